Background: an optimization exercise with open tools, aiming at small area, a short achievable clock period and few clock cycles per item. Do not read the settings as production practice. Where RTL was checked, it was by simulation tests only, not by an equivalence proof against the original. Order is by start time. A run may have started before the one above it ended, and the first run may already hold edits. Some runs may be left out. An edit can pass the tests and still lose a function that they never use. No functional check of the RTL was part of run 1. No activity file was given, so power comes from the tool's default toggle rates.

[flow/design.v]
module vint_mul (
    input  wire [16:0] a,
    input  wire [16:0] b,
    output wire [35:0] r0,
    output wire [35:0] r1
);
    wire s1;
    wire c2;
    wire s3;
    wire c4;
    wire s5;
    wire c6;
    wire s7;
    wire c8;
    wire s9;
    wire c10;
    wire s11;
    wire c12;
    wire s13;
    wire c14;
    wire s15;
    wire c16;
    wire s17;
    wire c18;
    wire s19;
    wire c20;
    wire s21;
    wire c22;
    wire s23;
    wire c24;
    wire s25;
    wire c26;
    wire s27;
    wire c28;
    wire s29;
    wire c30;
    wire s31;
    wire c32;
    wire s33;
    wire c34;
    wire s35;
    wire c36;
    wire s37;
    wire c38;
    wire s39;
    wire c40;
    wire s41;
    wire c42;
    wire s43;
    wire c44;
    wire s45;
    wire c46;
    wire s47;
    wire c48;
    wire s49;
    wire c50;
    wire s51;
    wire c52;
    wire s53;
    wire c54;
    wire s55;
    wire c56;
    wire s57;
    wire c58;
    wire s59;
    wire c60;
    wire s61;
    wire c62;
    wire s63;
    wire c64;
    wire s65;
    wire c66;
    wire s67;
    wire c68;
    wire s69;
    wire c70;
    wire s71;
    wire c72;
    wire s73;
    wire c74;
    wire s75;
    wire c76;
    wire s77;
    wire c78;
    wire s79;
    wire c80;
    wire s81;
    wire c82;
    wire s83;
    wire c84;
    wire s85;
    wire c86;
    wire s87;
    wire c88;
    wire s89;
    wire c90;
    wire s91;
    wire c92;
    wire s93;
    wire c94;
    wire s95;
    wire c96;
    wire s97;
    wire c98;
    wire s99;
    wire c100;
    wire s101;
    wire c102;
    wire s103;
    wire c104;
    wire s105;
    wire c106;
    wire s107;
    wire c108;
    wire s109;
    wire c110;
    wire s111;
    wire c112;
    wire s113;
    wire c114;
    wire s115;
    wire c116;
    wire s117;
    wire c118;
    wire s119;
    wire c120;
    wire s121;
    wire c122;
    wire s123;
    wire c124;
    wire s125;
    wire c126;
    wire s127;
    wire c128;
    wire s129;
    wire c130;
    wire s131;
    wire c132;
    wire s133;
    wire c134;
    wire s135;
    wire c136;
    wire s137;
    wire c138;
    wire s139;
    wire c140;
    wire s141;
    wire c142;
    wire s143;
    wire c144;
    wire s145;
    wire c146;
    wire s147;
    wire c148;
    wire s149;
    wire c150;
    wire s151;
    wire c152;
    wire s153;
    wire c154;
    wire s155;
    wire c156;
    wire s157;
    wire c158;
    wire s159;
    wire c160;
    wire s161;
    wire c162;
    wire s163;
    wire c164;
    wire s165;
    wire c166;
    wire s167;
    wire c168;
    wire s169;
    wire c170;
    wire s171;
    wire c172;
    wire s173;
    wire c174;
    wire s175;
    wire c176;
    wire s177;
    wire c178;
    wire s179;
    wire c180;
    wire s181;
    wire c182;
    wire s183;
    wire c184;
    wire s185;
    wire c186;
    wire s187;
    wire c188;
    wire s189;
    wire c190;
    wire s191;
    wire c192;
    wire s193;
    wire c194;
    wire s195;
    wire c196;
    wire s197;
    wire c198;
    wire s199;
    wire c200;
    wire s201;
    wire c202;
    wire s203;
    wire c204;
    wire s205;
    wire c206;
    wire s207;
    wire c208;
    wire s209;
    wire c210;
    wire s211;
    wire c212;
    wire s213;
    wire c214;
    wire s215;
    wire c216;
    wire s217;
    wire c218;
    wire s219;
    wire c220;
    wire s221;
    wire c222;
    wire s223;
    wire c224;
    wire s225;
    wire c226;
    wire s227;
    wire c228;
    wire s229;
    wire c230;
    wire s231;
    wire c232;
    wire s233;
    wire c234;
    wire s235;
    wire c236;
    wire s237;
    wire c238;
    wire s239;
    wire c240;
    wire s241;
    wire c242;
    wire s243;
    wire c244;
    wire s245;
    wire c246;
    wire s247;
    wire c248;
    wire s249;
    wire c250;
    wire s251;
    wire c252;
    wire s253;
    wire c254;
    wire s255;
    wire c256;
    wire s257;
    wire c258;
    wire s259;
    wire c260;
    wire s261;
    wire c262;
    wire s263;
    wire c264;
    wire s265;
    wire c266;
    wire s267;
    wire c268;
    wire s269;
    wire c270;
    wire s271;
    wire c272;
    wire one0 = b[0] ^ 1'b0;
    wire two0 = (b[1] & ~b[0] & ~1'b0) | (~b[1] & b[0] & 1'b0);
    wire neg0 = b[1];
    wire pp0_0 = ((one0 & a[0]) | (two0 & 1'b0)) ^ neg0;
    wire pp0_1 = ((one0 & a[1]) | (two0 & a[0])) ^ neg0;
    wire pp0_2 = ((one0 & a[2]) | (two0 & a[1])) ^ neg0;
    wire pp0_3 = ((one0 & a[3]) | (two0 & a[2])) ^ neg0;
    wire pp0_4 = ((one0 & a[4]) | (two0 & a[3])) ^ neg0;
    wire pp0_5 = ((one0 & a[5]) | (two0 & a[4])) ^ neg0;
    wire pp0_6 = ((one0 & a[6]) | (two0 & a[5])) ^ neg0;
    wire pp0_7 = ((one0 & a[7]) | (two0 & a[6])) ^ neg0;
    wire pp0_8 = ((one0 & a[8]) | (two0 & a[7])) ^ neg0;
    wire pp0_9 = ((one0 & a[9]) | (two0 & a[8])) ^ neg0;
    wire pp0_10 = ((one0 & a[10]) | (two0 & a[9])) ^ neg0;
    wire pp0_11 = ((one0 & a[11]) | (two0 & a[10])) ^ neg0;
    wire pp0_12 = ((one0 & a[12]) | (two0 & a[11])) ^ neg0;
    wire pp0_13 = ((one0 & a[13]) | (two0 & a[12])) ^ neg0;
    wire pp0_14 = ((one0 & a[14]) | (two0 & a[13])) ^ neg0;
    wire pp0_15 = ((one0 & a[15]) | (two0 & a[14])) ^ neg0;
    wire pp0_16 = ((one0 & a[16]) | (two0 & a[15])) ^ neg0;
    wire pp0_17 = ((one0 & a[16]) | (two0 & a[16])) ^ neg0;
    wire pn0 = ~pp0_17;
    wire one1 = b[2] ^ b[1];
    wire two1 = (b[3] & ~b[2] & ~b[1]) | (~b[3] & b[2] & b[1]);
    wire neg1 = b[3];
    wire pp1_0 = ((one1 & a[0]) | (two1 & 1'b0)) ^ neg1;
    wire pp1_1 = ((one1 & a[1]) | (two1 & a[0])) ^ neg1;
    wire pp1_2 = ((one1 & a[2]) | (two1 & a[1])) ^ neg1;
    wire pp1_3 = ((one1 & a[3]) | (two1 & a[2])) ^ neg1;
    wire pp1_4 = ((one1 & a[4]) | (two1 & a[3])) ^ neg1;
    wire pp1_5 = ((one1 & a[5]) | (two1 & a[4])) ^ neg1;
    wire pp1_6 = ((one1 & a[6]) | (two1 & a[5])) ^ neg1;
    wire pp1_7 = ((one1 & a[7]) | (two1 & a[6])) ^ neg1;
    wire pp1_8 = ((one1 & a[8]) | (two1 & a[7])) ^ neg1;
    wire pp1_9 = ((one1 & a[9]) | (two1 & a[8])) ^ neg1;
    wire pp1_10 = ((one1 & a[10]) | (two1 & a[9])) ^ neg1;
    wire pp1_11 = ((one1 & a[11]) | (two1 & a[10])) ^ neg1;
    wire pp1_12 = ((one1 & a[12]) | (two1 & a[11])) ^ neg1;
    wire pp1_13 = ((one1 & a[13]) | (two1 & a[12])) ^ neg1;
    wire pp1_14 = ((one1 & a[14]) | (two1 & a[13])) ^ neg1;
    wire pp1_15 = ((one1 & a[15]) | (two1 & a[14])) ^ neg1;
    wire pp1_16 = ((one1 & a[16]) | (two1 & a[15])) ^ neg1;
    wire pp1_17 = ((one1 & a[16]) | (two1 & a[16])) ^ neg1;
    wire pn1 = ~pp1_17;
    wire one2 = b[4] ^ b[3];
    wire two2 = (b[5] & ~b[4] & ~b[3]) | (~b[5] & b[4] & b[3]);
    wire neg2 = b[5];
    wire pp2_0 = ((one2 & a[0]) | (two2 & 1'b0)) ^ neg2;
    wire pp2_1 = ((one2 & a[1]) | (two2 & a[0])) ^ neg2;
    wire pp2_2 = ((one2 & a[2]) | (two2 & a[1])) ^ neg2;
    wire pp2_3 = ((one2 & a[3]) | (two2 & a[2])) ^ neg2;
    wire pp2_4 = ((one2 & a[4]) | (two2 & a[3])) ^ neg2;
    wire pp2_5 = ((one2 & a[5]) | (two2 & a[4])) ^ neg2;
    wire pp2_6 = ((one2 & a[6]) | (two2 & a[5])) ^ neg2;
    wire pp2_7 = ((one2 & a[7]) | (two2 & a[6])) ^ neg2;
    wire pp2_8 = ((one2 & a[8]) | (two2 & a[7])) ^ neg2;
    wire pp2_9 = ((one2 & a[9]) | (two2 & a[8])) ^ neg2;
    wire pp2_10 = ((one2 & a[10]) | (two2 & a[9])) ^ neg2;
    wire pp2_11 = ((one2 & a[11]) | (two2 & a[10])) ^ neg2;
    wire pp2_12 = ((one2 & a[12]) | (two2 & a[11])) ^ neg2;
    wire pp2_13 = ((one2 & a[13]) | (two2 & a[12])) ^ neg2;
    wire pp2_14 = ((one2 & a[14]) | (two2 & a[13])) ^ neg2;
    wire pp2_15 = ((one2 & a[15]) | (two2 & a[14])) ^ neg2;
    wire pp2_16 = ((one2 & a[16]) | (two2 & a[15])) ^ neg2;
    wire pp2_17 = ((one2 & a[16]) | (two2 & a[16])) ^ neg2;
    wire pn2 = ~pp2_17;
    wire one3 = b[6] ^ b[5];
    wire two3 = (b[7] & ~b[6] & ~b[5]) | (~b[7] & b[6] & b[5]);
    wire neg3 = b[7];
    wire pp3_0 = ((one3 & a[0]) | (two3 & 1'b0)) ^ neg3;
    wire pp3_1 = ((one3 & a[1]) | (two3 & a[0])) ^ neg3;
    wire pp3_2 = ((one3 & a[2]) | (two3 & a[1])) ^ neg3;
    wire pp3_3 = ((one3 & a[3]) | (two3 & a[2])) ^ neg3;
    wire pp3_4 = ((one3 & a[4]) | (two3 & a[3])) ^ neg3;
    wire pp3_5 = ((one3 & a[5]) | (two3 & a[4])) ^ neg3;
    wire pp3_6 = ((one3 & a[6]) | (two3 & a[5])) ^ neg3;
    wire pp3_7 = ((one3 & a[7]) | (two3 & a[6])) ^ neg3;
    wire pp3_8 = ((one3 & a[8]) | (two3 & a[7])) ^ neg3;
    wire pp3_9 = ((one3 & a[9]) | (two3 & a[8])) ^ neg3;
    wire pp3_10 = ((one3 & a[10]) | (two3 & a[9])) ^ neg3;
    wire pp3_11 = ((one3 & a[11]) | (two3 & a[10])) ^ neg3;
    wire pp3_12 = ((one3 & a[12]) | (two3 & a[11])) ^ neg3;
    wire pp3_13 = ((one3 & a[13]) | (two3 & a[12])) ^ neg3;
    wire pp3_14 = ((one3 & a[14]) | (two3 & a[13])) ^ neg3;
    wire pp3_15 = ((one3 & a[15]) | (two3 & a[14])) ^ neg3;
    wire pp3_16 = ((one3 & a[16]) | (two3 & a[15])) ^ neg3;
    wire pp3_17 = ((one3 & a[16]) | (two3 & a[16])) ^ neg3;
    wire pn3 = ~pp3_17;
    wire one4 = b[8] ^ b[7];
    wire two4 = (b[9] & ~b[8] & ~b[7]) | (~b[9] & b[8] & b[7]);
    wire neg4 = b[9];
    wire pp4_0 = ((one4 & a[0]) | (two4 & 1'b0)) ^ neg4;
    wire pp4_1 = ((one4 & a[1]) | (two4 & a[0])) ^ neg4;
    wire pp4_2 = ((one4 & a[2]) | (two4 & a[1])) ^ neg4;
    wire pp4_3 = ((one4 & a[3]) | (two4 & a[2])) ^ neg4;
    wire pp4_4 = ((one4 & a[4]) | (two4 & a[3])) ^ neg4;
    wire pp4_5 = ((one4 & a[5]) | (two4 & a[4])) ^ neg4;
    wire pp4_6 = ((one4 & a[6]) | (two4 & a[5])) ^ neg4;
    wire pp4_7 = ((one4 & a[7]) | (two4 & a[6])) ^ neg4;
    wire pp4_8 = ((one4 & a[8]) | (two4 & a[7])) ^ neg4;
    wire pp4_9 = ((one4 & a[9]) | (two4 & a[8])) ^ neg4;
    wire pp4_10 = ((one4 & a[10]) | (two4 & a[9])) ^ neg4;
    wire pp4_11 = ((one4 & a[11]) | (two4 & a[10])) ^ neg4;
    wire pp4_12 = ((one4 & a[12]) | (two4 & a[11])) ^ neg4;
    wire pp4_13 = ((one4 & a[13]) | (two4 & a[12])) ^ neg4;
    wire pp4_14 = ((one4 & a[14]) | (two4 & a[13])) ^ neg4;
    wire pp4_15 = ((one4 & a[15]) | (two4 & a[14])) ^ neg4;
    wire pp4_16 = ((one4 & a[16]) | (two4 & a[15])) ^ neg4;
    wire pp4_17 = ((one4 & a[16]) | (two4 & a[16])) ^ neg4;
    wire pn4 = ~pp4_17;
    wire one5 = b[10] ^ b[9];
    wire two5 = (b[11] & ~b[10] & ~b[9]) | (~b[11] & b[10] & b[9]);
    wire neg5 = b[11];
    wire pp5_0 = ((one5 & a[0]) | (two5 & 1'b0)) ^ neg5;
    wire pp5_1 = ((one5 & a[1]) | (two5 & a[0])) ^ neg5;
    wire pp5_2 = ((one5 & a[2]) | (two5 & a[1])) ^ neg5;
    wire pp5_3 = ((one5 & a[3]) | (two5 & a[2])) ^ neg5;
    wire pp5_4 = ((one5 & a[4]) | (two5 & a[3])) ^ neg5;
    wire pp5_5 = ((one5 & a[5]) | (two5 & a[4])) ^ neg5;
    wire pp5_6 = ((one5 & a[6]) | (two5 & a[5])) ^ neg5;
    wire pp5_7 = ((one5 & a[7]) | (two5 & a[6])) ^ neg5;
    wire pp5_8 = ((one5 & a[8]) | (two5 & a[7])) ^ neg5;
    wire pp5_9 = ((one5 & a[9]) | (two5 & a[8])) ^ neg5;
    wire pp5_10 = ((one5 & a[10]) | (two5 & a[9])) ^ neg5;
    wire pp5_11 = ((one5 & a[11]) | (two5 & a[10])) ^ neg5;
    wire pp5_12 = ((one5 & a[12]) | (two5 & a[11])) ^ neg5;
    wire pp5_13 = ((one5 & a[13]) | (two5 & a[12])) ^ neg5;
    wire pp5_14 = ((one5 & a[14]) | (two5 & a[13])) ^ neg5;
    wire pp5_15 = ((one5 & a[15]) | (two5 & a[14])) ^ neg5;
    wire pp5_16 = ((one5 & a[16]) | (two5 & a[15])) ^ neg5;
    wire pp5_17 = ((one5 & a[16]) | (two5 & a[16])) ^ neg5;
    wire pn5 = ~pp5_17;
    wire one6 = b[12] ^ b[11];
    wire two6 = (b[13] & ~b[12] & ~b[11]) | (~b[13] & b[12] & b[11]);
    wire neg6 = b[13];
    wire pp6_0 = ((one6 & a[0]) | (two6 & 1'b0)) ^ neg6;
    wire pp6_1 = ((one6 & a[1]) | (two6 & a[0])) ^ neg6;
    wire pp6_2 = ((one6 & a[2]) | (two6 & a[1])) ^ neg6;
    wire pp6_3 = ((one6 & a[3]) | (two6 & a[2])) ^ neg6;
    wire pp6_4 = ((one6 & a[4]) | (two6 & a[3])) ^ neg6;
    wire pp6_5 = ((one6 & a[5]) | (two6 & a[4])) ^ neg6;
    wire pp6_6 = ((one6 & a[6]) | (two6 & a[5])) ^ neg6;
    wire pp6_7 = ((one6 & a[7]) | (two6 & a[6])) ^ neg6;
    wire pp6_8 = ((one6 & a[8]) | (two6 & a[7])) ^ neg6;
    wire pp6_9 = ((one6 & a[9]) | (two6 & a[8])) ^ neg6;
    wire pp6_10 = ((one6 & a[10]) | (two6 & a[9])) ^ neg6;
    wire pp6_11 = ((one6 & a[11]) | (two6 & a[10])) ^ neg6;
    wire pp6_12 = ((one6 & a[12]) | (two6 & a[11])) ^ neg6;
    wire pp6_13 = ((one6 & a[13]) | (two6 & a[12])) ^ neg6;
    wire pp6_14 = ((one6 & a[14]) | (two6 & a[13])) ^ neg6;
    wire pp6_15 = ((one6 & a[15]) | (two6 & a[14])) ^ neg6;
    wire pp6_16 = ((one6 & a[16]) | (two6 & a[15])) ^ neg6;
    wire pp6_17 = ((one6 & a[16]) | (two6 & a[16])) ^ neg6;
    wire pn6 = ~pp6_17;
    wire one7 = b[14] ^ b[13];
    wire two7 = (b[15] & ~b[14] & ~b[13]) | (~b[15] & b[14] & b[13]);
    wire neg7 = b[15];
    wire pp7_0 = ((one7 & a[0]) | (two7 & 1'b0)) ^ neg7;
    wire pp7_1 = ((one7 & a[1]) | (two7 & a[0])) ^ neg7;
    wire pp7_2 = ((one7 & a[2]) | (two7 & a[1])) ^ neg7;
    wire pp7_3 = ((one7 & a[3]) | (two7 & a[2])) ^ neg7;
    wire pp7_4 = ((one7 & a[4]) | (two7 & a[3])) ^ neg7;
    wire pp7_5 = ((one7 & a[5]) | (two7 & a[4])) ^ neg7;
    wire pp7_6 = ((one7 & a[6]) | (two7 & a[5])) ^ neg7;
    wire pp7_7 = ((one7 & a[7]) | (two7 & a[6])) ^ neg7;
    wire pp7_8 = ((one7 & a[8]) | (two7 & a[7])) ^ neg7;
    wire pp7_9 = ((one7 & a[9]) | (two7 & a[8])) ^ neg7;
    wire pp7_10 = ((one7 & a[10]) | (two7 & a[9])) ^ neg7;
    wire pp7_11 = ((one7 & a[11]) | (two7 & a[10])) ^ neg7;
    wire pp7_12 = ((one7 & a[12]) | (two7 & a[11])) ^ neg7;
    wire pp7_13 = ((one7 & a[13]) | (two7 & a[12])) ^ neg7;
    wire pp7_14 = ((one7 & a[14]) | (two7 & a[13])) ^ neg7;
    wire pp7_15 = ((one7 & a[15]) | (two7 & a[14])) ^ neg7;
    wire pp7_16 = ((one7 & a[16]) | (two7 & a[15])) ^ neg7;
    wire pp7_17 = ((one7 & a[16]) | (two7 & a[16])) ^ neg7;
    wire pn7 = ~pp7_17;
    wire one8 = b[16] ^ b[15];
    wire two8 = (b[16] & ~b[16] & ~b[15]) | (~b[16] & b[16] & b[15]);
    wire neg8 = b[16];
    wire pp8_0 = ((one8 & a[0]) | (two8 & 1'b0)) ^ neg8;
    wire pp8_1 = ((one8 & a[1]) | (two8 & a[0])) ^ neg8;
    wire pp8_2 = ((one8 & a[2]) | (two8 & a[1])) ^ neg8;
    wire pp8_3 = ((one8 & a[3]) | (two8 & a[2])) ^ neg8;
    wire pp8_4 = ((one8 & a[4]) | (two8 & a[3])) ^ neg8;
    wire pp8_5 = ((one8 & a[5]) | (two8 & a[4])) ^ neg8;
    wire pp8_6 = ((one8 & a[6]) | (two8 & a[5])) ^ neg8;
    wire pp8_7 = ((one8 & a[7]) | (two8 & a[6])) ^ neg8;
    wire pp8_8 = ((one8 & a[8]) | (two8 & a[7])) ^ neg8;
    wire pp8_9 = ((one8 & a[9]) | (two8 & a[8])) ^ neg8;
    wire pp8_10 = ((one8 & a[10]) | (two8 & a[9])) ^ neg8;
    wire pp8_11 = ((one8 & a[11]) | (two8 & a[10])) ^ neg8;
    wire pp8_12 = ((one8 & a[12]) | (two8 & a[11])) ^ neg8;
    wire pp8_13 = ((one8 & a[13]) | (two8 & a[12])) ^ neg8;
    wire pp8_14 = ((one8 & a[14]) | (two8 & a[13])) ^ neg8;
    wire pp8_15 = ((one8 & a[15]) | (two8 & a[14])) ^ neg8;
    wire pp8_16 = ((one8 & a[16]) | (two8 & a[15])) ^ neg8;
    wire pp8_17 = ((one8 & a[16]) | (two8 & a[16])) ^ neg8;
    wire pn8 = ~pp8_17;
    assign s1 = neg8 ^ pp0_16;
    assign c2 = neg8 & pp0_16;
    assign s3 = 1'b1 ^ pn0 ^ pp1_15;
    assign c4 = (1'b1 & pn0) | (1'b1 & pp1_15) | (pn0 & pp1_15);
    assign s5 = 1'b1 ^ pp1_16;
    assign c6 = 1'b1 & pp1_16;
    assign s7 = neg5 ^ pp0_10;
    assign c8 = neg5 & pp0_10;
    assign s9 = pp0_11 ^ pp1_9;
    assign c10 = pp0_11 & pp1_9;
    assign s11 = neg6 ^ pp0_12 ^ pp1_10;
    assign c12 = (neg6 & pp0_12) | (neg6 & pp1_10) | (pp0_12 & pp1_10);
    assign s13 = pp2_8 ^ pp3_6;
    assign c14 = pp2_8 & pp3_6;
    assign s15 = pp0_13 ^ pp1_11 ^ pp2_9;
    assign c16 = (pp0_13 & pp1_11) | (pp0_13 & pp2_9) | (pp1_11 & pp2_9);
    assign s17 = pp3_7 ^ pp4_5;
    assign c18 = pp3_7 & pp4_5;
    assign s19 = neg7 ^ pp0_14 ^ pp1_12;
    assign c20 = (neg7 & pp0_14) | (neg7 & pp1_12) | (pp0_14 & pp1_12);
    assign s21 = pp2_10 ^ pp3_8 ^ pp4_6;
    assign c22 = (pp2_10 & pp3_8) | (pp2_10 & pp4_6) | (pp3_8 & pp4_6);
    assign s23 = pp5_4 ^ pp6_2;
    assign c24 = pp5_4 & pp6_2;
    assign s25 = pp0_15 ^ pp1_13 ^ pp2_11;
    assign c26 = (pp0_15 & pp1_13) | (pp0_15 & pp2_11) | (pp1_13 & pp2_11);
    assign s27 = pp3_9 ^ pp4_7 ^ pp5_5;
    assign c28 = (pp3_9 & pp4_7) | (pp3_9 & pp5_5) | (pp4_7 & pp5_5);
    assign s29 = pp6_3 ^ pp7_1;
    assign c30 = pp6_3 & pp7_1;
    assign s31 = pp1_14 ^ pp2_12 ^ pp3_10;
    assign c32 = (pp1_14 & pp2_12) | (pp1_14 & pp3_10) | (pp2_12 & pp3_10);
    assign s33 = pp4_8 ^ pp5_6 ^ pp6_4;
    assign c34 = (pp4_8 & pp5_6) | (pp4_8 & pp6_4) | (pp5_6 & pp6_4);
    assign s35 = pp7_2 ^ pp8_0 ^ s1;
    assign c36 = (pp7_2 & pp8_0) | (pp7_2 & s1) | (pp8_0 & s1);
    assign s37 = pp2_13 ^ pp3_11 ^ pp4_9;
    assign c38 = (pp2_13 & pp3_11) | (pp2_13 & pp4_9) | (pp3_11 & pp4_9);
    assign s39 = pp5_7 ^ pp6_5 ^ pp7_3;
    assign c40 = (pp5_7 & pp6_5) | (pp5_7 & pp7_3) | (pp6_5 & pp7_3);
    assign s41 = pp8_1 ^ c2 ^ s3;
    assign c42 = (pp8_1 & c2) | (pp8_1 & s3) | (c2 & s3);
    assign s43 = pp2_14 ^ pp3_12 ^ pp4_10;
    assign c44 = (pp2_14 & pp3_12) | (pp2_14 & pp4_10) | (pp3_12 & pp4_10);
    assign s45 = pp5_8 ^ pp6_6 ^ pp7_4;
    assign c46 = (pp5_8 & pp6_6) | (pp5_8 & pp7_4) | (pp6_6 & pp7_4);
    assign s47 = pp8_2 ^ c4 ^ s5;
    assign c48 = (pp8_2 & c4) | (pp8_2 & s5) | (c4 & s5);
    assign s49 = pn1 ^ pp2_15 ^ pp3_13;
    assign c50 = (pn1 & pp2_15) | (pn1 & pp3_13) | (pp2_15 & pp3_13);
    assign s51 = pp4_11 ^ pp5_9 ^ pp6_7;
    assign c52 = (pp4_11 & pp5_9) | (pp4_11 & pp6_7) | (pp5_9 & pp6_7);
    assign s53 = pp7_5 ^ pp8_3 ^ c6;
    assign c54 = (pp7_5 & pp8_3) | (pp7_5 & c6) | (pp8_3 & c6);
    assign s55 = 1'b1 ^ pp2_16 ^ pp3_14;
    assign c56 = (1'b1 & pp2_16) | (1'b1 & pp3_14) | (pp2_16 & pp3_14);
    assign s57 = pp4_12 ^ pp5_10 ^ pp6_8;
    assign c58 = (pp4_12 & pp5_10) | (pp4_12 & pp6_8) | (pp5_10 & pp6_8);
    assign s59 = pp7_6 ^ pp8_4;
    assign c60 = pp7_6 & pp8_4;
    assign s61 = pn2 ^ pp3_15 ^ pp4_13;
    assign c62 = (pn2 & pp3_15) | (pn2 & pp4_13) | (pp3_15 & pp4_13);
    assign s63 = pp5_11 ^ pp6_9 ^ pp7_7;
    assign c64 = (pp5_11 & pp6_9) | (pp5_11 & pp7_7) | (pp6_9 & pp7_7);
    assign s65 = 1'b1 ^ pp3_16 ^ pp4_14;
    assign c66 = (1'b1 & pp3_16) | (1'b1 & pp4_14) | (pp3_16 & pp4_14);
    assign s67 = pp5_12 ^ pp6_10;
    assign c68 = pp5_12 & pp6_10;
    assign s69 = pn3 ^ pp4_15 ^ pp5_13;
    assign c70 = (pn3 & pp4_15) | (pn3 & pp5_13) | (pp4_15 & pp5_13);
    assign s71 = 1'b1 ^ pp4_16;
    assign c72 = 1'b1 & pp4_16;
    assign s73 = neg3 ^ pp0_6;
    assign c74 = neg3 & pp0_6;
    assign s75 = pp0_7 ^ pp1_5;
    assign c76 = pp0_7 & pp1_5;
    assign s77 = neg4 ^ pp0_8 ^ pp1_6;
    assign c78 = (neg4 & pp0_8) | (neg4 & pp1_6) | (pp0_8 & pp1_6);
    assign s79 = pp2_4 ^ pp3_2;
    assign c80 = pp2_4 & pp3_2;
    assign s81 = pp0_9 ^ pp1_7 ^ pp2_5;
    assign c82 = (pp0_9 & pp1_7) | (pp0_9 & pp2_5) | (pp1_7 & pp2_5);
    assign s83 = pp3_3 ^ pp4_1;
    assign c84 = pp3_3 & pp4_1;
    assign s85 = pp1_8 ^ pp2_6 ^ pp3_4;
    assign c86 = (pp1_8 & pp2_6) | (pp1_8 & pp3_4) | (pp2_6 & pp3_4);
    assign s87 = pp4_2 ^ pp5_0 ^ s7;
    assign c88 = (pp4_2 & pp5_0) | (pp4_2 & s7) | (pp5_0 & s7);
    assign s89 = pp2_7 ^ pp3_5 ^ pp4_3;
    assign c90 = (pp2_7 & pp3_5) | (pp2_7 & pp4_3) | (pp3_5 & pp4_3);
    assign s91 = pp5_1 ^ c8 ^ s9;
    assign c92 = (pp5_1 & c8) | (pp5_1 & s9) | (c8 & s9);
    assign s93 = pp4_4 ^ pp5_2 ^ pp6_0;
    assign c94 = (pp4_4 & pp5_2) | (pp4_4 & pp6_0) | (pp5_2 & pp6_0);
    assign s95 = c10 ^ s11 ^ s13;
    assign c96 = (c10 & s11) | (c10 & s13) | (s11 & s13);
    assign s97 = pp5_3 ^ pp6_1 ^ c12;
    assign c98 = (pp5_3 & pp6_1) | (pp5_3 & c12) | (pp6_1 & c12);
    assign s99 = c14 ^ s15 ^ s17;
    assign c100 = (c14 & s15) | (c14 & s17) | (s15 & s17);
    assign s101 = pp7_0 ^ c16 ^ c18;
    assign c102 = (pp7_0 & c16) | (pp7_0 & c18) | (c16 & c18);
    assign s103 = s19 ^ s21 ^ s23;
    assign c104 = (s19 & s21) | (s19 & s23) | (s21 & s23);
    assign s105 = c20 ^ c22 ^ c24;
    assign c106 = (c20 & c22) | (c20 & c24) | (c22 & c24);
    assign s107 = s25 ^ s27 ^ s29;
    assign c108 = (s25 & s27) | (s25 & s29) | (s27 & s29);
    assign s109 = c26 ^ c28 ^ c30;
    assign c110 = (c26 & c28) | (c26 & c30) | (c28 & c30);
    assign s111 = s31 ^ s33 ^ s35;
    assign c112 = (s31 & s33) | (s31 & s35) | (s33 & s35);
    assign s113 = c32 ^ c34 ^ s37;
    assign c114 = (c32 & c34) | (c32 & s37) | (c34 & s37);
    assign s115 = s39 ^ c36 ^ s41;
    assign c116 = (s39 & c36) | (s39 & s41) | (c36 & s41);
    assign s117 = c38 ^ c40 ^ s43;
    assign c118 = (c38 & c40) | (c38 & s43) | (c40 & s43);
    assign s119 = s45 ^ c42 ^ s47;
    assign c120 = (s45 & c42) | (s45 & s47) | (c42 & s47);
    assign s121 = c44 ^ c46 ^ s49;
    assign c122 = (c44 & c46) | (c44 & s49) | (c46 & s49);
    assign s123 = s51 ^ c48 ^ s53;
    assign c124 = (s51 & c48) | (s51 & s53) | (c48 & s53);
    assign s125 = c50 ^ c52 ^ s55;
    assign c126 = (c50 & c52) | (c50 & s55) | (c52 & s55);
    assign s127 = s57 ^ s59 ^ c54;
    assign c128 = (s57 & s59) | (s57 & c54) | (s59 & c54);
    assign s129 = pp8_5 ^ c56 ^ c58;
    assign c130 = (pp8_5 & c56) | (pp8_5 & c58) | (c56 & c58);
    assign s131 = c60 ^ s61 ^ s63;
    assign c132 = (c60 & s61) | (c60 & s63) | (s61 & s63);
    assign s133 = pp7_8 ^ pp8_6 ^ c62;
    assign c134 = (pp7_8 & pp8_6) | (pp7_8 & c62) | (pp8_6 & c62);
    assign s135 = c64 ^ s65 ^ s67;
    assign c136 = (c64 & s65) | (c64 & s67) | (s65 & s67);
    assign s137 = pp6_11 ^ pp7_9 ^ pp8_7;
    assign c138 = (pp6_11 & pp7_9) | (pp6_11 & pp8_7) | (pp7_9 & pp8_7);
    assign s139 = c66 ^ c68 ^ s69;
    assign c140 = (c66 & c68) | (c66 & s69) | (c68 & s69);
    assign s141 = pp5_14 ^ pp6_12 ^ pp7_10;
    assign c142 = (pp5_14 & pp6_12) | (pp5_14 & pp7_10) | (pp6_12 & pp7_10);
    assign s143 = pp8_8 ^ c70 ^ s71;
    assign c144 = (pp8_8 & c70) | (pp8_8 & s71) | (c70 & s71);
    assign s145 = pn4 ^ pp5_15 ^ pp6_13;
    assign c146 = (pn4 & pp5_15) | (pn4 & pp6_13) | (pp5_15 & pp6_13);
    assign s147 = pp7_11 ^ pp8_9 ^ c72;
    assign c148 = (pp7_11 & pp8_9) | (pp7_11 & c72) | (pp8_9 & c72);
    assign s149 = 1'b1 ^ pp5_16 ^ pp6_14;
    assign c150 = (1'b1 & pp5_16) | (1'b1 & pp6_14) | (pp5_16 & pp6_14);
    assign s151 = pp7_12 ^ pp8_10;
    assign c152 = pp7_12 & pp8_10;
    assign s153 = pn5 ^ pp6_15 ^ pp7_13;
    assign c154 = (pn5 & pp6_15) | (pn5 & pp7_13) | (pp6_15 & pp7_13);
    assign s155 = 1'b1 ^ pp6_16;
    assign c156 = 1'b1 & pp6_16;
    assign s157 = neg2 ^ pp0_4;
    assign c158 = neg2 & pp0_4;
    assign s159 = pp0_5 ^ pp1_3;
    assign c160 = pp0_5 & pp1_3;
    assign s161 = pp1_4 ^ pp2_2 ^ pp3_0;
    assign c162 = (pp1_4 & pp2_2) | (pp1_4 & pp3_0) | (pp2_2 & pp3_0);
    assign s163 = pp2_3 ^ pp3_1 ^ c74;
    assign c164 = (pp2_3 & pp3_1) | (pp2_3 & c74) | (pp3_1 & c74);
    assign s165 = pp4_0 ^ c76 ^ s77;
    assign c166 = (pp4_0 & c76) | (pp4_0 & s77) | (c76 & s77);
    assign s167 = c78 ^ c80 ^ s81;
    assign c168 = (c78 & c80) | (c78 & s81) | (c80 & s81);
    assign s169 = c82 ^ c84 ^ s85;
    assign c170 = (c82 & c84) | (c82 & s85) | (c84 & s85);
    assign s171 = c86 ^ s89 ^ c88;
    assign c172 = (c86 & s89) | (c86 & c88) | (s89 & c88);
    assign s173 = c90 ^ s93 ^ c92;
    assign c174 = (c90 & s93) | (c90 & c92) | (s93 & c92);
    assign s175 = c94 ^ c96 ^ s97;
    assign c176 = (c94 & c96) | (c94 & s97) | (c96 & s97);
    assign s177 = c98 ^ c100 ^ s101;
    assign c178 = (c98 & c100) | (c98 & s101) | (c100 & s101);
    assign s179 = c102 ^ c104 ^ s105;
    assign c180 = (c102 & c104) | (c102 & s105) | (c104 & s105);
    assign s181 = c106 ^ c108 ^ s109;
    assign c182 = (c106 & c108) | (c106 & s109) | (c108 & s109);
    assign s183 = c110 ^ s113 ^ c112;
    assign c184 = (c110 & s113) | (c110 & c112) | (s113 & c112);
    assign s185 = c114 ^ s117 ^ c116;
    assign c186 = (c114 & s117) | (c114 & c116) | (s117 & c116);
    assign s187 = c118 ^ s121 ^ c120;
    assign c188 = (c118 & s121) | (c118 & c120) | (s121 & c120);
    assign s189 = c122 ^ s125 ^ c124;
    assign c190 = (c122 & s125) | (c122 & c124) | (s125 & c124);
    assign s191 = c126 ^ s129 ^ s131;
    assign c192 = (c126 & s129) | (c126 & s131) | (s129 & s131);
    assign s193 = c130 ^ c132 ^ s133;
    assign c194 = (c130 & c132) | (c130 & s133) | (c132 & s133);
    assign s195 = s137 ^ c134 ^ c136;
    assign c196 = (s137 & c134) | (s137 & c136) | (c134 & c136);
    assign s197 = c138 ^ s141 ^ c140;
    assign c198 = (c138 & s141) | (c138 & c140) | (s141 & c140);
    assign s199 = c142 ^ s145 ^ c144;
    assign c200 = (c142 & s145) | (c142 & c144) | (s145 & c144);
    assign s201 = c146 ^ s149 ^ s151;
    assign c202 = (c146 & s149) | (c146 & s151) | (s149 & s151);
    assign s203 = pp8_11 ^ c150 ^ c152;
    assign c204 = (pp8_11 & c150) | (pp8_11 & c152) | (c150 & c152);
    assign s205 = pp7_14 ^ pp8_12 ^ c154;
    assign c206 = (pp7_14 & pp8_12) | (pp7_14 & c154) | (pp8_12 & c154);
    assign s207 = pn6 ^ pp7_15 ^ pp8_13;
    assign c208 = (pn6 & pp7_15) | (pn6 & pp8_13) | (pp7_15 & pp8_13);
    assign s209 = 1'b1 ^ pp7_16;
    assign c210 = 1'b1 & pp7_16;
    assign s211 = neg1 ^ pp0_2;
    assign c212 = neg1 & pp0_2;
    assign s213 = pp0_3 ^ pp1_1;
    assign c214 = pp0_3 & pp1_1;
    assign s215 = pp1_2 ^ pp2_0 ^ s157;
    assign c216 = (pp1_2 & pp2_0) | (pp1_2 & s157) | (pp2_0 & s157);
    assign s217 = pp2_1 ^ c158 ^ s159;
    assign c218 = (pp2_1 & c158) | (pp2_1 & s159) | (c158 & s159);
    assign s219 = c160 ^ s161 ^ s73;
    assign c220 = (c160 & s161) | (c160 & s73) | (s161 & s73);
    assign s221 = c162 ^ s75 ^ s163;
    assign c222 = (c162 & s75) | (c162 & s163) | (s75 & s163);
    assign s223 = s79 ^ c164 ^ s165;
    assign c224 = (s79 & c164) | (s79 & s165) | (c164 & s165);
    assign s225 = s83 ^ c166 ^ s167;
    assign c226 = (s83 & c166) | (s83 & s167) | (c166 & s167);
    assign s227 = c168 ^ s169 ^ s87;
    assign c228 = (c168 & s169) | (c168 & s87) | (s169 & s87);
    assign s229 = c170 ^ s91 ^ s171;
    assign c230 = (c170 & s91) | (c170 & s171) | (s91 & s171);
    assign s231 = s95 ^ c172 ^ s173;
    assign c232 = (s95 & c172) | (s95 & s173) | (c172 & s173);
    assign s233 = s99 ^ c174 ^ s175;
    assign c234 = (s99 & c174) | (s99 & s175) | (c174 & s175);
    assign s235 = s103 ^ c176 ^ s177;
    assign c236 = (s103 & c176) | (s103 & s177) | (c176 & s177);
    assign s237 = s107 ^ c178 ^ s179;
    assign c238 = (s107 & c178) | (s107 & s179) | (c178 & s179);
    assign s239 = c180 ^ s181 ^ s111;
    assign c240 = (c180 & s181) | (c180 & s111) | (s181 & s111);
    assign s241 = c182 ^ s115 ^ s183;
    assign c242 = (c182 & s115) | (c182 & s183) | (s115 & s183);
    assign s243 = s119 ^ c184 ^ s185;
    assign c244 = (s119 & c184) | (s119 & s185) | (c184 & s185);
    assign s245 = s123 ^ c186 ^ s187;
    assign c246 = (s123 & c186) | (s123 & s187) | (c186 & s187);
    assign s247 = s127 ^ c188 ^ s189;
    assign c248 = (s127 & c188) | (s127 & s189) | (c188 & s189);
    assign s249 = s191 ^ c128 ^ c190;
    assign c250 = (s191 & c128) | (s191 & c190) | (c128 & c190);
    assign s251 = s135 ^ c192 ^ s193;
    assign c252 = (s135 & c192) | (s135 & s193) | (c192 & s193);
    assign s253 = s139 ^ c194 ^ s195;
    assign c254 = (s139 & c194) | (s139 & s195) | (c194 & s195);
    assign s255 = s143 ^ c196 ^ s197;
    assign c256 = (s143 & c196) | (s143 & s197) | (c196 & s197);
    assign s257 = s147 ^ c198 ^ s199;
    assign c258 = (s147 & c198) | (s147 & s199) | (c198 & s199);
    assign s259 = s201 ^ c148 ^ c200;
    assign c260 = (s201 & c148) | (s201 & c200) | (c148 & c200);
    assign s261 = s153 ^ c202 ^ s203;
    assign c262 = (s153 & c202) | (s153 & s203) | (c202 & s203);
    assign s263 = s155 ^ c204 ^ s205;
    assign c264 = (s155 & c204) | (s155 & s205) | (c204 & s205);
    assign s265 = s207 ^ c156 ^ c206;
    assign c266 = (s207 & c156) | (s207 & c206) | (c156 & c206);
    assign s267 = pp8_14 ^ c208 ^ s209;
    assign c268 = (pp8_14 & c208) | (pp8_14 & s209) | (c208 & s209);
    assign s269 = pn7 ^ pp8_15 ^ c210;
    assign c270 = (pn7 & pp8_15) | (pn7 & c210) | (pp8_15 & c210);
    assign s271 = 1'b1 ^ pp8_16;
    assign c272 = 1'b1 & pp8_16;
    assign r0[0] = neg0;
    assign r1[0] = pp0_0;
    assign r0[1] = pp0_1;
    assign r1[1] = 1'b0;
    assign r0[2] = s211;
    assign r1[2] = pp1_0;
    assign r0[3] = c212;
    assign r1[3] = s213;
    assign r0[4] = c214;
    assign r1[4] = s215;
    assign r0[5] = c216;
    assign r1[5] = s217;
    assign r0[6] = c218;
    assign r1[6] = s219;
    assign r0[7] = c220;
    assign r1[7] = s221;
    assign r0[8] = c222;
    assign r1[8] = s223;
    assign r0[9] = c224;
    assign r1[9] = s225;
    assign r0[10] = c226;
    assign r1[10] = s227;
    assign r0[11] = c228;
    assign r1[11] = s229;
    assign r0[12] = c230;
    assign r1[12] = s231;
    assign r0[13] = c232;
    assign r1[13] = s233;
    assign r0[14] = c234;
    assign r1[14] = s235;
    assign r0[15] = c236;
    assign r1[15] = s237;
    assign r0[16] = c238;
    assign r1[16] = s239;
    assign r0[17] = c240;
    assign r1[17] = s241;
    assign r0[18] = c242;
    assign r1[18] = s243;
    assign r0[19] = c244;
    assign r1[19] = s245;
    assign r0[20] = c246;
    assign r1[20] = s247;
    assign r0[21] = c248;
    assign r1[21] = s249;
    assign r0[22] = c250;
    assign r1[22] = s251;
    assign r0[23] = c252;
    assign r1[23] = s253;
    assign r0[24] = c254;
    assign r1[24] = s255;
    assign r0[25] = c256;
    assign r1[25] = s257;
    assign r0[26] = c258;
    assign r1[26] = s259;
    assign r0[27] = c260;
    assign r1[27] = s261;
    assign r0[28] = c262;
    assign r1[28] = s263;
    assign r0[29] = c264;
    assign r1[29] = s265;
    assign r0[30] = c266;
    assign r1[30] = s267;
    assign r0[31] = c268;
    assign r1[31] = s269;
    assign r0[32] = c270;
    assign r1[32] = s271;
    assign r0[33] = c272;
    assign r1[33] = pn8;
    assign r0[34] = 1'b1;
    assign r1[34] = 1'b0;
    assign r0[35] = 1'b1;
    assign r1[35] = 1'b0;
endmodule
module vint_unit (
    input  wire        clk,
    input  wire        rst,
    input  wire        in_valid,
    output wire        in_ready,
    input  wire [5:0]  in_func,
    input  wire        in_type,
    input  wire        in_zero,
    input  wire [3:0]  in_pred,
    input  wire [63:0] in_a,
    input  wire [63:0] in_b,
    input  wire [63:0] in_d,
    output reg         out_valid,
    output reg  [63:0] out_d,
    output reg  [3:0]  out_p,
    output reg         out_sat
);
    function [7:0] pass_mask(input [5:0] f, input t, input [3:0] p);
        reg mul, hi;
        begin
            mul = (f == 6'h06) | (f == 6'h07) | (f == 6'h08);
            hi  = (f == 6'h07) | (f == 6'h08);
            if (!mul)
                pass_mask = 8'h00;
            else if (!t)
                pass_mask = {4'h0, p};
            else
                pass_mask = {p[1] & hi, {3{p[1]}}, p[0] & hi, {3{p[0]}}};
        end
    endfunction
    function [7:0] lowbit(input [7:0] m);
        lowbit = m & (~m + 8'd1);
    endfunction
    reg        rdy;           
    reg  [7:0] cur;           
    reg  [7:0] rem;           
    assign in_ready = rdy;
    wire en = (rem == 8'h00);   
    wire take = in_valid & en;
    wire [7:0] in_mask  = pass_mask(in_func, in_type, in_pred);
    wire [7:0] in_low   = lowbit(in_mask);
    wire [7:0] in_rest  = in_mask & ~in_low;
    wire [7:0] rem_low  = lowbit(rem);
    wire [7:0] rem_rest = rem & ~rem_low;
    reg        s1_v;
    reg [5:0]  s1_f;
    reg        s1_t;
    reg        s1_z;
    reg [3:0]  s1_p;
    reg [63:0] s1_a, s1_b, s1_d;
    reg        s1_sub, s1_neg, s1_cin;    
    wire i_sub = (in_func == 6'h01) | (in_func == 6'h04) | (in_func == 6'h05) |
                 (in_func == 6'h09) | (in_func == 6'h0A) | (in_func == 6'h0B) |
                 (in_func == 6'h0C) | (in_func[5:3] == 3'b100);
    wire i_neg = (in_func == 6'h14) | (in_func == 6'h15);
    always @(posedge clk) begin
        if (en) begin
            s1_f <= in_func;
            s1_t <= in_type;
            s1_z <= in_zero;
            s1_p <= in_pred;
            s1_a <= in_a;
            s1_b <= in_b;
            s1_d <= in_d;
            s1_sub <= i_sub;
            s1_neg <= i_neg;
            s1_cin <= i_sub | i_neg | (in_func == 6'h16);
        end
        if (rst) begin
            s1_v <= 1'b0;
            rdy  <= 1'b1;
            cur  <= 8'h00;
            rem  <= 8'h00;
        end else if (en) begin
            s1_v <= in_valid;
            cur  <= take ? in_low : 8'h00;
            rem  <= take ? in_rest : 8'h00;
            rdy  <= !(take && (in_rest != 8'h00));
        end else begin
            cur  <= rem_low;
            rem  <= rem_rest;
            rdy  <= (rem_rest == 8'h00);
        end
    end
    wire [63:0] merged;
    wire [3:0]  pres;
    wire        sat_any;
    vint_alu u_alu (
        .f(s1_f), .t(s1_t), .z(s1_z), .p(s1_p), .a(s1_a), .b(s1_b), .d(s1_d),
        .op_sub(s1_sub), .op_neg(s1_neg), .cin(s1_cin),
        .merged(merged), .pres(pres), .sat_any(sat_any)
    );
    wire [5:0] f = s1_f;
    wire t = s1_t;
    wire [63:0] a = s1_a;
    wire [63:0] b = s1_b;
    wire [3:0] act = t ? {s1_p[1], s1_p[1], s1_p[0], s1_p[0]} : s1_p;
    genvar i;
    wire m_hi = (f == 6'h07) | (f == 6'h08);    
    wire m_sg = (f == 6'h07);                   
    wire [3:0] ca = t ? {cur[6] | cur[7], cur[4] | cur[5], cur[2] | cur[3], cur[0] | cur[1]}
                      : cur[3:0];
    wire [3:0] cb = t ? {cur[5] | cur[7], cur[4] | cur[6], cur[1] | cur[3], cur[0] | cur[2]}
                      : cur[3:0];
    wire a_top = ~t | cur[2] | cur[3] | cur[6] | cur[7];
    wire b_top = ~t | cur[1] | cur[3] | cur[5] | cur[7];
    wire [15:0] ma16 = ({16{ca[0]}} & a[15:0])  | ({16{ca[1]}} & a[31:16]) |
                       ({16{ca[2]}} & a[47:32]) | ({16{ca[3]}} & a[63:48]);
    wire [15:0] mb16 = ({16{cb[0]}} & b[15:0])  | ({16{cb[1]}} & b[31:16]) |
                       ({16{cb[2]}} & b[47:32]) | ({16{cb[3]}} & b[63:48]);
    wire [16:0] ma = {m_sg & a_top & ma16[15], ma16};
    wire [16:0] mb = {m_sg & b_top & mb16[15], mb16};
    wire [35:0] mr0, mr1;
    vint_mul u_mul (.a(ma), .b(mb), .r0(mr0), .r1(mr1));
    wire [3:0] wr_f;       
    wire [3:0] hsel;       
    wire [1:0] accm;       
    assign wr_f = t ? {cur[6] | cur[7], cur[4] | cur[7], cur[2] | cur[3], cur[0] | cur[3]}
                    : cur[3:0];
    assign hsel = t ? {cur[7], 1'b0, cur[3], 1'b0} : {4{m_hi}};
    assign accm = !t ? 2'd0 :
                  (cur[1] | cur[3] | cur[5] | cur[7]) ? 2'd1 :
                  (cur[2] | cur[6]) ? 2'd2 : 2'd0;
    wire [3:0] mfield = (cur != 8'h00) ? act : 4'b0000;    
    reg        s2_v;
    reg [63:0] s2_merged;
    reg [3:0]  s2_p;
    reg        s2_sat;
    reg [35:0] s2_r0, s2_r1;
    reg [3:0]  s2_wr, s2_hsel, s2_mf;
    reg [1:0]  s2_accm;
    reg        s2_any;
    always @(posedge clk) begin
        if (rst) s2_v <= 1'b0;
        else     s2_v <= s1_v & en;
        s2_any    <= s1_v;
        s2_merged <= merged;
        s2_p      <= pres;
        s2_sat    <= sat_any;
        s2_r0     <= mr0;
        s2_r1     <= mr1;
        s2_wr     <= wr_f;
        s2_hsel   <= hsel;
        s2_mf     <= mfield;
        s2_accm   <= accm;
    end
    reg  [35:0] acc;
    wire [35:0] acc_in = (s2_accm == 2'd1) ? {{16{acc[35]}}, acc[35:16]} :
                         (s2_accm == 2'd2) ? acc : 36'd0;
    wire [35:0] msum = s2_r0 + s2_r1 + acc_in;
    always @(posedge clk) begin
        acc <= msum;
        if (rst) out_valid <= 1'b0;
        else     out_valid <= s2_v;
        out_p   <= s2_p;
        out_sat <= s2_sat;
    end
    generate
        for (i = 0; i < 4; i = i + 1) begin : g_out
            always @(posedge clk) begin
                if (s2_wr[i])
                    out_d[16*i +: 16] <= s2_hsel[i] ? msum[31:16] : msum[15:0];
                else if (s2_any & ~s2_mf[i])
                    out_d[16*i +: 16] <= s2_merged[16*i +: 16];
            end
        end
    endgenerate
endmodule
module vint_alu (
    input  wire [5:0]  f,
    input  wire        t,
    input  wire        z,
    input  wire [3:0]  p,
    input  wire [63:0] a,
    input  wire [63:0] b,
    input  wire [63:0] d,
    input  wire        op_sub,    
    input  wire        op_neg,    
    input  wire        cin,
    output wire [63:0] merged,
    output wire [3:0]  pres,
    output wire        sat_any
);
    wire f_add   = (f == 6'h00);
    wire f_sub   = (f == 6'h01);
    wire f_adds  = (f == 6'h02);
    wire f_addus = (f == 6'h03);
    wire f_subs  = (f == 6'h04);
    wire f_subus = (f == 6'h05);
    wire f_min   = (f == 6'h09);
    wire f_max   = (f == 6'h0A);
    wire f_minu  = (f == 6'h0B);
    wire f_maxu  = (f == 6'h0C);
    wire f_and   = (f == 6'h0D);
    wire f_or    = (f == 6'h0E);
    wire f_xor   = (f == 6'h0F);
    wire f_andn  = (f == 6'h10);
    wire f_shl   = (f == 6'h11);
    wire f_shr   = (f == 6'h12);
    wire f_sar   = (f == 6'h13);
    wire f_abs   = (f == 6'h14);
    wire f_neg   = (f == 6'h15);
    wire f_avgu  = (f == 6'h16);
    wire f_cmp   = (f[5:3] == 3'b100);
    wire f_eq    = (f == 6'h20);
    wire f_ne    = (f == 6'h21);
    wire f_lt    = (f == 6'h22);
    wire f_le    = (f == 6'h23);
    wire f_ltu   = (f == 6'h24);
    wire f_leu   = (f == 6'h25);
    wire [63:0] x = a ^ {64{op_neg}};
    wire [63:0] y = (b & {64{~op_neg}}) ^ {64{op_sub}};
    wire gx1 = t | cin, gy1 = ~t & cin;
    wire gx2 = cin,     gy2 = cin;
    wire [68:0] sum_g = {1'b0, x[63:48], gx1, x[47:32], gx2, x[31:16], gx1, x[15:0], 1'b1}
                      + {1'b0, y[63:48], gy1, y[47:32], gy2, y[31:16], gy1, y[15:0], cin};
    wire [63:0] s = {sum_g[67:52], sum_g[50:35], sum_g[33:18], sum_g[16:1]};
    wire [3:0] co = {sum_g[68], sum_g[51], sum_g[34], sum_g[17]};
    wire [3:0] sa, sx, sy, sr, eq16;
    genvar i, lv, L, j;
    generate
        for (i = 0; i < 4; i = i + 1) begin : g_lane
            assign sa[i]   = a[16*i+15];
            assign sx[i]   = x[16*i+15];
            assign sy[i]   = y[16*i+15];
            assign sr[i]   = s[16*i+15];
            assign eq16[i] = (a[16*i +: 16] == b[16*i +: 16]);
        end
    endgenerate
    wire [3:0] ovf_l = ~(sx ^ sy) & (sr ^ sx);
    wire [3:0] e_ovf  = t ? {ovf_l[3], ovf_l[3], ovf_l[1], ovf_l[1]} : ovf_l;
    wire [3:0] e_co   = t ? {co[3], co[3], co[1], co[1]} : co;
    wire [3:0] e_sa   = t ? {sa[3], sa[3], sa[1], sa[1]} : sa;
    wire [3:0] e_sr   = t ? {sr[3], sr[3], sr[1], sr[1]} : sr;
    wire [3:0] e_eq   = t ? {{2{eq16[3] & eq16[2]}}, {2{eq16[1] & eq16[0]}}} : eq16;
    wire [3:0] e_lts  = e_sr ^ e_ovf;
    wire [3:0] e_ltu  = ~e_co;
    wire [3:0] top    = t ? 4'b1010 : 4'b1111;    
    wire [4:0] n0 = {t & b[4],  b[3:0]};
    wire [4:0] n1 = t ? {b[4], b[3:0]}   : {1'b0, b[19:16]};
    wire [4:0] n2 = {t & b[36], b[35:32]};
    wire [4:0] n3 = t ? {b[36], b[35:32]} : {1'b0, b[51:48]};
    wire [4:0] r0 = f_shl ? n0 : (5'd0 - n0);
    wire [4:0] r1 = f_shl ? n1 : (5'd0 - n1);
    wire [4:0] r2 = f_shl ? n2 : (5'd0 - n2);
    wire [4:0] r3 = f_shl ? n3 : (5'd0 - n3);
    wire [19:0] ra = {r3, r2, r1, r0};
    wire [63:0] rot_l [0:4];
    assign rot_l[0] = a;
    generate
        for (lv = 0; lv < 4; lv = lv + 1) begin : g_rot
            for (L = 0; L < 4; L = L + 1) begin : g_rl
                for (j = 0; j < 16; j = j + 1) begin : g_rb
                    if (j >= (1 << lv)) begin : g_in
                        assign rot_l[lv+1][16*L+j] = ra[5*L+lv] ? rot_l[lv][16*L+j-(1<<lv)]
                                                                : rot_l[lv][16*L+j];
                    end else begin : g_wrap
                        wire src = t ? rot_l[lv][16*(L^1)+j+16-(1<<lv)]
                                     : rot_l[lv][16*L+j+16-(1<<lv)];
                        assign rot_l[lv+1][16*L+j] = ra[5*L+lv] ? src : rot_l[lv][16*L+j];
                    end
                end
            end
        end
    endgenerate
    wire [63:0] rot;
    assign rot[15:0]  = (t & ra[4])  ? rot_l[4][31:16] : rot_l[4][15:0];
    assign rot[31:16] = (t & ra[4])  ? rot_l[4][15:0]  : rot_l[4][31:16];
    assign rot[47:32] = (t & ra[14]) ? rot_l[4][63:48] : rot_l[4][47:32];
    assign rot[63:48] = (t & ra[14]) ? rot_l[4][47:32] : rot_l[4][63:48];
    wire [63:0] keep;
    generate
        for (L = 0; L < 4; L = L + 1) begin : g_keep
            wire [3:0]  nl = t ? b[32*(L/2) +: 4] : b[16*L +: 4];
            wire        n4 = t & b[32*(L/2) + 4];
            wire [15:0] tl = 16'hFFFF << nl;
            wire [15:0] rl = 16'hFFFF >> nl;
            wire [15:0] kl, kr;
            if (L % 2 == 0) begin : g_lo
                assign kl = n4 ? 16'h0000 : tl;
                assign kr = (t & ~n4) ? 16'hFFFF : rl;
            end else begin : g_hi
                assign kl = (t & ~n4) ? 16'hFFFF : tl;
                assign kr = n4 ? 16'h0000 : rl;
            end
            assign keep[16*L +: 16] = f_shl ? kl : kr;
        end
    endgenerate
    wire [3:0] fill = {4{f_sar}} & e_sa;
    wire [3:0] pick_a = ({4{f_min}} & e_lts) | ({4{f_max}} & ~e_lts) |
                        ({4{f_minu}} & e_ltu) | ({4{f_maxu}} & ~e_ltu) |
                        ({4{f_abs}} & ~e_sa);
    wire [3:0] pick_b = ({4{f_min}} & ~e_lts) | ({4{f_max}} & e_lts) |
                        ({4{f_minu}} & ~e_ltu) | ({4{f_maxu}} & e_ltu);
    wire [3:0] sat_s  = {4{f_adds | f_subs}} & e_ovf;
    wire [3:0] sat_us = {4{f_addus}} & e_co;
    wire [3:0] sat_su = {4{f_subus}} & ~e_co;
    wire [3:0] pick_s = ({4{f_add | f_sub | f_neg}}) |
                        ({4{f_adds | f_subs}} & ~e_ovf) |
                        ({4{f_addus}} & ~e_co) |
                        ({4{f_subus}} & e_co) |
                        ({4{f_abs}} & e_sa);
    wire is_shift = f_shl | f_shr | f_sar;
    wire [63:0] avg;
    assign avg[14:0]  = s[15:1];
    assign avg[15]    = t ? s[16] : co[0];
    assign avg[30:16] = s[31:17];
    assign avg[31]    = co[1];
    assign avg[46:32] = s[47:33];
    assign avg[47]    = t ? s[48] : co[2];
    assign avg[62:48] = s[63:49];
    assign avg[63]    = co[3];
    wire [63:0] logic_r = ({64{f_and}} & (a & b)) | ({64{f_or}} & (a | b)) |
                          ({64{f_xor}} & (a ^ b)) | ({64{f_andn}} & (a & ~b));
    reg [63:0] res;
    integer ln;
    always @* begin
        for (ln = 0; ln < 4; ln = ln + 1) begin
            res[16*ln +: 16] =
                  ({16{pick_s[ln]}} & s[16*ln +: 16])
                | ({16{pick_a[ln]}} & a[16*ln +: 16])
                | ({16{pick_b[ln]}} & b[16*ln +: 16])
                | ({16{f_avgu}} & avg[16*ln +: 16])
                | logic_r[16*ln +: 16]
                | ({16{is_shift}} & ((rot[16*ln +: 16] & keep[16*ln +: 16]) |
                                     ({16{fill[ln]}} & ~keep[16*ln +: 16])))
                | ({16{sat_us[ln]}})
                | ({16{sat_s[ln]}} & {top[ln] ? e_sa[ln] : ~e_sa[ln], {15{~e_sa[ln]}}});
        end
    end
    wire [3:0] act = t ? {p[1], p[1], p[0], p[0]} : p;
    reg [63:0] mg;
    assign merged = mg;
    always @* begin
        for (ln = 0; ln < 4; ln = ln + 1) begin
            if (f_cmp)
                mg[16*ln +: 16] = d[16*ln +: 16];
            else if (act[ln])
                mg[16*ln +: 16] = res[16*ln +: 16];
            else
                mg[16*ln +: 16] = z ? 16'h0000 : d[16*ln +: 16];
        end
    end
    wire [3:0] rel = ({4{f_eq}} & e_eq) | ({4{f_ne}} & ~e_eq) |
                     ({4{f_lt}} & e_lts) | ({4{f_le}} & (e_lts | e_eq)) |
                     ({4{f_ltu}} & e_ltu) | ({4{f_leu}} & (e_ltu | e_eq));
    assign pres = !f_cmp ? 4'b0000 :
                      t ? {2'b00, rel[3] & p[1], rel[1] & p[0]} : (rel & p);
    assign sat_any = |((sat_s | sat_us | sat_su) & act);
endmodule
[flow/run.sh]
#!/bin/bash
# synth_recipe.tcl (not shown) runs the flow's synth.tcl, then flattens the netlist and writes it again
# the make line also repeats each setting of config.mk as NAME=value (left out here)
make -C /OpenROAD-flow-scripts/flow DESIGN_CONFIG=/design/flow/config.mk WORK_HOME=/design/flow/orfs CLKGATE_MAP_FILE= SYNTH_SCRIPT=/design/flow/synth_recipe.tcl finish
[flow/config.mk]
export PLATFORM = sky130hd
export DESIGN_NAME = vint_unit
export DESIGN_NICKNAME = vint_unit
export VERILOG_FILES = /design/flow/design.v
export SDC_FILE = /design/flow/constraint.sdc
export NUM_CORES = 4
export LEC_CHECK = 0
export CAP_MARGIN = 20
export CORE_MARGIN = 2
export CORE_UTILIZATION = 25
export SLEW_MARGIN = 20
[flow/constraint.sdc]
create_clock -name core_clock -period 16.0 [get_ports {clk}]
set_input_delay 3.2000 -clock core_clock [delete_from_list [all_inputs] [get_ports {clk}]]
set_output_delay 3.2000 -clock core_clock [all_outputs]
set_load 0.01 [all_outputs]
==> results of run 1 <==
## through the flow
| step | hold slack (ns) | power (uW) | setup slack, ns | area [um^2] |
|---|---|---|---|---|
| 2_1_floorplan | 0.310 | 3810 | 4.03 | 46500 |
| 3_3_place_gp | 0.318 | 5170 | 8.75 | 52300 |
| 3_5_place_dp | 0.317 | 5180 | 8.54 | 52300 |
| 4_1_cts | 0.331 | 6670 | 8.50 | 54400 |
| 5_1_grt | 0.333 | 7060 | 7.86 | 54400 |
| 6_report | 0.329 | 6720 | 8.26 | 54400 |
## synth_stat cells (all sizes together) (117+ instances only)
cell      n
dfxtp   209
mux2i   139
nand2   481
fa      146
clkbuf  355
edfxtp  271
o22ai   117
nor2    433
xnor2   144
ha      329
a21oi   585
inv     297
o21ai   385
## layout by cell type, fill, tap and decap left out, drive strengths merged, types with 82 or more instances in the layout
master	netlist	routed
a22oi	108	108
ha	329	329
inv	297	302
mux2i	139	139
clkdlybuf4s50	0	277
o221ai	110	110
edfxtp	271	271
nor3	83	83
nor2	433	433
a21o	84	84
xnor2	144	144
nand2	481	481
nand2b	82	82
dfxtp	209	209
xor2	101	101
buf	110	207
a221oi	88	88
o22ai	117	117
o21ai	385	385
a21oi	585	585
nand3	90	90
fa	146	146
## power by group through the flow
stage                     Sequential (uW)  Combinational [uW]  Clock, uW
after floorplan                      1680                2130          0
after global placement               1800                3370          0
after detailed placement             1800                3380          0
after CTS                            1780                3400       1500
after global routing                 1790                3730       1530
final                                1780                3480       1460
## per-layer routing
metal  wire [um]  track usage  up-vias
li1            -            -    20891
met2      110000        0.392     2824
met3       23700       0.0516      586
met1      103000        0.333    23886
met4       17000        0.144        8
met5          42            0        -
## area by class of cell
type	instances	area (um^2)
diodes	5	12.5
clock buffers	67	1570
clock inverters	46	515
fillers	19809	131000
inverters	302	1130
multi-input cells	4352	31400
flip-flops and latches	480	12300
well taps	2480	3100
repair buffers	484	4340
## state kept, by name (all words and copies together) (netlist names), 32 cells and up
register   count
out_d         64
s1_a          64
s1_b          64
s1_d          64
s2_merged     64
acc           36
s2_r0         34
s2_r1         32
## logic make-up (layout without fill, tap and decap cells)
logic type | after synthesis | count (layout) | synth area share
muxes | 191 | 191 | 0.0448
AOI/OAI and AO/OA | 2041 | 2041 | 0.290
DFF | 480 | 480 | 0.265
xor gates and xnor gates | 245 | 245 | 0.0462
adders and majority gates | 476 | 476 | 0.152
other | 0 | 5 | 0
and+or+nand+nor | 1399 | 1399 | 0.137
buffers and inverters | 767 | 899 | 0.0653
## worst max-delay path by stage
| stage | start | endpoint | slack (ns) | cells after the start |
|---|---|---|---|---|
| after floorplan | rem[2] | cur[4] | 4.03 | 11 |
| after global placement | s1_neg | s2_merged[47] | 8.75 | 25 |
| after detailed placement | s1_neg | s2_merged[40] | 8.54 | 26 |
| after CTS | s1_neg | s2_merged[40] | 8.50 | 26 |
| after global routing | s1_neg | s2_merged[40] | 7.86 | 26 |
| final | s1_neg | s2_merged[40] | 8.26 | 26 |
## critical path: cells and delay by family, from the launching register on
family | cells | cell delay [ns]
and+or+nand+nor | 5 | 0.79
AOI/OAI and AO/OA | 13 | 3.65
DFF | 1 | 0.38
adders and majority gates | 2 | 1.06
buffers and inverters | 4 | 1.31
xor gates and xnor gates | 2 | 0.30
==> results.sh, run 1 <==
export IMPL_cts_setup_buffers=0
export IMPL_initial_core_util=0.251
export IMPL_io_pin_count=278
export IMPL_cts_buffer_depth=3
export IMPL_drc_errors=0
export IMPL_die_w_um=435
export IMPL_synthTopCellsByArea="edfxtp_1, dfxtp_1, ha_1"
export IMPL_fin_util=0.294
export IMPL_cts_hold_fix_buffers=0
export IMPL_ant_nets=0
export IMPL_clk_pin_slew_worst_paths_ns=0.06
export IMPL_synth_nets=6281
export IMPL_cpMostUsedCell="nand2_1"
export IMPL_synth_edf_count=271
export IMPL_synth_area_mm2=0.0465
export IMPL_cts_max_level=2
export IMPL_ff2ff_setup_slack_ns=8.26
export IMPL_viasPerCell=5.87
export IMPL_grt_max_degree=98
export IMPL_vias=48195
export IMPL_yosysUniqueCellTypes=104
export IMPL_p_sw_frac=0.470
export IMPL_synthFlopType="edfxtp_1"
export IMPL_worst_setup_path_start_kind="register"
export IMPL_die_height_um=435
export IMPL_antenna_found_initial=18
export IMPL_hold_depth=0
export IMPL_fin_skew_ns=0.0514
export IMPL_ys_seq_elements=480
export IMPL_cts_tree="done"
export IMPL_leakage_uw=0.0217
export IMPL_cts_root_buf="clkbuf_16"
export IMPL_grt_ovfl_total=0
export IMPL_core_mm2=0.185
export IMPL_yosysTopAreaCell="edfxtp_1"
export IMPL_critPathMaxStageDelay_ns=0.96
export IMPL_dieArea_mm2=0.189
export IMPL_fin_crit_ns=7.74
export IMPL_r2r_start="s1_neg"
export IMPL_reg2reg_to="s2_merged[40]"
export IMPL_finalSetupTns_ns=0
export IMPL_routedWlPerCell_um=30.9
export IMPL_path_class="register to register"
export IMPL_async_flop_share=0
export IMPL_maxCapViolations=0
export IMPL_fin_nets=6362
export IMPL_required_ns=16.62
export IMPL_place_inst=8098
export IMPL_drt_total_wl_mm=254
export IMPL_ir_worst_vdd_mv=0.0769
export IMPL_holdPathEnd="out_p[0]"
export IMPL_power_density_mw_per_mm2=123
export IMPL_power_internal_uw=3560
export IMPL_final_cells=8216
export IMPL_numClockSinks=480
export IMPL_worstMarginPinSlew_ns=1.22
export IMPL_rsz0062_at_grt="no"
export IMPL_drive_gt1_frac=0.0776
export IMPL_critPathMaxFanout=58
export IMPL_yosysSeqAreaShare=0.265
export IMPL_worstHoldStart="s2_p[0]"
export IMPL_hold_viol=0
export IMPL_area_growth_pct=17.0
export IMPL_row_count=158
export IMPL_period_share=0.484
export IMPL_cp_end_kind="register"
export IMPL_dr_pass1_iters=7
export IMPL_worstPathArrival_ns=8.35
export IMPL_setup_violations=0
export IMPL_place_congestion=1.06
export IMPL_p_clk_frac=0.217
export IMPL_hold_path_class="register to register"
export IMPL_yosysWarnings=2
export IMPL_port_buffers=277
export IMPL_grt_pass1_wl_mm=351
export IMPL_grt_pass1_vias=45078
export IMPL_avgSynthCellArea_um2=8.30
export IMPL_p_sw_uw=3150
export IMPL_grt_usage=0.255
export IMPL_power_frac_comb=0.518
export IMPL_slowest_stage="o21bai_1"
export IMPL_slew_headroom=0.179
export IMPL_reg2reg_depth=26
export IMPL_pwr_share_seq=0.265
export IMPL_place_hpwl_mm=196
export IMPL_drv_slew=0
export IMPL_cts_resized=0
export IMPL_status="finished clean"
export IMPL_worstSkewPairLatency_ns=0.75
export IMPL_fmax_mhz=129
export IMPL_numCtsBuffers=60
export IMPL_synth_top_area_frac=0.175
export IMPL_drtIter0Drc=7048
export IMPL_synthCells=5599
==> run 2, diff against run 1 <==
--- a/flow/design.v
+++ b/flow/design.v
@@ -871,6 +871,7 @@
     reg [63:0] s1_a, s1_b, s1_d;
-    reg        s1_sub, s1_neg, s1_cin;    
+    reg [3:0]  s1_sub, s1_neg, s1_cin;
+    wire [3:0] in_act = in_type ? {in_pred[1], in_pred[1], in_pred[0], in_pred[0]} : in_pred;
     wire i_sub = (in_func == 6'h01) | (in_func == 6'h04) | (in_func == 6'h05) |
                  (in_func == 6'h09) | (in_func == 6'h0A) | (in_func == 6'h0B) |
-                 (in_func == 6'h0C) | (in_func[5:3] == 3'b100);
+                 (in_func == 6'h0C) | (in_func == 6'h10) | (in_func[5:3] == 3'b100);
     wire i_neg = (in_func == 6'h14) | (in_func == 6'h15);
@@ -885,5 +886,5 @@
             s1_d <= in_d;
-            s1_sub <= i_sub;
-            s1_neg <= i_neg;
-            s1_cin <= i_sub | i_neg | (in_func == 6'h16);
+            s1_sub <= {4{i_sub}} & in_act;
+            s1_neg <= {4{i_neg}} & in_act;
+            s1_cin <= {4{i_sub | i_neg | (in_func == 6'h16)}} & in_act;
         end
@@ -997,5 +998,5 @@
     input  wire [63:0] d,
-    input  wire        op_sub,    
-    input  wire        op_neg,    
-    input  wire        cin,
+    input  wire [3:0]  op_sub,    
+    input  wire [3:0]  op_neg,    
+    input  wire [3:0]  cin,       
     output wire [63:0] merged,
@@ -1031,10 +1032,16 @@
     wire f_leu   = (f == 6'h25);
-    wire [63:0] x = a ^ {64{op_neg}};
-    wire [63:0] y = (b & {64{~op_neg}}) ^ {64{op_sub}};
-    wire gx1 = t | cin, gy1 = ~t & cin;
-    wire gx2 = cin,     gy2 = cin;
-    wire [68:0] sum_g = {1'b0, x[63:48], gx1, x[47:32], gx2, x[31:16], gx1, x[15:0], 1'b1}
-                      + {1'b0, y[63:48], gy1, y[47:32], gy2, y[31:16], gy1, y[15:0], cin};
-    wire [63:0] s = {sum_g[67:52], sum_g[50:35], sum_g[33:18], sum_g[16:1]};
-    wire [3:0] co = {sum_g[68], sum_g[51], sum_g[34], sum_g[17]};
+    wire [63:0] negm = {{16{op_neg[3]}}, {16{op_neg[2]}}, {16{op_neg[1]}}, {16{op_neg[0]}}};
+    wire [63:0] subm = {{16{op_sub[3]}}, {16{op_sub[2]}}, {16{op_sub[1]}}, {16{op_sub[0]}}};
+    wire [63:0] x = a ^ negm;
+    wire [63:0] y = (b & ~negm) ^ subm;
+    wire gx1 = t | cin[1], gy1 = ~t & cin[1];
+    wire gx3 = t | cin[3], gy3 = ~t & cin[3];
+    wire [34:0] sum_l = {1'b0, x[31:16], gx1, x[15:0], 1'b1}
+                      + {1'b0, y[31:16], gy1, y[15:0], cin[0]};
+    wire [34:0] sum_h = {1'b0, x[63:48], gx3, x[47:32], 1'b1}
+                      + {1'b0, y[63:48], gy3, y[47:32], cin[2]};
+    wire [63:0] s = {sum_h[33:18], sum_h[16:1], sum_l[33:18], sum_l[16:1]};
+    wire [3:0] co = {sum_h[34], sum_h[17], sum_l[34], sum_l[17]};
+    wire [63:0] pb = x ^ y;
+    wire [63:0] gb = x & y;
     wire [3:0] sa, sx, sy, sr, eq16;
@@ -1047,3 +1054,3 @@
             assign sr[i]   = s[16*i+15];
-            assign eq16[i] = (a[16*i +: 16] == b[16*i +: 16]);
+            assign eq16[i] = &pb[16*i +: 16];    
         end
@@ -1133,4 +1140,5 @@
     assign avg[63]    = co[3];
-    wire [63:0] logic_r = ({64{f_and}} & (a & b)) | ({64{f_or}} & (a | b)) |
-                          ({64{f_xor}} & (a ^ b)) | ({64{f_andn}} & (a & ~b));
+    wire l_g = f_and | f_or | f_andn;
+    wire l_p = f_or | f_xor;
+    wire [63:0] logic_r = ({64{l_g}} & gb) | ({64{l_p}} & pb);
     reg [63:0] res;
==> flow/flow/run.sh (new file) <==
#!/bin/bash
# The standard layout, with timing repair aimed well below the (loose) clock
# period so that the achieved period is short.
set -euo pipefail
cd "$(dirname "$0")/.."
bash standard.sh SETUP_SLACK_MARGIN=${MARGIN:-10.5} finish > standard.log 2>&1
==> flow/standard.sh (new file) <==
#!/bin/bash
# synth_recipe.tcl (not shown) runs the flow's synth.tcl, then flattens the netlist and writes it again
# the make line also repeats each setting of config.mk as NAME=value (left out here)
make -C /OpenROAD-flow-scripts/flow DESIGN_CONFIG=/design/flow/config.mk WORK_HOME=/design/flow/orfs CLKGATE_MAP_FILE= SYNTH_SCRIPT=/design/flow/synth_recipe.tcl "${@:-finish}"
--- a/flow/config.mk
+++ b/flow/config.mk
@@ -7,5 +7,6 @@
 export LEC_CHECK = 0
+export ABC_AREA = 1
 export CAP_MARGIN = 20
 export CORE_MARGIN = 2
-export CORE_UTILIZATION = 25
+export CORE_UTILIZATION = 45
 export SLEW_MARGIN = 20
removed: flow/run.sh
==> run 2 against run 1 <==
Effect of this change: register-to-register slack gained 2.2 ns; sequential share of layout area increased by 2.8 points; synthesized area fell by 9.2%; hold slack gained 0.0075 ns; first-iteration DRC count decreased by 5.4%; total power is 2.8% higher; sequential cell count is 9 higher.
==> results.sh, run 2 <==
export IMPL_ys_seq_elements=489
export IMPL_worstSkewPairLatency_ns=0.73
export IMPL_post_dp_cell_area_mm2=0.0460
export IMPL_status="finished clean"
export IMPL_avgSynthCellArea_um2=7.24
export IMPL_cts_root_buf="clkbuf_16"
export IMPL_numCtsBuffers=58
export IMPL_synthCells=5831
export IMPL_core_mm2=0.0932
export IMPL_numClockSinks=489
export IMPL_initial_core_util=0.453
export IMPL_viasPerCell=5.94
export IMPL_fin_skew_ns=0.0768
export IMPL_drtIter0Drc=6667
export IMPL_cpMostUsedCell="nand2_2"
export IMPL_cts_max_level=2
export IMPL_grt_ovfl_total=0
export IMPL_leakage_uw=0.0230
export IMPL_grt_usage=0.406
export IMPL_drt_total_wl_mm=200
export IMPL_yosysTopAreaCell="edfxtp_1"
export IMPL_final_common_cell="nand2_1"
export IMPL_synthFlopType="edfxtp_1"
export IMPL_async_flop_share=0
export IMPL_finalSetupTns_ns=0
export IMPL_rsz0062_at_grt="yes"
export IMPL_grt_max_degree=70
export IMPL_fin_crit_ns=5.53
export IMPL_worstMarginPinSlew_ns=1.24
export IMPL_fmax_mhz=181
export IMPL_cts_tree="done"
export IMPL_synth_area_mm2=0.0422
export IMPL_die_w_um=310
export IMPL_slowest_stage="fa_1"
export IMPL_synth_common_cells="nand2_1, inv_1, nand3_1, nor2_1, o21ai_0"
export IMPL_fin_area_mm2=0.0494
export IMPL_critPathMaxStageDelay_ns=0.55
export IMPL_fin_nets=6578
export IMPL_synth_nets=6321
export IMPL_regArea_mm2=0.0126
export IMPL_cts_buffer_depth=3
export IMPL_grt_pass1_wl_mm=282
export IMPL_critPathMaxFanout=16
export IMPL_multiInputGateArea_mm2=0.0261
export IMPL_die_height_um=310
export IMPL_place_hpwl_mm=158
export IMPL_total_power_uw=6900
export IMPL_dieArea_mm2=0.0963
export IMPL_yosysSeqAreaShare=0.298
export IMPL_cts_hold_fix_buffers=0
export IMPL_routedWlPerCell_um=27.1
export IMPL_ir_worst_vdd_mv=0.114
export IMPL_required_ns=16.56
export IMPL_synth_top_area_frac=0.199
export IMPL_synthTopCellsByArea="edfxtp_1, nand2_1, dfxtp_1"
export IMPL_port_buffers=277
export IMPL_antenna_found_initial=11
export IMPL_worstPathArrival_ns=6.08
export IMPL_period_share=0.345
export IMPL_yosysUniqueCellTypes=74
export IMPL_yosysWarnings=2
export IMPL_yosysMostFrequentCell="nand2_1"
export IMPL_fin_ws_ns=10.47
export IMPL_worst_setup_path_start_kind="register"
export IMPL_ant_nets=0
export IMPL_fin_util=0.530
export IMPL_final_cell_mix="nand2_1, inv_1, nand3_1"
export IMPL_hold_path_class="register to register"
export IMPL_cp_end_kind="register"
export IMPL_power_density_mw_per_mm2=140
export IMPL_grt_pass1_vias=41030
export IMPL_synth_edf_count=280
export IMPL_drv_slew=0
export IMPL_drive_gt1_frac=0.0816
export IMPL_drc_errors=0
export IMPL_vias=43954
export IMPL_slew_headroom=0.167
export IMPL_clk_pin_slew_worst_paths_ns=0.07
export IMPL_path_class="register to register"
export IMPL_maxCapViolations=0
export IMPL_setup_violations=0
export IMPL_fillCellCount=9232
export IMPL_dr_pass1_iters=9
export IMPL_place_congestion=1.06
export IMPL_area_growth_pct=17.1
export IMPL_hold_viol=0
export IMPL_io_pin_count=278
export IMPL_pre_cts_ws_ns=8.41
export IMPL_row_count=112
-- run 2: changes by cell type after synthesis, moves of 71 or more --
cell	previous run	this run
a21o_1	84	13
nand3_1	90	562
nand2_1	479	1513
clkbuf_1	355	111
a21oi_1	585	234
mux2i_1	136	2
nand2b_1	82	0
xnor2_1	144	19
o221ai_1	110	17
ha_1	329	137
xor2_1	101	311
inv_1	296	723
-- run 2: routing by layer --
layer / vias up / GRT usage / part of all wire
met1: 20805 / 0.535 / 0.39
li1: 19868 / - / -
met5: - / 0 / 0.00025
met2: 2696 / 0.610 / 0.42
met4: 8 / 0.264 / 0.079
met3: 577 / 0.0768 / 0.10
-- run 2: area by class of cell --
cell class	instances	share of cell area
diodes	6	0.000304
clock buffers	73	0.0324
clock inverters	36	0.00777
inverters	757	0.0584
flip-flops and latches	489	0.255
multi-input cells	4343	0.529
repair buffers	439	0.0858
well taps	1254	0.0317
-- run 2: kinds of logic (layout without fill, tap and decap cells) --
group                    Yosys count  count (layout)  synth area share
AND/OR/NAND/NOR                 2652            2652             0.267
AO/OA/AOI/OAI                   1073            1073             0.158
buffers and inverters            999            1305            0.0967
flip-flops                       489             489             0.298
XOR/XNOR                         333             333            0.0696
adder cells (fa/ha/maj)          283             283             0.110
multiplexers                       2               2          0.000474
other                              0               6                 0
-- run 2: what timing repair did --
action | 4_1_cts | 5_1_grt
gates cloned | 0 | 2
endpoints found under the setup margin | 87 | 51
hold endpoints to repair | 0 | 0
gates resized for setup | 89 | 71
pin swaps | 17 | 23
setup buffers | 35 | 45
-- run 2: power breakdown --
part	internal, uW	switching (uW)	leakage, uW	total [uW]
sequential	1610	187	0.00467	1800
clock	781	600	0.000963	1380
combinational	1170	2560	0.0173	3720
total	3560	3340	0.0230	6900
-- run 2: worst max-delay path, delay by kind of cell (launching register included) --
family                     cells  cell delay [ns]
DFF                            1             0.41
AOI/OAI and AO/OA              6             0.92
and+or+nand+nor               14             2.17
xor gates and xnor gates       1             0.23
adders and majority gates      2             0.86
buffers and inverters          7             0.70
-- run 2: path summary, 6_finish.rpt --
| check | to | slack, ns | startpoint | cells past startpoint |
|---|---|---|---|---|
| worst min-delay path | out_p[1] | 0.34 | s2_p[1] | 0 |
| worst min register to register | out_p[1] | 0.34 | s2_p[1] | 0 |
| worst max register to register | s2_merged[45] | 10.47 | s1_neg[2] | 30 |
| worst max-delay path | s2_merged[45] | 10.47 | s1_neg[2] | 30 |
-- run 2: metrics by stage --
step	hold slack, ns	instances
4_1_cts	0.340	7343
6_report	0.336	7397
3_3_place_gp	0.312	7199
3_5_place_dp	0.316	7199
2_1_floorplan	0.310	5831
5_1_grt	0.352	7391
Testbench counts for the RTL of run 2, summed over its fixed seeds: cycles 20,548, items 16,000.
==> run 3, diff against run 2 <==
--- a/flow/design.v
+++ b/flow/design.v
@@ -838,2 +838,3 @@
 );
+    genvar i;
     function [7:0] pass_mask(input [5:0] f, input t, input [3:0] p);
@@ -854,2 +855,13 @@
     endfunction
+    function [9:0] pass_ctl(input [7:0] c, input t, input sg);
+        begin
+            if (t)
+                pass_ctl = {sg & (c[1] | c[3] | c[5] | c[7]),
+                            sg & (c[2] | c[3] | c[6] | c[7]),
+                            c[5] | c[7], c[4] | c[6], c[1] | c[3], c[0] | c[2],
+                            c[6] | c[7], c[4] | c[5], c[2] | c[3], c[0] | c[1]};
+            else
+                pass_ctl = {sg, sg, c[3:0], c[3:0]};
+        end
+    endfunction
     reg        rdy;           
@@ -857,5 +869,10 @@
     reg  [7:0] rem;           
+    reg  [9:0] mctl;          
     assign in_ready = rdy;
-    wire en = (rem == 8'h00);   
+    wire en   = (rem == 8'h00);    
     wire take = in_valid & en;
+    wire       in_mul   = (in_func == 6'h06) | (in_func == 6'h07) | (in_func == 6'h08);
+    wire       in_two   = (in_pred[0] & in_pred[1]) | (in_pred[2] & in_pred[3]) |
+                          ((in_pred[0] | in_pred[1]) & (in_pred[2] | in_pred[3]));
+    wire       in_multi = in_mul & (in_type ? (in_pred[0] | in_pred[1]) : in_two);
     wire [7:0] in_mask  = pass_mask(in_func, in_type, in_pred);
@@ -870,5 +887,4 @@
     reg [3:0]  s1_p;
-    reg [63:0] s1_a, s1_b, s1_d;
+    reg [63:0] s1_x, s1_y, s1_d;
     reg [3:0]  s1_sub, s1_neg, s1_cin;
-    wire [3:0] in_act = in_type ? {in_pred[1], in_pred[1], in_pred[0], in_pred[0]} : in_pred;
     wire i_sub = (in_func == 6'h01) | (in_func == 6'h04) | (in_func == 6'h05) |
@@ -877,14 +893,20 @@
     wire i_neg = (in_func == 6'h14) | (in_func == 6'h15);
+    wire i_cin = i_sub | i_neg | (in_func == 6'h16);
+    wire [3:0]  in_act = in_type ? {in_pred[1], in_pred[1], in_pred[0], in_pred[0]} : in_pred;
+    wire [3:0]  i_negl = {4{i_neg}} & in_act;
+    wire [3:0]  i_subl = {4{i_sub}} & in_act;
+    wire [63:0] i_negm = {{16{i_negl[3]}}, {16{i_negl[2]}}, {16{i_negl[1]}}, {16{i_negl[0]}}};
+    wire [63:0] i_subm = {{16{i_subl[3]}}, {16{i_subl[2]}}, {16{i_subl[1]}}, {16{i_subl[0]}}};
     always @(posedge clk) begin
         if (en) begin
-            s1_f <= in_func;
-            s1_t <= in_type;
-            s1_z <= in_zero;
-            s1_p <= in_pred;
-            s1_a <= in_a;
-            s1_b <= in_b;
-            s1_d <= in_d;
-            s1_sub <= {4{i_sub}} & in_act;
-            s1_neg <= {4{i_neg}} & in_act;
-            s1_cin <= {4{i_sub | i_neg | (in_func == 6'h16)}} & in_act;
+            s1_f   <= in_func;
+            s1_t   <= in_type;
+            s1_z   <= in_zero;
+            s1_p   <= in_pred;
+            s1_x   <= in_a ^ i_negm;
+            s1_y   <= (in_b & ~i_negm) ^ i_subm;
+            s1_d   <= in_d;
+            s1_sub <= i_subl;
+            s1_neg <= i_negl;
+            s1_cin <= {4{i_cin}} & in_act;
         end
@@ -895,2 +917,3 @@
             rem  <= 8'h00;
+            mctl <= 10'd0;
         end else if (en) begin
@@ -899,3 +922,4 @@
             rem  <= take ? in_rest : 8'h00;
-            rdy  <= !(take && (in_rest != 8'h00));
+            rdy  <= !(take & in_multi);
+            mctl <= pass_ctl(take ? in_low : 8'h00, in_type, in_func == 6'h07);
         end else begin
@@ -904,2 +928,3 @@
             rdy  <= (rem_rest == 8'h00);
+            mctl <= pass_ctl(rem_low, s1_t, s1_f == 6'h07);
         end
@@ -910,3 +935,3 @@
     vint_alu u_alu (
-        .f(s1_f), .t(s1_t), .z(s1_z), .p(s1_p), .a(s1_a), .b(s1_b), .d(s1_d),
+        .f(s1_f), .t(s1_t), .z(s1_z), .p(s1_p), .x(s1_x), .y(s1_y), .d(s1_d),
         .op_sub(s1_sub), .op_neg(s1_neg), .cin(s1_cin),
@@ -914,34 +939,22 @@
     );
-    wire [5:0] f = s1_f;
-    wire t = s1_t;
-    wire [63:0] a = s1_a;
-    wire [63:0] b = s1_b;
-    wire [3:0] act = t ? {s1_p[1], s1_p[1], s1_p[0], s1_p[0]} : s1_p;
-    genvar i;
-    wire m_hi = (f == 6'h07) | (f == 6'h08);    
-    wire m_sg = (f == 6'h07);                   
-    wire [3:0] ca = t ? {cur[6] | cur[7], cur[4] | cur[5], cur[2] | cur[3], cur[0] | cur[1]}
-                      : cur[3:0];
-    wire [3:0] cb = t ? {cur[5] | cur[7], cur[4] | cur[6], cur[1] | cur[3], cur[0] | cur[2]}
-                      : cur[3:0];
-    wire a_top = ~t | cur[2] | cur[3] | cur[6] | cur[7];
-    wire b_top = ~t | cur[1] | cur[3] | cur[5] | cur[7];
-    wire [15:0] ma16 = ({16{ca[0]}} & a[15:0])  | ({16{ca[1]}} & a[31:16]) |
-                       ({16{ca[2]}} & a[47:32]) | ({16{ca[3]}} & a[63:48]);
-    wire [15:0] mb16 = ({16{cb[0]}} & b[15:0])  | ({16{cb[1]}} & b[31:16]) |
-                       ({16{cb[2]}} & b[47:32]) | ({16{cb[3]}} & b[63:48]);
-    wire [16:0] ma = {m_sg & a_top & ma16[15], ma16};
-    wire [16:0] mb = {m_sg & b_top & mb16[15], mb16};
+    wire        t    = s1_t;
+    wire        m_hi = (s1_f == 6'h07) | (s1_f == 6'h08);    
+    wire [3:0]  ca   = mctl[3:0];
+    wire [3:0]  cb   = mctl[7:4];
+    wire [15:0] ma16 = ({16{ca[0]}} & s1_x[15:0])  | ({16{ca[1]}} & s1_x[31:16]) |
+                       ({16{ca[2]}} & s1_x[47:32]) | ({16{ca[3]}} & s1_x[63:48]);
+    wire [15:0] mb16 = ({16{cb[0]}} & s1_y[15:0])  | ({16{cb[1]}} & s1_y[31:16]) |
+                       ({16{cb[2]}} & s1_y[47:32]) | ({16{cb[3]}} & s1_y[63:48]);
+    wire [16:0] ma = {mctl[8] & ma16[15], ma16};
+    wire [16:0] mb = {mctl[9] & mb16[15], mb16};
     wire [35:0] mr0, mr1;
     vint_mul u_mul (.a(ma), .b(mb), .r0(mr0), .r1(mr1));
-    wire [3:0] wr_f;       
-    wire [3:0] hsel;       
-    wire [1:0] accm;       
-    assign wr_f = t ? {cur[6] | cur[7], cur[4] | cur[7], cur[2] | cur[3], cur[0] | cur[3]}
-                    : cur[3:0];
-    assign hsel = t ? {cur[7], 1'b0, cur[3], 1'b0} : {4{m_hi}};
-    assign accm = !t ? 2'd0 :
-                  (cur[1] | cur[3] | cur[5] | cur[7]) ? 2'd1 :
-                  (cur[2] | cur[6]) ? 2'd2 : 2'd0;
-    wire [3:0] mfield = (cur != 8'h00) ? act : 4'b0000;    
+    wire [3:0] act  = t ? {s1_p[1], s1_p[1], s1_p[0], s1_p[0]} : s1_p;
+    wire [3:0] wr_f = t ? {cur[6] | cur[7], cur[4] | cur[7], cur[2] | cur[3], cur[0] | cur[3]}
+                        : cur[3:0];                        
+    wire [3:0] hsel = t ? {cur[7], 1'b0, cur[3], 1'b0} : {4{m_hi}};   
+    wire       acc_sh   = t & (cur[1] | cur[3] | cur[5] | cur[7]);   
+    wire       acc_full = t & (cur[2] | cur[6]);                     
+    wire [3:0] mfield   = (cur != 8'h00) ? act : 4'b0000;   
+    wire [3:0] ld_m     = {4{s1_v}} & ~mfield;              
     reg        s2_v;
@@ -951,5 +964,4 @@
     reg [35:0] s2_r0, s2_r1;
-    reg [3:0]  s2_wr, s2_hsel, s2_mf;
-    reg [1:0]  s2_accm;
-    reg        s2_any;
+    reg [3:0]  s2_wr, s2_hsel, s2_ldm;
+    reg        s2_acc_sh, s2_acc_full;
     always @(posedge clk) begin
@@ -957,16 +969,16 @@
         else     s2_v <= s1_v & en;
-        s2_any    <= s1_v;
-        s2_merged <= merged;
-        s2_p      <= pres;
-        s2_sat    <= sat_any;
-        s2_r0     <= mr0;
-        s2_r1     <= mr1;
-        s2_wr     <= wr_f;
-        s2_hsel   <= hsel;
-        s2_mf     <= mfield;
-        s2_accm   <= accm;
+        s2_merged   <= merged;
+        s2_p        <= pres;
+        s2_sat      <= sat_any;
+        s2_r0       <= mr0;
+        s2_r1       <= mr1;
+        s2_wr       <= wr_f;
+        s2_hsel     <= hsel;
+        s2_ldm      <= ld_m & ~wr_f;
+        s2_acc_sh   <= acc_sh;
+        s2_acc_full <= acc_full;
     end
     reg  [35:0] acc;
-    wire [35:0] acc_in = (s2_accm == 2'd1) ? {{16{acc[35]}}, acc[35:16]} :
-                         (s2_accm == 2'd2) ? acc : 36'd0;
+    wire [35:0] acc_in = ({36{s2_acc_sh}} & {{16{acc[35]}}, acc[35:16]}) |
+                         ({36{s2_acc_full}} & acc);
     wire [35:0] msum = s2_r0 + s2_r1 + acc_in;
@@ -984,3 +996,3 @@
                     out_d[16*i +: 16] <= s2_hsel[i] ? msum[31:16] : msum[15:0];
-                else if (s2_any & ~s2_mf[i])
+                else if (s2_ldm[i])
                     out_d[16*i +: 16] <= s2_merged[16*i +: 16];
@@ -995,4 +1007,4 @@
     input  wire [3:0]  p,
-    input  wire [63:0] a,
-    input  wire [63:0] b,
+    input  wire [63:0] x,
+    input  wire [63:0] y,
     input  wire [63:0] d,
@@ -1005,2 +1017,3 @@
 );
+    genvar i, L;
     wire f_add   = (f == 6'h00);
@@ -1033,5 +1046,4 @@
     wire [63:0] negm = {{16{op_neg[3]}}, {16{op_neg[2]}}, {16{op_neg[1]}}, {16{op_neg[0]}}};
-    wire [63:0] subm = {{16{op_sub[3]}}, {16{op_sub[2]}}, {16{op_sub[1]}}, {16{op_sub[0]}}};
-    wire [63:0] x = a ^ negm;
-    wire [63:0] y = (b & ~negm) ^ subm;
+    wire [63:0] a  = x ^ negm;
+    wire [63:0] bn = ~y;
     wire gx1 = t | cin[1], gy1 = ~t & cin[1];
@@ -1047,3 +1059,2 @@
     wire [3:0] sa, sx, sy, sr, eq16;
-    genvar i, lv, L, j;
     generate
@@ -1058,61 +1069,47 @@
     wire [3:0] ovf_l = ~(sx ^ sy) & (sr ^ sx);
-    wire [3:0] e_ovf  = t ? {ovf_l[3], ovf_l[3], ovf_l[1], ovf_l[1]} : ovf_l;
-    wire [3:0] e_co   = t ? {co[3], co[3], co[1], co[1]} : co;
-    wire [3:0] e_sa   = t ? {sa[3], sa[3], sa[1], sa[1]} : sa;
-    wire [3:0] e_sr   = t ? {sr[3], sr[3], sr[1], sr[1]} : sr;
-    wire [3:0] e_eq   = t ? {{2{eq16[3] & eq16[2]}}, {2{eq16[1] & eq16[0]}}} : eq16;
-    wire [3:0] e_lts  = e_sr ^ e_ovf;
-    wire [3:0] e_ltu  = ~e_co;
-    wire [3:0] top    = t ? 4'b1010 : 4'b1111;    
-    wire [4:0] n0 = {t & b[4],  b[3:0]};
-    wire [4:0] n1 = t ? {b[4], b[3:0]}   : {1'b0, b[19:16]};
-    wire [4:0] n2 = {t & b[36], b[35:32]};
-    wire [4:0] n3 = t ? {b[36], b[35:32]} : {1'b0, b[51:48]};
-    wire [4:0] r0 = f_shl ? n0 : (5'd0 - n0);
-    wire [4:0] r1 = f_shl ? n1 : (5'd0 - n1);
-    wire [4:0] r2 = f_shl ? n2 : (5'd0 - n2);
-    wire [4:0] r3 = f_shl ? n3 : (5'd0 - n3);
-    wire [19:0] ra = {r3, r2, r1, r0};
-    wire [63:0] rot_l [0:4];
-    assign rot_l[0] = a;
+    wire [3:0] e_ovf = t ? {ovf_l[3], ovf_l[3], ovf_l[1], ovf_l[1]} : ovf_l;
+    wire [3:0] e_co  = t ? {co[3], co[3], co[1], co[1]} : co;
+    wire [3:0] e_sa  = t ? {sa[3], sa[3], sa[1], sa[1]} : sa;
+    wire [3:0] e_sr  = t ? {sr[3], sr[3], sr[1], sr[1]} : sr;
+    wire [3:0] e_eq  = t ? {{2{eq16[3] & eq16[2]}}, {2{eq16[1] & eq16[0]}}} : eq16;
+    wire [3:0] e_lts = e_sr ^ e_ovf;
+    wire [3:0] e_ltu = ~e_co;
+    wire [3:0] top   = t ? 4'b1010 : 4'b1111;    
+    wire [3:0]  fill = {4{f_sar}} & e_sa;
+    wire [63:0] shres;
+    wire [63:0] rotv;
     generate
-        for (lv = 0; lv < 4; lv = lv + 1) begin : g_rot
-            for (L = 0; L < 4; L = L + 1) begin : g_rl
-                for (j = 0; j < 16; j = j + 1) begin : g_rb
-                    if (j >= (1 << lv)) begin : g_in
-                        assign rot_l[lv+1][16*L+j] = ra[5*L+lv] ? rot_l[lv][16*L+j-(1<<lv)]
-                                                                : rot_l[lv][16*L+j];
-                    end else begin : g_wrap
-                        wire src = t ? rot_l[lv][16*(L^1)+j+16-(1<<lv)]
-                                     : rot_l[lv][16*L+j+16-(1<<lv)];
-                        assign rot_l[lv+1][16*L+j] = ra[5*L+lv] ? src : rot_l[lv][16*L+j];
-                    end
-                end
-            end
+        for (L = 0; L < 4; L = L + 1) begin : g_sh
+            wire [4:0]  n   = t ? {y[32*(L/2) + 4], y[32*(L/2) +: 4]} : {1'b0, y[16*L +: 4]};
+            wire [3:0]  rl  = f_shl ? n[3:0] : (4'd0 - n[3:0]);
+            wire [15:0] x0  = x[16*L +: 16];
+            wire [15:0] x1  = rl[0] ? {x0[14:0], x0[15]}    : x0;
+            wire [15:0] x2  = rl[1] ? {x1[13:0], x1[15:14]} : x1;
+            wire [15:0] x3  = rl[2] ? {x2[11:0], x2[15:12]} : x2;
+            wire [15:0] x4  = rl[3] ? {x3[7:0],  x3[15:8]}  : x3;
+            assign rotv[16*L +: 16] = x4;
         end
-    endgenerate
-    wire [63:0] rot;
-    assign rot[15:0]  = (t & ra[4])  ? rot_l[4][31:16] : rot_l[4][15:0];
-    assign rot[31:16] = (t & ra[4])  ? rot_l[4][15:0]  : rot_l[4][31:16];
-    assign rot[47:32] = (t & ra[14]) ? rot_l[4][63:48] : rot_l[4][47:32];
-    assign rot[63:48] = (t & ra[14]) ? rot_l[4][47:32] : rot_l[4][63:48];
-    wire [63:0] keep;
-    generate
-        for (L = 0; L < 4; L = L + 1) begin : g_keep
-            wire [3:0]  nl = t ? b[32*(L/2) +: 4] : b[16*L +: 4];
-            wire        n4 = t & b[32*(L/2) + 4];
-            wire [15:0] tl = 16'hFFFF << nl;
-            wire [15:0] rl = 16'hFFFF >> nl;
-            wire [15:0] kl, kr;
-            if (L % 2 == 0) begin : g_lo
-                assign kl = n4 ? 16'h0000 : tl;
-                assign kr = (t & ~n4) ? 16'hFFFF : rl;
-            end else begin : g_hi
-                assign kl = (t & ~n4) ? 16'hFFFF : tl;
-                assign kr = n4 ? 16'h0000 : rl;
+        for (L = 0; L < 4; L = L + 1) begin : g_shsel
+            wire [4:0]  n   = t ? {y[32*(L/2) + 4], y[32*(L/2) +: 4]} : {1'b0, y[16*L +: 4]};
+            wire [15:0] k   = f_shl ? (16'hFFFF << n[3:0]) : (16'hFFFF >> n[3:0]);
+            wire [15:0] ro  = rotv[16*L +: 16];
+            wire [15:0] rp  = rotv[16*(L^1) +: 16];
+            wire [15:0] fb  = {16{fill[L]}};
+            wire        hi  = (L % 2 == 1);
+            wire        big = t & n[4];
+            reg  [15:0] xv, yv;
+            always @* begin
+                if (!t) begin
+                    xv = ro; yv = fb;
+                end else if (f_shl) begin
+                    if (!hi) begin xv = big ? 16'h0000 : ro; yv = 16'h0000; end
+                    else     begin xv = big ? rp : ro;       yv = big ? 16'h0000 : rp; end
+                end else begin
+                    if (!hi) begin xv = big ? rp : ro;       yv = big ? fb : rp; end
+                    else     begin xv = big ? fb : ro;       yv = fb; end
+                end
             end
-            assign keep[16*L +: 16] = f_shl ? kl : kr;
+            assign shres[16*L +: 16] = (k & xv) | (~k & yv);
         end
     endgenerate
-    wire [3:0] fill = {4{f_sar}} & e_sa;
     wire [3:0] pick_a = ({4{f_min}} & e_lts) | ({4{f_max}} & ~e_lts) |
@@ -1150,7 +1147,6 @@
                 | ({16{pick_a[ln]}} & a[16*ln +: 16])
-                | ({16{pick_b[ln]}} & b[16*ln +: 16])
+                | ({16{pick_b[ln]}} & bn[16*ln +: 16])
                 | ({16{f_avgu}} & avg[16*ln +: 16])
                 | logic_r[16*ln +: 16]
-                | ({16{is_shift}} & ((rot[16*ln +: 16] & keep[16*ln +: 16]) |
-                                     ({16{fill[ln]}} & ~keep[16*ln +: 16])))
+                | ({16{is_shift}} & shres[16*ln +: 16])
                 | ({16{sat_us[ln]}})
@@ -1176,3 +1172,3 @@
     assign pres = !f_cmp ? 4'b0000 :
-                      t ? {2'b00, rel[3] & p[1], rel[1] & p[0]} : (rel & p);
+                  t ? {2'b00, rel[3] & p[1], rel[1] & p[0]} : (rel & p);
     assign sat_any = |((sat_s | sat_us | sat_su) & act);
--- a/flow/flow/run.sh
+++ b/flow/flow/run.sh
@@ -5,2 +5,2 @@
 cd "$(dirname "$0")/.."
-bash standard.sh SETUP_SLACK_MARGIN=${MARGIN:-10.5} finish > standard.log 2>&1
+bash standard.sh SETUP_SLACK_MARGIN=${MARGIN:-11.6} finish > standard.log 2>&1
==> run 3 against run 2 <==
Effect of this change: die area decreased by 0.22%; critical path type unchanged; combinational power fell by 45%; clock power grew 4%; sequential share of layout area down 0.92 points; global-route usage is 1.8 points higher; core utilization is 2.5 points higher; clock-buffer cell count grew 1; synthesized cell count increased by 1.4%; total power fell by 26%; worst setup slack better by 0.93 ns; synthesized area decreased by 0.23%; critical path depth shrank 7.
==> results.sh, run 3 <==
export IMPL_fin_crit_ns=4.60
export IMPL_worstMarginPinSlew_ns=1.13
export IMPL_drt_total_wl_mm=209
export IMPL_hold_viol=0
export IMPL_required_ns=16.57
export IMPL_synthCells=5915
export IMPL_grt_max_degree=74
export IMPL_row_count=112
export IMPL_synth_common_cells="nand2_1, inv_1, o21ai_0, nor2_1, xor2_1"
export IMPL_crit_path_cell_trace="ha_4, inv_4, o21ai_4, a31oi_4, o21ai_4, a21oi_2, o21ai_2, nand4_1, nand2_2, a31oi_4, fa_2, nor2_4, nor3_4, nor2_1, a211oi_2, nand3_2, buf_4, nand3_1, o21ai_0, nor2_1, nand2_1, nand2_1, nand2_1"
export IMPL_grt_pass1_vias=41724
export IMPL_die_height_um=310
export IMPL_drive_gt1_frac=0.138
export IMPL_die_w_um=310
export IMPL_port_buffers=277
export IMPL_yosysTopAreaCell="edfxtp_1"
export IMPL_yosysSeqAreaShare=0.300
export IMPL_synth_edf_count=276
export IMPL_multiInputGateArea_mm2=0.0271
export IMPL_cts_tree="done"
export IMPL_grt_ovfl_total=0
export IMPL_async_flop_share=0
export IMPL_power_density_mw_per_mm2=98.6
export IMPL_cts_buffer_depth=3
export IMPL_setup_violations=0
export IMPL_worst_setup_path_start_kind="register"
export IMPL_rsz0062_at_grt="yes"
export IMPL_synthTopCellsByArea="edfxtp_1, nand2_1, dfxtp_1"
export IMPL_io_pin_count=278
export IMPL_period_share=0.287
export IMPL_fillCellCount=9232
export IMPL_ys_seq_elements=494
export IMPL_cts_root_buf="clkbuf_16"
export IMPL_ant_nets=0
export IMPL_post_dp_cell_area_mm2=0.0461
export IMPL_viasPerCell=5.90
export IMPL_drtIter0Drc=5967
export IMPL_drv_slew=0
export IMPL_core_mm2=0.0930
export IMPL_slew_headroom=0.247
export IMPL_fin_skew_ns=0.0665
export IMPL_numClockSinks=494
export IMPL_synth_top_area_frac=0.197
export IMPL_ir_worst_vdd_mv=0.0893
export IMPL_grt_pass1_wl_mm=292
export IMPL_yosysMostFrequentCell="nand2_1"
export IMPL_slowest_stage="fa_2"
export IMPL_dieArea_mm2=0.0961
export IMPL_total_power_uw=5090
export IMPL_vias=45030
export IMPL_worstPathArrival_ns=5.17
export IMPL_dr_pass1_iters=7
export IMPL_maxCapViolations=0
export IMPL_routedWlPerCell_um=27.4
export IMPL_cts_max_level=2
export IMPL_place_congestion=1.09
export IMPL_place_hpwl_mm=162
export IMPL_final_cells=7629
export IMPL_place_inst=7265
export IMPL_critPathMaxStageDelay_ns=0.61
export IMPL_critPathMaxFanout=5
export IMPL_fin_area_mm2=0.0516
export IMPL_fmax_mhz=218
export IMPL_worstSkewPairLatency_ns=0.73
export IMPL_synthFlopType="edfxtp_1"
export IMPL_regArea_mm2=0.0127
export IMPL_fin_util=0.555
export IMPL_cp_end_kind="register"
export IMPL_synth_nets=6405
export IMPL_cpMostUsedCell="nand2_1"
export IMPL_cts_hold_fix_buffers=0
export IMPL_grt_usage=0.424
export IMPL_numCtsBuffers=59
export IMPL_drc_errors=0
export IMPL_yosysWarnings=2
export IMPL_finalSetupTns_ns=0
export IMPL_final_common_cell="nand2_1"
export IMPL_antenna_found_initial=20
export IMPL_yosysUniqueCellTypes=73
export IMPL_hold_path_class="register to register"
export IMPL_clk_pin_slew_worst_paths_ns=0.06
export IMPL_initial_core_util=0.453
export IMPL_avgSynthCellArea_um2=7.12
export IMPL_final_cell_mix="nand2_1, inv_1, xor2_1"
export IMPL_fin_nets=6803
export IMPL_leakage_uw=0.0243
export IMPL_synth_area_mm2=0.0421
export IMPL_status="finished clean"
export IMPL_area_growth_pct=22.6
export IMPL_path_class="register to register"
## run 3: cell count changes after synthesis, moves of 19 or more
cell,delta
nand2_1,+107
clkbuf_1,+35
o21ai_0,+40
nor2_1,+24
nand3_1,-192
a22oi_1,-19
inv_1,+32
o21ai_1,+22
a21oi_1,+60
nand4_1,-21
xor2_1,+74
o22ai_1,+23
## run 3: layout make-up
| cell class | count | share of cell area |
|---|---|---|
| diodes | 12 | 0.000581 |
| clock buffers | 74 | 0.0309 |
| clock inverters | 37 | 0.00843 |
| inverters | 783 | 0.0597 |
| multi-input cells | 4393 | 0.525 |
| flip-flops and latches | 494 | 0.246 |
| well taps | 1254 | 0.0304 |
| repair buffers | 578 | 0.0990 |
| repair inverters | 4 | 0.000484 |
## run 3: path summary, 6_finish.rpt
path / endpoint / depth (start not counted) / start / slack (ns)
worst min register to register: out_p[2] / 0 / s2_p[2] / 0.33
worst max register to register: s2_merged[49] / 23 / s1_x[37] / 11.40
worst max-delay path: s2_merged[49] / 23 / s1_x[37] / 11.40
worst min-delay path: out_p[2] / 0 / s2_p[2] / 0.33
## run 3: timing repair
action | 4_1_cts | 5_1_grt
pin swaps | 51 | 78
gates resized for setup | 574 | 216
setup buffers | 146 | 84
gates cloned | 5 | 5
endpoints found under the setup margin | 385 | 236
## run 3: stage by stage
stage / hold WS, ns / worst slack (ns)
finish: 0.326 / 11.40
global route: 0.332 / 11.39
CTS: 0.326 / 11.50
detailed placement: 0.316 / 10.01
global placement: 0.310 / 10.02
floorplan: 0.310 / 10.40
## run 3: cell families (layout without fill, tap and decap cells)
group | Yosys count | in the layout | share of synthesized area
xor gates and xnor gates | 406 | 406 | 0.0848
other | 0 | 12 | 0
DFF | 494 | 494 | 0.300
adders and majority gates | 283 | 283 | 0.110
buffers and inverters | 1030 | 1476 | 0.0964
and+or+nand+nor | 2549 | 2551 | 0.251
muxes | 2 | 2 | 0.000475
AOI/OAI and AO/OA | 1151 | 1151 | 0.157
## run 3: power breakdown
| part | leakage [uW] | internal (uW) | switching (uW) |
|---|---|---|---|
| Clock | 0.000970 | 825 | 607 |
| Sequential | 0.00467 | 1490 | 128 |
| Combinational | 0.0186 | 645 | 1400 |
## run 3: layer usage
layer | wire length [um] | vias up | GRT usage
met5 | 98 | - | 0
met4 | 20100 | 14 | 0.324
met3 | 22700 | 736 | 0.105
met2 | 87600 | 2806 | 0.627
met1 | 78700 | 21284 | 0.532
li1 | - | 20190 | -
## run 3: critical path: cells and delay by family (launching register included)
| kind | cells | cell delay [ns] |
|---|---|---|
| buffers and inverters | 2 | 0.28 |
| AO/OA/AOI/OAI | 8 | 1.10 |
| adder cells (fa/ha/maj) | 2 | 0.99 |
| AND/OR/NAND/NOR | 11 | 1.54 |
| flip-flops | 1 | 0.56 |
Testbench counts for the RTL of run 3, summed over its fixed seeds: cycles 20,548, items 16,000.
==> run 4, diff against run 3 <==
--- a/flow/design.v
+++ b/flow/design.v
@@ -899,2 +899,3 @@
     wire [63:0] i_subm = {{16{i_subl[3]}}, {16{i_subl[2]}}, {16{i_subl[1]}}, {16{i_subl[0]}}};
+    reg        s1_first;      
     always @(posedge clk) begin
@@ -903,11 +904,14 @@
             s1_t   <= in_type;
-            s1_z   <= in_zero;
-            s1_p   <= in_pred;
             s1_x   <= in_a ^ i_negm;
             s1_y   <= (in_b & ~i_negm) ^ i_subm;
-            s1_d   <= in_d;
-            s1_sub <= i_subl;
-            s1_neg <= i_negl;
-            s1_cin <= {4{i_cin}} & in_act;
         end
+        s1_z     <= in_zero;
+        s1_p     <= in_pred;
+        s1_d     <= in_d;
+        s1_sub   <= i_subl;
+        s1_neg   <= i_negl;
+        s1_cin   <= {4{i_cin}} & in_act;
+        s1_first <= en;
+    end
+    always @(posedge clk) begin
         if (rst) begin
@@ -958,3 +962,3 @@
     wire [3:0] mfield   = (cur != 8'h00) ? act : 4'b0000;   
-    wire [3:0] ld_m     = {4{s1_v}} & ~mfield;              
+    wire [3:0] ld_m     = {4{s1_v & s1_first}} & ~mfield;   
     reg        s2_v;
@@ -1017,3 +1021,3 @@
 );
-    genvar i, L;
+    genvar i, L, j;
     wire f_add   = (f == 6'h00);
@@ -1093,21 +1097,21 @@
             wire [4:0]  n   = t ? {y[32*(L/2) + 4], y[32*(L/2) +: 4]} : {1'b0, y[16*L +: 4]};
-            wire [15:0] k   = f_shl ? (16'hFFFF << n[3:0]) : (16'hFFFF >> n[3:0]);
-            wire [15:0] ro  = rotv[16*L +: 16];
-            wire [15:0] rp  = rotv[16*(L^1) +: 16];
-            wire [15:0] fb  = {16{fill[L]}};
             wire        hi  = (L % 2 == 1);
             wire        big = t & n[4];
-            reg  [15:0] xv, yv;
-            always @* begin
-                if (!t) begin
-                    xv = ro; yv = fb;
-                end else if (f_shl) begin
-                    if (!hi) begin xv = big ? 16'h0000 : ro; yv = 16'h0000; end
-                    else     begin xv = big ? rp : ro;       yv = big ? 16'h0000 : rp; end
-                end else begin
-                    if (!hi) begin xv = big ? rp : ro;       yv = big ? fb : rp; end
-                    else     begin xv = big ? fb : ro;       yv = fb; end
-                end
+            wire [15:0] th, thr;
+            for (j = 0; j < 16; j = j + 1) begin : g_th
+                assign th[j]      = (n[3:0] <= j);
+                assign thr[15-j]  = (n[3:0] <= j);
             end
-            assign shres[16*L +: 16] = (k & xv) | (~k & yv);
+            wire [15:0] k = f_shl ? th : thr;
+            wire xo = !big;
+            wire xp = big & (f_shl ? hi : !hi);
+            wire xz = big & (f_shl ? !hi : hi);
+            wire yp = t & !big & (f_shl ? hi : !hi);
+            wire yf = !(t & f_shl & !hi) & !yp;
+            wire [15:0] ro = rotv[16*L +: 16];
+            wire [15:0] rp = rotv[16*(L^1) +: 16];
+            wire [15:0] sel_o = k & {16{xo}};
+            wire [15:0] sel_p = (k & {16{xp}}) | (~k & {16{yp}});
+            wire [15:0] sel_f = ((k & {16{xz}}) | (~k & {16{yf}})) & {16{fill[L]}};
+            assign shres[16*L +: 16] = (sel_o & ro) | (sel_p & rp) | sel_f;
         end
==> run 4 against run 3 <==
Effect of this change: largest cell class unchanged; hold slack improved by 0.0037 ns; largest power group unchanged; maximum frequency rose by 2.3%; sequential power fell by 4%; clock-buffer cell count rose by 5; clock skew fell by 0.010 ns; combinational power fell by 4%; global-route usage fell by 2.2 points.
==> results.sh, run 4 <==
export IMPL_yosysSeqAreaShare=0.290
export IMPL_cts_tree="done"
export IMPL_grt_ovfl_total=0
export IMPL_clk_pin_slew_worst_paths_ns=0.06
export IMPL_setup_violations=0
export IMPL_cp_end_kind="output pin"
export IMPL_hold_viol=0
export IMPL_synth_top_area_frac=0.146
export IMPL_drtIter0Drc=5755
export IMPL_p_sw_frac=0.414
export IMPL_yosysUniqueCellTypes=69
export IMPL_power_frac_comb=0.404
export IMPL_power_internal_uw=2860
export IMPL_cts_buffer_depth=3
export IMPL_io_pin_count=278
export IMPL_worstSkewPairLatency_ns=0.69
export IMPL_hold_path_class="register to register"
export IMPL_yosysTopAreaCell="edfxtp_1"
export IMPL_crit_path_cell_trace="buf_2"
export IMPL_fin_area_mm2=0.0501
export IMPL_met3_usage=0.0684
export IMPL_die_w_um=306
export IMPL_row_count=110
export IMPL_path_class="register to output pin"
export IMPL_crit_family="flip-flops"
export IMPL_cts_root_buf="clkbuf_16"
export IMPL_fin_skew_ns=0.0564
export IMPL_grt_usage=0.402
export IMPL_routedWlPerCell_um=26.5
export IMPL_met2_usage=0.640
export IMPL_synthFlopType="dfxtp_1"
export IMPL_synthCells=5742
export IMPL_area_growth_pct=22.2
export IMPL_post_dp_cell_area_mm2=0.0450
export IMPL_top_usage_layer="met2"
export IMPL_synth_nets=6228
export IMPL_dr_pass1_iters=8
export IMPL_rsz0062_at_grt="yes"
export IMPL_die_height_um=306
export IMPL_critPathMaxFanout=1
export IMPL_finalSetupTns_ns=0
export IMPL_p_sw_uw=2020
export IMPL_pre_cts_ws_ns=10.05
export IMPL_synth_edf_count=199
export IMPL_place_inst=7041
export IMPL_leakage_uw=0.0231
export IMPL_grt_max_degree=74
export IMPL_drive_gt1_frac=0.138
export IMPL_ys_seq_elements=495
export IMPL_ir_worst_vdd_mv=0.0933
export IMPL_grt_pass1_wl_mm=276
export IMPL_yosysWarnings=2
export IMPL_required_ns=12.80
export IMPL_fmax_mhz=222
export IMPL_core_mm2=0.0901
export IMPL_drv_slew=0
export IMPL_fin_nets=6605
export IMPL_viasPerCell=5.94
export IMPL_vias=43649
export IMPL_async_flop_share=0
export IMPL_fin_crit_ns=4.50
export IMPL_critPathMaxStageDelay_ns=0.45
export IMPL_avgSynthCellArea_um2=7.14
export IMPL_final_common_cell="nand2_1"
export IMPL_numCtsBuffers=56
export IMPL_synthTopCellsByArea="edfxtp_1, dfxtp_1, nand2_1"
export IMPL_place_hpwl_mm=150
export IMPL_worstPathArrival_ns=1.30
export IMPL_status="finished clean"
export IMPL_gr_usage_met1=0.501
export IMPL_ant_nets=0
export IMPL_fin_ws_ns=11.50
export IMPL_maxCapViolations=0
export IMPL_p_clk_frac=0.279
export IMPL_final_cells=7351
export IMPL_yosysMostFrequentCell="nand2_1"
export IMPL_dieArea_mm2=0.0936
export IMPL_cts_max_level=2
export IMPL_port_buffers=277
export IMPL_slowest_stage="edfxtp_1"
export IMPL_power_density_mw_per_mm2=97.3
export IMPL_synth_area_mm2=0.0410
export IMPL_initial_core_util=0.455
export IMPL_cts_hold_fix_buffers=0
export IMPL_worstMarginPinSlew_ns=1.06
export IMPL_worst_setup_path_start_kind="register"
export IMPL_period_share=0.281
export IMPL_synth_common_cells="nand2_1, inv_1, nand3_1, o21ai_0, nor2_1"
export IMPL_path_buf_inv=1
export IMPL_drc_errors=0
export IMPL_antenna_found_initial=19
export IMPL_grt_pass1_vias=41069
export IMPL_drt_total_wl_mm=194
export IMPL_place_congestion=1.08
export IMPL_slew_headroom=0.292
export IMPL_pwr_share_seq=0.317
export IMPL_numClockSinks=495
export IMPL_final_cell_mix="nand2_1, inv_1, nand3_1"
[run 4: cell count changes after synthesis, moves of 55 or more]
cell      change
nand3_1     +139
a21oi_1      -67
inv_1       -108
o21ai_0      +55
edfxtp_1     -77
dfxtp_1      +78
nand2_1     -204
[run 4: final cells by class]
| type | count | area (um^2) |
|---|---|---|
| Inverter | 683 | 2720 |
| Timing Repair Buffer | 538 | 4770 |
| Fill cell | 8814 | 40000 |
| Timing Repair inverter | 3 | 15.0 |
| Antenna cell | 9 | 22.5 |
| Multi-Input combinational cell | 4342 | 27300 |
| Sequential cell | 495 | 11900 |
| Tap cell | 1176 | 1470 |
| Clock buffer | 79 | 1630 |
| Clock inverter | 26 | 295 |
[run 4: per-stage QoR]
stage,total power (uW),utilization,hold WS [ns]
CTS,4760,0.541,0.328
global route,5070,0.556,0.341
floorplan,2620,-,0.310
global placement,3290,0.499,0.314
finish,4880,0.556,0.330
detailed placement,3290,0.499,0.313
[run 4: routing by layer]
metal,vias to the layer above,wire [um]
li1,19820,-
met2,2646,86100
met4,8,16200
met1,20534,72400
met3,641,19700
met5,-,78
[run 4: worst reg2reg max path, cell delays in order, from the launching register on]
cell        delay, ns
dfxtp_1          0.35
clkinvlp_4       0.26
buf_4            0.25
o21ai_0          0.55
nor2_1           0.12
nand2_1          0.15
nand2_2          0.07
buf_4            0.16
o22ai_1          0.20
xor2_1           0.22
fa_1             0.47
fa_1             0.51
inv_1            0.05
fa_1             0.49
inv_1            0.07
fa_1             0.47
[run 4: cells by family (layout without fill, tap and decap cells)]
group / after synthesis / in the layout / share of synthesized area
simple gates: 2525 / 2529 / 0.260
compound gates: 1110 / 1110 / 0.157
buf+inv: 909 / 1329 / 0.0882
flops: 495 / 495 / 0.290
xor+xnor: 399 / 399 / 0.0860
fa+ha+maj: 279 / 279 / 0.112
mux: 25 / 25 / 0.00610
other cells: 0 / 9 / 0
[run 4: timing repair]
item | CTS | global route
setup buffers | 119 | 67
gates cloned | 3 | 7
setup endpoints to repair | 372 | 232
gates resized for setup | 570 | 200
pin swaps | 52 | 50
[run 4: path summary, 6_finish.rpt]
kind / cells after the start / slack, ns / end / start
min reg2reg: 0 / 0.33 / out_p[3] / s2_p[3]
max: 1 / 11.50 / out_d[48] / out_d[48]
max reg2reg: 15 / 11.54 / s2_r1[21] / mctl[6]
min: 0 / 0.33 / out_p[3] / s2_p[3]
[run 4: power groups by stage]
stage,clock network (uW),logic (uW),registers (uW)
detailed placement,0,1710,1580
finish,1360,1970,1550
global placement,0,1710,1580
CTS,1380,1840,1540
floorplan,0,1090,1530
global route,1420,2100,1550
Testbench counts for the RTL of run 4, summed over its fixed seeds: cycles 20,548, items 16,000.
==> run 5, diff against run 4 <==
--- a/flow/design.v
+++ b/flow/design.v
@@ -987,3 +987,26 @@
                          ({36{s2_acc_full}} & acc);
-    wire [35:0] msum = s2_r0 + s2_r1 + acc_in;
+    wire [35:0] cs_s = s2_r0 ^ s2_r1 ^ acc_in;
+    wire [35:0] cs_c = {(s2_r0[34:0] & s2_r1[34:0]) | (s2_r0[34:0] & acc_in[34:0]) |
+                        (s2_r1[34:0] & acc_in[34:0]), 1'b0};
+    wire [35:0] mp = cs_s ^ cs_c;
+    wire [35:0] mg = cs_s & cs_c;
+    wire [35:0] MG [0:6];
+    wire [35:0] MP [0:6];
+    assign MG[0] = mg;
+    assign MP[0] = mp;
+    genvar lv, j;
+    generate
+        for (lv = 0; lv < 6; lv = lv + 1) begin : g_mlv
+            for (j = 0; j < 36; j = j + 1) begin : g_mb
+                if (((j >> lv) % 2 == 1) && (((j >> (lv+1)) << (lv+1)) + (1 << lv) - 1 < 36)) begin : g_op
+                    assign MG[lv+1][j] = MG[lv][j] | (MP[lv][j] & MG[lv][((j >> (lv+1)) << (lv+1)) + (1 << lv) - 1]);
+                    assign MP[lv+1][j] = MP[lv][j] & MP[lv][((j >> (lv+1)) << (lv+1)) + (1 << lv) - 1];
+                end else begin : g_pass
+                    assign MG[lv+1][j] = MG[lv][j];
+                    assign MP[lv+1][j] = MP[lv][j];
+                end
+            end
+        end
+    endgenerate
+    wire [35:0] msum = mp ^ {MG[6][34:0], 1'b0};
     always @(posedge clk) begin
@@ -1021,3 +1044,3 @@
 );
-    genvar i, L, j;
+    genvar i, L, j, h, lv;
     wire f_add   = (f == 6'h00);
@@ -1052,13 +1075,40 @@
     wire [63:0] bn = ~y;
-    wire gx1 = t | cin[1], gy1 = ~t & cin[1];
-    wire gx3 = t | cin[3], gy3 = ~t & cin[3];
-    wire [34:0] sum_l = {1'b0, x[31:16], gx1, x[15:0], 1'b1}
-                      + {1'b0, y[31:16], gy1, y[15:0], cin[0]};
-    wire [34:0] sum_h = {1'b0, x[63:48], gx3, x[47:32], 1'b1}
-                      + {1'b0, y[63:48], gy3, y[47:32], cin[2]};
-    wire [63:0] s = {sum_h[33:18], sum_h[16:1], sum_l[33:18], sum_l[16:1]};
-    wire [3:0] co = {sum_h[34], sum_h[17], sum_l[34], sum_l[17]};
     wire [63:0] pb = x ^ y;
     wire [63:0] gb = x & y;
-    wire [3:0] sa, sx, sy, sr, eq16;
+    wire [63:0] s;
+    wire [3:0]  cm;      
+    wire [3:0]  co;      
+    generate
+        for (h = 0; h < 2; h = h + 1) begin : g_add
+            wire        ci = cin[2*h];
+            wire        gs = ~t & cin[2*h+1];    
+            wire        ps = t;                  
+            wire [32:0] pp = {pb[32*h+16 +: 16], ps, pb[32*h +: 16]};
+            wire [32:0] gg = {gb[32*h+16 +: 16], gs, gb[32*h +: 16]};
+            wire [32:0] G [0:6];
+            wire [32:0] P [0:6];
+            assign G[0] = gg | {32'd0, pp[0] & ci};
+            assign P[0] = pp;
+            for (lv = 0; lv < 6; lv = lv + 1) begin : g_lv
+                for (j = 0; j < 33; j = j + 1) begin : g_b
+                    if ((j >> lv) % 2 == 1) begin : g_op
+                        assign G[lv+1][j] = G[lv][j] | (P[lv][j] & G[lv][((j >> (lv+1)) << (lv+1)) + (1 << lv) - 1]);
+                        assign P[lv+1][j] = P[lv][j] & P[lv][((j >> (lv+1)) << (lv+1)) + (1 << lv) - 1];
+                    end else begin : g_pass
+                        assign G[lv+1][j] = G[lv][j];
+                        assign P[lv+1][j] = P[lv][j];
+                    end
+                end
+            end
+            wire [32:0] c = {G[6][31:0], ci};
+            wire [32:0] sum = pp ^ c;
+            assign s[32*h +: 16]      = sum[15:0];
+            assign s[32*h+16 +: 16]   = sum[32:17];
+            assign cm[2*h]   = c[15];
+            assign cm[2*h+1] = c[32];
+            assign co[2*h]   = G[6][15];
+            assign co[2*h+1] = G[6][32];
+        end
+    endgenerate
+    wire [3:0] sa, sx, sy, eq16;
     generate
@@ -1068,3 +1118,2 @@
             assign sy[i]   = y[16*i+15];
-            assign sr[i]   = s[16*i+15];
             assign eq16[i] = &pb[16*i +: 16];    
@@ -1072,11 +1121,17 @@
     endgenerate
-    wire [3:0] ovf_l = ~(sx ^ sy) & (sr ^ sx);
-    wire [3:0] e_ovf = t ? {ovf_l[3], ovf_l[3], ovf_l[1], ovf_l[1]} : ovf_l;
-    wire [3:0] e_co  = t ? {co[3], co[3], co[1], co[1]} : co;
     wire [3:0] e_sa  = t ? {sa[3], sa[3], sa[1], sa[1]} : sa;
-    wire [3:0] e_sr  = t ? {sr[3], sr[3], sr[1], sr[1]} : sr;
+    wire [3:0] e_sx  = t ? {sx[3], sx[3], sx[1], sx[1]} : sx;
+    wire [3:0] e_sy  = t ? {sy[3], sy[3], sy[1], sy[1]} : sy;
+    wire [3:0] e_cm  = t ? {cm[3], cm[3], cm[1], cm[1]} : cm;
     wire [3:0] e_eq  = t ? {{2{eq16[3] & eq16[2]}}, {2{eq16[1] & eq16[0]}}} : eq16;
-    wire [3:0] e_lts = e_sr ^ e_ovf;
-    wire [3:0] e_ltu = ~e_co;
+    wire [3:0] eqs   = ~(e_sx ^ e_sy);
     wire [3:0] top   = t ? 4'b1010 : 4'b1111;    
+    wire [3:0] co0  = eqs & e_sx;
+    wire [3:0] co1  = ~eqs | e_sx;
+    wire [3:0] ovf0 = eqs & e_sx;
+    wire [3:0] ovf1 = eqs & ~e_sx;
+    wire [3:0] lts0 = ~eqs | e_sx;
+    wire [3:0] lts1 = eqs & e_sx;
+    wire [3:0] ltu0 = ~co0;
+    wire [3:0] ltu1 = ~co1;
     wire [3:0]  fill = {4{f_sar}} & e_sa;
@@ -1118,16 +1173,8 @@
     endgenerate
-    wire [3:0] pick_a = ({4{f_min}} & e_lts) | ({4{f_max}} & ~e_lts) |
-                        ({4{f_minu}} & e_ltu) | ({4{f_maxu}} & ~e_ltu) |
-                        ({4{f_abs}} & ~e_sa);
-    wire [3:0] pick_b = ({4{f_min}} & ~e_lts) | ({4{f_max}} & e_lts) |
-                        ({4{f_minu}} & ~e_ltu) | ({4{f_maxu}} & e_ltu);
-    wire [3:0] sat_s  = {4{f_adds | f_subs}} & e_ovf;
-    wire [3:0] sat_us = {4{f_addus}} & e_co;
-    wire [3:0] sat_su = {4{f_subus}} & ~e_co;
-    wire [3:0] pick_s = ({4{f_add | f_sub | f_neg}}) |
-                        ({4{f_adds | f_subs}} & ~e_ovf) |
-                        ({4{f_addus}} & ~e_co) |
-                        ({4{f_subus}} & e_co) |
-                        ({4{f_abs}} & e_sa);
+    wire [3:0] act = t ? {p[1], p[1], p[0], p[0]} : p;
+    wire [3:0] wr  = act & {4{~f_cmp}};           
+    wire l_g = f_and | f_or | f_andn;
+    wire l_p = f_or | f_xor;
     wire is_shift = f_shl | f_shr | f_sar;
+    wire [63:0] early_res = ({64{l_g}} & gb) | ({64{l_p}} & pb) | ({64{is_shift}} & shres);
     wire [63:0] avg;
@@ -1141,39 +1188,54 @@
     assign avg[63]    = co[3];
-    wire l_g = f_and | f_or | f_andn;
-    wire l_p = f_or | f_xor;
-    wire [63:0] logic_r = ({64{l_g}} & gb) | ({64{l_p}} & pb);
-    reg [63:0] res;
-    integer ln;
-    always @* begin
-        for (ln = 0; ln < 4; ln = ln + 1) begin
-            res[16*ln +: 16] =
-                  ({16{pick_s[ln]}} & s[16*ln +: 16])
-                | ({16{pick_a[ln]}} & a[16*ln +: 16])
-                | ({16{pick_b[ln]}} & bn[16*ln +: 16])
-                | ({16{f_avgu}} & avg[16*ln +: 16])
-                | logic_r[16*ln +: 16]
-                | ({16{is_shift}} & shres[16*ln +: 16])
-                | ({16{sat_us[ln]}})
-                | ({16{sat_s[ln]}} & {top[ln] ? e_sa[ln] : ~e_sa[ln], {15{~e_sa[ln]}}});
-        end
-    end
-    wire [3:0] act = t ? {p[1], p[1], p[0], p[0]} : p;
+    wire [3:0] ps_all = {4{f_add | f_sub | f_neg}} | ({4{f_abs}} & e_sa);
+    wire [3:0] ps0 = wr & (ps_all | ({4{f_adds | f_subs}} & ~ovf0) |
+                            ({4{f_addus}} & ~co0) | ({4{f_subus}} & co0));
+    wire [3:0] ps1 = wr & (ps_all | ({4{f_adds | f_subs}} & ~ovf1) |
+                            ({4{f_addus}} & ~co1) | ({4{f_subus}} & co1));
+    wire [3:0] pa_abs = {4{f_abs}} & ~e_sa;
+    wire [3:0] pa0 = wr & (pa_abs | ({4{f_min}} & lts0) | ({4{f_max}} & ~lts0) |
+                                    ({4{f_minu}} & ltu0) | ({4{f_maxu}} & ~ltu0));
+    wire [3:0] pa1 = wr & (pa_abs | ({4{f_min}} & lts1) | ({4{f_max}} & ~lts1) |
+                                    ({4{f_minu}} & ltu1) | ({4{f_maxu}} & ~ltu1));
+    wire [3:0] pb0 = wr & (({4{f_min}} & ~lts0) | ({4{f_max}} & lts0) |
+                           ({4{f_minu}} & ~ltu0) | ({4{f_maxu}} & ltu0));
+    wire [3:0] pb1 = wr & (({4{f_min}} & ~lts1) | ({4{f_max}} & lts1) |
+                           ({4{f_minu}} & ~ltu1) | ({4{f_maxu}} & ltu1));
+    wire [3:0] ss0 = wr & {4{f_adds | f_subs}} & ovf0;
+    wire [3:0] ss1 = wr & {4{f_adds | f_subs}} & ovf1;
+    wire [3:0] su0 = wr & {4{f_addus}} & co0;
+    wire [3:0] su1 = wr & {4{f_addus}} & co1;
+    wire [3:0] pv  = wr & {4{f_avgu}};
+    wire [3:0] ps = (e_cm & ps1) | (~e_cm & ps0);
+    wire [3:0] pa = (e_cm & pa1) | (~e_cm & pa0);
+    wire [3:0] pbs = (e_cm & pb1) | (~e_cm & pb0);
+    wire [3:0] ss = (e_cm & ss1) | (~e_cm & ss0);
+    wire [3:0] su = (e_cm & su1) | (~e_cm & su0);
     reg [63:0] mg;
     assign merged = mg;
+    integer ln;
     always @* begin
         for (ln = 0; ln < 4; ln = ln + 1) begin
-            if (f_cmp)
-                mg[16*ln +: 16] = d[16*ln +: 16];
-            else if (act[ln])
-                mg[16*ln +: 16] = res[16*ln +: 16];
-            else
-                mg[16*ln +: 16] = z ? 16'h0000 : d[16*ln +: 16];
+            mg[16*ln +: 16] =
+                  (f_cmp | ~act[ln] & ~z ? d[16*ln +: 16] : 16'h0000)
+                | ({16{wr[ln]}} & early_res[16*ln +: 16])
+                | ({16{ps[ln]}} & s[16*ln +: 16])
+                | ({16{pv[ln]}} & avg[16*ln +: 16])
+                | ({16{pa[ln]}} & a[16*ln +: 16])
+                | ({16{pbs[ln]}} & bn[16*ln +: 16])
+                | ({16{su[ln]}})
+                | ({16{ss[ln]}} & {top[ln] ? e_sa[ln] : ~e_sa[ln], {15{~e_sa[ln]}}});
         end
     end
-    wire [3:0] rel = ({4{f_eq}} & e_eq) | ({4{f_ne}} & ~e_eq) |
-                     ({4{f_lt}} & e_lts) | ({4{f_le}} & (e_lts | e_eq)) |
-                     ({4{f_ltu}} & e_ltu) | ({4{f_leu}} & (e_ltu | e_eq));
+    wire [3:0] rel0 = ({4{f_eq}} & e_eq) | ({4{f_ne}} & ~e_eq) |
+                      ({4{f_lt}} & lts0) | ({4{f_le}} & (lts0 | e_eq)) |
+                      ({4{f_ltu}} & ltu0) | ({4{f_leu}} & (ltu0 | e_eq));
+    wire [3:0] rel1 = ({4{f_eq}} & e_eq) | ({4{f_ne}} & ~e_eq) |
+                      ({4{f_lt}} & lts1) | ({4{f_le}} & (lts1 | e_eq)) |
+                      ({4{f_ltu}} & ltu1) | ({4{f_leu}} & (ltu1 | e_eq));
+    wire [3:0] rel = (e_cm & rel1) | (~e_cm & rel0);
     assign pres = !f_cmp ? 4'b0000 :
                   t ? {2'b00, rel[3] & p[1], rel[1] & p[0]} : (rel & p);
-    assign sat_any = |((sat_s | sat_us | sat_su) & act);
+    wire [3:0] sat0 = ({4{f_adds | f_subs}} & ovf0) | ({4{f_addus}} & co0) | ({4{f_subus}} & ~co0);
+    wire [3:0] sat1 = ({4{f_adds | f_subs}} & ovf1) | ({4{f_addus}} & co1) | ({4{f_subus}} & ~co1);
+    assign sat_any = |(act & ((e_cm & sat1) | (~e_cm & sat0)));
 endmodule
==> run 5 against run 4 <==
Effect of this change: clock power rose by 4%; synthesized cell count up 2.9%; highest routed layer unchanged; clock skew fell by 0.022 ns; sequential power rose by 5%.
==> results.sh, run 5 <==
export IMPL_status="finished clean"
export IMPL_yosysSeqAreaShare=0.283
export IMPL_die_height_um=310
export IMPL_die_w_um=310
export IMPL_area_growth_pct=16.0
export IMPL_reg2reg_depth=12
export IMPL_synthTopCellsByArea="edfxtp_1, dfxtp_1, nand2_1"
export IMPL_worstMarginPinSlew_ns=1.18
export IMPL_fmax_mhz=222
export IMPL_drive_gt1_frac=0.0959
export IMPL_final_cell_mix="nand2_1, nand3_1, inv_1"
export IMPL_setup_violations=0
export IMPL_maxCapViolations=0
export IMPL_path_class="register to register"
export IMPL_finalSetupTns_ns=0
export IMPL_io_pin_count=278
export IMPL_drtIter0Drc=5695
export IMPL_ant_nets=0
export IMPL_drv_slew=0
export IMPL_period_share=0.282
export IMPL_synth_common_cells="nand2_1, inv_1, nand3_1, nor2_1, xor2_1"
export IMPL_worst_setup_path_start_kind="register"
export IMPL_cts_max_level=2
export IMPL_drt_total_wl_mm=201
export IMPL_routedWlPerCell_um=27.1
export IMPL_reg2reg_to="s2_merged[14]"
export IMPL_post_dp_cell_area_mm2=0.0458
export IMPL_hold_depth=0
export IMPL_fin_ws_ns=11.49
export IMPL_fin_crit_ns=4.51
export IMPL_cts_buffer_depth=3
export IMPL_synth_area_mm2=0.0420
export IMPL_grt_pass1_vias=40811
export IMPL_ys_seq_elements=495
export IMPL_viasPerCell=6.01
export IMPL_holdPathEnd="out_p[2]"
export IMPL_rsz0062_at_grt="yes"
export IMPL_drc_errors=0
export IMPL_antenna_found_initial=6
export IMPL_ir_worst_vdd_mv=0.0864
export IMPL_yosysTopAreaCell="edfxtp_1"
export IMPL_yosysWarnings=2
export IMPL_grt_max_degree=71
export IMPL_avgSynthCellArea_um2=7.11
export IMPL_pre_cts_ws_ns=9.84
export IMPL_port_buffers=277
export IMPL_worstHoldStart="s2_p[2]"
export IMPL_fillCellCount=9349
export IMPL_cts_tree="done"
export IMPL_synth_top_area_frac=0.142
export IMPL_core_mm2=0.0929
export IMPL_vias=44599
export IMPL_dr_pass1_iters=9
export IMPL_hold_viol=0
export IMPL_grt_usage=0.409
export IMPL_fin_skew_ns=0.0346
export IMPL_synth_edf_count=199
export IMPL_initial_core_util=0.452
export IMPL_cts_root_buf="clkbuf_16"
export IMPL_synthFlopType="dfxtp_1"
export IMPL_slew_headroom=0.202
export IMPL_row_count=112
export IMPL_place_hpwl_mm=158
export IMPL_numClockSinks=495
export IMPL_yosysMostFrequentCell="nand2_1"
export IMPL_worstPathArrival_ns=4.88
export IMPL_hold_path_class="register to register"
export IMPL_synth_nets=6411
export IMPL_grt_ovfl_total=0
export IMPL_grt_pass1_wl_mm=284
export IMPL_r2r_start="s1_t"
export IMPL_fin_nets=6622
export IMPL_ff2ff_setup_slack_ns=11.49
export IMPL_critPathMaxFanout=35
export IMPL_synthCells=5909
export IMPL_final_common_cell="nand2_1"
export IMPL_power_density_mw_per_mm2=99.2
export IMPL_cp_end_kind="register"
export IMPL_leakage_uw=0.0229
export IMPL_numCtsBuffers=54
export IMPL_clk_pin_slew_worst_paths_ns=0.06
export IMPL_total_power_uw=4840
export IMPL_required_ns=16.37
export IMPL_fin_area_mm2=0.0488
export IMPL_place_congestion=1.04
export IMPL_worstSkewPairLatency_ns=0.68
export IMPL_dieArea_mm2=0.0959
export IMPL_async_flop_share=0
export IMPL_yosysUniqueCellTypes=66
[run 5: how the worst max path moves through the flow]
stage	end	slack, ns	start
6_report	s2_merged[14]	11.49	s1_t
5_1_grt	s2_r1[18]	11.52	s1_y[19]
4_1_cts	out_d[5]	11.52	out_d[5]
3_5_place_dp	s1_y[39]	9.84	in_type
3_3_place_gp	s1_y[36]	9.90	in_type
2_1_floorplan	s1_y[11]	11.45	in_func[2]
[run 5: final cells by class]
cell class | instances | area [um^2] | area share
antenna | 3 | 7.51 | 0.000154
timing repair buffer | 410 | 3600 | 0.0738
sequential | 495 | 11900 | 0.244
clock buffer | 70 | 1580 | 0.0324
clock inverter | 31 | 407 | 0.00834
tap | 1254 | 1570 | 0.0322
multi-input combinational | 4397 | 26700 | 0.548
inverter | 762 | 2960 | 0.0608
[run 5: kinds of logic after synthesis]
| kind of cell | count (synthesis) | synth area share |
|---|---|---|
| muxes | 6 | 0.00143 |
| AOI/OAI and AO/OA | 1018 | 0.144 |
| DFF | 495 | 0.283 |
| xor gates and xnor gates | 354 | 0.0743 |
| adders and majority gates | 295 | 0.116 |
| and+or+nand+nor | 2723 | 0.282 |
| buffers and inverters | 1018 | 0.0987 |
[run 5: worst max-delay path, cell delays in order, from the launching register on]
cell,delay [ns]
edfxtp_1,0.40
buf_6,0.36
inv_4,0.20
buf_4,0.36
o21ai_0,0.99
nor2_1,0.32
buf_4,0.29
o211ai_1,0.10
nand3_1,0.15
nand2_1,0.24
nand3_1,0.11
a21oi_1,0.21
nand4_1,0.41
[run 5: stage by stage]
stage | hold slack (ns) | utilization | cells
after global routing | 0.335 | 0.525 | 7419
after detailed placement | 0.314 | 0.493 | 7237
after CTS | 0.328 | 0.520 | 7393
after global placement | 0.314 | 0.493 | 7237
final | 0.326 | 0.525 | 7422
after floorplan | 0.310 | - | 5909
[run 5: per-layer routing]
| metal | global-route usage | wire [um] | vias to the layer above | part of all wire |
|---|---|---|---|---|
| li1 | - | - | 20059 | - |
| met1 | 0.535 | 78500 | 21130 | 0.39 |
| met2 | 0.624 | 86500 | 2830 | 0.43 |
| met3 | 0.0814 | 21800 | 578 | 0.11 |
| met4 | 0.245 | 14600 | 2 | 0.072 |
| met5 | 0 | 13 | - | 0.000065 |
[run 5: power by group]
group          switching (uW)  leakage (uW)  total (uW)  internal (uW)
registers                 147       0.00450        1630           1480
clock network             595      0.000957        1410            816
logic                    1280        0.0175        1800            523
[run 5: what timing repair did]
action,4_1_cts,5_1_grt
resized for setup,389,70
setup endpoints to repair,377,226
pin swaps,16,16
setup buffers,55,24
gates cloned,0,1
hold buffers,0,0
Testbench counts for the RTL of run 5, summed over its fixed seeds: cycles 20,548, items 16,000.
==> run 6, diff against run 5 <==
--- a/flow/design.v
+++ b/flow/design.v
@@ -900,2 +900,3 @@
     reg        s1_first;      
+    reg [3:0]  s1_tl;         
     always @(posedge clk) begin
@@ -914,2 +915,3 @@
         s1_first <= en;
+        s1_tl    <= {4{in_type}} & in_act;
     end
@@ -939,3 +941,3 @@
     vint_alu u_alu (
-        .f(s1_f), .t(s1_t), .z(s1_z), .p(s1_p), .x(s1_x), .y(s1_y), .d(s1_d),
+        .f(s1_f), .t(s1_t), .tl(s1_tl), .z(s1_z), .p(s1_p), .x(s1_x), .y(s1_y), .d(s1_d),
         .op_sub(s1_sub), .op_neg(s1_neg), .cin(s1_cin),
@@ -961,4 +963,2 @@
     wire       acc_full = t & (cur[2] | cur[6]);                     
-    wire [3:0] mfield   = (cur != 8'h00) ? act : 4'b0000;   
-    wire [3:0] ld_m     = {4{s1_v & s1_first}} & ~mfield;   
     reg        s2_v;
@@ -968,4 +968,3 @@
     reg [35:0] s2_r0, s2_r1;
-    reg [3:0]  s2_wr, s2_hsel, s2_ldm;
-    reg        s2_acc_sh, s2_acc_full;
+    reg [3:0]  s2_wr, s2_hsel;
     always @(posedge clk) begin
@@ -973,3 +972,2 @@
         else     s2_v <= s1_v & en;
-        s2_merged   <= merged;
         s2_p        <= pres;
@@ -980,9 +978,5 @@
         s2_hsel     <= hsel;
-        s2_ldm      <= ld_m & ~wr_f;
-        s2_acc_sh   <= acc_sh;
-        s2_acc_full <= acc_full;
     end
     reg  [35:0] acc;
-    wire [35:0] acc_in = ({36{s2_acc_sh}} & {{16{acc[35]}}, acc[35:16]}) |
-                         ({36{s2_acc_full}} & acc);
+    wire [35:0] acc_in = acc;
     wire [35:0] cs_s = s2_r0 ^ s2_r1 ^ acc_in;
@@ -1012,3 +1006,4 @@
     always @(posedge clk) begin
-        acc <= msum;
+        acc <= ({36{acc_sh}} & {{16{msum[35]}}, msum[35:16]}) |
+               ({36{acc_full}} & msum);
         if (rst) out_valid <= 1'b0;
@@ -1020,7 +1015,9 @@
         for (i = 0; i < 4; i = i + 1) begin : g_out
+            wire [15:0] mres = s2_hsel[i] ? msum[31:16] : msum[15:0];
             always @(posedge clk) begin
-                if (s2_wr[i])
-                    out_d[16*i +: 16] <= s2_hsel[i] ? msum[31:16] : msum[15:0];
-                else if (s2_ldm[i])
-                    out_d[16*i +: 16] <= s2_merged[16*i +: 16];
+                if (s1_first)
+                    s2_merged[16*i +: 16] <= merged[16*i +: 16];
+                else if (s2_wr[i])
+                    s2_merged[16*i +: 16] <= mres;
+                out_d[16*i +: 16] <= s2_wr[i] ? mres : s2_merged[16*i +: 16];
             end
@@ -1032,2 +1029,3 @@
     input  wire        t,
+    input  wire [3:0]  tl,        
     input  wire        z,
@@ -1083,4 +1081,4 @@
             wire        ci = cin[2*h];
-            wire        gs = ~t & cin[2*h+1];    
-            wire        ps = t;                  
+            wire        gs = ~tl[2*h+1] & cin[2*h+1];    
+            wire        ps = tl[2*h+1];                  
             wire [32:0] pp = {pb[32*h+16 +: 16], ps, pb[32*h +: 16]};
@@ -1121,9 +1119,10 @@
     endgenerate
-    wire [3:0] e_sa  = t ? {sa[3], sa[3], sa[1], sa[1]} : sa;
-    wire [3:0] e_sx  = t ? {sx[3], sx[3], sx[1], sx[1]} : sx;
-    wire [3:0] e_sy  = t ? {sy[3], sy[3], sy[1], sy[1]} : sy;
-    wire [3:0] e_cm  = t ? {cm[3], cm[3], cm[1], cm[1]} : cm;
-    wire [3:0] e_eq  = t ? {{2{eq16[3] & eq16[2]}}, {2{eq16[1] & eq16[0]}}} : eq16;
+    wire [3:0] e_sa = {sa[3], tl[2] ? sa[3] : sa[2], sa[1], tl[0] ? sa[1] : sa[0]};
+    wire [3:0] e_sx = {sx[3], tl[2] ? sx[3] : sx[2], sx[1], tl[0] ? sx[1] : sx[0]};
+    wire [3:0] e_sy = {sy[3], tl[2] ? sy[3] : sy[2], sy[1], tl[0] ? sy[1] : sy[0]};
+    wire [3:0] e_cm = {cm[3], tl[2] ? cm[3] : cm[2], cm[1], tl[0] ? cm[1] : cm[0]};
+    wire [3:0] e_eq  = {tl[3] ? eq16[3] & eq16[2] : eq16[3], tl[2] ? eq16[3] & eq16[2] : eq16[2],
+                        tl[1] ? eq16[1] & eq16[0] : eq16[1], tl[0] ? eq16[1] & eq16[0] : eq16[0]};
     wire [3:0] eqs   = ~(e_sx ^ e_sy);
-    wire [3:0] top   = t ? 4'b1010 : 4'b1111;    
+    wire [3:0] top   = {1'b1, ~tl[2], 1'b1, ~tl[0]};    
     wire [3:0] co0  = eqs & e_sx;
@@ -1141,3 +1140,3 @@
         for (L = 0; L < 4; L = L + 1) begin : g_sh
-            wire [4:0]  n   = t ? {y[32*(L/2) + 4], y[32*(L/2) +: 4]} : {1'b0, y[16*L +: 4]};
+            wire [4:0]  n   = tl[L] ? {y[32*(L/2) + 4], y[32*(L/2) +: 4]} : {1'b0, y[16*L +: 4]};
             wire [3:0]  rl  = f_shl ? n[3:0] : (4'd0 - n[3:0]);
@@ -1151,5 +1150,5 @@
         for (L = 0; L < 4; L = L + 1) begin : g_shsel
-            wire [4:0]  n   = t ? {y[32*(L/2) + 4], y[32*(L/2) +: 4]} : {1'b0, y[16*L +: 4]};
+            wire [4:0]  n   = tl[L] ? {y[32*(L/2) + 4], y[32*(L/2) +: 4]} : {1'b0, y[16*L +: 4]};
             wire        hi  = (L % 2 == 1);
-            wire        big = t & n[4];
+            wire        big = tl[L] & n[4];
             wire [15:0] th, thr;
@@ -1163,4 +1162,4 @@
             wire xz = big & (f_shl ? !hi : hi);
-            wire yp = t & !big & (f_shl ? hi : !hi);
-            wire yf = !(t & f_shl & !hi) & !yp;
+            wire yp = tl[L] & !big & (f_shl ? hi : !hi);
+            wire yf = !(tl[L] & f_shl & !hi) & !yp;
             wire [15:0] ro = rotv[16*L +: 16];
@@ -1181,3 +1180,3 @@
     assign avg[14:0]  = s[15:1];
-    assign avg[15]    = t ? s[16] : co[0];
+    assign avg[15]    = tl[0] ? s[16] : co[0];
     assign avg[30:16] = s[31:17];
@@ -1185,3 +1184,3 @@
     assign avg[46:32] = s[47:33];
-    assign avg[47]    = t ? s[48] : co[2];
+    assign avg[47]    = tl[2] ? s[48] : co[2];
     assign avg[62:48] = s[63:49];
--- a/flow/flow/run.sh
+++ b/flow/flow/run.sh
@@ -5,2 +5,2 @@
 cd "$(dirname "$0")/.."
-bash standard.sh SETUP_SLACK_MARGIN=${MARGIN:-11.6} finish > standard.log 2>&1
+bash standard.sh SETUP_SLACK_MARGIN=${MARGIN:-11.7} "BUFFER_PORTS_ARGS=-buffer_cell sky130_fd_sc_hd__buf_1" finish > standard.log 2>&1
==> run 6 against run 5 <==
Effect of this change: still clean; final cell count is 0.18% higher; synthesized cell count hardly changed; first-iteration DRC count is 6.3% higher; critical endpoint is now out_d[49].
==> results.sh, run 6 <==
export IMPL_startpoint="out_d[49]"
export IMPL_fmax_mhz=231
export IMPL_period_share=0.271
export IMPL_fin_ws_ns=11.66
export IMPL_drv_slew=0
export IMPL_cts_tree="done"
export IMPL_fin_skew_ns=0.0245
export IMPL_final_cell_mix="nand2_1, nand3_1, inv_1"
export IMPL_crit_path_cell_trace="buf_6"
export IMPL_slowest_stage="dfxtp_2"
export IMPL_reg2reg_depth=12
export IMPL_p_sw_frac=0.438
export IMPL_maxCapViolations=0
export IMPL_total_power_uw=5310
export IMPL_required_ns=12.80
export IMPL_fillCellCount=9099
export IMPL_synthTopCellsByArea="dfxtp_1, nand2_1, edfxtp_1"
export IMPL_synthCells=5910
export IMPL_numCtsBuffers=57
export IMPL_initial_core_util=0.456
export IMPL_yosysUniqueCellTypes=66
export IMPL_fin_nets=6712
export IMPL_drc_errors=0
export IMPL_crit_family="flip-flops"
export IMPL_die_height_um=306
export IMPL_place_inst=7172
export IMPL_numClockSinks=491
export IMPL_ff2ff_setup_slack_ns=11.72
export IMPL_grt_usage=0.397
export IMPL_leakage_uw=0.0225
export IMPL_hold_path_class="register to register"
export IMPL_dieArea_mm2=0.0939
export IMPL_power_density_mw_per_mm2=111
export IMPL_synth_area_mm2=0.0411
export IMPL_drtIter0Drc=6051
export IMPL_cp_end_kind="output pin"
export IMPL_drive_gt1_frac=0.126
export IMPL_status="finished clean"
export IMPL_cts_max_level=2
export IMPL_synthFlopType="dfxtp_1"
export IMPL_viasPerCell=5.98
export IMPL_fin_crit_ns=4.34
export IMPL_path_buf_inv=1
export IMPL_worstMarginPinSlew_ns=1.16
export IMPL_critPathCapture="out_d[49]"
export IMPL_synth_nets=6413
export IMPL_reg2reg_to="s2_r1[18]"
export IMPL_critPathMaxFanout=1
export IMPL_synth_common_cells="nand2_1, nand3_1, inv_1, nor2_1, dfxtp_1"
export IMPL_cts_root_buf="clkbuf_16"
export IMPL_grt_pass1_wl_mm=276
export IMPL_area_growth_pct=16.4
export IMPL_yosysMostFrequentCell="nand2_1"
export IMPL_setup_violations=0
export IMPL_p_sw_uw=2330
export IMPL_pwr_share_seq=0.308
export IMPL_hold_viol=0
export IMPL_vias=44490
export IMPL_antenna_found_initial=13
export IMPL_worst_setup_path_start_kind="register"
export IMPL_yosysSeqAreaShare=0.272
export IMPL_clk_pin_slew_worst_paths_ns=0.06
export IMPL_rsz0062_at_grt="yes"
export IMPL_io_pin_count=278
export IMPL_critPathMaxStageDelay_ns=0.37
export IMPL_path_class="register to output pin"
export IMPL_synth_top_area_frac=0.173
export IMPL_grt_max_degree=65
export IMPL_port_buffers=277
export IMPL_place_congestion=1.06
export IMPL_yosysTopAreaCell="dfxtp_1"
export IMPL_grt_ovfl_total=0
export IMPL_cts_buffer_depth=3
export IMPL_avgSynthCellArea_um2=6.96
export IMPL_ant_nets=0
export IMPL_cp_depth=1
export IMPL_grt_pass1_vias=40798
export IMPL_p_clk_frac=0.258
export IMPL_routedWlPerCell_um=26.1
export IMPL_cts_hold_fix_buffers=0
export IMPL_worstPathArrival_ns=1.14
export IMPL_power_frac_comb=0.434
export IMPL_core_mm2=0.0903
export IMPL_yosysWarnings=2
export IMPL_worstSkewPairLatency_ns=0.67
export IMPL_final_cells=7435
export IMPL_ys_seq_elements=491
export IMPL_pre_cts_ws_ns=10.17
export IMPL_r2r_start="s1_x[23]"
export IMPL_finalSetupTns_ns=0
export IMPL_ir_worst_vdd_mv=0.0833
export IMPL_slew_headroom=0.224
export IMPL_drt_total_wl_mm=194
export IMPL_place_hpwl_mm=151
export IMPL_row_count=110
export IMPL_synth_edf_count=135
export IMPL_final_common_cell="nand2_1"
export IMPL_async_flop_share=0
export IMPL_dr_pass1_iters=7
export IMPL_die_w_um=306
export IMPL_power_internal_uw=2990
run 6: per-layer routing:
layer / wire length (um) / track usage / vias to the layer above
met3: 20700 / 0.0861 / 603
met5: 79 / 0 / -
li1: - / - / 20264
met4: 13600 / 0.213 / 12
met2: 83600 / 0.619 / 2654
met1: 76000 / 0.514 / 20957
run 6: what timing repair did:
item	in CTS	in global routing
endpoints found under the setup margin	308	252
gates resized for setup	264	174
gates cloned	2	4
setup buffers	77	70
pin swaps	21	36
run 6: worst min path at each step:
stage	from	end	slack [ns]	cells past startpoint
floorplan	s2_p[0]	out_p[0]	0.31	0
global placement	s2_p[1]	out_p[1]	0.32	0
detailed placement	s2_p[1]	out_p[1]	0.32	0
CTS	s2_p[2]	out_p[2]	0.33	0
global route	s2_p[2]	out_p[2]	0.33	0
finish	s2_p[2]	out_p[2]	0.33	0
run 6: kinds of logic (layout without fill, tap and decap cells):
| group | Yosys count | in the layout | synth area share |
|---|---|---|---|
| xor gates and xnor gates | 370 | 370 | 0.0797 |
| AOI/OAI and AO/OA | 935 | 935 | 0.135 |
| buffers and inverters | 870 | 1213 | 0.0859 |
| muxes | 1 | 1 | 0.000243 |
| adders and majority gates | 296 | 296 | 0.119 |
| and+or+nand+nor | 2947 | 2949 | 0.308 |
| DFF | 491 | 491 | 0.272 |
| other | 0 | 4 | 0 |
run 6: metrics by stage:
step | area [um^2] | utilization | hold WS, ns
3_5_place_dp | 43300 | 0.479 | 0.319
6_report | 47900 | 0.531 | 0.327
3_3_place_gp | 43300 | 0.479 | 0.319
4_1_cts | 46600 | 0.516 | 0.330
2_1_floorplan | 41400 | - | 0.310
5_1_grt | 47900 | 0.530 | 0.331
run 6: cell type report:
type,instances,area [um^2],share of cell area
sequential,491,11200,0.235
tap,1176,1470,0.0307
antenna,4,10.0,0.000209
timing repair buffer,495,3290,0.0688
multi-input combinational,4551,27500,0.574
clock inverter,37,409,0.00854
inverter,611,2410,0.0504
timing repair inverter,2,10.0,0.000209
clock buffer,68,1540,0.0321
run 6: power groups by stage:
stage	sequential (uW)	clock, uW	combinational, uW
6_report	1630	1370	2310
5_1_grt	1640	1430	2500
4_1_cts	1620	1390	2190
3_5_place_dp	1640	0	2100
3_3_place_gp	1640	0	2090
2_1_floorplan	1590	0	1380
Testbench counts for the RTL of run 6, summed over its fixed seeds: cycles 20,548, items 16,000.
==> run 7, diff against run 6 <==
--- a/flow/design.v
+++ b/flow/design.v
@@ -878,4 +878,10 @@
     wire [7:0] in_mask  = pass_mask(in_func, in_type, in_pred);
-    wire [7:0] in_low   = lowbit(in_mask);
+    wire [3:0] p_low16  = {in_pred[3] & ~in_pred[2] & ~in_pred[1] & ~in_pred[0],
+                           in_pred[2] & ~in_pred[1] & ~in_pred[0],
+                           in_pred[1] & ~in_pred[0], in_pred[0]};
+    wire [7:0] in_low   = {8{in_mul}} & (in_type ? {3'b000, ~in_pred[0] & in_pred[1], 3'b000, in_pred[0]}
+                                                 : {4'b0000, p_low16});
     wire [7:0] in_rest  = in_mask & ~in_low;
+    wire [3:0] in_ca    = in_type ? {1'b0, in_low[4], 1'b0, in_low[0]} : in_low[3:0];
+    wire [9:0] in_ctl   = {{2{~in_type & (in_func == 6'h07)}}, in_ca, in_ca};
     wire [7:0] rem_low  = lowbit(rem);
@@ -888,3 +894,3 @@
     reg [63:0] s1_x, s1_y, s1_d;
-    reg [3:0]  s1_sub, s1_neg, s1_cin;
+    reg [3:0]  s1_sub, s1_cin;
     wire i_sub = (in_func == 6'h01) | (in_func == 6'h04) | (in_func == 6'h05) |
@@ -892,8 +898,14 @@
                  (in_func == 6'h0C) | (in_func == 6'h10) | (in_func[5:3] == 3'b100);
-    wire i_neg = (in_func == 6'h14) | (in_func == 6'h15);
-    wire i_cin = i_sub | i_neg | (in_func == 6'h16);
+    wire i_negf = (in_func == 6'h15);
+    wire i_absf = (in_func == 6'h14);
+    wire i_noy  = i_negf | i_absf;
+    wire i_cin0 = i_sub | (in_func == 6'h16);
     wire [3:0]  in_act = in_type ? {in_pred[1], in_pred[1], in_pred[0], in_pred[0]} : in_pred;
-    wire [3:0]  i_negl = {4{i_neg}} & in_act;
+    wire [3:0]  in_sa  = in_type ? {in_a[63], in_a[63], in_a[31], in_a[31]}
+                                 : {in_a[63], in_a[47], in_a[31], in_a[15]};
+    wire [3:0]  i_negl = ({4{i_negf}} | ({4{i_absf}} & in_sa)) & in_act;
+    wire [3:0]  i_noyl = {4{i_noy}} & in_act;
     wire [3:0]  i_subl = {4{i_sub}} & in_act;
     wire [63:0] i_negm = {{16{i_negl[3]}}, {16{i_negl[2]}}, {16{i_negl[1]}}, {16{i_negl[0]}}};
+    wire [63:0] i_noym = {{16{i_noyl[3]}}, {16{i_noyl[2]}}, {16{i_noyl[1]}}, {16{i_noyl[0]}}};
     wire [63:0] i_subm = {{16{i_subl[3]}}, {16{i_subl[2]}}, {16{i_subl[1]}}, {16{i_subl[0]}}};
@@ -906,3 +918,3 @@
             s1_x   <= in_a ^ i_negm;
-            s1_y   <= (in_b & ~i_negm) ^ i_subm;
+            s1_y   <= (in_b & ~i_noym) ^ i_subm;
         end
@@ -912,4 +924,3 @@
         s1_sub   <= i_subl;
-        s1_neg   <= i_negl;
-        s1_cin   <= {4{i_cin}} & in_act;
+        s1_cin   <= ({4{i_cin0}} & in_act) | i_negl;
         s1_first <= en;
@@ -929,3 +940,3 @@
             rdy  <= !(take & in_multi);
-            mctl <= pass_ctl(take ? in_low : 8'h00, in_type, in_func == 6'h07);
+            mctl <= take ? in_ctl : 10'd0;
         end else begin
@@ -942,3 +953,3 @@
         .f(s1_f), .t(s1_t), .tl(s1_tl), .z(s1_z), .p(s1_p), .x(s1_x), .y(s1_y), .d(s1_d),
-        .op_sub(s1_sub), .op_neg(s1_neg), .cin(s1_cin),
+        .op_sub(s1_sub), .cin(s1_cin),
         .merged(merged), .pres(pres), .sat_any(sat_any)
@@ -1036,3 +1047,2 @@
     input  wire [3:0]  op_sub,    
-    input  wire [3:0]  op_neg,    
     input  wire [3:0]  cin,       
@@ -1070,4 +1080,3 @@
     wire f_leu   = (f == 6'h25);
-    wire [63:0] negm = {{16{op_neg[3]}}, {16{op_neg[2]}}, {16{op_neg[1]}}, {16{op_neg[0]}}};
-    wire [63:0] a  = x ^ negm;
+    wire [63:0] a  = x;
     wire [63:0] bn = ~y;
@@ -1187,3 +1196,3 @@
     assign avg[63]    = co[3];
-    wire [3:0] ps_all = {4{f_add | f_sub | f_neg}} | ({4{f_abs}} & e_sa);
+    wire [3:0] ps_all = {4{f_add | f_sub | f_neg | f_abs}};
     wire [3:0] ps0 = wr & (ps_all | ({4{f_adds | f_subs}} & ~ovf0) |
@@ -1192,6 +1201,5 @@
                             ({4{f_addus}} & ~co1) | ({4{f_subus}} & co1));
-    wire [3:0] pa_abs = {4{f_abs}} & ~e_sa;
-    wire [3:0] pa0 = wr & (pa_abs | ({4{f_min}} & lts0) | ({4{f_max}} & ~lts0) |
+    wire [3:0] pa0 = wr & (({4{f_min}} & lts0) | ({4{f_max}} & ~lts0) |
                                     ({4{f_minu}} & ltu0) | ({4{f_maxu}} & ~ltu0));
-    wire [3:0] pa1 = wr & (pa_abs | ({4{f_min}} & lts1) | ({4{f_max}} & ~lts1) |
+    wire [3:0] pa1 = wr & (({4{f_min}} & lts1) | ({4{f_max}} & ~lts1) |
                                     ({4{f_minu}} & ltu1) | ({4{f_maxu}} & ~ltu1));
--- a/flow/config.mk
+++ b/flow/config.mk
@@ -10,3 +10,3 @@
 export CORE_MARGIN = 2
-export CORE_UTILIZATION = 45
+export CORE_UTILIZATION = 50
 export SLEW_MARGIN = 20
==> run 7 against run 6 <==
Effect of this change: total power shrank 6.7%; global-route usage is 5.7 points higher; design area is 1.8% lower; via count is 1.9% higher; maximum frequency grew 0.42%; sequential power fell by 3%; combinational power is 14% lower; sequential share of layout area increased by 0.32 points; die area fell by 11%; critical endpoint is now out_d[51].
==> results.sh, run 7 <==
export IMPL_ys_seq_elements=488
export IMPL_pre_cts_ws_ns=10.27
export IMPL_drive_gt1_frac=0.113
export IMPL_io_pin_count=278
export IMPL_path_class="register to output pin"
export IMPL_synthFlopType="dfxtp_1"
export IMPL_crit_family="flip-flops"
export IMPL_ir_worst_vdd_mv=0.0954
export IMPL_finalSetupTns_ns=0
export IMPL_grt_ovfl_total=0
export IMPL_status="finished clean"
export IMPL_critPathCapture="out_d[51]"
export IMPL_total_power_uw=4960
export IMPL_worstPathArrival_ns=1.12
export IMPL_dr_pass1_iters=8
export IMPL_synthTopCellsByArea="dfxtp_1, nand2_1, edfxtp_1"
export IMPL_fmax_mhz=232
export IMPL_yosysMostFrequentCell="nand2_1"
export IMPL_area_growth_pct=15.4
export IMPL_synth_top_area_frac=0.173
export IMPL_period_share=0.270
export IMPL_viasPerCell=6.24
export IMPL_fillCellCount=7704
export IMPL_rsz0062_at_grt="yes"
export IMPL_numClockSinks=488
export IMPL_clk_pin_slew_worst_paths_ns=0.06
export IMPL_slowest_stage="dfxtp_1"
export IMPL_startpoint="out_d[51]"
export IMPL_drv_slew=0
export IMPL_dieArea_mm2=0.0838
export IMPL_r2r_start="s1_f[2]"
export IMPL_grt_pass1_wl_mm=276
export IMPL_yosysWarnings=2
export IMPL_antenna_found_initial=12
export IMPL_hold_viol=0
export IMPL_yosysSeqAreaShare=0.273
export IMPL_power_density_mw_per_mm2=105
export IMPL_hold_path_class="register to register"
export IMPL_fin_skew_ns=0.0298
export IMPL_critPathMaxStageDelay_ns=0.32
export IMPL_synthCells=5879
export IMPL_async_flop_share=0
export IMPL_cts_root_buf="clkbuf_16"
export IMPL_die_w_um=290
export IMPL_grt_max_degree=72
export IMPL_worst_setup_path_start_kind="register"
export IMPL_core_mm2=0.0807
export IMPL_drt_total_wl_mm=198
export IMPL_synth_common_cells="nand2_1, nand3_1, inv_1, nor2_1, o21ai_0"
export IMPL_fin_nets=6663
export IMPL_fin_crit_ns=4.32
export IMPL_cp_depth=1
export IMPL_numCtsBuffers=55
export IMPL_synth_nets=6382
export IMPL_worstMarginPinSlew_ns=1.21
export IMPL_place_hpwl_mm=153
export IMPL_row_count=104
export IMPL_synth_area_mm2=0.0408
export IMPL_crit_path_cell_trace="buf_2"
export IMPL_yosysTopAreaCell="dfxtp_1"
export IMPL_initial_core_util=0.505
export IMPL_die_height_um=290
export IMPL_slew_headroom=0.187
export IMPL_cts_buffer_depth=3
export IMPL_reg2reg_depth=16
export IMPL_drtIter0Drc=6311
export IMPL_yosysUniqueCellTypes=65
export IMPL_grt_usage=0.454
export IMPL_cts_max_level=2
export IMPL_vias=45348
export IMPL_reg2reg_to="s2_merged[26]"
export IMPL_path_buf_inv=1
export IMPL_final_common_cell="nand2_1"
export IMPL_routedWlPerCell_um=27.3
export IMPL_ant_nets=0
export IMPL_setup_violations=0
export IMPL_maxCapViolations=0
export IMPL_required_ns=12.80
export IMPL_leakage_uw=0.0220
export IMPL_ff2ff_setup_slack_ns=11.74
export IMPL_critPathMaxFanout=1
export IMPL_drc_errors=0
export IMPL_worstSkewPairLatency_ns=0.67
export IMPL_avgSynthCellArea_um2=6.93
export IMPL_cts_tree="done"
export IMPL_place_congestion=1.07
export IMPL_final_cell_mix="nand2_1, nand3_1, inv_1"
export IMPL_cp_end_kind="output pin"
export IMPL_fin_ws_ns=11.68
export IMPL_grt_pass1_vias=41027
export IMPL_synth_edf_count=135
export IMPL_port_buffers=277
-- run 7: cell count changes after synthesis, sizes merged, moves of 9 or more --
cell,before,now
nand2,1607,1559
nand4,96,85
xor2,334,226
nor2,431,407
inv,603,620
o211ai,45,55
xnor2,36,77
nand3,714,768
o22ai,173,182
o21ai,359,422
a21oi,188,172
-- run 7: metal layers --
metal | global-route usage | vias up | share of wire | wire [um]
met5 | 0 | - | 0.00056 | 112
met4 | 0.286 | 14 | 0.079 | 15700
met3 | 0.126 | 676 | 0.14 | 27000
met2 | 0.669 | 3243 | 0.41 | 81800
met1 | 0.587 | 21221 | 0.37 | 73700
li1 | - | 20194 | - | -
-- run 7: layout make-up --
| class | count | area [um^2] | area share |
|---|---|---|---|
| Sequential cell | 488 | 11200 | 0.238 |
| Timing Repair inverter | 4 | 25.0 | 0.000532 |
| Antenna cell | 1 | 2.50 | 0.0000532 |
| Clock inverter | 28 | 407 | 0.00865 |
| Multi-Input combinational cell | 4504 | 26900 | 0.572 |
| Timing Repair Buffer | 472 | 3110 | 0.0660 |
| Tap cell | 1060 | 1330 | 0.0282 |
| Clock buffer | 76 | 1570 | 0.0334 |
| Inverter | 635 | 2490 | 0.0530 |
-- run 7: worst register-to-register path, cell delays in order, from the launching register on --
cell and delay (ns):
edfxtp_1 0.45, inv_1 0.13, nand2_1 0.21, nor2_4 0.49
nand3_1 0.53, nand2_2 0.45, nand2_1 0.13, nand3_1 0.15
nand3_1 0.18, nand3_1 0.13, nand3_1 0.20, nand2_1 0.28
nand2_1 0.10, nand2_1 0.07, nand4_1 0.16, nand2_1 0.40
nand2_1 0.10
-- run 7: what timing repair did --
| item | 4_1_cts | 5_1_grt |
|---|---|---|
| setup buffers | 50 | 82 |
| resized for setup | 220 | 175 |
| pin swaps | 15 | 42 |
| cloned | 6 | 8 |
| endpoints found under the setup margin | 316 | 284 |
| hold buffers | 0 | 0 |
-- run 7: logic make-up after synthesis --
| logic type | Yosys count | share of synthesized area |
|---|---|---|
| and+or+nand+nor | 2901 | 0.307 |
| muxes | 2 | 0.000491 |
| AOI/OAI and AO/OA | 995 | 0.144 |
| DFF | 488 | 0.273 |
| buffers and inverters | 894 | 0.0889 |
| adders and majority gates | 296 | 0.120 |
| xor gates and xnor gates | 303 | 0.0660 |
-- run 7: worst min-delay path by stage --
stage | from | to | cells after the start
after global routing | s2_sat | out_sat | 0
after detailed placement | s2_p[1] | out_p[1] | 0
after floorplan | s2_p[0] | out_p[0] | 0
final | s2_sat | out_sat | 0
after global placement | s2_p[3] | out_p[3] | 0
after CTS | s2_sat | out_sat | 0
-- run 7: through the flow --
step / util / hold WS (ns) / instances / instance area (um^2)
2_1_floorplan: - / 0.310 / 5879 / 41000
3_3_place_gp: 0.528 / 0.310 / 7017 / 42600
3_5_place_dp: 0.528 / 0.314 / 7017 / 42600
4_1_cts: 0.566 / 0.329 / 7177 / 45600
5_1_grt: 0.583 / 0.333 / 7267 / 47000
6_report: 0.583 / 0.327 / 7268 / 47000
-- run 7: where the power goes --
part / switching, uW / total, uW / internal [uW]
clock: 587 / 1400 / 809
combinational: 1400 / 1980 / 587
sequential: 127 / 1580 / 1450
Testbench counts for the RTL of run 7, summed over its fixed seeds: cycles 20,548, items 16,000.
==> run 8, diff against run 7 <==
--- a/flow/design.v
+++ b/flow/design.v
@@ -1145,2 +1145,4 @@
     wire [3:0]  fill = {4{f_sar}} & e_sa;
+    wire [3:0]  act_e = t ? {p[1], p[1], p[0], p[0]} : p;
+    wire [3:0]  sh_wr = act_e & {4{f_shl | f_shr | f_sar}};    
     wire [63:0] shres;
@@ -1168,7 +1170,8 @@
             wire [15:0] k = f_shl ? th : thr;
-            wire xo = !big;
-            wire xp = big & (f_shl ? hi : !hi);
-            wire xz = big & (f_shl ? !hi : hi);
-            wire yp = tl[L] & !big & (f_shl ? hi : !hi);
-            wire yf = !(tl[L] & f_shl & !hi) & !yp;
+            wire en_l = sh_wr[L];
+            wire xo = en_l & !big;
+            wire xp = en_l & big & (f_shl ? hi : !hi);
+            wire xz = en_l & big & (f_shl ? !hi : hi);
+            wire yp = en_l & tl[L] & !big & (f_shl ? hi : !hi);
+            wire yf = en_l & !(tl[L] & f_shl & !hi) & !(tl[L] & !big & (f_shl ? hi : !hi));
             wire [15:0] ro = rotv[16*L +: 16];
@@ -1186,3 +1189,3 @@
     wire is_shift = f_shl | f_shr | f_sar;
-    wire [63:0] early_res = ({64{l_g}} & gb) | ({64{l_p}} & pb) | ({64{is_shift}} & shres);
+    wire [63:0] early_res = ({64{l_g}} & gb) | ({64{l_p}} & pb);
     wire [63:0] avg;
@@ -1227,2 +1230,3 @@
                 | ({16{wr[ln]}} & early_res[16*ln +: 16])
+                | shres[16*ln +: 16]
                 | ({16{ps[ln]}} & s[16*ln +: 16])
==> run 8 against run 7 <==
Effect of this change: sequential power barely moved; design area fell by 0.74%; first-iteration DRC count rose by 6.9%.
==> results.sh, run 8 <==
export IMPL_final_cells=7326
export IMPL_critPathMaxStageDelay_ns=0.50
export IMPL_core_mm2=0.0804
export IMPL_fin_nets=6717
export IMPL_cts_buffer_depth=3
export IMPL_pre_cts_ws_ns=9.99
export IMPL_required_ns=16.49
export IMPL_leakage_uw=0.0217
export IMPL_worstMarginPinSlew_ns=1.10
export IMPL_pwr_share_seq=0.325
export IMPL_synth_area_mux_share=0
export IMPL_hold_viol=0
export IMPL_startpoint="in_func[2]"
export IMPL_synth_compound_area_frac=0.148
export IMPL_async_flop_share=0
export IMPL_synth_area_mm2=0.0406
export IMPL_crit_family="simple AND/OR/NAND/NOR gates"
export IMPL_fin_skew_ns=0.0360
export IMPL_fillCellCount=7748
export IMPL_critPathMaxFanout=5
export IMPL_grt_usage=0.450
export IMPL_grt_max_degree=72
export IMPL_power_internal_uw=2800
export IMPL_drtIter0Drc=6749
export IMPL_numCtsBuffers=55
export IMPL_initial_core_util=0.505
export IMPL_synth_edf_count=135
export IMPL_drc_errors=0
export IMPL_worstHoldStart="s2_p[0]"
export IMPL_r2r_start="s1_f[2]"
export IMPL_grt_pass1_vias=40593
export IMPL_yosysTopAreaCell="dfxtp_1"
export IMPL_hold_ws_ns=0.326
export IMPL_fin_util=0.580
export IMPL_power_frac_comb=0.392
export IMPL_place_congestion=1.10
export IMPL_avgSynthCellArea_um2=6.85
export IMPL_ys_seq_elements=488
export IMPL_maxCapViolations=0
export IMPL_dr_pass1_iters=7
export IMPL_path_buf_inv=3
export IMPL_drive_gt1_frac=0.108
export IMPL_synthTopCellsByArea="dfxtp_1, nand2_1, edfxtp_1"
export IMPL_io_pin_count=278
export IMPL_cts_hold_fix_buffers=0
export IMPL_yosysWarnings=2
export IMPL_p_sw_uw=2090
export IMPL_hold_path_class="register to register"
export IMPL_vias=45679
export IMPL_dieArea_mm2=0.0835
export IMPL_place_hpwl_mm=152
export IMPL_yosys_area_share_simple=0.305
export IMPL_clk_pin_slew_worst_paths_ns=0.07
export IMPL_worstPathArrival_ns=4.89
export IMPL_setup_violations=0
export IMPL_final_cell_mix="nand2_1, nand3_1, inv_1"
export IMPL_place_inst=7075
export IMPL_synth_top_area_frac=0.174
export IMPL_slowest_stage="nor4_1"
export IMPL_area_growth_pct=14.9
export IMPL_final_common_cell="nand2_1"
export IMPL_synth_fa_ha_area_frac=0.121
export IMPL_synth_common_cells="nand2_1, nand3_1, inv_1, nor2_1, o21ai_0"
export IMPL_ir_worst_vdd_mv=0.0916
export IMPL_cts_tree="done"
export IMPL_synthCells=5931
export IMPL_rsz0062_at_grt="yes"
export IMPL_cts_max_level=2
export IMPL_drv_slew=0
export IMPL_period_share=0.275
export IMPL_yosysSeqAreaShare=0.274
export IMPL_grt_pass1_wl_mm=274
export IMPL_viasPerCell=6.24
export IMPL_worstSkewPairLatency_ns=0.67
export IMPL_path_class="input pin to register"
export IMPL_row_count=104
export IMPL_power_density_mw_per_mm2=105
export IMPL_ant_nets=0
export IMPL_crit_path_cell_trace="buf_1, nand3_1, o21ai_1, inv_1, nor4_1, inv_1, o21ai_2"
export IMPL_port_buffers=277
export IMPL_synth_nets=6434
export IMPL_drt_total_wl_mm=196
export IMPL_finalSetupTns_ns=0
export IMPL_antenna_found_initial=10
export IMPL_cpMostUsedCell="inv_1"
export IMPL_synth_comb_area_leader="simple AND/OR/NAND/NOR gates"
export IMPL_fin_crit_ns=4.40
export IMPL_fmax_mhz=227
export IMPL_fin_ws_ns=11.60
export IMPL_cts_root_buf="clkbuf_16"
export IMPL_numClockSinks=488
export IMPL_routedWlPerCell_um=26.7
export IMPL_synthXorXnorAreaFrac=0.0633
export IMPL_slew_headroom=0.266
export IMPL_yosysUniqueCellTypes=62
export IMPL_synthFlopType="dfxtp_1"
export IMPL_status="finished clean"
export IMPL_cp_end_kind="register"
export IMPL_worst_setup_path_start_kind="input pin"
export IMPL_p_clk_frac=0.283
export IMPL_yosysMostFrequentCell="nand2_1"
export IMPL_p_sw_frac=0.428
export IMPL_grt_ovfl_total=0
export IMPL_die_height_um=289
export IMPL_die_w_um=289
## run 8: power groups by stage
| stage | logic [uW] | clock network (uW) | registers, uW |
|---|---|---|---|
| after CTS | 1790 | 1380 | 1570 |
| final | 1920 | 1380 | 1590 |
| after global placement | 1720 | 0 | 1600 |
| after floorplan | 1100 | 0 | 1570 |
| after global routing | 2050 | 1430 | 1590 |
| after detailed placement | 1730 | 0 | 1600 |
## run 8: final cells by class
class / instances / area [um^2] / share of cell area
Multi-Input combinational cell: 4535 / 26700 / 0.572
Sequential cell: 488 / 11200 / 0.239
Timing Repair Buffer: 469 / 2880 / 0.0616
Inverter: 660 / 2620 / 0.0561
Clock buffer: 68 / 1510 / 0.0323
Tap cell: 1060 / 1330 / 0.0284
Clock inverter: 34 / 432 / 0.00925
Timing Repair inverter: 5 / 31.3 / 0.000670
Antenna cell: 7 / 17.5 / 0.000375
## run 8: cells by family (layout without fill, tap and decap cells)
family	Yosys count	in the layout
other cells	0	7
fa+ha+maj	296	296
xor+xnor	292	292
buf+inv	910	1236
compound gates	1046	1046
simple gates	2899	2901
flops	488	488
## run 8: path summary, 6_finish.rpt
kind | slack, ns | end | cells past startpoint
max | 11.60 | mctl[4] | 7
min | 0.33 | out_p[0] | 0
max reg2reg | 11.72 | s2_merged[29] | 15
min reg2reg | 0.33 | out_p[0] | 0
## run 8: worst reg2reg max path: stages (launching register included)
cell,delay [ns]
edfxtp_1,0.46
inv_1,0.10
nand2_2,0.13
nor2_2,0.60
nand2_1,0.20
nand3_4,0.38
clkinv_1,0.81
o21ai_0,0.46
nand2_1,0.20
nand2_1,0.10
nor2_1,0.05
nand3_1,0.22
nor2_1,0.08
nand4_1,0.31
nand2_1,0.09
inv_1,0.06
## run 8: per-stage QoR
step                      power (uW)  area, um^2
final                           4880       46700
after global routing            5070       46700
after CTS                       4750       45600
after detailed placement        3320       42600
after global placement          3320       42600
after floorplan                 2660       41000
## run 8: timing repair
action,4_1_cts,5_1_grt
pin swaps,15,18
resized for setup,217,142
hold endpoints to repair,0,0
endpoints found under the setup margin,279,169
gates cloned,2,5
setup buffers,58,77
## run 8: layer usage
layer	global-route usage	share of wire	up-vias	routed length, um
met5	0	0.00024	-	48
met1	0.599	0.39	21370	75700
met2	0.653	0.41	3285	80000
met3	0.126	0.13	699	26000
met4	0.255	0.072	6	14100
li1	-	-	20319	-
Testbench counts for the RTL of run 8, summed over its fixed seeds: cycles 20,548, items 16,000.

==> what the ideal ports hide <==
No port has a modelled driver above. Below, the same layouts with a new extraction and two added sets of constraints.
Step 1 (the two cells are an assumption about what drives the block):
set clk [get_ports {clk}]
set_driving_cell -lib_cell sky130_fd_sc_hd__clkbuf_16 $clk
set_driving_cell -lib_cell sky130_fd_sc_hd__buf_2 [delete_from_list [all_inputs] $clk]
Step 2 also shifts input and output timing later by t, the mid clock arrival at the registers, as if the neighbouring blocks saw the same clock.
Three values: ideal, step 1, step 2; two values: the first two.
run | t (ns) | setup slack, ns | clock arrival spread, ns | slew at the worst register clock pin (ns) | worst data-port slew with drivers (ns)
run 1 | 0.818 | 8.261 / 8.261 / 8.261 | 0.058 / 0.059 | 0.09 / 0.09 | 0.10
run 2 | 0.767 | 10.475 / 10.475 / 10.297 | 0.078 / 0.078 | 0.07 / 0.07 | 0.13
run 3 | 0.774 | 11.403 / 11.403 / 10.860 | 0.067 / 0.067 | 0.08 / 0.08 | 0.18
run 4 | 0.740 | 11.504 / 11.428 / 10.868 | 0.057 / 0.056 | 0.07 / 0.07 | 0.13
run 5 | 0.744 | 11.492 / 11.467 / 10.969 | 0.034 / 0.035 | 0.07 / 0.07 | 0.11
run 6 | 0.738 | 11.662 / 11.588 / 11.026 | 0.025 / 0.025 | 0.07 / 0.07 | 0.17
run 7 | 0.734 | 11.681 / 11.601 / 11.001 | 0.037 / 0.036 | 0.08 / 0.08 | 0.09
run 8 | 0.719 | 11.603 / 11.625 / 10.930 | 0.036 / 0.036 | 0.07 / 0.07 | 0.06
After both steps setup and hold are still met in every run listed. The setup slack of run 7, which loses most, moves by -0.080 ns with the drivers and by -0.680 ns with both steps.
